Source: an optimization exercise on an open RTL-to-GDS flow (aim: small area, a short achievable clock period and few clock cycles). Production flows keep margins and buffers that such runs may drop.
Function was checked by simulation only, so behaviour that the tests miss may differ from the original.
Runs are listed by start time; runs that overlapped did not see each other's results, and the first one shown may already differ from the original design.
The series may have gaps, and a smaller design here may also do less where the tests do not look.

File: flow/design.v
module q9_dotacc (
    input  wire         clk,
    input  wire         rst,
    input  wire         in_valid,
    output wire         in_ready,
    input  wire         in_first,
    input  wire         in_last,
    input  wire         in_fmt,
    input  wire [127:0] in_w,
    input  wire [127:0] in_a,
    input  wire [15:0]  in_sw,
    input  wire [15:0]  in_sa,
    output reg          out_valid,
    output wire [31:0]  out_acc,
    output wire         out_nsc,
    output wire         out_of
);
    reg         r0_v, r0_first, r0_last, r0_fmt;
    reg [31:0]  r0_ps;
    reg [95:0]  r0_wm, r0_am;
    reg [15:0]  r0_sw, r0_sa;
    assign in_ready = ~(r0_v & r0_fmt);
    integer i;
    always @(posedge clk) begin
        r0_v     <= ~rst & in_valid & in_ready;
        r0_first <= in_first;
        r0_last  <= in_last;
        r0_fmt   <= in_fmt;
        r0_sw    <= in_sw;
        r0_sa    <= in_sa;
        for (i = 0; i < 32; i = i + 1) begin
            r0_ps[i]         <= in_w[4*i+3] ^ in_a[4*i+3];
            r0_wm[3*i +: 3]  <= in_w[4*i +: 3];
            r0_am[3*i +: 3]  <= in_a[4*i +: 3];
        end
    end
    wire signed [12:0] s_lo, s_hi;
    q9_half_dot u_dot_lo (.ps(r0_ps[15:0]),  .wm(r0_wm[47:0]),  .am(r0_am[47:0]),  .s(s_lo));
    q9_half_dot u_dot_hi (.ps(r0_ps[31:16]), .wm(r0_wm[95:48]), .am(r0_am[95:48]), .s(s_hi));
    wire signed [13:0] s_first = {s_lo[12], s_lo} + (r0_fmt ? 14'sd0 : {s_hi[12], s_hi});
    reg         h_v, h_last;
    reg  [12:0] h_s;
    reg  [7:0]  h_sw, h_sa;
    always @(posedge clk) begin
        h_v    <= ~rst & ~h_v & r0_v & r0_fmt;
        h_last <= r0_last;
        h_s    <= s_hi;
        h_sw   <= r0_sw[15:8];
        h_sa   <= r0_sa[15:8];
    end
    reg                u_v, u_first, u_last, u_qf4;
    reg  signed [13:0] u_s;
    reg         [7:0]  u_sw, u_sa;
    always @(posedge clk) begin
        u_v     <= ~rst & (h_v | r0_v);
        u_first <= ~h_v & r0_first;
        u_last  <= h_v ? h_last : (r0_last & ~r0_fmt);
        u_qf4   <= h_v | r0_fmt;
        u_s     <= h_v ? {h_s[12], h_s} : s_first;
        u_sw    <= h_v ? h_sw : r0_sw[7:0];
        u_sa    <= h_v ? h_sa : r0_sa[7:0];
    end
    wire               c_nan, c_sign;
    wire        [18:0] c_sig;
    wire signed [10:0] c_k;
    q9_contrib u_c (
        .s(u_s), .qf4(u_qf4), .sw(u_sw), .sa(u_sa),
        .c_nan(c_nan), .c_sign(c_sign), .c_sig(c_sig), .c_k(c_k)
    );
    reg         r1_v, r1_first, r1_last;
    reg         r1_nan, r1_sign;
    reg  [18:0] r1_sig;
    reg  [10:0] r1_k;
    always @(posedge clk) begin
        r1_v     <= ~rst & u_v;
        r1_first <= u_first;
        r1_last  <= u_last;
        r1_nan   <= c_nan;
        r1_sign  <= c_sign;
        r1_sig   <= c_sig;
        r1_k     <= c_k;
    end
    reg [31:0] acc;
    reg        nsc;
    reg        ovf;
    assign out_acc = acc;
    assign out_nsc = nsc;
    assign out_of  = ovf;
    wire [31:0] acc_start = r1_first ? 32'h0000_0000 : acc;
    wire [31:0] sum;
    wire        of;
    q9_acc_add u_add (
        .acc(acc_start), .c_nan(r1_nan), .c_sign(r1_sign), .c_sig(r1_sig),
        .c_k(r1_k), .res(sum), .ovf(of)
    );
    always @(posedge clk) begin
        if (rst) begin
            out_valid <= 1'b0;
        end else begin
            out_valid <= r1_v & r1_last;
        end
        if (r1_v) begin
            acc <= sum;
            nsc <= (r1_first ? 1'b0 : nsc) | r1_nan;
            ovf <= (r1_first ? 1'b0 : ovf) | of;
        end
    end
endmodule
module q9_half_dot (
    input  wire        [15:0] ps,
    input  wire        [47:0] wm,
    input  wire        [47:0] am,
    output wire signed [12:0] s
);
    function [7:0] fp4_prod;
        input [2:0] cw, ca;
        reg [3:0] hw, ha;    
        reg [6:0] oh;        
        reg       f3w, f3a, f3, f9;
        begin
            hw[0] = (cw == 3'd1) | (cw == 3'd3);
            hw[1] = (cw == 3'd2) | (cw == 3'd5);
            hw[2] = (cw == 3'd4) | (cw == 3'd7);
            hw[3] = (cw == 3'd6);
            ha[0] = (ca == 3'd1) | (ca == 3'd3);
            ha[1] = (ca == 3'd2) | (ca == 3'd5);
            ha[2] = (ca == 3'd4) | (ca == 3'd7);
            ha[3] = (ca == 3'd6);
            f3w = cw[0] & (cw[2] | cw[1]);
            f3a = ca[0] & (ca[2] | ca[1]);
            f3  = f3w ^ f3a;
            f9  = f3w & f3a;
            oh[0] = hw[0] & ha[0];
            oh[1] = (hw[0] & ha[1]) | (hw[1] & ha[0]);
            oh[2] = (hw[0] & ha[2]) | (hw[1] & ha[1]) | (hw[2] & ha[0]);
            oh[3] = (hw[0] & ha[3]) | (hw[1] & ha[2]) | (hw[2] & ha[1]) | (hw[3] & ha[0]);
            oh[4] = (hw[1] & ha[3]) | (hw[2] & ha[2]) | (hw[3] & ha[1]);
            oh[5] = (hw[2] & ha[3]) | (hw[3] & ha[2]);
            oh[6] = hw[3] & ha[3];
            fp4_prod[0] = oh[0];
            fp4_prod[1] = oh[1] | (f3 & oh[0]);
            fp4_prod[2] = oh[2] | (f3 & oh[1]);
            fp4_prod[3] = oh[3] | (f3 & oh[2]) | (f9 & oh[0]);
            fp4_prod[4] = oh[4] | (f3 & oh[3]) | (f9 & oh[1]);
            fp4_prod[5] = oh[5] | (f3 & oh[4]) | (f9 & oh[2]);
            fp4_prod[6] = oh[6] | (f3 & oh[5]) | (f9 & oh[3]);
            fp4_prod[7] = f9 & oh[4];
        end
    endfunction
    wire [7:0] x0 = fp4_prod(wm[0 +: 3], am[0 +: 3]) ^ {8{ps[0]}};
    wire [7:0] x1 = fp4_prod(wm[3 +: 3], am[3 +: 3]) ^ {8{ps[1]}};
    wire [7:0] x2 = fp4_prod(wm[6 +: 3], am[6 +: 3]) ^ {8{ps[2]}};
    wire [7:0] x3 = fp4_prod(wm[9 +: 3], am[9 +: 3]) ^ {8{ps[3]}};
    wire [7:0] x4 = fp4_prod(wm[12 +: 3], am[12 +: 3]) ^ {8{ps[4]}};
    wire [7:0] x5 = fp4_prod(wm[15 +: 3], am[15 +: 3]) ^ {8{ps[5]}};
    wire [7:0] x6 = fp4_prod(wm[18 +: 3], am[18 +: 3]) ^ {8{ps[6]}};
    wire [7:0] x7 = fp4_prod(wm[21 +: 3], am[21 +: 3]) ^ {8{ps[7]}};
    wire [7:0] x8 = fp4_prod(wm[24 +: 3], am[24 +: 3]) ^ {8{ps[8]}};
    wire [7:0] x9 = fp4_prod(wm[27 +: 3], am[27 +: 3]) ^ {8{ps[9]}};
    wire [7:0] x10 = fp4_prod(wm[30 +: 3], am[30 +: 3]) ^ {8{ps[10]}};
    wire [7:0] x11 = fp4_prod(wm[33 +: 3], am[33 +: 3]) ^ {8{ps[11]}};
    wire [7:0] x12 = fp4_prod(wm[36 +: 3], am[36 +: 3]) ^ {8{ps[12]}};
    wire [7:0] x13 = fp4_prod(wm[39 +: 3], am[39 +: 3]) ^ {8{ps[13]}};
    wire [7:0] x14 = fp4_prod(wm[42 +: 3], am[42 +: 3]) ^ {8{ps[14]}};
    wire [7:0] x15 = fp4_prod(wm[45 +: 3], am[45 +: 3]) ^ {8{ps[15]}};
    wire s1, c2, s3, c4, s5, c6, s7, c8, s9, c10, s11, c12, s13, c14, s15, c16, s17, c18, s19, c20, s21, c22, s23, c24, s25, c26, s27, c28, s29, c30, s31, c32, s33, c34, s35, c36, s37, c38, s39, c40, s41, c42, s43, c44, s45, c46, s47, c48, s49, c50, s51, c52, s53, c54, s55, c56, s57, c58, s59, c60, s61, c62, s63, c64, s65, c66, s67, c68, s69, c70, s71, c72, s73, c74, s75, c76, s77, c78, s79, c80, s81, c82, s83, c84, s85, c86, s87, c88, s89, c90, s91, c92, s93, c94, s95, c96, s97, c98, s99, c100, s101, c102, s103, c104, s105, c106, s107, c108, s109, c110, s111, c112, s113, c114, s115, c116, s117, c118, s119, c120, s121, c122, s123, c124, s125, c126, s127, c128, s129, c130, s131, c132, s133, c134, s135, c136, s137, c138, s139, c140, s141, c142, s143, c144, s145, c146, s147, c148, s149, c150, s151, c152, s153, c154, s155, c156, s157, c158, s159, c160, s161, c162, s163, c164, s165, c166, s167, c168, s169, c170, s171, c172, s173, c174, s175, c176, s177, c178, s179, c180, s181, c182, s183, c184, s185, c186, s187, c188, s189, c190, s191, c192, s193, c194, s195, c196, s197, c198, s199, c200, s201, c202, s203, c204, s205, c206, s207, c208, s209, c210, s211, c212, s213, c214, s215, c216, s217, c218, s219, c220, s221, c222, s223, c224, s225, c226, s227, c228, s229, c230, s231, c232, s233, c234, s235, c236, s237, c238, s239, c240, s241, c242, s243, c244, s245, c246, s247, c248, s249, c250, s251, c252, s253, c254, s255, c256, s257, c258, s259, c260, s261, c262, s263, c264, s265, c266, s267, c268, s269, c270, s271, c272, s273, c274, s275, c276, s277, c278, s279, c280, s281, c282, s283, c284, s285, c286, s287, c288, s289, c290, s291, c292, s293, c294, s295, c296, s297, c298, s299, c300, s301, c302;
    assign s1 = x0[0] ^ ps[0] ^ x1[0];
    assign c2 = (x0[0] & ps[0]) | (x0[0] & x1[0]) | (ps[0] & x1[0]);
    assign s3 = ps[1] ^ x2[0] ^ ps[2];
    assign c4 = (ps[1] & x2[0]) | (ps[1] & ps[2]) | (x2[0] & ps[2]);
    assign s5 = s1 ^ s3 ^ x3[0];
    assign c6 = (s1 & s3) | (s1 & x3[0]) | (s3 & x3[0]);
    assign s7 = ps[3] ^ x4[0] ^ ps[4];
    assign c8 = (ps[3] & x4[0]) | (ps[3] & ps[4]) | (x4[0] & ps[4]);
    assign s9 = x5[0] ^ ps[5] ^ x6[0];
    assign c10 = (x5[0] & ps[5]) | (x5[0] & x6[0]) | (ps[5] & x6[0]);
    assign s11 = ps[6] ^ x7[0] ^ ps[7];
    assign c12 = (ps[6] & x7[0]) | (ps[6] & ps[7]) | (x7[0] & ps[7]);
    assign s13 = x8[0] ^ ps[8];
    assign c14 = x8[0] & ps[8];
    assign s15 = c2 ^ c4 ^ x0[1];
    assign c16 = (c2 & c4) | (c2 & x0[1]) | (c4 & x0[1]);
    assign s17 = x1[1] ^ x2[1] ^ x3[1];
    assign c18 = (x1[1] & x2[1]) | (x1[1] & x3[1]) | (x2[1] & x3[1]);
    assign s19 = s5 ^ s7 ^ s9;
    assign c20 = (s5 & s7) | (s5 & s9) | (s7 & s9);
    assign s21 = s11 ^ s13 ^ x9[0];
    assign c22 = (s11 & s13) | (s11 & x9[0]) | (s13 & x9[0]);
    assign s23 = ps[9] ^ x10[0] ^ ps[10];
    assign c24 = (ps[9] & x10[0]) | (ps[9] & ps[10]) | (x10[0] & ps[10]);
    assign s25 = c6 ^ c8 ^ c10;
    assign c26 = (c6 & c8) | (c6 & c10) | (c8 & c10);
    assign s27 = c12 ^ c14 ^ s15;
    assign c28 = (c12 & c14) | (c12 & s15) | (c14 & s15);
    assign s29 = s17 ^ x4[1] ^ x5[1];
    assign c30 = (s17 & x4[1]) | (s17 & x5[1]) | (x4[1] & x5[1]);
    assign s31 = x6[1] ^ x7[1] ^ x8[1];
    assign c32 = (x6[1] & x7[1]) | (x6[1] & x8[1]) | (x7[1] & x8[1]);
    assign s33 = x9[1] ^ x10[1];
    assign c34 = x9[1] & x10[1];
    assign s35 = c16 ^ c18 ^ x0[2];
    assign c36 = (c16 & c18) | (c16 & x0[2]) | (c18 & x0[2]);
    assign s37 = x1[2] ^ x2[2] ^ x3[2];
    assign c38 = (x1[2] & x2[2]) | (x1[2] & x3[2]) | (x2[2] & x3[2]);
    assign s39 = x4[2] ^ x5[2] ^ x6[2];
    assign c40 = (x4[2] & x5[2]) | (x4[2] & x6[2]) | (x5[2] & x6[2]);
    assign s41 = x7[2] ^ x8[2] ^ x9[2];
    assign c42 = (x7[2] & x8[2]) | (x7[2] & x9[2]) | (x8[2] & x9[2]);
    assign s43 = x10[2] ^ x11[2] ^ x12[2];
    assign c44 = (x10[2] & x11[2]) | (x10[2] & x12[2]) | (x11[2] & x12[2]);
    assign s45 = x0[3] ^ x1[3] ^ x2[3];
    assign c46 = (x0[3] & x1[3]) | (x0[3] & x2[3]) | (x1[3] & x2[3]);
    assign s47 = x3[3] ^ x4[3] ^ x5[3];
    assign c48 = (x3[3] & x4[3]) | (x3[3] & x5[3]) | (x4[3] & x5[3]);
    assign s49 = x6[3] ^ x7[3] ^ x8[3];
    assign c50 = (x6[3] & x7[3]) | (x6[3] & x8[3]) | (x7[3] & x8[3]);
    assign s51 = x9[3] ^ x10[3] ^ x11[3];
    assign c52 = (x9[3] & x10[3]) | (x9[3] & x11[3]) | (x10[3] & x11[3]);
    assign s53 = x0[4] ^ x1[4] ^ x2[4];
    assign c54 = (x0[4] & x1[4]) | (x0[4] & x2[4]) | (x1[4] & x2[4]);
    assign s55 = x3[4] ^ x4[4] ^ x5[4];
    assign c56 = (x3[4] & x4[4]) | (x3[4] & x5[4]) | (x4[4] & x5[4]);
    assign s57 = x6[4] ^ x7[4] ^ x8[4];
    assign c58 = (x6[4] & x7[4]) | (x6[4] & x8[4]) | (x7[4] & x8[4]);
    assign s59 = x9[4] ^ x10[4];
    assign c60 = x9[4] & x10[4];
    assign s61 = x0[5] ^ x1[5] ^ x2[5];
    assign c62 = (x0[5] & x1[5]) | (x0[5] & x2[5]) | (x1[5] & x2[5]);
    assign s63 = x3[5] ^ x4[5] ^ x5[5];
    assign c64 = (x3[5] & x4[5]) | (x3[5] & x5[5]) | (x4[5] & x5[5]);
    assign s65 = x6[5] ^ x7[5] ^ x8[5];
    assign c66 = (x6[5] & x7[5]) | (x6[5] & x8[5]) | (x7[5] & x8[5]);
    assign s67 = x9[5] ^ x10[5];
    assign c68 = x9[5] & x10[5];
    assign s69 = x0[6] ^ x1[6] ^ x2[6];
    assign c70 = (x0[6] & x1[6]) | (x0[6] & x2[6]) | (x1[6] & x2[6]);
    assign s71 = x3[6] ^ x4[6] ^ x5[6];
    assign c72 = (x3[6] & x4[6]) | (x3[6] & x5[6]) | (x4[6] & x5[6]);
    assign s73 = x6[6] ^ x7[6] ^ x8[6];
    assign c74 = (x6[6] & x7[6]) | (x6[6] & x8[6]) | (x7[6] & x8[6]);
    assign s75 = x9[6] ^ x10[6];
    assign c76 = x9[6] & x10[6];
    assign s77 = x0[7] ^ x1[7] ^ x2[7];
    assign c78 = (x0[7] & x1[7]) | (x0[7] & x2[7]) | (x1[7] & x2[7]);
    assign s79 = x3[7] ^ x4[7] ^ x5[7];
    assign c80 = (x3[7] & x4[7]) | (x3[7] & x5[7]) | (x4[7] & x5[7]);
    assign s81 = x6[7] ^ x7[7] ^ x8[7];
    assign c82 = (x6[7] & x7[7]) | (x6[7] & x8[7]) | (x7[7] & x8[7]);
    assign s83 = x9[7] ^ x10[7];
    assign c84 = x9[7] & x10[7];
    assign s85 = ~ps[0] ^ ~ps[1] ^ ~ps[2];
    assign c86 = (~ps[0] & ~ps[1]) | (~ps[0] & ~ps[2]) | (~ps[1] & ~ps[2]);
    assign s87 = ~ps[3] ^ ~ps[4] ^ ~ps[5];
    assign c88 = (~ps[3] & ~ps[4]) | (~ps[3] & ~ps[5]) | (~ps[4] & ~ps[5]);
    assign s89 = ~ps[6] ^ ~ps[7] ^ ~ps[8];
    assign c90 = (~ps[6] & ~ps[7]) | (~ps[6] & ~ps[8]) | (~ps[7] & ~ps[8]);
    assign s91 = ~ps[9] ^ ~ps[10];
    assign c92 = ~ps[9] & ~ps[10];
    assign s93 = s19 ^ s21 ^ s23;
    assign c94 = (s19 & s21) | (s19 & s23) | (s21 & s23);
    assign s95 = x11[0] ^ ps[11] ^ x12[0];
    assign c96 = (x11[0] & ps[11]) | (x11[0] & x12[0]) | (ps[11] & x12[0]);
    assign s97 = c20 ^ c22 ^ c24;
    assign c98 = (c20 & c22) | (c20 & c24) | (c22 & c24);
    assign s99 = s25 ^ s27 ^ s29;
    assign c100 = (s25 & s27) | (s25 & s29) | (s27 & s29);
    assign s101 = s31 ^ s33 ^ x11[1];
    assign c102 = (s31 & s33) | (s31 & x11[1]) | (s33 & x11[1]);
    assign s103 = c26 ^ c28 ^ c30;
    assign c104 = (c26 & c28) | (c26 & c30) | (c28 & c30);
    assign s105 = c32 ^ c34 ^ s35;
    assign c106 = (c32 & c34) | (c32 & s35) | (c34 & s35);
    assign s107 = s37 ^ s39 ^ s41;
    assign c108 = (s37 & s39) | (s37 & s41) | (s39 & s41);
    assign s109 = s43 ^ x13[2];
    assign c110 = s43 & x13[2];
    assign s111 = c36 ^ c38 ^ c40;
    assign c112 = (c36 & c38) | (c36 & c40) | (c38 & c40);
    assign s113 = c42 ^ c44 ^ s45;
    assign c114 = (c42 & c44) | (c42 & s45) | (c44 & s45);
    assign s115 = s47 ^ s49 ^ s51;
    assign c116 = (s47 & s49) | (s47 & s51) | (s49 & s51);
    assign s117 = x12[3] ^ x13[3] ^ x14[3];
    assign c118 = (x12[3] & x13[3]) | (x12[3] & x14[3]) | (x13[3] & x14[3]);
    assign s119 = c46 ^ c48 ^ c50;
    assign c120 = (c46 & c48) | (c46 & c50) | (c48 & c50);
    assign s121 = c52 ^ s53 ^ s55;
    assign c122 = (c52 & s53) | (c52 & s55) | (s53 & s55);
    assign s123 = s57 ^ s59 ^ x11[4];
    assign c124 = (s57 & s59) | (s57 & x11[4]) | (s59 & x11[4]);
    assign s125 = x12[4] ^ x13[4] ^ x14[4];
    assign c126 = (x12[4] & x13[4]) | (x12[4] & x14[4]) | (x13[4] & x14[4]);
    assign s127 = c54 ^ c56 ^ c58;
    assign c128 = (c54 & c56) | (c54 & c58) | (c56 & c58);
    assign s129 = c60 ^ s61 ^ s63;
    assign c130 = (c60 & s61) | (c60 & s63) | (s61 & s63);
    assign s131 = s65 ^ s67 ^ x11[5];
    assign c132 = (s65 & s67) | (s65 & x11[5]) | (s67 & x11[5]);
    assign s133 = x12[5] ^ x13[5] ^ x14[5];
    assign c134 = (x12[5] & x13[5]) | (x12[5] & x14[5]) | (x13[5] & x14[5]);
    assign s135 = c62 ^ c64 ^ c66;
    assign c136 = (c62 & c64) | (c62 & c66) | (c64 & c66);
    assign s137 = c68 ^ s69 ^ s71;
    assign c138 = (c68 & s69) | (c68 & s71) | (s69 & s71);
    assign s139 = s73 ^ s75 ^ x11[6];
    assign c140 = (s73 & s75) | (s73 & x11[6]) | (s75 & x11[6]);
    assign s141 = x12[6] ^ x13[6] ^ x14[6];
    assign c142 = (x12[6] & x13[6]) | (x12[6] & x14[6]) | (x13[6] & x14[6]);
    assign s143 = c70 ^ c72 ^ c74;
    assign c144 = (c70 & c72) | (c70 & c74) | (c72 & c74);
    assign s145 = c76 ^ s77 ^ s79;
    assign c146 = (c76 & s77) | (c76 & s79) | (s77 & s79);
    assign s147 = s81 ^ s83 ^ x11[7];
    assign c148 = (s81 & s83) | (s81 & x11[7]) | (s83 & x11[7]);
    assign s149 = x12[7] ^ x13[7] ^ x14[7];
    assign c150 = (x12[7] & x13[7]) | (x12[7] & x14[7]) | (x13[7] & x14[7]);
    assign s151 = c78 ^ c80 ^ c82;
    assign c152 = (c78 & c80) | (c78 & c82) | (c80 & c82);
    assign s153 = c84 ^ s85 ^ s87;
    assign c154 = (c84 & s85) | (c84 & s87) | (s85 & s87);
    assign s155 = s89 ^ s91 ^ ~ps[11];
    assign c156 = (s89 & s91) | (s89 & ~ps[11]) | (s91 & ~ps[11]);
    assign s157 = ~ps[12] ^ ~ps[13] ^ ~ps[14];
    assign c158 = (~ps[12] & ~ps[13]) | (~ps[12] & ~ps[14]) | (~ps[13] & ~ps[14]);
    assign s159 = s93 ^ s95 ^ ps[12];
    assign c160 = (s93 & s95) | (s93 & ps[12]) | (s95 & ps[12]);
    assign s161 = x13[0] ^ ps[13];
    assign c162 = x13[0] & ps[13];
    assign s163 = c94 ^ c96 ^ s97;
    assign c164 = (c94 & c96) | (c94 & s97) | (c96 & s97);
    assign s165 = s99 ^ s101 ^ x12[1];
    assign c166 = (s99 & s101) | (s99 & x12[1]) | (s101 & x12[1]);
    assign s167 = x13[1] ^ x14[1];
    assign c168 = x13[1] & x14[1];
    assign s169 = c98 ^ c100 ^ c102;
    assign c170 = (c98 & c100) | (c98 & c102) | (c100 & c102);
    assign s171 = s103 ^ s105 ^ s107;
    assign c172 = (s103 & s105) | (s103 & s107) | (s105 & s107);
    assign s173 = s109 ^ x14[2] ^ x15[2];
    assign c174 = (s109 & x14[2]) | (s109 & x15[2]) | (x14[2] & x15[2]);
    assign s175 = c104 ^ c106 ^ c108;
    assign c176 = (c104 & c106) | (c104 & c108) | (c106 & c108);
    assign s177 = c110 ^ s111 ^ s113;
    assign c178 = (c110 & s111) | (c110 & s113) | (s111 & s113);
    assign s179 = s115 ^ s117 ^ x15[3];
    assign c180 = (s115 & s117) | (s115 & x15[3]) | (s117 & x15[3]);
    assign s181 = c112 ^ c114 ^ c116;
    assign c182 = (c112 & c114) | (c112 & c116) | (c114 & c116);
    assign s183 = c118 ^ s119 ^ s121;
    assign c184 = (c118 & s119) | (c118 & s121) | (s119 & s121);
    assign s185 = s123 ^ s125 ^ x15[4];
    assign c186 = (s123 & s125) | (s123 & x15[4]) | (s125 & x15[4]);
    assign s187 = c120 ^ c122 ^ c124;
    assign c188 = (c120 & c122) | (c120 & c124) | (c122 & c124);
    assign s189 = c126 ^ s127 ^ s129;
    assign c190 = (c126 & s127) | (c126 & s129) | (s127 & s129);
    assign s191 = s131 ^ s133 ^ x15[5];
    assign c192 = (s131 & s133) | (s131 & x15[5]) | (s133 & x15[5]);
    assign s193 = c128 ^ c130 ^ c132;
    assign c194 = (c128 & c130) | (c128 & c132) | (c130 & c132);
    assign s195 = c134 ^ s135 ^ s137;
    assign c196 = (c134 & s135) | (c134 & s137) | (s135 & s137);
    assign s197 = s139 ^ s141 ^ x15[6];
    assign c198 = (s139 & s141) | (s139 & x15[6]) | (s141 & x15[6]);
    assign s199 = c136 ^ c138 ^ c140;
    assign c200 = (c136 & c138) | (c136 & c140) | (c138 & c140);
    assign s201 = c142 ^ s143 ^ s145;
    assign c202 = (c142 & s143) | (c142 & s145) | (s143 & s145);
    assign s203 = s147 ^ s149 ^ x15[7];
    assign c204 = (s147 & s149) | (s147 & x15[7]) | (s149 & x15[7]);
    assign s205 = c144 ^ c146 ^ c148;
    assign c206 = (c144 & c146) | (c144 & c148) | (c146 & c148);
    assign s207 = c150 ^ s151 ^ s153;
    assign c208 = (c150 & s151) | (c150 & s153) | (s151 & s153);
    assign s209 = s155 ^ s157 ^ ~ps[15];
    assign c210 = (s155 & s157) | (s155 & ~ps[15]) | (s157 & ~ps[15]);
    assign s211 = c152 ^ c154 ^ c156;
    assign c212 = (c152 & c154) | (c152 & c156) | (c154 & c156);
    assign s213 = c158 ^ c86 ^ c88;
    assign c214 = (c158 & c86) | (c158 & c88) | (c86 & c88);
    assign s215 = c90 ^ c92;
    assign c216 = c90 & c92;
    assign s217 = s159 ^ s161 ^ x14[0];
    assign c218 = (s159 & s161) | (s159 & x14[0]) | (s161 & x14[0]);
    assign s219 = c160 ^ c162 ^ s163;
    assign c220 = (c160 & c162) | (c160 & s163) | (c162 & s163);
    assign s221 = s165 ^ s167;
    assign c222 = s165 & s167;
    assign s223 = c164 ^ c166 ^ c168;
    assign c224 = (c164 & c166) | (c164 & c168) | (c166 & c168);
    assign s225 = s169 ^ s171 ^ s173;
    assign c226 = (s169 & s171) | (s169 & s173) | (s171 & s173);
    assign s227 = c170 ^ c172 ^ c174;
    assign c228 = (c170 & c172) | (c170 & c174) | (c172 & c174);
    assign s229 = s175 ^ s177 ^ s179;
    assign c230 = (s175 & s177) | (s175 & s179) | (s177 & s179);
    assign s231 = c176 ^ c178 ^ c180;
    assign c232 = (c176 & c178) | (c176 & c180) | (c178 & c180);
    assign s233 = s181 ^ s183 ^ s185;
    assign c234 = (s181 & s183) | (s181 & s185) | (s183 & s185);
    assign s235 = c182 ^ c184 ^ c186;
    assign c236 = (c182 & c184) | (c182 & c186) | (c184 & c186);
    assign s237 = s187 ^ s189 ^ s191;
    assign c238 = (s187 & s189) | (s187 & s191) | (s189 & s191);
    assign s239 = c188 ^ c190 ^ c192;
    assign c240 = (c188 & c190) | (c188 & c192) | (c190 & c192);
    assign s241 = s193 ^ s195 ^ s197;
    assign c242 = (s193 & s195) | (s193 & s197) | (s195 & s197);
    assign s243 = c194 ^ c196 ^ c198;
    assign c244 = (c194 & c196) | (c194 & c198) | (c196 & c198);
    assign s245 = s199 ^ s201 ^ s203;
    assign c246 = (s199 & s201) | (s199 & s203) | (s201 & s203);
    assign s247 = c200 ^ c202 ^ c204;
    assign c248 = (c200 & c202) | (c200 & c204) | (c202 & c204);
    assign s249 = s205 ^ s207 ^ s209;
    assign c250 = (s205 & s207) | (s205 & s209) | (s207 & s209);
    assign s251 = c206 ^ c208 ^ c210;
    assign c252 = (c206 & c208) | (c206 & c210) | (c208 & c210);
    assign s253 = s211 ^ s213 ^ s215;
    assign c254 = (s211 & s213) | (s211 & s215) | (s213 & s215);
    assign s255 = c212 ^ c214;
    assign c256 = c212 & c214;
    assign s257 = s217 ^ ps[14];
    assign c258 = s217 & ps[14];
    assign s259 = c218 ^ s219 ^ s221;
    assign c260 = (c218 & s219) | (c218 & s221) | (s219 & s221);
    assign s261 = c220 ^ c222 ^ s223;
    assign c262 = (c220 & c222) | (c220 & s223) | (c222 & s223);
    assign s263 = c224 ^ c226 ^ s227;
    assign c264 = (c224 & c226) | (c224 & s227) | (c226 & s227);
    assign s265 = c228 ^ c230 ^ s231;
    assign c266 = (c228 & c230) | (c228 & s231) | (c230 & s231);
    assign s267 = c232 ^ c234 ^ s235;
    assign c268 = (c232 & c234) | (c232 & s235) | (c234 & s235);
    assign s269 = c236 ^ c238 ^ s239;
    assign c270 = (c236 & c238) | (c236 & s239) | (c238 & s239);
    assign s271 = c240 ^ c242 ^ s243;
    assign c272 = (c240 & c242) | (c240 & s243) | (c242 & s243);
    assign s273 = c244 ^ c246 ^ s247;
    assign c274 = (c244 & c246) | (c244 & s247) | (c246 & s247);
    assign s275 = c248 ^ c250 ^ s251;
    assign c276 = (c248 & c250) | (c248 & s251) | (c250 & s251);
    assign s277 = c252 ^ c254 ^ s255;
    assign c278 = (c252 & c254) | (c252 & s255) | (c254 & s255);
    assign s279 = s257 ^ x15[0];
    assign c280 = s257 & x15[0];
    assign s281 = c258 ^ s259 ^ x15[1];
    assign c282 = (c258 & s259) | (c258 & x15[1]) | (s259 & x15[1]);
    assign s283 = c260 ^ s261 ^ s225;
    assign c284 = (c260 & s261) | (c260 & s225) | (s261 & s225);
    assign s285 = c262 ^ s263 ^ s229;
    assign c286 = (c262 & s263) | (c262 & s229) | (s263 & s229);
    assign s287 = c264 ^ s265 ^ s233;
    assign c288 = (c264 & s265) | (c264 & s233) | (s265 & s233);
    assign s289 = c266 ^ s267 ^ s237;
    assign c290 = (c266 & s267) | (c266 & s237) | (s267 & s237);
    assign s291 = c268 ^ s269 ^ s241;
    assign c292 = (c268 & s269) | (c268 & s241) | (s269 & s241);
    assign s293 = c270 ^ s271 ^ s245;
    assign c294 = (c270 & s271) | (c270 & s245) | (s271 & s245);
    assign s295 = c272 ^ s273 ^ s249;
    assign c296 = (c272 & s273) | (c272 & s249) | (s273 & s249);
    assign s297 = c274 ^ s275 ^ s253;
    assign c298 = (c274 & s275) | (c274 & s253) | (s275 & s253);
    assign s299 = c276 ^ s277 ^ c216;
    assign c300 = (c276 & s277) | (c276 & c216) | (s277 & c216);
    assign s301 = c278 ^ c256;
    assign c302 = c278 & c256;
    wire [12:0] ra = {c302, c300, c298, c296, c294, c292, c290, c288, c286, c284, c282, c280, s279};
    wire [12:0] rb = {1'b1, s301, s299, s297, s295, s293, s291, s289, s287, s285, s283, s281, ps[15]};
    wire [13:0] rc;
    wire [12:0] rs;
    assign rc[0] = 1'b0;
    genvar k;
    generate
        for (k = 0; k < 13; k = k + 1) begin : g_rca
            assign rs[k]   = ra[k] ^ rb[k] ^ rc[k];
            assign rc[k+1] = (ra[k] & rb[k]) | (ra[k] & rc[k]) | (rb[k] & rc[k]);
        end
    endgenerate
    assign s = rs;
endmodule
module q9_contrib (
    input  wire signed [13:0] s,
    input  wire               qf4,
    input  wire        [7:0]  sw,
    input  wire        [7:0]  sa,
    output wire               c_nan,
    output wire               c_sign,
    output wire        [18:0] c_sig,
    output wire signed [10:0] c_k
);
    wire [12:0] s_abs = s[13] ? -s[12:0] : s[12:0];
    wire [3:0] sig_w = qf4 ? {(sw[7:3] != 5'd0), sw[2:0]} : 4'd1;
    wire [3:0] sig_a = qf4 ? {(sa[7:3] != 5'd0), sa[2:0]} : 4'd1;
    wire [4:0] ew    = (sw[7:3] == 5'd0) ? 5'd1 : sw[7:3];
    wire [4:0] ea    = (sa[7:3] == 5'd0) ? 5'd1 : sa[7:3];
    wire [7:0]  sig_prod = sig_w * sig_a;
    wire [18:0] mag      = s_abs * sig_prod;
    wire signed [10:0] e_lsb = qf4 ? ($signed({6'd0, ew}) + $signed({6'd0, ea}) - 11'sd38)
                                   : ($signed({3'd0, sw}) + $signed({3'd0, sa}) - 11'sd256);
    reg [4:0] lz;
    integer i;
    always @(*) begin
        lz = 5'd19;
        for (i = 0; i < 19; i = i + 1)
            if (mag[i]) lz = 5'd18 - i[4:0];
    end
    wire zero = (mag == 19'd0);
    assign c_nan  = (sw == 8'hFF) | (sa == 8'hFF);
    assign c_sign = s[13] & ~zero;
    assign c_sig  = mag << lz;
    assign c_k    = zero ? -11'sd400 : e_lsb + 11'sd145 - $signed({6'd0, lz});
endmodule
module q9_acc_add (
    input  wire        [31:0] acc,
    input  wire               c_nan,
    input  wire               c_sign,
    input  wire        [18:0] c_sig,
    input  wire signed [10:0] c_k,
    output reg         [31:0] res,
    output reg                ovf
);
    wire [7:0]  a_e   = acc[30:23];
    wire        a_nz  = (a_e != 8'd0);
    wire        a_max = (a_e == 8'hFF);
    wire        a_nan = a_max & (acc[22:0] != 23'd0);
    wire        a_inf = a_max & (acc[22:0] == 23'd0);
    wire [23:0] a_sig = {a_nz, acc[22:0]};
    wire [7:0]  a_e1  = {a_e[7:1], a_e[0] | ~a_nz};
    wire [23:0] c_s24 = {c_sig, 5'd0};
    wire signed [11:0] d_ac = $signed({4'd0, a_e1}) - $signed({c_k[10], c_k});
    wire signed [11:0] d_ca = $signed({c_k[10], c_k}) - $signed({4'd0, a_e1});
    wire        a_big = ~d_ac[11];
    wire [11:0] d     = a_big ? d_ac : d_ca;
    wire [4:0]  sh    = (d > 12'd27) ? 5'd27 : d[4:0];
    wire [23:0] big_sig   = a_big ? a_sig : c_s24;
    wire [23:0] sml_sig = a_big ? c_s24 : a_sig;
    wire        s_big = a_big ? acc[31] : c_sign;
    wire        s_sml = a_big ? c_sign : acc[31];
    wire signed [11:0] eb_big = a_big ? $signed({4'd0, a_e1}) - 12'sd1
                                      : $signed({c_k[10], c_k}) - 12'sd1;
    wire [53:0] sw = {sml_sig, 3'd0, 27'd0} >> sh;
    wire [26:0] s_al = {sw[53:28], sw[27] | (sw[26:0] != 27'd0)};
    wire [26:0] b_al = {big_sig, 3'd0};
    wire        sub  = s_big ^ s_sml;
    wire [27:0] x_bs = sub ? ({1'b0, b_al} - {1'b0, s_al}) : ({1'b0, b_al} + {1'b0, s_al});
    wire [27:0] x_sb = {1'b0, s_al} - {1'b0, b_al};
    wire        neg  = sub & x_bs[27];
    wire [27:0] m    = neg ? x_sb : x_bs;
    wire        sgn  = neg ? s_sml : s_big;
    reg [4:0] lz;
    integer i;
    always @(*) begin
        lz = 5'd27;
        for (i = 0; i < 27; i = i + 1)
            if (m[i]) lz = 5'd26 - i[4:0];
    end
    wire [11:0] lmax = (eb_big > 12'sd27) ? 12'd27 : eb_big;
    wire [4:0]  ls   = ({7'd0, lz} > lmax) ? lmax[4:0] : lz;
    wire [26:0] mn   = m[26:0] << ls;
    wire [23:0] kept = m[27] ? m[27:4] : mn[26:3];
    wire        g    = m[27] ? m[3]    : mn[2];
    wire        st   = m[27] ? (m[2:0] != 3'd0) : (mn[1:0] != 2'd0);
    wire        up   = g & (st | kept[0]);
    wire [24:0] kr   = {1'b0, kept} + {24'd0, up};
    wire signed [11:0] e_base = m[27] ? eb_big + 12'sd1 : eb_big - $signed({7'd0, ls});
    wire signed [11:0] e_fld  = e_base + $signed({10'd0, kr[24:23]});
    always @(*) begin
        ovf = 1'b0;
        if (c_nan | a_nan) begin
            res = 32'h7FC0_0000;
        end else if (a_inf) begin
            res = acc;
        end else if (m == 28'd0) begin
            res = 32'h0000_0000;
        end else if (e_fld >= 12'sd255) begin
            res = {sgn, 8'hFF, 23'd0};
            ovf = 1'b1;
        end else begin
            res = {sgn, e_fld[7:0], kr[22:0]};
        end
    end
endmodule
File: flow/run.sh
#!/bin/bash
# synth_recipe.tcl (not shown) runs the flow's synth.tcl, then flattens the netlist and writes it again
# the make line also repeats each setting of config.mk as NAME=value (left out here)
make -C /OpenROAD-flow-scripts/flow DESIGN_CONFIG=/design/flow/config.mk WORK_HOME=/design/flow/orfs CLKGATE_MAP_FILE= SYNTH_SCRIPT=/design/flow/synth_recipe.tcl finish
File: flow/config.mk
export PLATFORM = sky130hd
export DESIGN_NAME = q9_dotacc
export DESIGN_NICKNAME = q9_dotacc
export VERILOG_FILES = /design/flow/design.v
export SDC_FILE = /design/flow/constraint.sdc
export NUM_CORES = 4
export LEC_CHECK = 0
export ABC_AREA = 1
export CAP_MARGIN = 20
export CORE_MARGIN = 2
export CORE_UTILIZATION = 40
export SLEW_MARGIN = 20
File: flow/constraint.sdc
create_clock -name core_clock -period 90.0 [get_ports {clk}]
set_input_delay 18.0000 -clock core_clock [delete_from_list [all_inputs] [get_ports {clk}]]
set_output_delay 18.0000 -clock core_clock [all_outputs]
set_load 0.01 [all_outputs]
==> notes.md, run 1 <==
The run finished with no timing, DRC or antenna violations. The tightest min-delay check is of the flop to flop type. Cells with a size suffix above 1 make up 2.980% of the layout. The most used standard cell by instance count after synthesis is sky130_fd_sc_hd__inv_1.

The post-detailed-route count of antenna-violating nets is 0. After synthesis, the netlist uses 73 different library cells. The area share of the largest cell type after synthesis came out at 16.06%. Counting the buffers created by CTS gives 44.

The setup slack after placement is 70.82 ns. After layout, the minimum clock period comes to 19.80 ns. The signal on the critical path passes through buf_4 -> nand2_1 -> clkdlybuf4s50_1. The placed wire-length estimate after detailed placement came out at 119800 um. The final clock period utilization by the worst path is 22.00%.

The final layout contains routed wiring with a total length of 141300 um. The standard cell core area is 112000 um^2. By count the netlist is led by sky130_fd_sc_hd__inv_1 (1300), sky130_fd_sc_hd__nand2_1 (1167), sky130_fd_sc_hd__nor2_1 (701), sky130_fd_sc_hd__o21ai_0 (475), sky130_fd_sc_hd__a21oi_1 (419). The total count of hold-check failures in the final report is 0. After detailed routing, the average wire length per cell comes to 16.99 um.

The worst setup path is captured at an output port. The horizontal die dimension came out at 339.5 um. The setup skew after layout came out at 0.05250 ns.

The site row count is 123. The remaining global-route overflow came out at 0. The number of post-CTS setup repair buffers is 0. For the worst setup path, the data arrival time is 1.80 ns.

After detailed routing, the number of vias per cell comes to 5.065. The routed via count is 42110. For this configuration, the core starts out at a cell density of 40.18%. The total nets after synthesis is 7447. The required arrival time at the worst endpoint is 72.00 ns. The worst setup path is of the flop to output port kind. The remaining max-slew budget at the tightest pin is 27.37%.

The initial antenna violation count came out at 2. The pin count of the biggest net entering global routing is 86. The final setup slack of the worst path came out at 70.20 ns. The slowest library cell on the worst path is sky130_fd_sc_hd__clkdlybuf4s50_1. The accumulated negative setup slack came out at 0 ns. The final estimated routing congestion in global placement came out at 0.9779. Clock-pin slew was measured on the worst setup and hold paths at 0.07 ns. The tree is rooted in a sky130_fd_sc_hd__clkbuf_16. The cell type with the largest total area after synthesis is sky130_fd_sc_hd__dfxtp_1. The largest buffer count on any clock path is 3. The floorplan die height came out at 339.5 um. The number of buffer and inverter instances along the worst setup path came out at 2. The slew at the pin closest to its max-slew limit is 1.086 ns. The number of sinks on the clock net came out at 395. The average instance in the mapped netlist occupies 6.891 um^2. The number of max-slew violations in the final report came to 0. The area growth from synthesis to final layout came out at 13.58%. The floorplan die area came out at 115200 um^2. The I/O pin count is 330. In this run the worst path has a maximum fanout of 15. The family with the most delay on the worst path is buffers and inverters. The count of input and output buffers is 329. During synthesis, Yosys emitted a total of 4 warnings. In this run, synthesis produced a sequential element count of 395. The insertion delay of the later-clocked pin in the worst-skew pair came out at 0.66 ns. The maximum cell stage delay along the critical path came out at 0.50 ns.

Setup repair after global routing left no endpoint under its margin. In the final design database the tool counted 7694 nets. The worst setup path is launched from a flop. The count of max-cap constraint violations came out at 0. The cts-stage hold buffer count came out at 0. The overall track demand over capacity in global routing is 24.07%. Among all flip-flop cells after synthesis, the most frequent one is sky130_fd_sc_hd__dfxtp_1.

In the post-synthesis netlist, the biggest area contributors are sky130_fd_sc_hd__dfxtp_1 (16%), sky130_fd_sc_hd__fa_1 (16%), sky130_fd_sc_hd__inv_1 (11%). TritonCTS built the clock tree. The number of instances in the synthesized netlist is 6532. In the synthesized netlist the async set-or-reset flop fraction comes to 0%. The detailed-routing iteration count for the pre-antenna-repair pass came out at 6. The via count of the first global-routing pass came out at 40900.

After detailed routing, the number of remaining DRC violations is 0. The H-tree depth is 2. The number of enable-type register cells in the synthesized netlist is 34. The fraction of the yosys area taken by sequential cells came out at 18.32%.

Summing every instance area after synthesis gives 45010 um^2. The wire length of the first global-routing pass came out at 221700 um. The number of gates given a new drive strength after cts came out at 0. The number of setup violations in the final report came out at 0. The DRC marker count from the first detailed-route iteration came out at 3182.

The maximum clock frequency came out at 50.51 MHz.
cell type report:
class / instances / area (um^2)
Multi-Input combinational cell: 4649 / 31030
Clock buffer: 59 / 1260
Clock inverter: 20 / 240.2
Sequential cell: 395 / 8250
Inverter: 1344 / 5047
Tap cell: 1500 / 1877
Fill cell: 11440 / 60910
Timing Repair Buffer: 345 / 3413
Antenna cell: 2 / 5.005
through the flow:
step	utilization, %	hold slack, ns	cells	cell area [um^2]
after floorplan	-	0.3096	6532	45010
after global placement	44.27	0.3120	8233	49600
after detailed placement	44.27	0.3121	8233	49600
after CTS	45.61	0.3186	8312	51100
after global routing	45.63	0.3256	8312	51120
final	45.63	0.3238	8314	51130
layer usage:
layer / part of all wire, % / vias to the layer above / track usage (%)
met5: 0 / - / 0
met4: 2.9 / 0 / 6.351
met3: 5.9 / 164 / 3.584
met2: 46 / 1133 / 40.07
met1: 45 / 19630 / 32.55
li1: - / 21180 / -
logic make-up after synthesis:
group | count (synthesis) | share of synthesized area [%]
and+or+nand+nor | 2402 | 22.23
buffers and inverters | 1488 | 12.78
AOI/OAI and AO/OA | 1244 | 15.92
adders and majority gates | 621 | 23.22
DFF | 395 | 18.32
xor gates and xnor gates | 378 | 7.439
muxes | 4 | 0.08895
worst paths after layout:
path | slack, ns | cells past startpoint | startpoint | endpoint
max | 70.20 | 3 | r0_fmt$_DFF_P_ | in_ready
min reg2reg | 0.32 | 0 | r0_sw[14]$_DFF_P_ | h_sw[6]$_DFF_P_
min | 0.32 | 0 | r0_sw[14]$_DFF_P_ | h_sw[6]$_DFF_P_
max reg2reg | 71.33 | 95 | r1_first$_DFF_P_ | acc[6]$_SDFFCE_PN0P_
registers in the layout (all words and copies together) (netlist names), 8 cells and up:
name    flops
h_sw        8
r1_k       11
u_s        14
acc        32
u_sw        8
u_sa        8
r0_am      96
r0_sw      16
r0_ps      32
r0_wm      96
r1_sig     19
h_s        13
r0_sa      16
h_sa        8
cells in the final DEF, fill, tap and decap left out, drive strengths merged, types with 21 or more instances in the layout:
| cell type | synthesis | routed |
|---|---|---|
| nand3 | 377 | 377 |
| a21oi | 421 | 421 |
| edfxtp | 34 | 34 |
| o21ai | 506 | 506 |
| clkdlybuf4s50 | 0 | 329 |
| inv | 1329 | 1333 |
| ha | 264 | 264 |
| o22ai | 73 | 73 |
| a22oi | 23 | 23 |
| nand2 | 1186 | 1186 |
| nor2 | 715 | 715 |
| fa | 357 | 357 |
| nor3 | 48 | 48 |
| xnor2 | 21 | 21 |
| nand4 | 39 | 39 |
| o21bai | 24 | 24 |
| clkinv | 15 | 25 |
| o221ai | 69 | 69 |
| dfxtp | 361 | 361 |
| a221oi | 39 | 39 |
| xor2 | 357 | 357 |
| clkbuf | 86 | 59 |
Testbench counts, summed over its fixed seeds: cycles 46,863.
Power of run 1 is not shown: default switching activity piles up to over one toggle a cycle in this logic, so the estimate is an artifact.
==> run 2: changes to the inputs <==
--- a/flow/design.v
+++ b/flow/design.v
@@ -20,8 +20,10 @@
     reg [95:0]  r0_wm, r0_am;
     reg [15:0]  r0_sw, r0_sa;
-    assign in_ready = ~(r0_v & r0_fmt);
+    reg rdy;
+    assign in_ready = rdy;
     integer i;
     always @(posedge clk) begin
         r0_v     <= ~rst & in_valid & in_ready;
+        rdy      <= rst | ~(in_valid & in_ready & in_fmt);
         r0_first <= in_first;
         r0_last  <= in_last;
@@ -532,22 +534,29 @@
     wire signed [11:0] d_ac = $signed({4'd0, a_e1}) - $signed({c_k[10], c_k});
     wire signed [11:0] d_ca = $signed({c_k[10], c_k}) - $signed({4'd0, a_e1});
-    wire        a_big = ~d_ac[11];
+    wire        a_ge  = (a_sig >= c_s24);
+    wire        e_gt  = ($signed({4'd0, a_e1}) > $signed({c_k[10], c_k}));
+    wire        e_eq  = ({3'd0, a_e1} == c_k);
+    wire        a_big = e_gt | (e_eq & a_ge);
     wire [11:0] d     = a_big ? d_ac : d_ca;
     wire [4:0]  sh    = (d > 12'd27) ? 5'd27 : d[4:0];
-    wire [23:0] big_sig   = a_big ? a_sig : c_s24;
+    wire [23:0] big_sig = a_big ? a_sig : c_s24;
     wire [23:0] sml_sig = a_big ? c_s24 : a_sig;
-    wire        s_big = a_big ? acc[31] : c_sign;
-    wire        s_sml = a_big ? c_sign : acc[31];
-    wire signed [11:0] eb_big = a_big ? $signed({4'd0, a_e1}) - 12'sd1
-                                      : $signed({c_k[10], c_k}) - 12'sd1;
-    wire [53:0] sw = {sml_sig, 3'd0, 27'd0} >> sh;
-    wire [26:0] s_al = {sw[53:28], sw[27] | (sw[26:0] != 27'd0)};
+    wire        s_big   = a_big ? acc[31] : c_sign;
+    wire        s_sml   = a_big ? c_sign : acc[31];
+    wire [9:0]  eb_big  = a_big ? {2'd0, a_e1} - 10'd1 : c_k[9:0] - 10'd1;
+    wire [26:0] al0 = {sml_sig, 3'd0};
+    wire [26:0] al1 = sh[4] ? {16'd0, al0[26:17], al0[16:0] != 17'd0}  : al0;
+    wire [26:0] al2 = sh[3] ? { 8'd0, al1[26:9],  al1[8:0]  != 9'd0}   : al1;
+    wire [26:0] al3 = sh[2] ? { 4'd0, al2[26:5],  al2[4:0]  != 5'd0}   : al2;
+    wire [26:0] al4 = sh[1] ? { 2'd0, al3[26:3],  al3[2:0]  != 3'd0}   : al3;
+    wire [26:0] s_al = sh[0] ? { 1'd0, al4[26:2], al4[1:0]  != 2'd0}   : al4;
     wire [26:0] b_al = {big_sig, 3'd0};
     wire        sub  = s_big ^ s_sml;
-    wire [27:0] x_bs = sub ? ({1'b0, b_al} - {1'b0, s_al}) : ({1'b0, b_al} + {1'b0, s_al});
-    wire [27:0] x_sb = {1'b0, s_al} - {1'b0, b_al};
-    wire        neg  = sub & x_bs[27];
-    wire [27:0] m    = neg ? x_sb : x_bs;
+    wire [27:0] x    = {1'b0, b_al} + ({1'b0, s_al} ^ {28{sub}}) + {27'd0, sub};
+    wire        neg  = sub & x[27];
+    wire        s_lo = (s_al[2:0] != 3'd0);
+    wire [27:0] m    = neg ? {1'b0, ~x[26:3], s_al[2:0]} : x;
     wire        sgn  = neg ? s_sml : s_big;
+    wire        zero = ~neg & (x == 28'd0);
     reg [4:0] lz;
     integer i;
@@ -555,16 +564,18 @@
         lz = 5'd27;
         for (i = 0; i < 27; i = i + 1)
-            if (m[i]) lz = 5'd26 - i[4:0];
+            if (x[i]) lz = 5'd26 - i[4:0];
     end
-    wire [11:0] lmax = (eb_big > 12'sd27) ? 12'd27 : eb_big;
-    wire [4:0]  ls   = ({7'd0, lz} > lmax) ? lmax[4:0] : lz;
-    wire [26:0] mn   = m[26:0] << ls;
+    wire [4:0]  ls   = ({5'd0, lz} > eb_big) ? eb_big[4:0] : lz;
+    wire [26:0] xn   = x[26:0] << ls;
+    wire [26:0] mn   = neg ? m[26:0] : xn;
     wire [23:0] kept = m[27] ? m[27:4] : mn[26:3];
     wire        g    = m[27] ? m[3]    : mn[2];
     wire        st   = m[27] ? (m[2:0] != 3'd0) : (mn[1:0] != 2'd0);
-    wire        up   = g & (st | kept[0]);
+    wire        up   = (g & (st | kept[0])) | (neg & ~s_lo);
     wire [24:0] kr   = {1'b0, kept} + {24'd0, up};
-    wire signed [11:0] e_base = m[27] ? eb_big + 12'sd1 : eb_big - $signed({7'd0, ls});
-    wire signed [11:0] e_fld  = e_base + $signed({10'd0, kr[24:23]});
+    wire [9:0]  e_base = m[27] ? eb_big + 10'd1 : eb_big - {5'd0, ls};
+    wire [9:0]  e_fld  = e_base + {8'd0, kr[24:23]};
+    wire        e_ovf  = (e_base >= 10'd255) | ((e_base == 10'd254) & (kr[24] | kr[23]))
+                       | ((e_base == 10'd253) & kr[24]);
     always @(*) begin
         ovf = 1'b0;
@@ -573,7 +584,7 @@
         end else if (a_inf) begin
             res = acc;
-        end else if (m == 28'd0) begin
+        end else if (zero) begin
             res = 32'h0000_0000;
-        end else if (e_fld >= 12'sd255) begin
+        end else if (e_ovf) begin
             res = {sgn, 8'hFF, 23'd0};
             ovf = 1'b1;
==> run 2 against run 1 <==
First-iteration DRC count decreased by 16%; register-to-register slack improved by 2.0 ns; setup slack better by 0.047 ns; fmax is 0.24% higher; final cell count shrank 4.8%; hold slack lost 0.0033 ns; cell area is 2.6% lower; sequential share of layout area rose by 0.47 points; still clean on timing, DRC and antenna; largest cell class unchanged; critical path depth decreased by 2; highest routed layer is now met5; utilization rose by 0.12 points; critical path type unchanged.
==> notes.md, run 2 <==
The number of buffers added by the clock tree synthesis step is 44 (unchanged). The accumulated negative setup slack came out at 0 ns (unchanged). The critical register-to-register path startpoint is r1_first$_DFF_P_ (unchanged). The mean number of vias per cell came out at 4.999 (was 5.065). The number of cell instances on the worst register-to-register path came out at 82 (was 95). The routed via count is 39560 (was 42110).

The number of max-slew violations in the final report is 0 (unchanged). The initial antenna violation count came out at 2 (unchanged). The final estimated routing congestion in global placement came to 0.9529 (was 0.9779). The worst-case hold path end point is r1_first$_DFF_P_ (was h_sw[6]$_DFF_P_). The number of buffer and inverter instances along the worst setup path is 1 (was 2). The insertion delay of the later-clocked pin in the worst-skew pair came out at 0.61 ns (was 0.66 ns). The cell type with the largest total area after synthesis is sky130_fd_sc_hd__dfxtp_1 (unchanged). The detailed-routing iteration count for the pre-antenna-repair pass came to 8 (was 6). The initial standard-cell utilization of the core came to 40.32% (was 40.18%). The setup skew after layout is 0.01530 ns (was 0.05250 ns).

The horizontal die dimension is 335.2 um (was 339.5 um). The number of setup violations in the final report came out at 0 (unchanged). The capture instance of the worst register-to-register path was acc[15]$_SDFFCE_PN0P_ (was acc[6]$_SDFFCE_PN0P_). The startpoint of the worst hold path is u_first$_DFF_P_ (was r0_sw[14]$_DFF_P_).

The maximum clock frequency came out at 50.62 MHz (was 50.51 MHz). Largest registers: r0_am (96), r0_wm (96) (unchanged). Commonest cells in the synthesized netlist: sky130_fd_sc_hd__inv_1 (1203), sky130_fd_sc_hd__nand2_1 (1117), sky130_fd_sc_hd__nor2_1 (622), sky130_fd_sc_hd__o21ai_0 (460), sky130_fd_sc_hd__a21oi_1 (369) (was sky130_fd_sc_hd__inv_1 (1300), sky130_fd_sc_hd__nand2_1 (1167), sky130_fd_sc_hd__nor2_1 (701), sky130_fd_sc_hd__o21ai_0 (475), sky130_fd_sc_hd__a21oi_1 (419)).

The dominant synthesized flop cell is sky130_fd_sc_hd__dfxtp_1 (unchanged). The fraction of the yosys area taken by sequential cells was 18.84% (was 18.32%). The total nets after synthesis came out at 7094 (was 7447). The slowest library cell on the worst path is sky130_fd_sc_hd__clkdlybuf4s50_1 (unchanged).

The startpoint type of the worst setup path is a flop (unchanged). The maximum fanout encountered on the critical timing path was 1 (was 15). The total number of nets in the final design is 7353 (was 7694).

The DRC marker count from the first detailed-route iteration is 2685 (was 3182). The most frequent standard cell in the layout excluding fill and tap cells is sky130_fd_sc_hd__inv_1 (unchanged). The share of post-route cells with drive strength above 1 was 4.555% (was 2.980%). The class of the most critical hold timing path is flop to flop (unchanged). The most used standard cell by instance count after synthesis is sky130_fd_sc_hd__inv_1 (unchanged). The buffer cell driving the clock tree root is sky130_fd_sc_hd__clkbuf_16 (unchanged). The per-instance average area after synthesis is 7.071 um^2 (was 6.891 um^2). The count of max-cap constraint violations came out at 0 (unchanged). The wire length of the first global-routing pass is 197200 um (was 221700 um). Unrepaired setup endpoints after global routing: no (unchanged). The standard cell core area came to 108900 um^2 (was 112000 um^2).

The cts-stage hold buffer count came out at 0 (unchanged). The netlist area before placement is 43890 um^2 (was 45010 um^2). The site row count came out at 121 (was 123). Highest-count cells in the layout ignoring fill and taps: sky130_fd_sc_hd__inv_1 (1203), sky130_fd_sc_hd__nand2_1 (1117), sky130_fd_sc_hd__nor2_1 (622) (was sky130_fd_sc_hd__inv_1 (1300), sky130_fd_sc_hd__nand2_1 (1167), sky130_fd_sc_hd__nor2_1 (701)). The floorplan die area came to 112400 um^2 (was 115200 um^2).

The clock tree from TritonCTS is built (unchanged). The number of gates given a new drive strength after cts is 0 (unchanged). The via count of the first global-routing pass came out at 38570 (was 40900).

Status: no timing/DRC/antenna violations (unchanged). The number of enable-type register cells in the synthesized netlist is 34 (unchanged). The internal reg-to-reg setup slack is 73.30 ns (was 71.33 ns).

The number of filler cells placed in the layout is 11110 (was 11440). The shortest period the worst path allows is 19.75 ns (was 19.80 ns). The non-filler instance count after layout came out at 7913 (was 8314). The arrival time at the worst endpoint is 1.75 ns (was 1.80 ns). The clock-pin slew on the worst setup and hold paths came out at 0.06 ns (was 0.07 ns). The placed wire-length estimate after detailed placement came out at 104000 um (was 119800 um). The I/O pin count was 330 (unchanged). The slew at the pin closest to its max-slew limit was 1.036 ns (was 1.086 ns). The area of the multi-input gates came out at 30080 um^2 (was 31030 um^2).

The kind of end point of the critical path is an output port (unchanged). The area growth from synthesis to final layout came out at 13.48% (was 13.58%). The area taken by flip-flops and latches came to 8269 um^2 (was 8250 um^2). The launch point of the critical path is out_valid$_SDFF_PP0_ (was r0_fmt$_DFF_P_). The pin count of the biggest net entering global routing came out at 77 (was 86).

The remaining max-slew budget at the tightest pin came to 30.87% (was 27.37%). Largest cells by area after synthesis: sky130_fd_sc_hd__dfxtp_1 (17%), sky130_fd_sc_hd__fa_1 (16%), sky130_fd_sc_hd__inv_1 (10%) (was sky130_fd_sc_hd__dfxtp_1 (16%), sky130_fd_sc_hd__fa_1 (16%), sky130_fd_sc_hd__inv_1 (11%)). The number of cells on the worst hold path came out at 0 (unchanged). The kind of critical path is flop to output port (unchanged). The overall track demand over capacity in global routing came out at 21.72% (was 24.07%).

Cell-by-cell trace of the critical path: clkdlybuf4s50_1 (was buf_4 -> nand2_1 -> clkdlybuf4s50_1). The post-detailed-route count of antenna-violating nets is 0 (unchanged). The required arrival time at the worst endpoint came out at 72.00 ns (about the same). The average wire per cell in the routed design is 15.55 um (was 16.99 um). The number of instances in the synthesized netlist came out at 6207 (was 6532). The detailed-route DRC error count was 0 (unchanged).

The sum of routed wire length over all layers is 123000 um (was 141300 um). The number of distinct library cells after synthesis came out at 74 (was 73). The antenna diode count was 0 (was 2).

The remaining global-route overflow came out at 0 (unchanged). The number of sinks on the clock net is 396 (was 395). The H-tree depth is 2 (unchanged). The number of warnings reported in the yosys synthesis log came out at 4 (unchanged). The final clock period utilization by the worst path is 21.95% (was 22.00%). The tightest hold margin is 0.3205 ns (was 0.3238 ns). The maximum cell stage delay along the critical path was 0.61 ns (was 0.50 ns). The total count of hold-check failures in the final report is 0 (unchanged).

The number of placed instances with taps included is 7834 (was 8233). The family with the most delay on the worst path is buffers and inverters (unchanged). The floorplan die height is 335.2 um (was 339.5 um). The number of post-CTS setup repair buffers is 0 (unchanged).

The largest buffer count on any clock path came out at 3 (unchanged). The register bit total from synthesis was 396 (was 395). The count of input and output buffers is 329 (unchanged). The share of synthesized registers carrying an async set or reset came out at 0% (unchanged). The area share of the largest cell type after synthesis came out at 16.51% (was 16.06%).
run 2: area by class of cell:
cell class | count | share of cell area [%]
Inverter | 1264 | 9.544
Clock inverter | 22 | 0.6004
Timing Repair Buffer | 346 | 6.868
Clock buffer | 57 | 2.437
Sequential cell | 396 | 16.60
Multi-Input combinational cell | 4414 | 60.39
Tap cell | 1414 | 3.552
run 2: metrics by stage:
stage | instance area, um^2 | util, % | setup WS [ns]
after floorplan | 43890 | - | 71.58
after global placement | 48290 | 44.36 | 70.91
after detailed placement | 48290 | 44.36 | 70.91
after CTS | 49800 | 45.75 | 70.23
after global routing | 49800 | 45.75 | 70.21
final | 49800 | 45.75 | 70.25
run 2: how the worst max path moves through the flow:
stage / to / slack [ns] / depth (start not counted)
after floorplan: out_acc[23] / 71.58 / 0
after global placement: out_valid / 70.91 / 1
after detailed placement: out_valid / 70.91 / 1
after CTS: out_valid / 70.23 / 1
after global routing: out_valid / 70.21 / 1
final: out_valid / 70.25 / 1
run 2: logic make-up after synthesis:
| kind of cell | after synthesis | share of synthesized area, % |
|---|---|---|
| buffers and inverters | 1397 | 12.65 |
| AND/OR/NAND/NOR | 2296 | 22.65 |
| flip-flops | 396 | 18.84 |
| multiplexers | 5 | 0.1140 |
| AO/OA/AOI/OAI | 1115 | 14.50 |
| adder cells (fa/ha/maj) | 593 | 22.98 |
| XOR/XNOR | 405 | 8.279 |
run 2: routing by layer:
metal	share of wire, %	vias to the layer above	track usage, %	routed length (um)
met5	0.011	-	0	13
met4	2.8	2	6.288	3497
met3	5.2	157	2.997	6387
met2	48	962	37.69	58850
met1	44	18280	28.00	54290
li1	-	20160	-	-
Testbench counts for the RTL of run 2, summed over its fixed seeds: cycles 46,863.
Power of run 2 is left out for the same reason.
==> run 3: changes to the inputs <==
==> flow/flow/run.sh (new file) <==
#!/bin/bash
# The standard layout (standard.sh, standard synthesis included), with
# every input and output port buffered by the smallest buffer cell instead of
# the one buffer_ports picks by default. Each tool's output goes to the ORFS
# logs under orfs/logs; this script's own output goes to flow_run.log.
set -euo pipefail
bash standard.sh "BUFFER_PORTS_ARGS=-buffer_cell sky130_fd_sc_hd__buf_1" finish > flow_run.log 2>&1
==> flow/standard.sh (new file) <==
#!/bin/bash
# synth_recipe.tcl (not shown) runs the flow's synth.tcl, then flattens the netlist and writes it again
# the make line also repeats each setting of config.mk as NAME=value (left out here)
make -C /OpenROAD-flow-scripts/flow DESIGN_CONFIG=/design/flow/config.mk WORK_HOME=/design/flow/orfs CLKGATE_MAP_FILE= SYNTH_SCRIPT=/design/flow/synth_recipe.tcl "${@:-finish}"
removed: flow/run.sh
==> run 3 against run 2 <==
Global-route usage increased by 0.071 points; fmax increased by 2.3%; largest cell class unchanged; cell area decreased by 4.2%; final cell count about the same; synthesized area unchanged; wire length increased by 0.28%; die area unchanged.
==> notes.md, run 3 <==
The maximum fanout encountered on the critical timing path is 1 (unchanged). The post-placement cell area came out at 46230 um^2 (was 48290 um^2). The family with the most delay on the worst path is buffers and inverters (unchanged). The most frequent standard cell in the layout excluding fill and tap cells is sky130_fd_sc_hd__inv_1 (unchanged).

The proportion of synthesized area in mux cells is 0.1140% (unchanged). The number of enable-type register cells in the synthesized netlist is 34 (unchanged). The final setup slack of the worst path came out at 70.69 ns (was 70.25 ns).

The maximum clock frequency came out at 51.78 MHz (was 50.62 MHz). The pin count of the biggest net entering global routing came to 77 (unchanged). The floorplan die area is 112400 um^2 (unchanged). The dominant synthesized flop cell was sky130_fd_sc_hd__dfxtp_1 (unchanged). The number of gates given a new drive strength after cts came to 0 (unchanged). The accumulated negative setup slack came out at 0 ns (unchanged). The via count of the first global-routing pass is 38660 (was 38570). The startpoint type of the worst setup path was a flop (unchanged). The area share of the largest cell type after synthesis came out at 16.51% (unchanged). The buffer cell driving the clock tree root is sky130_fd_sc_hd__clkbuf_16 (unchanged). Largest registers: r0_am (96), r0_wm (96) (unchanged). The share of synthesized registers carrying an async set or reset came out at 0% (unchanged). The share of post-route cells with drive strength above 1 is 4.496% (was 4.555%).

The setup slack after placement came out at 71.32 ns (was 70.91 ns). The placed wire-length estimate after detailed placement came to 103800 um (was 104000 um). The final estimated routing congestion in global placement came to 0.9565 (was 0.9529).

The class of the most critical hold timing path is flop to flop (unchanged). The detailed-routing iteration count for the pre-antenna-repair pass came out at 5 (was 8). The per-instance average area after synthesis came to 7.071 um^2 (unchanged). The post-synthesis share of cell area spent on full adders, half adders and majority gates came out at 22.98% (unchanged). The site row count came to 121 (unchanged). The sum of routed wire length over all layers is 123400 um (was 123000 um). The slowest library cell on the worst path was sky130_fd_sc_hd__buf_1 (was sky130_fd_sc_hd__clkdlybuf4s50_1). The overall track demand over capacity in global routing came to 21.79% (was 21.72%). The mean number of vias per cell was 5.012 (was 4.999). Commonest cells in the synthesized netlist: sky130_fd_sc_hd__inv_1 (1203), sky130_fd_sc_hd__nand2_1 (1117), sky130_fd_sc_hd__nor2_1 (622), sky130_fd_sc_hd__o21ai_0 (460), sky130_fd_sc_hd__a21oi_1 (369) (unchanged). Highest-count cells in the layout ignoring fill and taps: sky130_fd_sc_hd__inv_1 (1203), sky130_fd_sc_hd__nand2_1 (1117), sky130_fd_sc_hd__nor2_1 (622) (unchanged).

The total count of hold-check failures in the final report is 0 (unchanged). The most used standard cell by instance count after synthesis is sky130_fd_sc_hd__inv_1 (unchanged). The standard cell core area came out at 108900 um^2 (unchanged). The slew at the pin closest to its max-slew limit came out at 1.094 ns (was 1.036 ns).

The fraction of synthesized cell area in xor and xnor cells is 8.279% (unchanged). The cell type with the largest total area after synthesis is sky130_fd_sc_hd__dfxtp_1 (unchanged). The number of sinks on the clock net is 396 (unchanged). The kind of end point of the critical path was an output port (unchanged).

The kind of critical path is flop to output port (unchanged). The number of instances in the synthesized netlist was 6207 (unchanged). The largest buffer count on any clock path is 3 (unchanged). The I/O pin count is 330 (unchanged). The final core utilization came out at 43.82% (was 45.75%).

The detailed-route DRC error count came out at 0 (unchanged). The number of filler cells placed in the layout came to 11180 (was 11110). The largest family of logic cells by synthesized area is adder cells (unchanged). The initial antenna violation count came out at 0 (was 2).

The number of buffer and inverter instances along the worst setup path came out at 1 (unchanged). The average wire per cell in the routed design is 15.60 um (was 15.55 um). The required arrival time at the worst endpoint came to 72.00 ns (about the same).

The number of post-CTS setup repair buffers is 0 (unchanged). The post-route cell area is 47700 um^2 (was 49800 um^2). The total nets after synthesis is 7094 (unchanged). The initial standard-cell utilization of the core came out at 40.32% (unchanged).

The register bit total from synthesis is 396 (unchanged). The number of buffers added by the clock tree synthesis step came out at 43 (was 44). The total number of nets in the final design was 7351 (was 7353). Unrepaired setup endpoints after global routing: no (unchanged).

The fraction of the yosys area taken by sequential cells came out at 18.84% (unchanged). The floorplan die height came to 335.2 um (unchanged). The antenna diode count came to 0 (unchanged).

The maximum cell stage delay along the critical path came out at 0.39 ns (was 0.61 ns). The insertion delay of the later-clocked pin in the worst-skew pair came to 0.62 ns (was 0.61 ns). The clock-pin slew on the worst setup and hold paths is 0.06 ns (about the same). The count of input and output buffers is 329 (unchanged). Largest cells by area after synthesis: sky130_fd_sc_hd__dfxtp_1 (17%), sky130_fd_sc_hd__fa_1 (16%), sky130_fd_sc_hd__inv_1 (10%) (unchanged). Cell-by-cell trace of the critical path: buf_1 (was clkdlybuf4s50_1). The remaining max-slew budget at the tightest pin came out at 27.07% (was 30.87%). The cts-stage hold buffer count is 0 (unchanged).

The horizontal die dimension is 335.2 um (unchanged). The area growth from synthesis to final layout is 8.686% (was 13.48%). The routed via count is 39640 (was 39560).

The final clock period utilization by the worst path came to 21.46% (was 21.95%). The remaining global-route overflow came out at 0 (unchanged). The number of setup violations in the final report is 0 (unchanged). The setup skew after layout came out at 0.04101 ns (was 0.01530 ns). The synthesized-area fraction occupied by and/or/nand/nor cells came out at 22.65% (unchanged). The shortest period the worst path allows came out at 19.31 ns (was 19.75 ns). The arrival time at the worst endpoint is 1.31 ns (was 1.75 ns). The number of distinct library cells after synthesis is 74 (unchanged). The number of max-slew violations in the final report is 0 (unchanged). The compound-gate portion of the synthesized area is 14.50% (unchanged). The count of max-cap constraint violations is 0 (unchanged). The H-tree depth is 2 (unchanged). The clock tree from TritonCTS is built (unchanged). The DRC marker count from the first detailed-route iteration came out at 2561 (was 2685). The netlist area before placement is 43890 um^2 (unchanged). The wire length of the first global-routing pass came out at 198300 um (was 197200 um). The post-detailed-route count of antenna-violating nets is 0 (unchanged). Status: no timing/DRC/antenna violations (unchanged). The number of warnings reported in the yosys synthesis log is 4 (unchanged).
[run 3: per-layer routing]
layer	GRT usage (%)	up-vias	wire (um)
li1	-	20140	-
met1	28.19	18300	54770
met2	37.69	1041	58350
met3	2.893	157	6582
met4	6.488	0	3688
met5	0	-	0
[run 3: per-stage QoR]
step / instances / hold slack [ns]
after detailed placement: 7833 / 0.3138
after global routing: 7908 / 0.3284
after global placement: 7833 / 0.3133
after floorplan: 6207 / 0.3096
after CTS: 7908 / 0.3224
final: 7908 / 0.3204
[run 3: cells by family (layout without fill, tap and decap cells)]
group / after synthesis / count (layout)
XOR/XNOR: 405 / 405
multiplexers: 5 / 5
AO/OA/AOI/OAI: 1115 / 1115
flip-flops: 396 / 396
adder cells (fa/ha/maj): 593 / 593
AND/OR/NAND/NOR: 2296 / 2296
buffers and inverters: 1397 / 1684
[run 3: final cells by class]
class	instances	area [um^2]	area share (%)
multi-input cells	4414	30080	63.06
flip-flops and latches	396	8270	17.34
inverters	1264	4753	9.965
well taps	1414	1769	3.709
repair buffers	345	1355	2.841
clock buffers	53	1156	2.424
clock inverters	22	319.1	0.6689
[run 3: path summary, 6_finish.rpt]
path,from,endpoint,slack (ns),depth (start not counted)
min reg2reg,r0_sa[13]$_DFF_P_,h_sa[5]$_DFF_P_,0.32,0
min,r0_sa[13]$_DFF_P_,h_sa[5]$_DFF_P_,0.32,0
max reg2reg,r1_first$_DFF_P_,acc[17]$_SDFFCE_PN0P_,72.68,81
max,out_valid$_SDFF_PP0_,out_valid,70.69,1
Power of run 3 is left out for the same reason.
==> run 4: changes to the inputs <==
--- a/flow/config.mk
+++ b/flow/config.mk
@@ -10,3 +10,5 @@
 export CORE_MARGIN = 2
 export CORE_UTILIZATION = 40
+export CTS_CLUSTER_DIAMETER = 300
+export CTS_CLUSTER_SIZE = 22
 export SLEW_MARGIN = 20
==> run 4 against run 3 <==
Cell area shrank 1.9%; register-to-register slack better by 0.04 ns; die area stayed put; via count down 0.42%; sequential cell count did not move; critical path type unchanged.
==> notes.md, run 4 <==
Status: no timing/DRC/antenna violations (unchanged). Cell-by-cell trace of the critical path: buf_1 (unchanged). The final clock period utilization by the worst path came out at 21.46% (about the same). The floorplan die area came out at 112400 um^2 (unchanged). The standard cell core area is 108900 um^2 (unchanged).

The per-instance average area after synthesis was 7.071 um^2 (unchanged). The most used standard cell by instance count after synthesis is sky130_fd_sc_hd__inv_1 (unchanged). The number of sinks on the clock net is 396 (unchanged).

The cell type with the largest total area after synthesis is sky130_fd_sc_hd__dfxtp_1 (unchanged). The mean number of vias per cell came out at 5.023 (was 5.012). The largest buffer count on any clock path is 3 (unchanged). The required arrival time at the worst endpoint is 72.00 ns (about the same).

The class of the most critical hold timing path was flop to flop (unchanged). The clock-pin slew on the worst setup and hold paths is 0.10 ns (was 0.06 ns). The post-detailed-route count of antenna-violating nets is 0 (unchanged). The kind of end point of the critical path is an output port (unchanged).

The count of max-cap constraint violations is 0 (unchanged). The shortest period the worst path allows is 19.31 ns (about the same). The placed wire-length estimate after detailed placement is 103800 um (unchanged). The number of max-slew violations in the final report came out at 0 (unchanged).

The startpoint type of the worst setup path is a flop (unchanged). The sum of met2 wire segment lengths after detailed routing was 58460 um (was 58350 um). The compound-gate portion of the synthesized area came out at 14.50% (unchanged). The slew at the pin closest to its max-slew limit is 1.089 ns (was 1.094 ns). The site row count came out at 121 (unchanged).

The highest metal layer with signal wires is met4 (unchanged). The share of post-route cells with drive strength above 1 came out at 3.802% (was 4.496%). The netlist area before placement is 43890 um^2 (unchanged). The average wire per cell in the routed design is 15.60 um (about the same).

The floorplan die height is 335.2 um (unchanged). The accumulated negative setup slack is 0 ns (unchanged). The number of distinct library cells after synthesis came out at 74 (unchanged). Largest registers: r0_am (96), r0_wm (96) (unchanged). The wire length of the first global-routing pass is 197300 um (was 198300 um). The final estimated routing congestion in global placement is 0.9565 (unchanged). The pin count of the biggest net entering global routing came to 77 (unchanged). Unrepaired setup endpoints after global routing: no (unchanged). The final setup slack of the worst path was 70.69 ns (about the same).

The post-synthesis share of cell area spent on full adders, half adders and majority gates is 22.98% (unchanged). Highest-count cells in the layout ignoring fill and taps: sky130_fd_sc_hd__inv_1 (1203), sky130_fd_sc_hd__nand2_1 (1117), sky130_fd_sc_hd__nor2_1 (622) (unchanged). The initial antenna violation count came out at 0 (unchanged).

The remaining max-slew budget at the tightest pin is 27.37% (was 27.07%). The share of synthesized registers carrying an async set or reset came out at 0% (unchanged). The insertion delay of the later-clocked pin in the worst-skew pair is 0.61 ns (was 0.62 ns). The overall track demand over capacity in global routing is 21.57% (was 21.79%). The count of input and output buffers was 329 (unchanged). The total number of nets in the final design is 7329 (was 7351).

The H-tree depth came to 1 (was 2). The kind of critical path is flop to output port (unchanged). The setup skew after layout is 0.02743 ns (was 0.04101 ns). The number of buffer and inverter instances along the worst setup path is 1 (unchanged). The cts-stage hold buffer count came out at 0 (unchanged). The fraction of the yosys area taken by sequential cells came to 18.84% (unchanged). The number of instances in the synthesized netlist came to 6207 (unchanged). The number of setup violations in the final report is 0 (unchanged). The maximum cell stage delay along the critical path is 0.40 ns (was 0.39 ns). The family with the most delay on the worst path is buffers and inverters (unchanged). The maximum clock frequency came out at 51.78 MHz (about the same). The initial standard-cell utilization of the core is 40.32% (unchanged). The number of buffers added by the clock tree synthesis step is 21 (was 43). The I/O pin count came out at 330 (unchanged). The largest family of logic cells by synthesized area is adder cells (unchanged). Largest cells by area after synthesis: sky130_fd_sc_hd__dfxtp_1 (17%), sky130_fd_sc_hd__fa_1 (16%), sky130_fd_sc_hd__inv_1 (10%) (unchanged). The proportion of synthesized area in mux cells came out at 0.1140% (unchanged). The clock tree from TritonCTS is built (unchanged). The buffer cell driving the clock tree root is sky130_fd_sc_hd__clkbuf_16 (unchanged). The total nets after synthesis came out at 7094 (unchanged). The number of warnings reported in the yosys synthesis log is 4 (unchanged).

The setup slack after placement was 71.32 ns (unchanged). The via count of the first global-routing pass was 38510 (was 38660). The dominant synthesized flop cell is sky130_fd_sc_hd__dfxtp_1 (unchanged). The detailed-route DRC error count is 0 (unchanged). The register bit total from synthesis came out at 396 (unchanged). The maximum fanout encountered on the critical timing path came out at 1 (unchanged). The synthesized-area fraction occupied by and/or/nand/nor cells came out at 22.65% (unchanged). The most frequent standard cell in the layout excluding fill and tap cells is sky130_fd_sc_hd__inv_1 (unchanged). The arrival time at the worst endpoint came to 1.31 ns (about the same). The routed via count is 39470 (was 39640). The wire length on met3 is 6147 um (was 6582 um). The DRC marker count from the first detailed-route iteration was 2485 (was 2561). The area growth from synthesis to final layout came out at 6.568% (was 8.686%). The fraction of synthesized cell area in xor and xnor cells came out at 8.279% (unchanged).

The number of enable-type register cells in the synthesized netlist was 34 (unchanged). The slowest library cell on the worst path is sky130_fd_sc_hd__buf_1 (unchanged). Commonest cells in the synthesized netlist: sky130_fd_sc_hd__inv_1 (1203), sky130_fd_sc_hd__nand2_1 (1117), sky130_fd_sc_hd__nor2_1 (622), sky130_fd_sc_hd__o21ai_0 (460), sky130_fd_sc_hd__a21oi_1 (369) (unchanged). The sum of routed wire length over all layers came out at 122600 um (was 123400 um). The total count of hold-check failures in the final report came out at 0 (unchanged). The post-route met1 wirelength is 54690 um (was 54770 um). The horizontal die dimension came out at 335.2 um (unchanged). The area share of the largest cell type after synthesis came out at 16.51% (unchanged). The remaining global-route overflow came out at 0 (unchanged). The detailed-routing iteration count for the pre-antenna-repair pass is 6 (was 5). The number of post-CTS setup repair buffers is 0 (unchanged). The number of gates given a new drive strength after cts was 0 (unchanged). The antenna diode count came out at 0 (unchanged).
[run 4: cell counts after synthesis]
Identical to the previous run, type by type.
[run 4: metrics by stage]
step	utilization, %	cell area (um^2)	hold slack, ns	std cells
global route	42.97	46770	0.3341	7858
floorplan	-	43890	0.3096	6207
CTS	42.97	46770	0.3279	7858
detailed placement	42.47	46230	0.3138	7833
global placement	42.47	46230	0.3133	7833
finish	42.97	46770	0.3191	7858
[run 4: routing by layer]
layer | global-route usage [%] | vias up
li1 | - | 20070
met1 | 28.21 | 18270
met2 | 37.83 | 1002
met3 | 2.114 | 134
met4 | 5.686 | 0
met5 | 0 | -
[run 4: cells by family after synthesis]
| family | count (synthesis) |
|---|---|
| DFF | 396 |
| and+or+nand+nor | 2296 |
| muxes | 5 |
| AOI/OAI and AO/OA | 1115 |
| adders and majority gates | 593 |
| xor gates and xnor gates | 405 |
| buffers and inverters | 1397 |
[run 4: area by class of cell]
| type | count | area, um^2 |
|---|---|---|
| clock buffer | 24 | 536.8 |
| timing repair buffer | 345 | 1355 |
| fill | 11280 | 62080 |
| clock inverter | 1 | 8.758 |
| sequential | 396 | 8270 |
| tap | 1414 | 1769 |
| multi-input combinational | 4414 | 30080 |
| inverter | 1264 | 4753 |
[run 4: path summary, 6_finish.rpt]
| check | from | depth (start not counted) | to | slack [ns] |
|---|---|---|---|---|
| worst max-delay path | out_valid$_SDFF_PP0_ | 1 | out_valid | 70.69 |
| worst min-delay path | r0_sw[10]$_DFF_P_ | 0 | h_sw[2]$_DFF_P_ | 0.32 |
| worst max register to register | r1_first$_DFF_P_ | 81 | acc[17]$_SDFFCE_PN0P_ | 72.72 |
| worst min register to register | r0_sw[10]$_DFF_P_ | 0 | h_sw[2]$_DFF_P_ | 0.32 |
Power of run 4 is left out for the same reason.
==> run 5: changes to the inputs <==
--- a/flow/design.v
+++ b/flow/design.v
@@ -76,10 +76,10 @@
     always @(posedge clk) begin
         r1_v     <= ~rst & u_v;
-        r1_first <= u_first;
+        r1_first <= u_v & u_first;
         r1_last  <= u_last;
-        r1_nan   <= c_nan;
+        r1_nan   <= u_v & c_nan;
         r1_sign  <= c_sign;
-        r1_sig   <= c_sig;
-        r1_k     <= c_k;
+        r1_sig   <= u_v ? c_sig : 19'd0;
+        r1_k     <= u_v ? c_k : -11'sd400;
     end
     reg [31:0] acc;
@@ -102,9 +102,7 @@
             out_valid <= r1_v & r1_last;
         end
-        if (r1_v) begin
-            acc <= sum;
-            nsc <= (r1_first ? 1'b0 : nsc) | r1_nan;
-            ovf <= (r1_first ? 1'b0 : ovf) | of;
-        end
+        acc <= sum;
+        nsc <= (r1_first ? 1'b0 : nsc) | r1_nan;
+        ovf <= (r1_first ? 1'b0 : ovf) | of;
     end
 endmodule
==> flow/flow/run.sh (replaced) <==
#!/bin/bash
# The standard layout (standard.sh, standard synthesis included), with
# two changes to how it is built:
#  - every input and output port is buffered by sky130_fd_sc_hd__buf_1 instead
#    of the buffer cell buffer_ports picks by default (clkdlybuf4s50_1);
#  - clock tree synthesis runs with the flow's usual arguments plus
#    -dont_use_dummy_load (no dummy load cells), with sinks clustered 22 at a
#    time within 300 um.
# Each tool's output goes to the ORFS logs under orfs/logs; this script's own
# output goes to flow_run.log in the folder it runs in.
set -euo pipefail
bash standard.sh \
  "BUFFER_PORTS_ARGS=-buffer_cell sky130_fd_sc_hd__buf_1" \
  "CTS_ARGS=-sink_clustering_enable -repair_clock_nets -sink_clustering_size 22 -sink_clustering_max_diameter 300 -dont_use_dummy_load" \
  finish > flow_run.log 2>&1
==> run 5 against run 4 <==
Wire length shrank 0.55%; utilization rose by 0.22 points; non-clock buffer count is 2 higher; register-to-register slack improved by 0.12 ns; still clean on timing, DRC and antenna; synthesized area shrank 1.6%; global-route usage about the same; die area is 1.5% lower; sequential cell count did not move; highest routed layer unchanged; via count down 0.46%; synthesized cell count is essentially flat.
==> notes.md, run 5 <==
The wire length of the first global-routing pass is 195000 um (was 197300 um). The insertion delay of the later-clocked pin in the worst-skew pair is 0.60 ns (was 0.61 ns). The class of the most critical hold timing path is flop to flop (unchanged). The final clock period utilization by the worst path is 21.42% (was 21.46%). The most frequent standard cell in the layout excluding fill and tap cells is sky130_fd_sc_hd__inv_1 (unchanged). The number of filler cells placed in the layout was 11210 (was 11280).

The post-route cell area was 46230 um^2 (was 46770 um^2). The site row count came out at 120 (was 121). Largest cells by area after synthesis: sky130_fd_sc_hd__dfxtp_1 (18%), sky130_fd_sc_hd__fa_1 (16%), sky130_fd_sc_hd__inv_1 (10%) (was sky130_fd_sc_hd__dfxtp_1 (17%), sky130_fd_sc_hd__fa_1 (16%), sky130_fd_sc_hd__inv_1 (10%)).

Highest-count cells in the layout ignoring fill and taps: sky130_fd_sc_hd__inv_1 (1206), sky130_fd_sc_hd__nand2_1 (1145), sky130_fd_sc_hd__nor2_1 (625) (was sky130_fd_sc_hd__inv_1 (1203), sky130_fd_sc_hd__nand2_1 (1117), sky130_fd_sc_hd__nor2_1 (622)). The post-detailed-route count of antenna-violating nets came to 0 (unchanged). The clock tree from TritonCTS is built (unchanged). The number of instances in the synthesized netlist came to 6206 (was 6207). The number of cell instances on the worst register-to-register path is 86 (was 81). The total count of hold-check failures in the final report came out at 0 (unchanged). The number of gates given a new drive strength after cts is 0 (unchanged). The fraction of the yosys area taken by sequential cells came out at 18.35% (was 18.84%). The I/O pin count was 330 (unchanged).

The number of post-CTS setup repair buffers is 0 (unchanged). The number of max-slew violations in the final report came out at 0 (unchanged). The maximum fanout encountered on the critical timing path is 3 (was 1). The kind of critical path is flop to output port (unchanged). The clock-pin slew on the worst setup and hold paths is 0.12 ns (was 0.10 ns).

The remaining max-slew budget at the tightest pin came out at 33.07% (was 27.37%). The remaining global-route overflow came out at 0 (unchanged). The mean number of vias per cell came to 5.007 (was 5.023). The total number of nets in the final design came out at 7333 (was 7329). The number of buffer and inverter instances along the worst setup path is 1 (unchanged).

The slowest library cell on the worst path is sky130_fd_sc_hd__dfxtp_1 (was sky130_fd_sc_hd__buf_1). The family with the most delay on the worst path is flip-flops (was buffers and inverters). The dominant synthesized flop cell was sky130_fd_sc_hd__dfxtp_1 (unchanged). The initial antenna violation count is 0 (unchanged). The cell type with the largest total area after synthesis was sky130_fd_sc_hd__dfxtp_1 (unchanged). The total nets after synthesis is 7093 (was 7094). The routed via count came to 39290 (was 39470). The pin count of the biggest net entering global routing came out at 72 (was 77). The maximum cell stage delay along the critical path came to 0.43 ns (was 0.40 ns). The standard cell core area is 107100 um^2 (was 108900 um^2). The share of post-route cells with drive strength above 1 is 2.731% (was 3.802%). The number of enable-type register cells in the synthesized netlist came out at 0 (was 34).

The final core utilization came out at 43.19% (was 42.97%). Cell-by-cell trace of the critical path: buf_1 (unchanged). Largest registers: r0_am (96), r0_wm (96) (unchanged). The proportion of synthesized area in mux cells is 0.1390% (was 0.1140%). The maximum clock frequency is 51.86 MHz (was 51.78 MHz). The detailed-routing iteration count for the pre-antenna-repair pass came to 6 (unchanged).

The accumulated negative setup slack came out at 0 ns (unchanged). The placed wire-length estimate after detailed placement came out at 104300 um (was 103800 um). The number of warnings reported in the yosys synthesis log is 4 (unchanged). The number of distinct library cells after synthesis is 73 (was 74).

The arrival time at the worst endpoint is 1.28 ns (was 1.31 ns). Status: no timing/DRC/antenna violations (unchanged). Unrepaired setup endpoints after global routing: no (unchanged). The netlist area before placement came out at 43200 um^2 (was 43890 um^2). The largest family of logic cells by synthesized area is adder cells (unchanged).

The post-placement cell area is 45690 um^2 (was 46230 um^2). The floorplan die area came out at 110700 um^2 (was 112400 um^2). The required arrival time at the worst endpoint is 72.00 ns (about the same).

The largest buffer count on any clock path came out at 3 (unchanged). The slew at the pin closest to its max-slew limit is 1.001 ns (was 1.089 ns). The count of max-cap constraint violations is 0 (unchanged). The number of sinks on the clock net was 396 (unchanged). The number of cells on the worst hold path came out at 0 (unchanged). The floorplan die height is 332.7 um (was 335.2 um). The overall track demand over capacity in global routing came out at 21.61% (was 21.57%). The fraction of synthesized cell area in xor and xnor cells is 8.057% (was 8.279%). The number of setup violations in the final report is 0 (unchanged).

The via count of the first global-routing pass came out at 38010 (was 38510). The DRC marker count from the first detailed-route iteration is 2378 (was 2485). The area growth from synthesis to final layout is 7.014% (was 6.568%). The area share of the largest cell type after synthesis came to 18.35% (was 16.51%). The synthesized-area fraction occupied by and/or/nand/nor cells is 22.40% (was 22.65%).

The H-tree depth came out at 1 (unchanged). The share of synthesized registers carrying an async set or reset came out at 0% (unchanged). The initial standard-cell utilization of the core came to 40.36% (was 40.32%). The setup skew after layout is 0.03356 ns (was 0.02743 ns).

The most used standard cell by instance count after synthesis was sky130_fd_sc_hd__inv_1 (unchanged). The cts-stage hold buffer count is 0 (unchanged). The detailed-route DRC error count came out at 0 (unchanged). The final estimated routing congestion in global placement is 0.9448 (was 0.9565). The sum of routed wire length over all layers came out at 121900 um (was 122600 um). The per-instance average area after synthesis is 6.962 um^2 (was 7.071 um^2). The buffer cell driving the clock tree root is sky130_fd_sc_hd__clkbuf_16 (unchanged).

The number of logic stages on the critical path including buffering came to 1 (unchanged). The horizontal die dimension came to 332.7 um (was 335.2 um). The post-synthesis share of cell area spent on full adders, half adders and majority gates came to 23.34% (was 22.98%). The count of input and output buffers is 329 (unchanged). The startpoint type of the worst setup path is a flop (unchanged). The compound-gate portion of the synthesized area is 15.37% (was 14.50%).

The shortest period the worst path allows came out at 19.28 ns (was 19.31 ns). The kind of end point of the critical path is an output port (unchanged). The register bit total from synthesis came out at 396 (unchanged).

Commonest cells in the synthesized netlist: sky130_fd_sc_hd__inv_1 (1206), sky130_fd_sc_hd__nand2_1 (1145), sky130_fd_sc_hd__nor2_1 (625), sky130_fd_sc_hd__o21ai_0 (465), sky130_fd_sc_hd__dfxtp_1 (396) (was sky130_fd_sc_hd__inv_1 (1203), sky130_fd_sc_hd__nand2_1 (1117), sky130_fd_sc_hd__nor2_1 (622), sky130_fd_sc_hd__o21ai_0 (460), sky130_fd_sc_hd__a21oi_1 (369)). The number of buffers added by the clock tree synthesis step came out at 21 (unchanged). The antenna diode count came out at 0 (unchanged). The average wire per cell in the routed design came to 15.53 um (was 15.60 um). The tightest hold margin came out at 0.3255 ns (was 0.3191 ns).
## run 5: stage by stage
step                      cells  setup slack (ns)
final                      7847             70.72
after global routing       7847             70.66
after CTS                  7846             70.65
after detailed placement   7825             71.35
after global placement     7825             71.39
after floorplan            6206             71.64
## run 5: final timing paths
check,from,endpoint,slack (ns)
setup / recovery,acc[0]$_SDFF_PN0_,out_acc[0],70.72
hold / removal,r0_sa[12]$_DFF_P_,h_sa[4]$_DFF_P_,0.33
setup reg to reg,r1_first$_DFF_P_,acc[30]$_SDFF_PN1_,72.84
hold reg to reg,r0_sa[12]$_DFF_P_,h_sa[4]$_DFF_P_,0.33
## run 5: routing by layer
metal  GRT usage (%)  vias up  wire length, um
li1                -    20120                -
met1           27.68    18130            54210
met2           38.42      888            58710
met3           1.772      157             4884
met4           6.741        0             4084
met5               0        -                0
## run 5: cells by family (layout without fill, tap and decap cells)
group / count (synthesis) / in the layout
simple gates: 2291 / 2291
compound gates: 1145 / 1145
fa+ha+maj: 593 / 593
xor+xnor: 394 / 394
mux: 6 / 6
buf+inv: 1381 / 1619
flops: 396 / 396
## run 5: layout make-up
class                           count  area [um^2]  share of cell area, %
Multi-Input combinational cell   4429        29960                  64.79
Inverter                         1251         4698                  10.16
Sequential cell                   396         7928                  17.15
Tap cell                         1403         1755                  3.797
Clock buffer                       21        525.5                  1.137
Timing Repair Buffer              347         1370                  2.963
Testbench counts for the RTL of run 5, summed over its fixed seeds: cycles 46,863.
Power of run 5 is left out for the same reason.
==> run 6: changes to the inputs <==
--- a/flow/config.mk
+++ b/flow/config.mk
@@ -9,5 +9,5 @@
 export CAP_MARGIN = 20
 export CORE_MARGIN = 2
-export CORE_UTILIZATION = 40
+export CORE_UTILIZATION = 60
 export CTS_CLUSTER_DIAMETER = 300
 export CTS_CLUSTER_SIZE = 22
==> run 6 against run 5 <==
Still clean on timing, DRC and antenna; fmax increased by 0.81%; cell area fell by 1.2%; wire length is 4.8% lower; global-route usage is 9.3 points higher; first-iteration DRC count rose by 27%; setup slack gained 0.15 ns; sequential share of layout area rose by 0.21 points; critical path depth unchanged; synthesized area is the same; critical endpoint is now out_acc[11].
==> notes.md, run 6 <==
Status: no timing/DRC/antenna violations (unchanged). The horizontal die dimension is 272.3 um (was 332.7 um). The non-filler instance count after layout came out at 7394 (was 7847). The buffer cell driving the clock tree root is sky130_fd_sc_hd__clkbuf_16 (unchanged). The slowest library cell on the worst path is sky130_fd_sc_hd__dfxtp_1 (unchanged). The initial standard-cell utilization of the core was 60.54% (was 40.36%). The accumulated negative setup slack came out at 0 ns (unchanged). The number of max-slew violations in the final report is 0 (unchanged). The family with the most delay on the worst path is flip-flops (unchanged). The number of filler cells placed in the layout came out at 6764 (was 11210). The overall track demand over capacity in global routing is 30.92% (was 21.61%). The kind of critical path is flop to output port (unchanged). The startpoint type of the worst setup path is a flop (unchanged). The setup skew after layout is 0.03214 ns (was 0.03356 ns).

Largest registers: r0_am (96), r0_wm (96) (unchanged). The count of input and output buffers came out at 329 (unchanged). The area of the multi-input gates came out at 29970 um^2 (was 29960 um^2). The per-instance average area after synthesis came out at 6.962 um^2 (unchanged).

The pin count of the biggest net entering global routing came out at 90 (was 72). The count of max-cap constraint violations is 0 (unchanged). The number of setup violations in the final report is 0 (unchanged). The number of post-CTS setup repair buffers is 0 (unchanged). The area share of the largest cell type after synthesis was 18.35% (unchanged). The DRC marker count from the first detailed-route iteration is 3013 (was 2378).

Largest cells by area after synthesis: sky130_fd_sc_hd__dfxtp_1 (18%), sky130_fd_sc_hd__fa_1 (16%), sky130_fd_sc_hd__inv_1 (10%) (unchanged). The maximum fanout encountered on the critical timing path came out at 2 (was 3). The routed via count is 39910 (was 39290). The maximum clock frequency came out at 52.28 MHz (was 51.86 MHz). The placed wire-length estimate after detailed placement came to 98050 um (was 104300 um).

The most used standard cell by instance count after synthesis is sky130_fd_sc_hd__inv_1 (unchanged). The total nets after synthesis came out at 7093 (unchanged). The post-detailed-route count of antenna-violating nets is 0 (unchanged).

The number of buffers added by the clock tree synthesis step is 21 (unchanged). The sum of met2 wire segment lengths after detailed routing came out at 55150 um (was 58710 um). The cts-stage hold buffer count is 0 (unchanged). The insertion delay of the later-clocked pin in the worst-skew pair came out at 0.59 ns (was 0.60 ns).

The clock tree from TritonCTS is built (unchanged). The initial antenna violation count is 0 (unchanged). The floorplan die area came out at 74170 um^2 (was 110700 um^2). The area growth from synthesis to final layout is 5.737% (was 7.014%). The number of distinct library cells after synthesis is 73 (unchanged). The fraction of the yosys area taken by sequential cells came out at 18.35% (unchanged). The total count of hold-check failures in the final report is 0 (unchanged).

Cell-by-cell trace of the critical path: buf_1 (unchanged). The netlist area before placement is 43200 um^2 (unchanged). The shortest period the worst path allows was 19.13 ns (was 19.28 ns). The arrival time at the worst endpoint was 1.13 ns (was 1.28 ns). The area taken by flip-flops and latches came out at 7928 um^2 (unchanged). The final estimated routing congestion in global placement is 0.9829 (was 0.9448). The class of the most critical hold timing path is flop to flop (unchanged). The cell type with the largest total area after synthesis is sky130_fd_sc_hd__dfxtp_1 (unchanged).

The final clock period utilization by the worst path came to 21.25% (was 21.42%). The wire length of the first global-routing pass came out at 187700 um (was 195000 um). The number of buffer and inverter instances along the worst setup path is 1 (unchanged). The slew at the pin closest to its max-slew limit came out at 1.007 ns (was 1.001 ns). The H-tree depth came out at 1 (unchanged). The most frequent standard cell in the layout excluding fill and tap cells is sky130_fd_sc_hd__inv_1 (unchanged). The highest metal layer with signal wires is met4 (unchanged). The antenna diode count came out at 0 (unchanged). The post-route met1 wirelength is 50480 um (was 54210 um). The required arrival time at the worst endpoint was 72.00 ns (about the same). Highest-count cells in the layout ignoring fill and taps: sky130_fd_sc_hd__inv_1 (1206), sky130_fd_sc_hd__nand2_1 (1145), sky130_fd_sc_hd__nor2_1 (625) (unchanged).

The average wire per cell in the routed design came out at 15.69 um (was 15.53 um). The number of placed instances with taps included is 7373 (was 7825). The number of sinks on the clock net is 396 (unchanged). The remaining global-route overflow is 0 (unchanged). The clock-pin slew on the worst setup and hold paths is 0.12 ns (about the same). The kind of end point of the critical path was an output port (unchanged).

The floorplan die height is 272.3 um (was 332.7 um). The register bit total from synthesis is 396 (unchanged). The number of warnings reported in the yosys synthesis log is 4 (unchanged). Commonest cells in the synthesized netlist: sky130_fd_sc_hd__inv_1 (1206), sky130_fd_sc_hd__nand2_1 (1145), sky130_fd_sc_hd__nor2_1 (625), sky130_fd_sc_hd__o21ai_0 (465), sky130_fd_sc_hd__dfxtp_1 (396) (unchanged). Unrepaired setup endpoints after global routing: no (unchanged). The sum of routed wire length over all layers was 116000 um (was 121900 um). The wire length on met3 came out at 6644 um (was 4884 um). The detailed-route DRC error count came out at 0 (unchanged). The dominant synthesized flop cell is sky130_fd_sc_hd__dfxtp_1 (unchanged). The total number of nets in the final design was 7333 (unchanged). The remaining max-slew budget at the tightest pin came to 32.41% (was 33.07%). The maximum cell stage delay along the critical path came to 0.37 ns (was 0.43 ns). The share of synthesized registers carrying an async set or reset is 0% (unchanged). The share of post-route cells with drive strength above 1 is 2.762% (was 2.731%). The mean number of vias per cell came to 5.398 (was 5.007). The via count of the first global-routing pass came out at 38170 (was 38010). The I/O pin count came out at 330 (unchanged).

The site row count came to 98 (was 120). The number of gates given a new drive strength after cts came to 0 (unchanged). The number of enable-type register cells in the synthesized netlist came out at 0 (unchanged). The detailed-routing iteration count for the pre-antenna-repair pass came out at 6 (unchanged). The number of instances in the synthesized netlist is 6206 (unchanged). The largest buffer count on any clock path came to 3 (unchanged).

The standard cell core area came out at 71360 um^2 (was 107100 um^2).
==> run 6: cell counts after synthesis <==
Identical to the previous run, type by type.
==> run 6: cell families after synthesis <==
logic type,Yosys count,synth area share [%]
AO/OA/AOI/OAI,1145,15.37
XOR/XNOR,394,8.057
adder cells (fa/ha/maj),593,23.34
buffers and inverters,1381,12.35
flip-flops,396,18.35
multiplexers,6,0.1390
AND/OR/NAND/NOR,2291,22.40
==> run 6: final timing paths <==
check / start / endpoint / slack (ns) / cells past startpoint
max: acc[11]$_SDFF_PN0_ / out_acc[11] / 70.87 / 1
min: r0_sa[15]$_DFF_P_ / h_sa[7]$_DFF_P_ / 0.33 / 0
max reg2reg: r1_first$_DFF_P_ / acc[30]$_SDFF_PN1_ / 71.96 / 82
min reg2reg: r0_sa[15]$_DFF_P_ / h_sa[7]$_DFF_P_ / 0.33 / 0
==> run 6: area by class of cell <==
class / count / area share, %
multi-input combinational: 4429 / 65.61
sequential: 396 / 17.35
inverter: 1251 / 10.28
timing repair buffer: 347 / 2.999
tap: 950 / 2.602
clock buffer: 21 / 1.150
==> run 6: through the flow <==
step / hold slack (ns) / utilization (%) / worst slack, ns / instance area [um^2]
6_report: 0.3319 / 64.01 / 70.87 / 45680
5_1_grt: 0.3378 / 64.01 / 70.39 / 45680
4_1_cts: 0.3337 / 63.98 / 70.84 / 45660
3_5_place_dp: 0.3132 / 63.25 / 71.50 / 45130
3_3_place_gp: 0.3106 / 63.25 / 71.52 / 45130
2_1_floorplan: 0.3096 / - / 71.64 / 43200
==> run 6: metal layers <==
layer | track usage (%) | up-vias
li1 | - | 20110
met1 | 40.36 | 18410
met2 | 53.93 | 1207
met3 | 3.174 | 182
met4 | 9.427 | 0
met5 | 0 | -
Power of run 6 is left out for the same reason.
==> run 7: changes to the inputs <==
--- a/flow/config.mk
+++ b/flow/config.mk
@@ -9,6 +9,7 @@
 export CAP_MARGIN = 20
 export CORE_MARGIN = 2
-export CORE_UTILIZATION = 60
+export CORE_UTILIZATION = 40
 export CTS_CLUSTER_DIAMETER = 300
 export CTS_CLUSTER_SIZE = 22
+export PLACE_DENSITY = 0.75
 export SLEW_MARGIN = 20
==> run 7 against run 6 <==
Highest routed layer unchanged; sequential cell count unchanged; wire length increased by 6.7%; utilization decreased by 21 points; global-route usage decreased by 8.9 points; synthesized area unchanged; critical endpoint is now out_valid; clock skew increased by 0.0050 ns; final cell count increased by 6.1%; sequential share of layout area decreased by 0.21 points; hold slack about the same; register-to-register slack got worse by 0.24 ns; critical path depth unchanged; non-clock buffer count increased by 1.
==> notes.md, run 7 <==
Status: no timing/DRC/antenna violations (unchanged). The overall track demand over capacity in global routing came out at 22.02% (was 30.92%). The mean number of vias per cell is 5.128 (was 5.398). Unrepaired setup endpoints after global routing: no (unchanged).

The count of input and output buffers was 329 (unchanged). Largest cells by area after synthesis: sky130_fd_sc_hd__dfxtp_1 (18%), sky130_fd_sc_hd__fa_1 (16%), sky130_fd_sc_hd__inv_1 (10%) (unchanged). The floorplan die area came out at 110700 um^2 (was 74170 um^2). The site row count is 120 (was 98).

The post-route cell area is 46240 um^2 (was 45680 um^2). The largest family of logic cells by synthesized area is adder cells (unchanged). The launch point of the critical path is out_valid$_SDFF_PP0_ (was acc[11]$_SDFF_PN0_).

The fraction of synthesized cell area in xor and xnor cells came out at 8.057% (unchanged). The remaining max-slew budget at the tightest pin came to 22.68% (was 32.41%). The number of warnings reported in the yosys synthesis log is 4 (unchanged). The H-tree depth came to 1 (unchanged). The total count of hold-check failures in the final report is 0 (unchanged). The area share of the largest cell type after synthesis is 18.35% (unchanged). The total number of nets in the final design came out at 7334 (was 7333). The detailed-route DRC error count is 0 (unchanged). The pin count of the biggest net entering global routing came out at 46 (was 90). The class of the most critical hold timing path is flop to flop (unchanged).

The insertion delay of the later-clocked pin in the worst-skew pair was 0.60 ns (was 0.59 ns). The number of enable-type register cells in the synthesized netlist came to 0 (unchanged). The via count of the first global-routing pass was 39330 (was 38170). The cts-stage hold buffer count came out at 0 (unchanged). The synthesized-area fraction occupied by and/or/nand/nor cells is 22.40% (unchanged).

The share of post-route cells with drive strength above 1 is 2.762% (about the same). The clock tree from TritonCTS was built (unchanged). The per-instance average area after synthesis came to 6.962 um^2 (unchanged). The final core utilization was 43.19% (was 64.01%). The fraction of the yosys area taken by sequential cells came out at 18.35% (unchanged).

The startpoint type of the worst setup path is a flop (unchanged). The floorplan die height is 332.7 um (was 272.3 um). The maximum cell stage delay along the critical path was 0.46 ns (was 0.37 ns).

The buffer cell driving the clock tree root is sky130_fd_sc_hd__clkbuf_16 (unchanged). Highest-count cells in the layout ignoring fill and taps: sky130_fd_sc_hd__inv_1 (1206), sky130_fd_sc_hd__nand2_1 (1145), sky130_fd_sc_hd__nor2_1 (624) (was sky130_fd_sc_hd__inv_1 (1206), sky130_fd_sc_hd__nand2_1 (1145), sky130_fd_sc_hd__nor2_1 (625)). The placed wire-length estimate after detailed placement is 104400 um (was 98050 um).

The post-synthesis share of cell area spent on full adders, half adders and majority gates is 23.34% (unchanged). The most used standard cell by instance count after synthesis is sky130_fd_sc_hd__inv_1 (unchanged). The area growth from synthesis to final layout is 7.023% (was 5.737%). The proportion of synthesized area in mux cells came to 0.1390% (unchanged). The number of buffer and inverter instances along the worst setup path came out at 1 (unchanged).

The initial antenna violation count is 0 (unchanged). The standard cell core area came to 107100 um^2 (was 71360 um^2). The required arrival time at the worst endpoint came out at 72.00 ns (about the same). The family with the most delay on the worst path was flip-flops (unchanged).

The accumulated negative setup slack came out at 0 ns (unchanged). The final clock period utilization by the worst path is 21.37% (was 21.25%). The sum of routed wire length over all layers came out at 123700 um (was 116000 um). The compound-gate portion of the synthesized area came to 15.37% (unchanged). The number of max-slew violations in the final report came out at 0 (unchanged).

The share of synthesized registers carrying an async set or reset was 0% (unchanged). The number of setup violations in the final report is 0 (unchanged). The number of distinct library cells after synthesis is 73 (unchanged). The post-detailed-route count of antenna-violating nets was 0 (unchanged). The arrival time at the worst endpoint is 1.23 ns (was 1.13 ns). The kind of end point of the critical path was an output port (unchanged).

The dominant synthesized flop cell is sky130_fd_sc_hd__dfxtp_1 (unchanged). The number of sinks on the clock net is 396 (unchanged). The number of instances in the synthesized netlist is 6206 (unchanged). The kind of critical path is flop to output port (unchanged). The maximum fanout encountered on the critical timing path is 1 (was 2). The remaining global-route overflow came out at 0 (unchanged). The final estimated routing congestion in global placement came out at 0.9798 (was 0.9829). The setup skew after layout is 0.03717 ns (was 0.03214 ns). The wire length of the first global-routing pass is 199200 um (was 187700 um). The horizontal die dimension is 332.7 um (was 272.3 um). The netlist area before placement came out at 43200 um^2 (unchanged).

The largest buffer count on any clock path is 3 (unchanged). The initial standard-cell utilization of the core came out at 40.36% (was 60.54%). Commonest cells in the synthesized netlist: sky130_fd_sc_hd__inv_1 (1206), sky130_fd_sc_hd__nand2_1 (1145), sky130_fd_sc_hd__nor2_1 (625), sky130_fd_sc_hd__o21ai_0 (465), sky130_fd_sc_hd__dfxtp_1 (396) (unchanged). The shortest period the worst path allows is 19.24 ns (was 19.13 ns). The maximum clock frequency is 51.99 MHz (was 52.28 MHz). The antenna diode count is 0 (unchanged). The most frequent standard cell in the layout excluding fill and tap cells is sky130_fd_sc_hd__inv_1 (unchanged). The total nets after synthesis was 7093 (unchanged). The slowest library cell on the worst path was sky130_fd_sc_hd__dfxtp_1 (unchanged). The count of max-cap constraint violations is 0 (unchanged). The slew at the pin closest to its max-slew limit was 1.151 ns (was 1.007 ns).

The cell type with the largest total area after synthesis is sky130_fd_sc_hd__dfxtp_1 (unchanged). Cell-by-cell trace of the critical path: buf_1 (unchanged). The post-placement cell area came to 45710 um^2 (was 45130 um^2).

The DRC marker count from the first detailed-route iteration is 3008 (was 3013). The average wire per cell in the routed design came to 15.77 um (was 15.69 um). The routed via count was 40250 (was 39910). The startpoint of the worst hold path is r0_sw[11]$_DFF_P_ (was r0_sa[15]$_DFF_P_). The number of post-CTS setup repair buffers came out at 0 (unchanged).

Largest registers: r0_am (96), r0_wm (96) (unchanged). The clock-pin slew on the worst setup and hold paths is 0.09 ns (was 0.12 ns). The register bit total from synthesis came out at 396 (unchanged).

The number of buffers added by the clock tree synthesis step came out at 21 (unchanged). The detailed-routing iteration count for the pre-antenna-repair pass came out at 6 (unchanged). The number of gates given a new drive strength after cts came out at 0 (unchanged). The I/O pin count is 330 (unchanged). The critical register-to-register path startpoint was r1_first$_DFF_P_ (unchanged).
-- run 7: cell types whose count changed in the layout (fill, tap and decap cells not counted), sizes merged --
cell  delta
buf      +1
-- run 7: area by class of cell --
| class | instances | area (um^2) |
|---|---|---|
| fillers | 10900 | 60810 |
| multi-input cells | 4429 | 29950 |
| flip-flops and latches | 396 | 7929 |
| inverters | 1251 | 4698 |
| well taps | 1403 | 1755 |
| repair buffers | 348 | 1378 |
| clock buffers | 21 | 525.5 |
-- run 7: final timing paths --
| check | endpoint | slack (ns) | cells past startpoint |
|---|---|---|---|
| min reg2reg | h_sw[3]$_DFF_P_ | 0.33 | 0 |
| min | h_sw[3]$_DFF_P_ | 0.33 | 0 |
| max reg2reg | acc[30]$_SDFF_PN1_ | 71.72 | 89 |
| max | out_valid | 70.77 | 1 |
-- run 7: routing by layer --
layer  track usage, %  wire [um]  up-vias
met5                0          0        -
met4            10.03       6422        0
met3            2.081       6193      274
li1                 -          -    20100
met1            26.34      50760    18650
met2            39.73      60360     1224
-- run 7: kinds of logic after synthesis --
| logic type | count (synthesis) |
|---|---|
| AND/OR/NAND/NOR | 2291 |
| buffers and inverters | 1381 |
| multiplexers | 6 |
| XOR/XNOR | 394 |
| adder cells (fa/ha/maj) | 593 |
| flip-flops | 396 |
| AO/OA/AOI/OAI | 1145 |
-- run 7: stage by stage --
step	worst slack (ns)	std cells	hold slack (ns)
2_1_floorplan	71.64	6206	0.3096
3_3_place_gp	71.32	7827	0.3100
3_5_place_dp	71.31	7827	0.3121
4_1_cts	70.66	7848	0.3318
5_1_grt	70.45	7848	0.3352
6_report	70.77	7848	0.3316
Power of run 7 is left out for the same reason.
==> run 8: changes to the inputs <==
--- a/flow/design.v
+++ b/flow/design.v
@@ -65,5 +65,5 @@
     wire               c_nan, c_sign;
     wire        [18:0] c_sig;
-    wire signed [10:0] c_k;
+    wire signed [9:0]  c_k;
     q9_contrib u_c (
         .s(u_s), .qf4(u_qf4), .sw(u_sw), .sa(u_sa),
@@ -73,5 +73,5 @@
     reg         r1_nan, r1_sign;
     reg  [18:0] r1_sig;
-    reg  [10:0] r1_k;
+    reg  [9:0]  r1_k;
     always @(posedge clk) begin
         r1_v     <= ~rst & u_v;
@@ -81,5 +81,5 @@
         r1_sign  <= c_sign;
         r1_sig   <= u_v ? c_sig : 19'd0;
-        r1_k     <= u_v ? c_k : -11'sd400;
+        r1_k     <= u_v ? c_k : -10'sd32;
     end
     reg [31:0] acc;
@@ -489,5 +489,5 @@
     output wire               c_sign,
     output wire        [18:0] c_sig,
-    output wire signed [10:0] c_k
+    output wire signed [9:0]  c_k
 );
     wire [12:0] s_abs = s[13] ? -s[12:0] : s[12:0];
@@ -511,5 +511,7 @@
     assign c_sign = s[13] & ~zero;
     assign c_sig  = mag << lz;
-    assign c_k    = zero ? -11'sd400 : e_lsb + 11'sd145 - $signed({6'd0, lz});
+    wire signed [10:0] k_raw = e_lsb + 11'sd145 - $signed({6'd0, lz});
+    assign c_k    = (zero | (k_raw < -11'sd32)) ? -10'sd32
+                  : (k_raw > 11'sd256) ? 10'sd256 : k_raw[9:0];
 endmodule
 module q9_acc_add (
@@ -518,5 +520,5 @@
     input  wire               c_sign,
     input  wire        [18:0] c_sig,
-    input  wire signed [10:0] c_k,
+    input  wire signed [9:0]  c_k,
     output reg         [31:0] res,
     output reg                ovf
@@ -530,17 +532,17 @@
     wire [7:0]  a_e1  = {a_e[7:1], a_e[0] | ~a_nz};
     wire [23:0] c_s24 = {c_sig, 5'd0};
-    wire signed [11:0] d_ac = $signed({4'd0, a_e1}) - $signed({c_k[10], c_k});
-    wire signed [11:0] d_ca = $signed({c_k[10], c_k}) - $signed({4'd0, a_e1});
+    wire signed [10:0] d_ac = $signed({3'd0, a_e1}) - $signed({c_k[9], c_k});
+    wire signed [10:0] d_ca = $signed({c_k[9], c_k}) - $signed({3'd0, a_e1});
     wire        a_ge  = (a_sig >= c_s24);
-    wire        e_gt  = ($signed({4'd0, a_e1}) > $signed({c_k[10], c_k}));
-    wire        e_eq  = ({3'd0, a_e1} == c_k);
+    wire        e_gt  = ($signed({2'd0, a_e1}) > c_k);
+    wire        e_eq  = ({2'd0, a_e1} == c_k);
     wire        a_big = e_gt | (e_eq & a_ge);
-    wire [11:0] d     = a_big ? d_ac : d_ca;
-    wire [4:0]  sh    = (d > 12'd27) ? 5'd27 : d[4:0];
+    wire [10:0] d     = a_big ? d_ac : d_ca;
+    wire [4:0]  sh    = (d > 11'd27) ? 5'd27 : d[4:0];
     wire [23:0] big_sig = a_big ? a_sig : c_s24;
     wire [23:0] sml_sig = a_big ? c_s24 : a_sig;
     wire        s_big   = a_big ? acc[31] : c_sign;
     wire        s_sml   = a_big ? c_sign : acc[31];
-    wire [9:0]  eb_big  = a_big ? {2'd0, a_e1} - 10'd1 : c_k[9:0] - 10'd1;
+    wire [9:0]  eb_big  = a_big ? {2'd0, a_e1} - 10'd1 : c_k - 10'd1;
     wire [26:0] al0 = {sml_sig, 3'd0};
     wire [26:0] al1 = sh[4] ? {16'd0, al0[26:17], al0[16:0] != 17'd0}  : al0;
@@ -557,12 +559,13 @@
     wire        sgn  = neg ? s_sml : s_big;
     wire        zero = ~neg & (x == 28'd0);
-    reg [4:0] lz;
+    wire [26:0] bar  = (eb_big > 10'd26) ? 27'd0 : (27'h4000000 >> eb_big[4:0]);
+    wire [26:0] xb   = x[26:0] | bar;
+    reg [4:0] ls;
     integer i;
     always @(*) begin
-        lz = 5'd27;
+        ls = 5'd27;
         for (i = 0; i < 27; i = i + 1)
-            if (x[i]) lz = 5'd26 - i[4:0];
+            if (xb[i]) ls = 5'd26 - i[4:0];
     end
-    wire [4:0]  ls   = ({5'd0, lz} > eb_big) ? eb_big[4:0] : lz;
     wire [26:0] xn   = x[26:0] << ls;
     wire [26:0] mn   = neg ? m[26:0] : xn;
==> flow/flow/run.sh (replaced) <==
#!/bin/bash
# The standard layout (standard.sh) with three changes to how it is
# built:
#  - synthesis is the standard synthesis script with the final ABC
#    mapping of combinational logic done by flow/q9_abc.script (an
#    area-oriented script) -- see flow/q9_synth.tcl;
#  - every input and output port is buffered by sky130_fd_sc_hd__buf_1 instead
#    of the cell buffer_ports picks by default (clkdlybuf4s50_1);
#  - clock tree synthesis runs with the flow's usual arguments plus
#    -dont_use_dummy_load, with sinks clustered 22 at a time within 300 um.
# Each tool's output goes to the ORFS logs under orfs/logs; this script's own
# output goes to flow_run.log in the folder it runs in.
set -euo pipefail
export Q9_WORK="$PWD"
export Q9_ABC_SCRIPT="$PWD/flow/q9_abc.script"
bash standard.sh \
  "SYNTH_SCRIPT=$PWD/flow/q9_synth.tcl" \
  "BUFFER_PORTS_ARGS=-buffer_cell sky130_fd_sc_hd__buf_1" \
  "CTS_ARGS=-sink_clustering_enable -repair_clock_nets -sink_clustering_size 22 -sink_clustering_max_diameter 300 -dont_use_dummy_load" \
  finish > flow_run.log 2>&1
==> flow/flow/q9_abc.script (new file) <==
strash
dc2
dch -f
map -a
topo
stime -c
buffer -c
upsize -c
dnsize -c
==> flow/flow/q9_synth.tcl (new file) <==
# The standard synthesis (its synth_recipe.tcl, sourced unchanged), with
# one change: the final ABC technology mapping of the combinational logic uses
# flow/q9_abc.script, an area-oriented script, instead of ORFS's
# abc_area.script. Registers are mapped before that step and are not passed
# to ABC, so they are the standard synthesis's.
proc abc {args} {
    set i [lsearch -exact $args -script]
    if {$i >= 0} {
        set args [lreplace $args [expr {$i + 1}] [expr {$i + 1}] $::env(Q9_ABC_SCRIPT)]
    }
    puts "q9_synth: abc with $::env(Q9_ABC_SCRIPT)"
    yosys abc {*}$args
}
source $::env(Q9_WORK)/synth_recipe.tcl
--- a/flow/config.mk
+++ b/flow/config.mk
@@ -12,4 +12,3 @@
 export CTS_CLUSTER_DIAMETER = 300
 export CTS_CLUSTER_SIZE = 22
-export PLACE_DENSITY = 0.75
 export SLEW_MARGIN = 20
==> run 8 against run 7 <==
Global-route usage down 0.32 points; cell area decreased by 4.4%; hold slack worse by 0.0039 ns; synthesized area is 4.2% lower; critical path type unchanged.
==> notes.md, run 8 <==
The fraction of synthesized cell area in xor and xnor cells was 8.505% (was 8.057%). Largest registers: r0_am (96), r0_wm (96) (unchanged). The post-detailed-route count of antenna-violating nets is 0 (unchanged). The shortest period the worst path allows came out at 19.18 ns (was 19.24 ns). The synthesized-area fraction occupied by and/or/nand/nor cells came out at 17.43% (was 22.40%). The mean number of vias per cell came out at 5.072 (was 5.128). The routed via count is 36690 (was 40250). The share of synthesized registers carrying an async set or reset is 0% (unchanged). The accumulated negative setup slack is 0 ns (unchanged).

The share of post-route cells with drive strength above 1 is 3.069% (was 2.762%). The number of sinks on the clock net came out at 395 (was 396). The maximum fanout encountered on the critical timing path is 4 (was 1).

The maximum cell stage delay along the critical path came out at 0.40 ns (was 0.46 ns). The family with the most delay on the worst path is flip-flops (unchanged). The standard cell core area came to 102200 um^2 (was 107100 um^2). The overall track demand over capacity in global routing came to 21.70% (was 22.02%).

Largest cells by area after synthesis: sky130_fd_sc_hd__dfxtp_1 (19%), sky130_fd_sc_hd__fa_1 (17%), sky130_fd_sc_hd__inv_1 (10%) (was sky130_fd_sc_hd__dfxtp_1 (18%), sky130_fd_sc_hd__fa_1 (16%), sky130_fd_sc_hd__inv_1 (10%)). The tightest hold margin came out at 0.3277 ns (was 0.3316 ns). The buffer cell driving the clock tree root is sky130_fd_sc_hd__clkbuf_16 (unchanged). The area share of the largest cell type after synthesis came out at 19.11% (was 18.35%).

The largest buffer count on any clock path is 3 (unchanged). The remaining max-slew budget at the tightest pin came out at 29.25% (was 22.68%). The initial antenna violation count was 1 (was 0). The post-synthesis share of cell area spent on full adders, half adders and majority gates is 24.20% (was 23.34%). The wire length of the first global-routing pass is 186800 um (was 199200 um).

The number of gates given a new drive strength after cts is 0 (unchanged). The total count of hold-check failures in the final report came out at 0 (unchanged). The total nets after synthesis came to 6516 (was 7093).

The kind of end point of the critical path is an output port (unchanged). The fraction of the yosys area taken by sequential cells was 19.11% (was 18.35%). Status: no timing/DRC/antenna violations (unchanged). The initial standard-cell utilization of the core is 40.49% (was 40.36%). The maximum clock frequency came out at 52.13 MHz (was 51.99 MHz).

The floorplan die height is 325.6 um (was 332.7 um). The number of post-CTS setup repair buffers is 0 (unchanged). The number of warnings reported in the yosys synthesis log came to 4 (unchanged). The number of buffer and inverter instances along the worst setup path was 1 (unchanged).

The cts-stage hold buffer count came out at 0 (unchanged). The slowest library cell on the worst path is sky130_fd_sc_hd__dfxtp_1 (unchanged). The placed wire-length estimate after detailed placement came out at 99360 um (was 104400 um). The most used standard cell by instance count after synthesis is sky130_fd_sc_hd__inv_1 (unchanged). The netlist area before placement is 41370 um^2 (was 43200 um^2). The via count of the first global-routing pass was 35810 (was 39330).

The dominant synthesized flop cell was sky130_fd_sc_hd__dfxtp_1 (unchanged). The number of instances in the synthesized netlist is 5635 (was 6206). The site row count is 117 (was 120). The average wire per cell in the routed design came out at 16.11 um (was 15.77 um). The per-instance average area after synthesis was 7.342 um^2 (was 6.962 um^2). The I/O pin count came to 330 (unchanged). The proportion of synthesized area in mux cells is 0.1210% (was 0.1390%). The horizontal die dimension is 325.6 um (was 332.7 um). The count of input and output buffers came out at 329 (unchanged). The detailed-route DRC error count is 0 (unchanged). The compound-gate portion of the synthesized area is 18.35% (was 15.37%). The number of setup violations in the final report came out at 0 (unchanged). The final estimated routing congestion in global placement is 0.9705 (was 0.9798). The antenna diode count is 0 (unchanged). The clock tree from TritonCTS is built (unchanged). The register bit total from synthesis came out at 395 (was 396). The final clock period utilization by the worst path was 21.32% (was 21.37%). Unrepaired setup endpoints after global routing: no (unchanged). The count of max-cap constraint violations came to 0 (unchanged). The startpoint type of the worst setup path is a flop (unchanged).

The sum of routed wire length over all layers was 116500 um (was 123700 um). The arrival time at the worst endpoint came out at 1.18 ns (was 1.23 ns). The number of max-slew violations in the final report came out at 0 (unchanged). The required arrival time at the worst endpoint came out at 72.00 ns (about the same). Cell-by-cell trace of the critical path: buf_1 (unchanged). The number of distinct library cells after synthesis was 81 (was 73). The number of enable-type register cells in the synthesized netlist was 0 (unchanged). The cell type with the largest total area after synthesis was sky130_fd_sc_hd__dfxtp_1 (unchanged). The class of the most critical hold timing path was flop to flop (unchanged). The total number of nets in the final design came out at 6749 (was 7334). Highest-count cells in the layout ignoring fill and taps: sky130_fd_sc_hd__inv_1 (1109), sky130_fd_sc_hd__nand2_1 (922), sky130_fd_sc_hd__nor2_1 (571) (was sky130_fd_sc_hd__inv_1 (1206), sky130_fd_sc_hd__nand2_1 (1145), sky130_fd_sc_hd__nor2_1 (624)). The detailed-routing iteration count for the pre-antenna-repair pass came to 8 (was 6).

The insertion delay of the later-clocked pin in the worst-skew pair came out at 0.60 ns (about the same). The area growth from synthesis to final layout is 6.884% (was 7.023%). The kind of critical path is flop to output port (unchanged). The final core utilization came to 43.27% (was 43.19%). The H-tree depth came to 1 (unchanged). The setup skew after layout came to 0.02537 ns (was 0.03717 ns).

The pin count of the biggest net entering global routing came to 106 (was 46). The remaining global-route overflow is 0 (unchanged). The slew at the pin closest to its max-slew limit came out at 1.058 ns (was 1.151 ns). Commonest cells in the synthesized netlist: sky130_fd_sc_hd__inv_1 (1109), sky130_fd_sc_hd__nand2_1 (922), sky130_fd_sc_hd__nor2_1 (571), sky130_fd_sc_hd__a21oi_1 (418), sky130_fd_sc_hd__dfxtp_1 (395) (was sky130_fd_sc_hd__inv_1 (1206), sky130_fd_sc_hd__nand2_1 (1145), sky130_fd_sc_hd__nor2_1 (625), sky130_fd_sc_hd__o21ai_0 (465), sky130_fd_sc_hd__dfxtp_1 (396)). The largest family of logic cells by synthesized area was adder cells (unchanged). The DRC marker count from the first detailed-route iteration came out at 2646 (was 3008).

The most frequent standard cell in the layout excluding fill and tap cells is sky130_fd_sc_hd__inv_1 (unchanged). The floorplan die area came out at 106000 um^2 (was 110700 um^2). The clock-pin slew on the worst setup and hold paths is 0.10 ns (was 0.09 ns). The number of buffers added by the clock tree synthesis step came out at 21 (unchanged).
run 8: final timing paths:
kind	slack, ns	to	cells past startpoint	startpoint
max	70.82	out_acc[27]	1	acc[27]$_SDFF_PN1_
min	0.33	h_sw[5]$_DFF_P_	0	r0_sw[13]$_DFF_P_
max reg2reg	71.67	acc[30]$_SDFF_PN1_	89	r1_first$_DFF_P_
min reg2reg	0.33	h_sw[5]$_DFF_P_	0	r0_sw[13]$_DFF_P_
run 8: cell type report:
class	instances	area, um^2
repair buffers	344	1348
multi-input cells	3950	28380
well taps	1368	1712
fillers	10650	57960
inverters	1156	4344
flip-flops and latches	395	7908
clock buffers	21	525.5
run 8: per-layer routing:
layer  global-route usage (%)  up-vias  wire (um)
met4                    5.199        2       2946
met1                    28.91    17250      52560
met2                    37.92      841      55550
met3                    1.900      121       5440
li1                         -    18480          -
met5                        0        -          7
run 8: per-stage QoR:
| step | cell area (um^2) | setup slack [ns] | std cells |
|---|---|---|---|
| floorplan | 41370 | 71.62 | 5635 |
| global placement | 43690 | 71.48 | 7213 |
| detailed placement | 43690 | 71.46 | 7213 |
| CTS | 44220 | 70.76 | 7234 |
| global route | 44220 | 69.93 | 7234 |
| finish | 44220 | 70.82 | 7234 |
run 8: logic make-up after synthesis:
group,Yosys count
AND/OR/NAND/NOR,1746
buffers and inverters,1290
AO/OA/AOI/OAI,1212
adder cells (fa/ha/maj),587
XOR/XNOR,400
flip-flops,395
multiplexers,5
Testbench counts for the RTL of run 8, summed over its fixed seeds: cycles 46,863.
Power of run 8 is left out for the same reason.
==> run 9: changes to the inputs <==
--- a/flow/config.mk
+++ b/flow/config.mk
@@ -9,5 +9,5 @@
 export CAP_MARGIN = 20
 export CORE_MARGIN = 2
-export CORE_UTILIZATION = 40
+export CORE_UTILIZATION = 70
 export CTS_CLUSTER_DIAMETER = 300
 export CTS_CLUSTER_SIZE = 22
==> run 9 against run 8 <==
Count of clock-buffer cells in the layout unchanged; first-iteration DRC count increased by 18%; still clean; non-clock buffer count increased by 1; sequential cell count unchanged; die area decreased by 42%; critical path depth unchanged; utilization increased by 31 points; highest routed layer is now met4; sequential share of layout area increased by 0.30 points; via count increased by 2.0%.
==> notes.md, run 9 <==
The maximum fanout encountered on the critical timing path is 3 (was 4). The initial standard-cell utilization of the core came out at 70.49% (was 40.49%). The number of instances in the synthesized netlist came out at 5635 (unchanged). The number of sinks on the clock net was 395 (unchanged). The overall track demand over capacity in global routing is 34.17% (was 21.70%).

The setup skew after layout is 0.01629 ns (was 0.02537 ns). Unrepaired setup endpoints after global routing: no (unchanged). The number of setup violations in the final report came to 0 (unchanged). The area growth from synthesis to final layout is 5.102% (was 6.884%). The floorplan die height came out at 247.1 um (was 325.6 um). Largest cells by area after synthesis: sky130_fd_sc_hd__dfxtp_1 (19%), sky130_fd_sc_hd__fa_1 (17%), sky130_fd_sc_hd__inv_1 (10%) (unchanged). The startpoint type of the worst setup path was a flop (unchanged). The via count of the first global-routing pass was 35460 (was 35810). The routed via count is 37440 (was 36690). The maximum cell stage delay along the critical path is 0.38 ns (was 0.40 ns). The floorplan die area came out at 61060 um^2 (was 106000 um^2). Largest registers: r0_am (96), r0_wm (96) (unchanged). The site row count was 89 (was 117).

The dominant synthesized flop cell is sky130_fd_sc_hd__dfxtp_1 (unchanged). The total number of nets in the final design is 6750 (was 6749). The placed wire-length estimate after detailed placement is 89530 um (was 99360 um).

The netlist area before placement is 41370 um^2 (unchanged). The number of buffer and inverter instances along the worst setup path is 1 (unchanged). The arrival time at the worst endpoint came to 1.11 ns (was 1.18 ns). The horizontal die dimension is 247.1 um (was 325.6 um). The final estimated routing congestion in global placement came out at 1.052 (was 0.9705). The area taken by flip-flops and latches came out at 7908 um^2 (unchanged). The detailed-route DRC error count came to 0 (unchanged). The slew at the pin closest to its max-slew limit is 1.084 ns (was 1.058 ns). The sum of routed wire length over all layers is 106000 um (was 116500 um). The shortest period the worst path allows came out at 19.11 ns (was 19.18 ns). The share of post-route cells with drive strength above 1 is 3.085% (was 3.069%). The area share of the largest cell type after synthesis came out at 19.11% (unchanged). The cell type with the largest total area after synthesis is sky130_fd_sc_hd__dfxtp_1 (unchanged). The most frequent standard cell in the layout excluding fill and tap cells is sky130_fd_sc_hd__inv_1 (unchanged).

The class of the most critical hold timing path is flop to flop (unchanged). The remaining max-slew budget at the tightest pin came out at 27.48% (was 29.25%). The fraction of the yosys area taken by sequential cells came out at 19.11% (unchanged). The initial antenna violation count is 0 (was 1).

The number of distinct library cells after synthesis is 81 (unchanged). The slowest library cell on the worst path is sky130_fd_sc_hd__dfxtp_1 (unchanged). The kind of end point of the critical path was an output port (unchanged). The insertion delay of the later-clocked pin in the worst-skew pair is 0.57 ns (was 0.60 ns). The standard cell core area is 58690 um^2 (was 102200 um^2). Commonest cells in the synthesized netlist: sky130_fd_sc_hd__inv_1 (1109), sky130_fd_sc_hd__nand2_1 (922), sky130_fd_sc_hd__nor2_1 (571), sky130_fd_sc_hd__a21oi_1 (418), sky130_fd_sc_hd__dfxtp_1 (395) (unchanged).

The final clock period utilization by the worst path is 21.23% (was 21.32%). The critical register-to-register path startpoint is r1_first$_DFF_P_ (unchanged). The count of input and output buffers came out at 329 (unchanged). The total count of hold-check failures in the final report is 0 (unchanged).

The wire length of the first global-routing pass came out at 169400 um (was 186800 um). The buffer cell driving the clock tree root was sky130_fd_sc_hd__clkbuf_16 (unchanged). Cell-by-cell trace of the critical path: buf_1 (unchanged).

The accumulated negative setup slack came to 0 ns (unchanged). The capture instance of the worst register-to-register path is acc[30]$_SDFF_PN1_ (unchanged). The share of synthesized registers carrying an async set or reset came out at 0% (unchanged). The remaining global-route overflow came out at 0 (unchanged).

The number of enable-type register cells in the synthesized netlist came out at 0 (unchanged). The register bit total from synthesis is 395 (unchanged). The family with the most delay on the worst path was flip-flops (unchanged). The mean number of vias per cell came out at 5.639 (was 5.072).

The per-instance average area after synthesis came out at 7.342 um^2 (unchanged). The average wire per cell in the routed design came out at 15.97 um (was 16.11 um). The number of gates given a new drive strength after cts is 0 (unchanged). The number of cell instances on the worst register-to-register path came out at 95 (was 89). The maximum clock frequency came out at 52.33 MHz (was 52.13 MHz). The number of cells on the worst hold path is 0 (unchanged).

The number of buffers added by the clock tree synthesis step is 21 (unchanged). The cts-stage hold buffer count came out at 0 (unchanged). The area of the multi-input gates came to 28380 um^2 (unchanged). The total nets after synthesis came out at 6516 (unchanged). The pin count of the biggest net entering global routing is 85 (was 106). The number of filler cells placed in the layout was 4762 (was 10650). The DRC marker count from the first detailed-route iteration came out at 3111 (was 2646). The post-detailed-route count of antenna-violating nets was 0 (unchanged). The I/O pin count came out at 330 (unchanged).

The most used standard cell by instance count after synthesis was sky130_fd_sc_hd__inv_1 (unchanged). The detailed-routing iteration count for the pre-antenna-repair pass came out at 6 (was 8). The kind of critical path is flop to output port (unchanged).

The required arrival time at the worst endpoint came out at 72.00 ns (about the same). Status: no timing/DRC/antenna violations (unchanged). The startpoint of the worst hold path is r0_sa[13]$_DFF_P_ (was r0_sw[13]$_DFF_P_). The number of warnings reported in the yosys synthesis log is 4 (unchanged). The clock-pin slew on the worst setup and hold paths came to 0.09 ns (was 0.10 ns). The non-filler instance count after layout came to 6640 (was 7234).

The antenna diode count came out at 0 (unchanged). The H-tree depth is 1 (unchanged). The number of max-slew violations in the final report is 0 (unchanged). The number of post-CTS setup repair buffers came to 0 (unchanged). Highest-count cells in the layout ignoring fill and taps: sky130_fd_sc_hd__inv_1 (1109), sky130_fd_sc_hd__nand2_1 (922), sky130_fd_sc_hd__nor2_1 (571) (unchanged). The internal reg-to-reg setup slack came out at 71.69 ns (was 71.67 ns). The count of max-cap constraint violations is 0 (unchanged). The number of placed instances with taps included was 6619 (was 7213).

The worst-case hold path end point is h_sa[5]$_DFF_P_ (was h_sw[5]$_DFF_P_). The largest buffer count on any clock path came out at 3 (unchanged). The clock tree from TritonCTS is built (unchanged).
## run 9: cell counts after synthesis
Identical to the previous run, type by type.
## run 9: cell families after synthesis
| kind of cell | count (synthesis) | share of synthesized area [%] |
|---|---|---|
| compound gates | 1212 | 18.35 |
| xor+xnor | 400 | 8.505 |
| fa+ha+maj | 587 | 24.20 |
| buf+inv | 1290 | 12.29 |
| flops | 395 | 19.11 |
| mux | 5 | 0.1210 |
| simple gates | 1746 | 17.43 |
## run 9: layout make-up
class	count	area share [%]
clock buffer	21	1.209
inverter	1156	9.991
sequential	395	18.19
timing repair buffer	345	3.116
multi-input combinational	3950	65.27
tap	773	2.224
## run 9: layer usage
layer / vias to the layer above / global-route usage [%] / wire length (um)
met4: 0 / 10.01 / 3598
met3: 214 / 4.395 / 7649
met2: 1351 / 59.66 / 50490
met5: - / 0 / 0
met1: 17390 / 44.14 / 44310
li1: 18490 / - / -
## run 9: worst reg2reg max path, delay by kind of cell (launching register included)
kind                       cells  cell delay [ns]
xor gates and xnor gates       3             0.78
AOI/OAI and AO/OA             24             4.52
adders and majority gates      6             1.28
and+or+nand+nor               44             7.92
buffers and inverters         18             3.02
DFF                            1             0.67
## run 9: metrics by stage
step	instance area (um^2)	utilization [%]	worst slack [ns]	hold WS (ns)
6_report	43480	74.09	70.89	0.3190
5_1_grt	43480	74.09	70.21	0.3374
4_1_cts	43480	74.09	70.87	0.3220
3_5_place_dp	42950	73.20	71.48	0.3121
3_3_place_gp	42950	73.20	71.49	0.3111
2_1_floorplan	41370	-	71.62	0.3096
## run 9: how the worst max path moves through the flow
| stage | from | to | slack, ns | depth (start not counted) |
|---|---|---|---|---|
| 5_1_grt | r1_first$_DFF_P_ | acc[30]$_SDFF_PN1_ | 70.21 | 95 |
| 4_1_cts | acc[16]$_SDFF_PN0_ | out_acc[16] | 70.87 | 1 |
| 3_3_place_gp | acc[27]$_SDFF_PN1_ | out_acc[27] | 71.49 | 1 |
| 2_1_floorplan | acc[1]$_SDFF_PN0_ | out_acc[1] | 71.62 | 0 |
| 3_5_place_dp | acc[16]$_SDFF_PN0_ | out_acc[16] | 71.48 | 1 |
| 6_report | acc[16]$_SDFF_PN0_ | out_acc[16] | 70.89 | 1 |
Power of run 9 is left out for the same reason.
==> run 10: changes to the inputs <==
--- a/flow/design.v
+++ b/flow/design.v
@@ -496,6 +496,6 @@
     wire [4:0] ew    = (sw[7:3] == 5'd0) ? 5'd1 : sw[7:3];
     wire [4:0] ea    = (sa[7:3] == 5'd0) ? 5'd1 : sa[7:3];
-    wire [7:0]  sig_prod = sig_w * sig_a;
-    wire [18:0] mag      = s_abs * sig_prod;
+    wire [16:0] mag_w    = s_abs * sig_w;
+    wire [18:0] mag      = mag_w * sig_a;
     wire signed [10:0] e_lsb = qf4 ? ($signed({6'd0, ew}) + $signed({6'd0, ea}) - 11'sd38)
                                    : ($signed({3'd0, sw}) + $signed({3'd0, sa}) - 11'sd256);
@@ -574,5 +574,6 @@
     wire        st   = m[27] ? (m[2:0] != 3'd0) : (mn[1:0] != 2'd0);
     wire        up   = (g & (st | kept[0])) | (neg & ~s_lo);
-    wire [24:0] kr   = {1'b0, kept} + {24'd0, up};
+    wire [24:0] kinc = {1'b0, kept} + 25'd1;
+    wire [24:0] kr   = up ? kinc : {1'b0, kept};
     wire [9:0]  e_base = m[27] ? eb_big + 10'd1 : eb_big - {5'd0, ls};
     wire [9:0]  e_fld  = e_base + {8'd0, kr[24:23]};
==> run 10 against run 9 <==
Critical endpoint is now out_acc[27]; critical path type unchanged; wire length rose by 3.8%; count of clock-buffer cells in the layout did not move; clock skew rose by 0.0086 ns; register-to-register slack improved by 2.1 ns; utilization rose by 0.68 points.
==> notes.md, run 10 <==
Status: no timing/DRC/antenna violations (unchanged). The number of distinct library cells after synthesis came out at 77 (was 81). The maximum cell stage delay along the critical path was 0.39 ns (was 0.38 ns). The clock-pin slew on the worst setup and hold paths is 0.10 ns (was 0.09 ns).

The number of filler cells placed in the layout is 4629 (was 4762). The number of gates given a new drive strength after cts came to 0 (unchanged). The total count of hold-check failures in the final report came out at 0 (unchanged). The remaining max-slew budget at the tightest pin is 26.79% (was 27.48%). The startpoint type of the worst setup path is a flop (unchanged). The post-detailed-route count of antenna-violating nets came to 0 (unchanged). The slowest library cell on the worst path is sky130_fd_sc_hd__dfxtp_1 (unchanged). The antenna diode count came out at 0 (unchanged). The wire length of the first global-routing pass came to 175800 um (was 169400 um).

The required arrival time at the worst endpoint is 72.00 ns (about the same). The clock tree from TritonCTS is built (unchanged). The most frequent standard cell in the layout excluding fill and tap cells is sky130_fd_sc_hd__inv_1 (unchanged).

The pin count of the biggest net entering global routing is 111 (was 85). The slew at the pin closest to its max-slew limit was 1.087 ns (was 1.084 ns). The site row count is 88 (was 89). The final estimated routing congestion in global placement is 1.001 (was 1.052).

The overall track demand over capacity in global routing is 35.92% (was 34.17%). The fraction of the yosys area taken by sequential cells came to 19.29% (was 19.11%). The number of buffers added by the clock tree synthesis step is 21 (unchanged). The buffer cell driving the clock tree root is sky130_fd_sc_hd__clkbuf_16 (unchanged). The detailed-route DRC error count is 0 (unchanged). The setup skew after layout came out at 0.02492 ns (was 0.01629 ns).

Highest-count cells in the layout ignoring fill and taps: sky130_fd_sc_hd__inv_1 (1061), sky130_fd_sc_hd__nand2_1 (935), sky130_fd_sc_hd__nor2_1 (560) (was sky130_fd_sc_hd__inv_1 (1109), sky130_fd_sc_hd__nand2_1 (922), sky130_fd_sc_hd__nor2_1 (571)). The I/O pin count is 330 (unchanged). The accumulated negative setup slack is 0 ns (unchanged). The cts-stage hold buffer count came out at 0 (unchanged).

The total number of nets in the final design is 6743 (was 6750). The number of enable-type register cells in the synthesized netlist is 0 (unchanged). The netlist area before placement is 40990 um^2 (was 41370 um^2). The maximum fanout encountered on the critical timing path came to 4 (was 3). The standard cell core area came out at 57810 um^2 (was 58690 um^2). The setup slack after placement is 71.48 ns (about the same). The area of the multi-input gates came out at 28270 um^2 (was 28380 um^2). Largest cells by area after synthesis: sky130_fd_sc_hd__dfxtp_1 (19%), sky130_fd_sc_hd__fa_1 (17%), sky130_fd_sc_hd__inv_1 (9.7%) (was sky130_fd_sc_hd__dfxtp_1 (19%), sky130_fd_sc_hd__fa_1 (17%), sky130_fd_sc_hd__inv_1 (10%)). The kind of end point of the critical path is an output port (unchanged). The internal reg-to-reg setup slack came out at 73.75 ns (was 71.69 ns). The detailed-routing iteration count for the pre-antenna-repair pass is 11 (was 6). The shortest period the worst path allows came out at 19.13 ns (was 19.11 ns). The class of the most critical hold timing path is flop to flop (unchanged). The average wire per cell in the routed design came out at 16.56 um (was 15.97 um). The area taken by flip-flops and latches came out at 7908 um^2 (unchanged). The horizontal die dimension is 246.0 um (was 247.1 um).

The number of warnings reported in the yosys synthesis log came out at 4 (unchanged). The floorplan die area came out at 60510 um^2 (was 61060 um^2). Commonest cells in the synthesized netlist: sky130_fd_sc_hd__inv_1 (1061), sky130_fd_sc_hd__nand2_1 (935), sky130_fd_sc_hd__nor2_1 (563), sky130_fd_sc_hd__a21oi_1 (450), sky130_fd_sc_hd__dfxtp_1 (395) (was sky130_fd_sc_hd__inv_1 (1109), sky130_fd_sc_hd__nand2_1 (922), sky130_fd_sc_hd__nor2_1 (571), sky130_fd_sc_hd__a21oi_1 (418), sky130_fd_sc_hd__dfxtp_1 (395)). The number of max-slew violations in the final report came out at 0 (unchanged). The register bit total from synthesis was 395 (unchanged). The initial standard-cell utilization of the core is 70.91% (was 70.49%). The number of setup violations in the final report came out at 0 (unchanged).

The remaining global-route overflow came out at 0 (unchanged). The H-tree depth came out at 1 (unchanged). The number of post-CTS setup repair buffers came to 0 (unchanged).

The floorplan die height came out at 246.0 um (was 247.1 um). Largest registers: r0_am (96), r0_wm (96) (unchanged). The insertion delay of the later-clocked pin in the worst-skew pair came out at 0.58 ns (was 0.57 ns). The final clock period utilization by the worst path is 21.26% (was 21.23%). The initial antenna violation count was 1 (was 0). The count of input and output buffers came to 329 (unchanged). Unrepaired setup endpoints after global routing: no (unchanged). The cell type with the largest total area after synthesis is sky130_fd_sc_hd__dfxtp_1 (unchanged). The maximum clock frequency is 52.26 MHz (was 52.33 MHz).

The number of sinks on the clock net came out at 395 (unchanged). The number of buffer and inverter instances along the worst setup path is 1 (unchanged). The arrival time at the worst endpoint is 1.13 ns (was 1.11 ns).

The family with the most delay on the worst path is flip-flops (unchanged). The total nets after synthesis is 6505 (was 6516). The number of instances in the synthesized netlist is 5647 (was 5635). The area growth from synthesis to final layout is 5.439% (was 5.102%). The per-instance average area after synthesis came out at 7.259 um^2 (was 7.342 um^2). The count of max-cap constraint violations came out at 0 (unchanged). The area share of the largest cell type after synthesis is 19.29% (was 19.11%). The routed via count is 37960 (was 37440).

The final setup slack of the worst path came to 70.87 ns (was 70.89 ns). The DRC marker count from the first detailed-route iteration is 3524 (was 3111). The via count of the first global-routing pass was 36440 (was 35460).

The most used standard cell by instance count after synthesis is sky130_fd_sc_hd__inv_1 (unchanged). The share of synthesized registers carrying an async set or reset is 0% (unchanged). The sum of routed wire length over all layers is 110100 um (was 106000 um).

Cell-by-cell trace of the critical path: buf_1 (unchanged). The share of post-route cells with drive strength above 1 came to 2.975% (was 3.085%). The largest buffer count on any clock path is 3 (unchanged). The placed wire-length estimate after detailed placement is 92480 um (was 89530 um). The kind of critical path is flop to output port (unchanged). The dominant synthesized flop cell is sky130_fd_sc_hd__dfxtp_1 (unchanged). The mean number of vias per cell came out at 5.710 (was 5.639).
[run 10: cell types whose count changed after synthesis, moves of 14 or more]
| cell | previous run | this run |
|---|---|---|
| sky130_fd_sc_hd__a22oi_1 | 55 | 73 |
| sky130_fd_sc_hd__o21ai_1 | 66 | 82 |
| sky130_fd_sc_hd__inv_1 | 1109 | 1061 |
| sky130_fd_sc_hd__nor2_2 | 11 | 25 |
| sky130_fd_sc_hd__fa_1 | 355 | 338 |
| sky130_fd_sc_hd__o21a_1 | 13 | 27 |
| sky130_fd_sc_hd__a21oi_1 | 418 | 450 |
| sky130_fd_sc_hd__o211ai_1 | 32 | 18 |
| sky130_fd_sc_hd__buf_2 | 5 | 22 |
| sky130_fd_sc_hd__buf_6 | 20 | 6 |
[run 10: cell type report]
class	count	area share, %
clock buffers	21	1.216
inverters	1118	9.715
multi-input cells	4003	65.41
flip-flops and latches	395	18.30
well taps	765	2.215
repair buffers	346	3.153
[run 10: final timing paths]
path | start | end | cells past startpoint
worst max-delay path | acc[27]$_SDFF_PN1_ | out_acc[27] | 1
worst min register to register | u_last$_DFF_P_ | r1_last$_DFF_P_ | 0
worst min-delay path | u_last$_DFF_P_ | r1_last$_DFF_P_ | 0
worst max register to register | r1_first$_DFF_P_ | acc[5]$_SDFF_PN0_ | 89
[run 10: through the flow]
stage	hold slack [ns]	cells	cell area [um^2]	utilization (%)
floorplan	0.3096	5647	40990	-
CTS	0.3317	6648	43220	74.77
finish	0.3308	6648	43220	74.77
global placement	0.3105	6627	42690	73.86
global route	0.3385	6648	43220	74.77
detailed placement	0.3121	6627	42690	73.86
[run 10: cells by family after synthesis]
logic type / synth area share, %
AND/OR/NAND/NOR: 17.43
AO/OA/AOI/OAI: 18.96
buffers and inverters: 11.79
adder cells (fa/ha/maj): 23.41
XOR/XNOR: 8.946
flip-flops: 19.29
multiplexers: 0.1709
[run 10: routing by layer]
metal  routed length, um  up-vias  GRT usage [%]
met3                8658      255          5.403
li1                    -    18590              -
met2               51720     1507          61.62
met1               45560    17610          46.20
met5                  15        -              0
met4                4144        2          12.23
Testbench counts for the RTL of run 10, summed over its fixed seeds: cycles 46,863.
Power of run 10 is left out for the same reason.
==> run 11: changes to the inputs <==
==> flow/flow/q9_abc.script (replaced) <==
strash
dch
amap
topo
stime -c
buffer -c
upsize -c
dnsize -c
==> run 11 against run 10 <==
Register-to-register slack better by 0.51 ns; count of clock-buffer cells in the layout stayed put; non-clock buffer count is 6 higher; global-route usage is 0.16 points lower; via count is 2.5% higher; sequential cell count stayed put; cell area is 1.6% lower; largest cell class unchanged; highest routed layer unchanged.
==> notes.md, run 11 <==
The setup slack after placement is 71.48 ns (about the same). The setup skew after layout was 0.07801 ns (was 0.02492 ns). The number of max-slew violations in the final report was 0 (unchanged). The number of buffer and inverter instances along the worst setup path is 1 (unchanged). The placed wire-length estimate after detailed placement is 89720 um (was 92480 um). The number of instances in the synthesized netlist is 5573 (was 5647). The number of placed instances with taps included is 6523 (was 6627). Commonest cells in the synthesized netlist: sky130_fd_sc_hd__nor2_1 (1036), sky130_fd_sc_hd__inv_1 (810), sky130_fd_sc_hd__o21ai_0 (470), sky130_fd_sc_hd__a21oi_1 (439), sky130_fd_sc_hd__dfxtp_1 (395) (was sky130_fd_sc_hd__inv_1 (1061), sky130_fd_sc_hd__nand2_1 (935), sky130_fd_sc_hd__nor2_1 (563), sky130_fd_sc_hd__a21oi_1 (450), sky130_fd_sc_hd__dfxtp_1 (395)). The number of gates given a new drive strength after cts is 0 (unchanged). The clock-pin slew on the worst setup and hold paths is 0.12 ns (was 0.10 ns). The internal reg-to-reg setup slack came out at 74.26 ns (was 73.75 ns). The mean number of vias per cell is 5.945 (was 5.710). The per-instance average area after synthesis came to 7.232 um^2 (was 7.259 um^2). The largest buffer count on any clock path came to 3 (unchanged).

The overall track demand over capacity in global routing is 35.77% (was 35.92%). The class of the most critical hold timing path is flop to flop (unchanged). The kind of critical path is flop to output port (unchanged). The post-detailed-route count of antenna-violating nets was 0 (unchanged). The final estimated routing congestion in global placement is 1.051 (was 1.001). The clock tree from TritonCTS was built (unchanged). The area of the multi-input gates is 28510 um^2 (was 28270 um^2). The horizontal die dimension came to 243.9 um (was 246.0 um).

The area growth from synthesis to final layout was 5.526% (was 5.439%). The startpoint type of the worst setup path is a flop (unchanged). The count of input and output buffers came out at 329 (unchanged). The number of sinks on the clock net was 395 (unchanged).

The critical register-to-register path startpoint is r1_first$_DFF_P_ (unchanged). The total number of nets in the final design came to 6648 (was 6743). The wire length of the first global-routing pass is 175400 um (was 175800 um).

The I/O pin count is 330 (unchanged). The slew at the pin closest to its max-slew limit is 1.092 ns (was 1.087 ns). The share of synthesized registers carrying an async set or reset came out at 0% (unchanged).

The maximum fanout encountered on the critical timing path came to 2 (was 4). The maximum clock frequency came out at 52.24 MHz (was 52.26 MHz). The count of max-cap constraint violations came out at 0 (unchanged). The standard cell core area came out at 56600 um^2 (was 57810 um^2). The floorplan die area is 59510 um^2 (was 60510 um^2). The pin count of the biggest net entering global routing is 69 (was 111). The final core utilization is 75.13% (was 74.77%). The H-tree depth is 1 (unchanged).

The register bit total from synthesis is 395 (unchanged). Largest cells by area after synthesis: sky130_fd_sc_hd__dfxtp_1 (20%), sky130_fd_sc_hd__fa_1 (17%), sky130_fd_sc_hd__nor2_1 (9.6%) (was sky130_fd_sc_hd__dfxtp_1 (19%), sky130_fd_sc_hd__fa_1 (17%), sky130_fd_sc_hd__inv_1 (9.7%)). The maximum cell stage delay along the critical path is 0.36 ns (was 0.39 ns). The fraction of the yosys area taken by sequential cells came to 19.62% (was 19.29%). The number of filler cells placed in the layout was 4540 (was 4629).

The remaining max-slew budget at the tightest pin was 26.41% (was 26.79%). The non-filler instance count after layout is 6544 (was 6648). The required arrival time at the worst endpoint is 72.00 ns (about the same).

The kind of end point of the critical path is an output port (unchanged). The number of buffers added by the clock tree synthesis step is 21 (unchanged). The most frequent standard cell in the layout excluding fill and tap cells was sky130_fd_sc_hd__nor2_1 (was sky130_fd_sc_hd__inv_1). The share of post-route cells with drive strength above 1 is 4.250% (was 2.975%). The detailed-routing iteration count for the pre-antenna-repair pass came out at 7 (was 11).

The final clock period utilization by the worst path is 21.27% (was 21.26%). The number of post-CTS setup repair buffers came out at 0 (unchanged). The site row count is 87 (was 88). The remaining global-route overflow is 0 (unchanged). The accumulated negative setup slack came out at 0 ns (unchanged). The arrival time at the worst endpoint is 1.14 ns (was 1.13 ns). The via count of the first global-routing pass is 36200 (was 36440). The antenna diode count is 0 (unchanged). The shortest period the worst path allows is 19.14 ns (was 19.13 ns).

The initial antenna violation count was 1 (unchanged). The most used standard cell by instance count after synthesis is sky130_fd_sc_hd__nor2_1 (was sky130_fd_sc_hd__inv_1). The sum of routed wire length over all layers is 108100 um (was 110100 um).

The area taken by flip-flops and latches is 7908 um^2 (unchanged). Cell-by-cell trace of the critical path: buf_1 (unchanged). The launch point of the critical path was acc[5]$_SDFF_PN0_ (was acc[27]$_SDFF_PN1_). Highest-count cells in the layout ignoring fill and taps: sky130_fd_sc_hd__nor2_1 (1034), sky130_fd_sc_hd__inv_1 (810), sky130_fd_sc_hd__o21ai_0 (469) (was sky130_fd_sc_hd__inv_1 (1061), sky130_fd_sc_hd__nand2_1 (935), sky130_fd_sc_hd__nor2_1 (560)). The number of warnings reported in the yosys synthesis log is 4 (unchanged). Largest registers: r0_am (96), r0_wm (96) (unchanged).

The netlist area before placement is 40300 um^2 (was 40990 um^2). The average wire per cell in the routed design is 16.52 um (was 16.56 um). The family with the most delay on the worst path is flip-flops (unchanged). The floorplan die height was 243.9 um (was 246.0 um). The number of enable-type register cells in the synthesized netlist is 0 (unchanged). The number of setup violations in the final report was 0 (unchanged). The slowest library cell on the worst path is sky130_fd_sc_hd__dfxtp_1 (unchanged).

The cell type with the largest total area after synthesis is sky130_fd_sc_hd__dfxtp_1 (unchanged). The routed via count was 38910 (was 37960). The number of distinct library cells after synthesis came out at 82 (was 77). Unrepaired setup endpoints after global routing: no (unchanged). The cts-stage hold buffer count came out at 0 (unchanged). The total nets after synthesis is 6431 (was 6505). The initial standard-cell utilization of the core is 71.20% (was 70.91%). The dominant synthesized flop cell was sky130_fd_sc_hd__dfxtp_1 (unchanged). The total count of hold-check failures in the final report is 0 (unchanged). The insertion delay of the later-clocked pin in the worst-skew pair is 0.61 ns (was 0.58 ns). Status: no timing/DRC/antenna violations (unchanged). The buffer cell driving the clock tree root is sky130_fd_sc_hd__clkbuf_16 (unchanged). The detailed-route DRC error count is 0 (unchanged). The final setup slack of the worst path is 70.86 ns (was 70.87 ns). The startpoint of the worst hold path is r0_sw[14]$_DFF_P_ (was u_last$_DFF_P_).

The area share of the largest cell type after synthesis came out at 19.62% (was 19.29%). The DRC marker count from the first detailed-route iteration is 3533 (was 3524).
==> run 11: path summary, 6_finish.rpt <==
path / end / cells past startpoint
worst max-delay path: out_acc[5] / 1
worst min-delay path: h_sw[6]$_DFF_P_ / 0
worst min register to register: h_sw[6]$_DFF_P_ / 0
worst max register to register: acc[29]$_SDFF_PN1_ / 71
==> run 11: kinds of logic after synthesis <==
logic type / count (synthesis) / synth area share, %
buf+inv: 1020 / 9.668
compound gates: 1692 / 26.21
fa+ha+maj: 564 / 23.81
xor+xnor: 3 / 0.06521
flops: 395 / 19.62
simple gates: 1899 / 20.64
==> run 11: area by class of cell <==
cell class | instances | area share [%]
Multi-Input combinational cell | 4158 | 67.03
Tap cell | 756 | 2.224
Sequential cell | 395 | 18.59
Clock buffer | 21 | 1.236
Timing Repair Buffer | 352 | 3.310
Inverter | 862 | 7.608
==> run 11: through the flow <==
step	hold WS (ns)	cell area, um^2
after floorplan	0.3096	40300
after global placement	0.3108	42000
after detailed placement	0.3128	42000
after CTS	0.3311	42530
after global routing	0.3345	42530
final	0.3302	42530
==> run 11: per-layer routing <==
layer	up-vias	track usage (%)	part of all wire, %
li1	19350	-	-
met1	17700	47.55	42
met2	1613	60.47	46
met3	236	4.620	8.3
met4	2	11.82	3.5
met5	-	0	0.012
Power of run 11 is left out for the same reason.
==> run 12: changes to the inputs <==
==> flow/flow/q9_abc.script (replaced) <==
strash
dch
amap
strash
dch
amap
topo
stime -c
buffer -c
upsize -c
dnsize -c
==> run 12 against run 11 <==
Via count is 1.4% lower; critical path type unchanged; register-to-register slack worse by 0.58 ns; global-route usage hardly changed; non-clock buffer count is 4 higher; die area is 1.2% lower; sequential cell count stayed put; synthesized area is 1.2% lower.
==> notes.md, run 12 <==
The class of the most critical hold timing path is flop to flop (unchanged). The floorplan die height came to 242.5 um (was 243.9 um). The number of cell instances on the worst register-to-register path was 77 (was 71).

The total nets after synthesis came out at 6313 (was 6431). The dominant synthesized flop cell is sky130_fd_sc_hd__dfxtp_1 (unchanged). The DRC marker count from the first detailed-route iteration came out at 3350 (was 3533).

The register bit total from synthesis is 395 (unchanged). The most frequent standard cell in the layout excluding fill and tap cells is sky130_fd_sc_hd__nor2_1 (unchanged). The post-detailed-route count of antenna-violating nets was 0 (unchanged). Cell-by-cell trace of the critical path: buf_1 (unchanged).

The family with the most delay on the worst path is flip-flops (unchanged). The standard cell core area came out at 56280 um^2 (was 56600 um^2). The number of buffer and inverter instances along the worst setup path came out at 1 (unchanged). The initial antenna violation count came to 3 (was 1). The initial standard-cell utilization of the core came out at 70.76% (was 71.20%). The remaining global-route overflow is 0 (unchanged). The slowest library cell on the worst path was sky130_fd_sc_hd__dfxtp_1 (unchanged).

The buffer cell driving the clock tree root is sky130_fd_sc_hd__clkbuf_16 (unchanged). The share of post-route cells with drive strength above 1 is 4.436% (was 4.250%). The placed wire-length estimate after detailed placement was 89150 um (was 89720 um). The number of warnings reported in the yosys synthesis log was 4 (unchanged). The pin count of the biggest net entering global routing was 65 (was 69).

The tightest hold margin was 0.3293 ns (was 0.3302 ns). The floorplan die area came out at 58810 um^2 (was 59510 um^2). Commonest cells in the synthesized netlist: sky130_fd_sc_hd__nor2_1 (997), sky130_fd_sc_hd__inv_1 (806), sky130_fd_sc_hd__o21ai_0 (473), sky130_fd_sc_hd__dfxtp_1 (395), sky130_fd_sc_hd__a21oi_1 (393) (was sky130_fd_sc_hd__nor2_1 (1036), sky130_fd_sc_hd__inv_1 (810), sky130_fd_sc_hd__o21ai_0 (470), sky130_fd_sc_hd__a21oi_1 (439), sky130_fd_sc_hd__dfxtp_1 (395)). The critical register-to-register path startpoint is r1_first$_DFF_P_ (unchanged). The site row count was 87 (unchanged). The horizontal die dimension is 242.5 um (was 243.9 um). The clock-pin slew on the worst setup and hold paths is 0.08 ns (was 0.12 ns). The total count of hold-check failures in the final report is 0 (unchanged). The fraction of the yosys area taken by sequential cells came out at 19.86% (was 19.62%). The maximum fanout encountered on the critical timing path is 2 (unchanged). The setup slack after placement came out at 71.44 ns (was 71.48 ns).

The number of sinks on the clock net came out at 395 (unchanged). The H-tree depth is 1 (unchanged). The number of post-CTS setup repair buffers is 0 (unchanged). The wire length of the first global-routing pass was 173700 um (was 175400 um). The internal reg-to-reg setup slack came out at 73.68 ns (was 74.26 ns). The startpoint type of the worst setup path is a flop (unchanged). The overall track demand over capacity in global routing came out at 35.79% (was 35.77%). The detailed-route DRC error count is 0 (unchanged). The shortest period the worst path allows is 19.09 ns (was 19.14 ns). Largest registers: r0_am (96), r0_wm (96) (unchanged).

The via count of the first global-routing pass is 35860 (was 36200). The number of cells on the worst hold path came out at 0 (unchanged). The routed via count is 38370 (was 38910). The netlist area before placement was 39820 um^2 (was 40300 um^2).

The number of setup violations in the final report came to 0 (unchanged). The number of instances in the synthesized netlist is 5455 (was 5573). The largest buffer count on any clock path is 3 (unchanged). The count of input and output buffers came out at 329 (unchanged). Unrepaired setup endpoints after global routing: no (unchanged). The startpoint of the worst hold path was r0_sw[9]$_DFF_P_ (was r0_sw[14]$_DFF_P_). The capture instance of the worst register-to-register path is acc[0]$_SDFF_PN0_ (was acc[29]$_SDFF_PN1_). The area growth from synthesis to final layout is 5.772% (was 5.526%). The share of synthesized registers carrying an async set or reset came out at 0% (unchanged).

Largest cells by area after synthesis: sky130_fd_sc_hd__dfxtp_1 (20%), sky130_fd_sc_hd__fa_1 (17%), sky130_fd_sc_hd__nor2_1 (9.4%) (was sky130_fd_sc_hd__dfxtp_1 (20%), sky130_fd_sc_hd__fa_1 (17%), sky130_fd_sc_hd__nor2_1 (9.6%)). The clock tree from TritonCTS is built (unchanged). The number of distinct library cells after synthesis is 94 (was 82). The accumulated negative setup slack came out at 0 ns (unchanged).

The I/O pin count came to 330 (unchanged). The kind of critical path is flop to output port (unchanged). The kind of end point of the critical path is an output port (unchanged). The area share of the largest cell type after synthesis is 19.86% (was 19.62%). The number of enable-type register cells in the synthesized netlist is 0 (unchanged). The setup skew after layout came out at 0.02309 ns (was 0.07801 ns). The worst-case hold path end point is h_sw[1]$_DFF_P_ (was h_sw[6]$_DFF_P_). The number of buffers added by the clock tree synthesis step is 21 (unchanged). The detailed-routing iteration count for the pre-antenna-repair pass was 7 (unchanged). The final estimated routing congestion in global placement is 0.9892 (was 1.051). Status: no timing/DRC/antenna violations (unchanged). The required arrival time at the worst endpoint came out at 72.00 ns (about the same). The final clock period utilization by the worst path is 21.21% (was 21.27%). The average wire per cell in the routed design came out at 16.71 um (was 16.52 um).

The count of max-cap constraint violations is 0 (unchanged). The most used standard cell by instance count after synthesis is sky130_fd_sc_hd__nor2_1 (unchanged). The sum of routed wire length over all layers came out at 107600 um (was 108100 um). The mean number of vias per cell is 5.958 (was 5.945).

The per-instance average area after synthesis is 7.300 um^2 (was 7.232 um^2). The total number of nets in the final design is 6541 (was 6648). The slew at the pin closest to its max-slew limit was 1.087 ns (was 1.092 ns). The arrival time at the worst endpoint came out at 1.09 ns (was 1.14 ns).

The maximum clock frequency is 52.38 MHz (was 52.24 MHz). The cts-stage hold buffer count came to 0 (unchanged). The number of max-slew violations in the final report came out at 0 (unchanged). The insertion delay of the later-clocked pin in the worst-skew pair is 0.58 ns (was 0.61 ns). The number of gates given a new drive strength after cts came out at 0 (unchanged). Highest-count cells in the layout ignoring fill and taps: sky130_fd_sc_hd__nor2_1 (997), sky130_fd_sc_hd__inv_1 (806), sky130_fd_sc_hd__o21ai_0 (472) (was sky130_fd_sc_hd__nor2_1 (1034), sky130_fd_sc_hd__inv_1 (810), sky130_fd_sc_hd__o21ai_0 (469)). The cell type with the largest total area after synthesis is sky130_fd_sc_hd__dfxtp_1 (unchanged). The remaining max-slew budget at the tightest pin was 27.10% (was 26.41%).

The number of logic stages on the critical path including buffering is 1 (unchanged). The final setup slack of the worst path came out at 70.91 ns (was 70.86 ns). The maximum cell stage delay along the critical path came out at 0.36 ns (about the same).
[run 12: cell types whose count changed after synthesis, moves of 8 or more]
cell	delta
sky130_fd_sc_hd__nor2_1	-39
sky130_fd_sc_hd__o21a_1	+30
sky130_fd_sc_hd__or2_2	+8
sky130_fd_sc_hd__a31oi_1	+23
sky130_fd_sc_hd__a21oi_1	-46
sky130_fd_sc_hd__o22a_1	-11
sky130_fd_sc_hd__inv_2	-16
sky130_fd_sc_hd__nor2b_1	-10
sky130_fd_sc_hd__o22ai_1	-10
sky130_fd_sc_hd__a21o_1	+12
sky130_fd_sc_hd__nor4_1	-17
sky130_fd_sc_hd__a22oi_1	-13
[run 12: final cells by class]
| class | instances | area, um^2 |
|---|---|---|
| multi-input combinational | 4071 | 28140 |
| clock buffer | 21 | 525.5 |
| timing repair buffer | 356 | 1443 |
| inverter | 838 | 3151 |
| antenna | 2 | 5.005 |
| fill | 4496 | 14160 |
| sequential | 395 | 7908 |
| tap | 756 | 945.9 |
[run 12: how the worst max path moves through the flow]
| stage | to | slack (ns) | startpoint |
|---|---|---|---|
| finish | out_acc[13] | 70.91 | acc[13]$_SDFF_PN0_ |
| global route | out_acc[30] | 70.87 | acc[30]$_SDFF_PN1_ |
| CTS | out_acc[13] | 70.89 | acc[13]$_SDFF_PN0_ |
| detailed placement | r0_v$_DFF_P_ | 71.44 | rst |
| global placement | rdy$_DFF_P_ | 71.47 | rst |
| floorplan | out_acc[23] | 71.65 | acc[23]$_SDFF_PN1_ |
[run 12: per-layer routing]
| metal | track usage, % | vias to the layer above | wire [um] |
|---|---|---|---|
| li1 | - | 18960 | - |
| met1 | 46.03 | 17610 | 44750 |
| met2 | 62.18 | 1522 | 50950 |
| met3 | 4.354 | 268 | 7989 |
| met4 | 12.45 | 2 | 3875 |
| met5 | 0 | - | 13 |
[run 12: kinds of logic (layout without fill, tap and decap cells)]
| family | Yosys count | count (layout) | synth area share [%] |
|---|---|---|---|
| and+or+nand+nor | 1839 | 1839 | 20.19 |
| DFF | 395 | 395 | 19.86 |
| other | 0 | 2 | 0 |
| xor gates and xnor gates | 3 | 3 | 0.06600 |
| buffers and inverters | 989 | 1215 | 9.477 |
| adders and majority gates | 564 | 564 | 24.09 |
| AOI/OAI and AO/OA | 1665 | 1665 | 26.32 |
[run 12: stage by stage]
step / std cells / cell area [um^2] / util, %
6_report: 6439 / 42120 / 74.84
5_1_grt: 6439 / 42120 / 74.84
4_1_cts: 6435 / 42090 / 74.79
3_5_place_dp: 6414 / 41560 / 73.86
3_3_place_gp: 6414 / 41560 / 73.86
2_1_floorplan: 5455 / 39820 / -
Power of run 12 is left out for the same reason.
==> run 13: changes to the inputs <==
==> flow/flow/q9_abc.script (replaced) <==
strash
dch
amap
strash
dch
amap
strash
dch
amap
topo
stime -c
buffer -c
upsize -c
dnsize -c
==> run 13 against run 12 <==
Register-to-register slack got worse by 1.7 ns; hold slack got worse by 0.00051 ns; via count decreased by 0.41%; utilization decreased by 0.12 points; wire length decreased by 0.64%; non-clock buffer count unchanged; final cell count decreased by 0.36%; count of clock-buffer cells in the layout unchanged; setup slack improved by 0.0040 ns; sequential cell count unchanged; global-route usage decreased by 0.13 points; cell area decreased by 0.36%.
==> notes.md, run 13 <==
The clock-pin slew on the worst setup and hold paths came out at 0.08 ns (about the same). The floorplan die area came out at 58550 um^2 (was 58810 um^2). The cell type with the largest total area after synthesis is sky130_fd_sc_hd__dfxtp_1 (unchanged). The post-detailed-route count of antenna-violating nets is 0 (unchanged). The total number of nets in the final design was 6520 (was 6541). Commonest cells in the synthesized netlist: sky130_fd_sc_hd__nor2_1 (1031), sky130_fd_sc_hd__inv_1 (789), sky130_fd_sc_hd__o21ai_0 (450), sky130_fd_sc_hd__dfxtp_1 (395), sky130_fd_sc_hd__nand2_1 (394) (was sky130_fd_sc_hd__nor2_1 (997), sky130_fd_sc_hd__inv_1 (806), sky130_fd_sc_hd__o21ai_0 (473), sky130_fd_sc_hd__dfxtp_1 (395), sky130_fd_sc_hd__a21oi_1 (393)).

The detailed-routing iteration count for the pre-antenna-repair pass is 7 (unchanged). The maximum cell stage delay along the critical path came out at 0.35 ns (was 0.36 ns). The overall track demand over capacity in global routing came out at 35.66% (was 35.79%).

The register bit total from synthesis is 395 (unchanged). The pin count of the biggest net entering global routing was 64 (was 65). The slowest library cell on the worst path is sky130_fd_sc_hd__dfxtp_1 (unchanged). The final estimated routing congestion in global placement came out at 0.9941 (was 0.9892). The antenna diode count is 0 (was 2).

The detailed-route DRC error count came out at 0 (unchanged). The startpoint of the worst hold path was r0_sw[9]$_DFF_P_ (unchanged). The clock tree from TritonCTS is built (unchanged). The worst-case hold path end point is h_sw[1]$_DFF_P_ (unchanged). The DRC marker count from the first detailed-route iteration was 3559 (was 3350). The largest family of logic cells by synthesized area is compound AO/OA/AOI/OAI gates (unchanged). The netlist area before placement came out at 39640 um^2 (was 39820 um^2). The floorplan die height is 242.0 um (was 242.5 um). The via count of the first global-routing pass came to 35610 (was 35860). The number of warnings reported in the yosys synthesis log came to 4 (unchanged). The H-tree depth is 1 (unchanged). The cts-stage hold buffer count came out at 0 (unchanged). The share of post-route cells with drive strength above 1 is 4.488% (was 4.436%). The post-synthesis share of cell area spent on full adders, half adders and majority gates came out at 24.20% (was 24.09%). The startpoint type of the worst setup path is a flop (unchanged).

The number of post-CTS setup repair buffers came to 0 (unchanged). The number of buffers added by the clock tree synthesis step came out at 21 (unchanged). Unrepaired setup endpoints after global routing: no (unchanged).

Cell-by-cell trace of the critical path: buf_1 (unchanged). The sum of routed wire length over all layers is 106900 um (was 107600 um). The area growth from synthesis to final layout is 5.874% (was 5.772%). The average wire per cell in the routed design came out at 16.66 um (was 16.71 um). The proportion of synthesized area in mux cells is 0% (unchanged). Status: no timing/DRC/antenna violations (unchanged). The area share of the largest cell type after synthesis is 19.95% (was 19.86%). The capture instance of the worst register-to-register path is acc[30]$_SDFF_PN1_ (was acc[0]$_SDFF_PN0_). The fraction of the yosys area taken by sequential cells came to 19.95% (was 19.86%). Highest-count cells in the layout ignoring fill and taps: sky130_fd_sc_hd__nor2_1 (1031), sky130_fd_sc_hd__inv_1 (789), sky130_fd_sc_hd__o21ai_0 (449) (was sky130_fd_sc_hd__nor2_1 (997), sky130_fd_sc_hd__inv_1 (806), sky130_fd_sc_hd__o21ai_0 (472)). The number of buffer and inverter instances along the worst setup path is 1 (unchanged). The total nets after synthesis came to 6277 (was 6313). The number of instances in the synthesized netlist is 5419 (was 5455). The fraction of synthesized cell area in xor and xnor cells was 0.02210% (was 0.06599%). The horizontal die dimension is 242.0 um (was 242.5 um).

The number of cell instances on the worst register-to-register path is 95 (was 77). The synthesized-area fraction occupied by and/or/nand/nor cells is 21.07% (was 20.19%). The number of cells on the worst hold path is 0 (unchanged). The number of setup violations in the final report came out at 0 (unchanged). The remaining global-route overflow is 0 (unchanged). The placed wire-length estimate after detailed placement came to 88550 um (was 89150 um). The I/O pin count came out at 330 (unchanged). The number of max-slew violations in the final report came out at 0 (unchanged). The accumulated negative setup slack came out at 0 ns (unchanged).

The dominant synthesized flop cell is sky130_fd_sc_hd__dfxtp_1 (unchanged). The initial standard-cell utilization of the core came to 70.57% (was 70.76%). The critical register-to-register path startpoint was r1_first$_DFF_P_ (unchanged). The maximum fanout encountered on the critical timing path is 2 (unchanged). The shortest period the worst path allows came out at 19.09 ns (about the same). The most frequent standard cell in the layout excluding fill and tap cells is sky130_fd_sc_hd__nor2_1 (unchanged).

The buffer cell driving the clock tree root is sky130_fd_sc_hd__clkbuf_16 (unchanged). The number of enable-type register cells in the synthesized netlist came out at 0 (unchanged). The setup skew after layout is 0.01543 ns (was 0.02309 ns). The standard cell core area is 56170 um^2 (was 56280 um^2). The class of the most critical hold timing path is flop to flop (unchanged). The per-instance average area after synthesis came to 7.315 um^2 (was 7.300 um^2). The largest buffer count on any clock path came out at 3 (unchanged). The required arrival time at the worst endpoint is 72.00 ns (about the same). The arrival time at the worst endpoint is 1.09 ns (about the same).

The internal reg-to-reg setup slack is 71.96 ns (was 73.68 ns). The site row count came to 87 (unchanged). The number of gates given a new drive strength after cts is 0 (unchanged). The slew at the pin closest to its max-slew limit came out at 1.078 ns (was 1.087 ns). The count of max-cap constraint violations is 0 (unchanged). The compound-gate portion of the synthesized area was 25.38% (was 26.32%). The initial antenna violation count came out at 0 (was 3). Largest cells by area after synthesis: sky130_fd_sc_hd__dfxtp_1 (20%), sky130_fd_sc_hd__fa_1 (17%), sky130_fd_sc_hd__nor2_1 (9.8%) (was sky130_fd_sc_hd__dfxtp_1 (20%), sky130_fd_sc_hd__fa_1 (17%), sky130_fd_sc_hd__nor2_1 (9.4%)). The insertion delay of the later-clocked pin in the worst-skew pair came out at 0.57 ns (was 0.58 ns).

The count of input and output buffers is 329 (unchanged). The maximum clock frequency is 52.39 MHz (was 52.38 MHz). The number of sinks on the clock net came to 395 (unchanged). The launch point of the critical path is acc[10]$_SDFF_PN0_ (was acc[13]$_SDFF_PN0_). The wire length of the first global-routing pass came out at 172400 um (was 173700 um). The kind of critical path is flop to output port (unchanged). The most used standard cell by instance count after synthesis was sky130_fd_sc_hd__nor2_1 (unchanged). The routed via count is 38210 (was 38370).

The share of synthesized registers carrying an async set or reset came out at 0% (unchanged). The total count of hold-check failures in the final report is 0 (unchanged). The kind of end point of the critical path was an output port (unchanged). The mean number of vias per cell is 5.955 (was 5.958). The final clock period utilization by the worst path is 21.21% (about the same). Largest registers: r0_am (96), r0_wm (96) (unchanged).

The number of distinct library cells after synthesis came out at 90 (was 94). The remaining max-slew budget at the tightest pin was 27.89% (was 27.10%). The family with the most delay on the worst path is flip-flops (unchanged).
==> run 13: final cells by class <==
cell class / instances / area [um^2]
multi-input cells: 4056 / 28030
fillers: 4513 / 14200
flip-flops and latches: 395 / 7908
inverters: 832 / 3126
repair buffers: 356 / 1438
well taps: 756 / 945.9
clock buffers: 21 / 525.5
==> run 13: per-layer routing <==
layer  track usage (%)  share of wire (%)  vias up
met3             4.453                7.7      267
met5                 0                  0        -
li1                  -                  -    18890
met1             46.50                 41    17510
met4             11.78                3.6        0
met2             61.57                 47     1541
==> run 13: how the worst max path moves through the flow <==
stage | depth (start not counted) | slack [ns] | to
2_1_floorplan | 0 | 71.65 | out_acc[28]
3_3_place_gp | 3 | 71.49 | r0_v$_DFF_P_
3_5_place_dp | 3 | 71.44 | r0_v$_DFF_P_
4_1_cts | 1 | 70.89 | out_acc[26]
5_1_grt | 95 | 70.65 | acc[30]$_SDFF_PN1_
6_report | 1 | 70.91 | out_acc[10]
==> run 13: cell families (layout without fill, tap and decap cells) <==
logic type | after synthesis | count (layout)
buffers and inverters | 968 | 1209
AOI/OAI and AO/OA | 1590 | 1590
DFF | 395 | 395
adders and majority gates | 564 | 564
and+or+nand+nor | 1901 | 1901
xor gates and xnor gates | 1 | 1
==> run 13: stage by stage <==
step                      area, um^2  util, %  setup slack [ns]  cells  hold slack, ns
after global placement         41440    73.77             71.49   6395          0.3113
final                          41970    74.72             70.91   6416          0.3288
after floorplan                39640        -             71.65   5419          0.3096
after global routing           41970    74.72             70.65   6416          0.3404
after detailed placement       41440    73.78             71.44   6395          0.3121
after CTS                      41970    74.72             70.89   6416          0.3311
==> run 13: worst register-to-register path, delay by kind of cell, from the launching register on <==
kind                     cells  cell delay, ns
adder cells (fa/ha/maj)      4            0.97
AO/OA/AOI/OAI               27            4.66
buffers and inverters       20            3.79
flip-flops                   1            0.31
AND/OR/NAND/NOR             44            8.18
Power of run 13 is left out for the same reason.
==> run 14: changes to the inputs <==
--- a/flow/config.mk
+++ b/flow/config.mk
@@ -9,5 +9,5 @@
 export CAP_MARGIN = 20
 export CORE_MARGIN = 2
-export CORE_UTILIZATION = 70
+export CORE_UTILIZATION = 80
 export CTS_CLUSTER_DIAMETER = 300
 export CTS_CLUSTER_SIZE = 22
==> run 14 against run 13 <==
Cell area fell by 0.36%; synthesized area did not move; setup slack got worse by 0.084 ns; via count rose by 7.4%; die area fell by 12%; wire length rose by 11%; synthesized cell count did not move; critical path depth did not move; final cell count fell by 1.5%; hold slack got worse by 0.0040 ns; critical path type unchanged.
==> notes.md, run 14 <==
Status: no timing/DRC/antenna violations (unchanged). The sum of routed wire length over all layers is 119000 um (was 106900 um). The number of cells on the worst hold path came to 0 (unchanged). The floorplan die area came to 51350 um^2 (was 58550 um^2). The post-placement cell area is 41280 um^2 (was 41440 um^2). The slowest library cell on the worst path was sky130_fd_sc_hd__dfxtp_1 (unchanged). The accumulated negative setup slack is 0 ns (unchanged). The share of synthesized registers carrying an async set or reset came out at 0% (unchanged). The final estimated routing congestion in global placement is 1.039 (was 0.9941).

The maximum cell stage delay along the critical path came out at 0.42 ns (was 0.35 ns). The wire length of the first global-routing pass is 186300 um (was 172400 um). The kind of critical path is flop to output port (unchanged).

The startpoint type of the worst setup path is a flop (unchanged). The capture instance of the worst register-to-register path was acc[30]$_SDFF_PN1_ (unchanged). The class of the most critical hold timing path is flop to flop (unchanged).

The post-detailed-route count of antenna-violating nets came to 0 (unchanged). Unrepaired setup endpoints after global routing: no (unchanged). The number of setup violations in the final report is 0 (unchanged). The number of buffer and inverter instances along the worst setup path is 1 (unchanged). The horizontal die dimension came out at 226.6 um (was 242.0 um). Commonest cells in the synthesized netlist: sky130_fd_sc_hd__nor2_1 (1031), sky130_fd_sc_hd__inv_1 (789), sky130_fd_sc_hd__o21ai_0 (450), sky130_fd_sc_hd__dfxtp_1 (395), sky130_fd_sc_hd__nand2_1 (394) (unchanged). The number of max-slew violations in the final report came out at 0 (unchanged). The number of instances in the synthesized netlist came out at 5419 (unchanged). The cts-stage hold buffer count is 0 (unchanged).

The post-route cell area came out at 41820 um^2 (was 41970 um^2). The per-instance average area after synthesis came to 7.315 um^2 (unchanged). The total nets after synthesis was 6277 (unchanged). The buffer cell driving the clock tree root is sky130_fd_sc_hd__clkbuf_16 (unchanged). The detailed-route DRC error count came out at 0 (unchanged). Largest registers: r0_am (96), r0_wm (96) (unchanged).

The cell type with the largest total area after synthesis is sky130_fd_sc_hd__dfxtp_1 (unchanged). The total number of nets in the final design came out at 6515 (was 6520). The area growth from synthesis to final layout is 5.495% (was 5.874%). The pin count of the biggest net entering global routing came out at 63 (was 64). Largest cells by area after synthesis: sky130_fd_sc_hd__dfxtp_1 (20%), sky130_fd_sc_hd__fa_1 (17%), sky130_fd_sc_hd__nor2_1 (9.8%) (unchanged). The proportion of synthesized area in mux cells came out at 0% (unchanged). The share of post-route cells with drive strength above 1 is 4.403% (was 4.488%).

The number of filler cells placed in the layout came to 2870 (was 4513). The number of distinct library cells after synthesis is 90 (unchanged). The mean number of vias per cell is 6.491 (was 5.955). The most frequent standard cell in the layout excluding fill and tap cells is sky130_fd_sc_hd__nor2_1 (unchanged). The netlist area before placement came out at 39640 um^2 (unchanged). The worst-case hold path end point is h_sw[5]$_DFF_P_ (was h_sw[1]$_DFF_P_). The arrival time at the worst endpoint is 1.17 ns (was 1.09 ns). The number of logic stages on the critical path including buffering is 1 (unchanged). The initial standard-cell utilization of the core came to 80.98% (was 70.57%). The remaining max-slew budget at the tightest pin came to 20.52% (was 27.89%). The floorplan die height was 226.6 um (was 242.0 um). The via count of the first global-routing pass came out at 39050 (was 35610). Highest-count cells in the layout ignoring fill and taps: sky130_fd_sc_hd__nor2_1 (1031), sky130_fd_sc_hd__inv_1 (789), sky130_fd_sc_hd__o21ai_0 (450) (was sky130_fd_sc_hd__nor2_1 (1031), sky130_fd_sc_hd__inv_1 (789), sky130_fd_sc_hd__o21ai_0 (449)).

The placed wire-length estimate after detailed placement is 94120 um (was 88550 um). The maximum clock frequency came out at 52.17 MHz (was 52.39 MHz). The register bit total from synthesis was 395 (unchanged). The number of gates given a new drive strength after cts came to 0 (unchanged).

The setup skew after layout came out at 0.04086 ns (was 0.01543 ns). The internal reg-to-reg setup slack was 71.52 ns (was 71.96 ns). The initial antenna violation count is 1 (was 0). The total count of hold-check failures in the final report came out at 0 (unchanged).

The routed via count is 41020 (was 38210). Cell-by-cell trace of the critical path: buf_1 (unchanged). The post-synthesis share of cell area spent on full adders, half adders and majority gates came to 24.20% (unchanged). The number of sinks on the clock net came out at 395 (unchanged). The number of post-CTS setup repair buffers is 0 (unchanged).

The clock tree from TritonCTS is built (unchanged). The clock-pin slew on the worst setup and hold paths is 0.09 ns (was 0.08 ns). The fraction of synthesized cell area in xor and xnor cells came out at 0.02210% (unchanged). The remaining global-route overflow is 0 (unchanged). The I/O pin count came out at 330 (unchanged). The overall track demand over capacity in global routing is 45.25% (was 35.66%). The dominant synthesized flop cell was sky130_fd_sc_hd__dfxtp_1 (unchanged). The number of cell instances on the worst register-to-register path is 92 (was 95). The kind of end point of the critical path is an output port (unchanged). The largest buffer count on any clock path is 3 (unchanged). The detailed-routing iteration count for the pre-antenna-repair pass came out at 8 (was 7). The count of max-cap constraint violations is 0 (unchanged).

The average wire per cell in the routed design is 18.83 um (was 16.66 um). The number of enable-type register cells in the synthesized netlist came out at 0 (unchanged). The final clock period utilization by the worst path came out at 21.30% (was 21.21%).

The number of buffers added by the clock tree synthesis step is 21 (unchanged). The final core utilization is 85.43% (was 74.72%). The compound-gate portion of the synthesized area came out at 25.38% (unchanged). The site row count is 81 (was 87). The DRC marker count from the first detailed-route iteration is 5018 (was 3559). The synthesized-area fraction occupied by and/or/nand/nor cells is 21.07% (unchanged). The count of input and output buffers is 329 (unchanged).

The shortest period the worst path allows came out at 19.17 ns (was 19.09 ns). The startpoint of the worst hold path is r0_sw[13]$_DFF_P_ (was r0_sw[9]$_DFF_P_). The standard cell core area is 48950 um^2 (was 56170 um^2). The H-tree depth came out at 1 (unchanged).

The area share of the largest cell type after synthesis is 19.95% (unchanged). The most used standard cell by instance count after synthesis is sky130_fd_sc_hd__nor2_1 (unchanged). The tightest hold margin is 0.3248 ns (was 0.3288 ns). The family with the most delay on the worst path is flip-flops (unchanged). The required arrival time at the worst endpoint came out at 72.00 ns (about the same). The largest family of logic cells by synthesized area was compound AO/OA/AOI/OAI gates (unchanged).

The critical register-to-register path startpoint is r1_first$_DFF_P_ (unchanged). The maximum fanout encountered on the critical timing path came out at 2 (unchanged). The insertion delay of the later-clocked pin in the worst-skew pair came to 0.59 ns (was 0.57 ns). The number of warnings reported in the yosys synthesis log came out at 4 (unchanged). The slew at the pin closest to its max-slew limit is 1.192 ns (was 1.078 ns).

The fraction of the yosys area taken by sequential cells came to 19.95% (unchanged).
run 14: cell types whose count changed in the layout (fill, tap and decap cells not counted), sizes merged:
cell	delta
buf	-5
diode	+1
run 14: worst max-delay path by stage:
stage	endpoint	slack (ns)	from
CTS	out_acc[28]	70.89	acc[28]$_SDFF_PN1_
global placement	r0_v$_DFF_P_	71.49	rst
floorplan	out_acc[28]	71.65	acc[28]$_SDFF_PN1_
finish	out_acc[28]	70.83	acc[28]$_SDFF_PN1_
detailed placement	rdy$_DFF_P_	71.46	rst
global route	acc[30]$_SDFF_PN1_	70.45	r1_first$_DFF_P_
run 14: per-stage QoR:
stage	instances	worst slack (ns)
6_report	6320	70.83
4_1_cts	6318	70.89
5_1_grt	6320	70.45
3_3_place_gp	6297	71.49
2_1_floorplan	5419	71.65
3_5_place_dp	6297	71.46
run 14: final cells by class:
type	instances	area [um^2]	area share, %
multi-input cells	4056	28030	67.02
repair buffers	351	1400	3.348
diodes	1	2.502	0.005984
clock buffers	21	525.5	1.257
inverters	832	3126	7.474
flip-flops and latches	395	7908	18.91
well taps	664	830.8	1.987
run 14: kinds of logic after synthesis:
kind of cell / after synthesis
AOI/OAI and AO/OA: 1590
xor gates and xnor gates: 1
adders and majority gates: 564
buffers and inverters: 968
DFF: 395
and+or+nand+nor: 1901
run 14: layer usage:
metal | vias to the layer above | track usage (%) | share of wire [%]
li1 | 18910 | - | -
met1 | 18540 | 52.77 | 36
met2 | 2792 | 76.71 | 46
met3 | 776 | 8.747 | 10
met4 | 0 | 28.61 | 7.7
met5 | - | 0 | 0
Power of run 14 is left out for the same reason.
==> run 15: changes to the inputs <==
--- a/flow/flow/run.sh
+++ b/flow/flow/run.sh
@@ -2,7 +2,7 @@
 # The standard layout (standard.sh) with three changes to how it is
 # built:
-#  - synthesis is the standard synthesis script with the final ABC
-#    mapping of combinational logic done by flow/q9_abc.script (an
-#    area-oriented script) -- see flow/q9_synth.tcl;
+#  - synthesis is the standard synthesis script run with Yosys's synth
+#    -noabc and with the final ABC mapping of combinational logic done by
+#    flow/q9_abc.script (an area-oriented script) -- see flow/q9_synth.tcl;
 #  - every input and output port is buffered by sky130_fd_sc_hd__buf_1 instead
 #    of the cell buffer_ports picks by default (clkdlybuf4s50_1);
==> flow/flow/q9_abc.script (replaced) <==
strash
dch
amap
strash
dch
amap
topo
stime -c
buffer -c
upsize -c
dnsize -c
==> flow/flow/q9_synth.tcl (replaced) <==
# The standard synthesis (its synth_recipe.tcl, read and run as it is) with
# two changes:
#  - Yosys's synth runs with -noabc as well as -nofsm -noshare, so the quick
#    ABC pass inside synth's fine step is skipped and full adders are
#    extracted from the logic as written, without the inverters that pass
#    leaves around them;
#  - the final ABC technology mapping of combinational logic uses
#    flow/q9_abc.script, an area-oriented script, instead of ORFS's
#    abc_area.script.
# Registers are mapped before ABC and are not passed to it, so they are the
# standard synthesis's; the design is flattened and renamed as synth_recipe.tcl
# does.
proc abc {args} {
    set i [lsearch -exact $args -script]
    if {$i >= 0} {
        set args [lreplace $args [expr {$i + 1}] [expr {$i + 1}] $::env(Q9_ABC_SCRIPT)]
    }
    puts "q9_synth: abc with $::env(Q9_ABC_SCRIPT)"
    yosys abc {*}$args
}
set q9_f [open $::env(Q9_WORK)/synth_recipe.tcl]
set q9_text [read $q9_f]
close $q9_f
set q9_text [string map {"yosys synth -nofsm -noshare" "yosys synth -nofsm -noshare -noabc"} $q9_text]
eval $q9_text
--- a/flow/config.mk
+++ b/flow/config.mk
@@ -9,5 +9,5 @@
 export CAP_MARGIN = 20
 export CORE_MARGIN = 2
-export CORE_UTILIZATION = 80
+export CORE_UTILIZATION = 70
 export CTS_CLUSTER_DIAMETER = 300
 export CTS_CLUSTER_SIZE = 22
==> run 15 against run 14 <==
Still clean on timing, DRC and antenna; setup slack better by 0.067 ns; clock skew fell by 0.021 ns; cell area decreased by 2.0%; final cell count fell by 4.8%; via count decreased by 10%; critical path depth is the same; count of clock-buffer cells in the layout unchanged; die area increased by 12%; fmax up 0.35%; wire length down 11%; synthesized area is 2.2% lower; sequential share of layout area is 0.39 points higher; critical path type unchanged; critical endpoint unchanged; highest routed layer is now met5.
==> notes.md, run 15 <==
The detailed-routing iteration count for the pre-antenna-repair pass is 9 (was 8). The cell type with the largest total area after synthesis is sky130_fd_sc_hd__dfxtp_1 (unchanged). The remaining global-route overflow came out at 0 (unchanged). The average wire per cell in the routed design was 17.70 um (was 18.83 um).

The arrival time at the worst endpoint is 1.10 ns (was 1.17 ns). The class of the most critical hold timing path is flop to flop (unchanged). The post-route cell area came out at 40970 um^2 (was 41820 um^2). The startpoint of the worst hold path is r0_sa[11]$_DFF_P_ (was r0_sw[13]$_DFF_P_).

The initial antenna violation count is 1 (unchanged). The detailed-route DRC error count is 0 (unchanged). The buffer cell driving the clock tree root is sky130_fd_sc_hd__clkbuf_16 (unchanged). The insertion delay of the later-clocked pin in the worst-skew pair is 0.57 ns (was 0.59 ns). The placed wire-length estimate after detailed placement was 88390 um (was 94120 um). The post-placement cell area is 40440 um^2 (was 41280 um^2). The count of max-cap constraint violations is 0 (unchanged). The per-instance average area after synthesis came out at 7.619 um^2 (was 7.315 um^2). The number of max-slew violations in the final report came out at 0 (unchanged). The kind of critical path is flop to output port (unchanged). The family with the most delay on the worst path is flip-flops (unchanged). The routed via count came out at 36880 (was 41020).

The setup skew after layout came out at 0.01955 ns (was 0.04086 ns). The slew at the pin closest to its max-slew limit is 1.136 ns (was 1.192 ns). The final estimated routing congestion in global placement is 1.043 (was 1.039). The number of cell instances on the worst register-to-register path came to 79 (was 92). The DRC marker count from the first detailed-route iteration is 3016 (was 5018). The area share of the largest cell type after synthesis came to 20.40% (was 19.95%). The startpoint type of the worst setup path is a flop (unchanged). The number of cells on the worst hold path is 0 (unchanged). The clock-pin slew on the worst setup and hold paths came to 0.09 ns (about the same).

The mean number of vias per cell came out at 6.131 (was 6.491). The most used standard cell by instance count after synthesis is sky130_fd_sc_hd__nor2_1 (unchanged). The critical register-to-register path startpoint is r1_first$_DFF_P_ (unchanged). The count of input and output buffers is 329 (unchanged). The final clock period utilization by the worst path is 21.22% (was 21.30%).

The floorplan die area is 57280 um^2 (was 51350 um^2). The pin count of the biggest net entering global routing came to 65 (was 63). The area growth from synthesis to final layout is 5.677% (was 5.495%).

The worst-case hold path end point was h_sa[3]$_DFF_P_ (was h_sw[5]$_DFF_P_). The overall track demand over capacity in global routing came out at 36.79% (was 45.25%). The maximum fanout encountered on the critical timing path is 3 (was 2). The share of synthesized registers carrying an async set or reset came out at 0% (unchanged). Commonest cells in the synthesized netlist: sky130_fd_sc_hd__nor2_1 (939), sky130_fd_sc_hd__o21ai_0 (517), sky130_fd_sc_hd__inv_1 (485), sky130_fd_sc_hd__nand2_1 (454), sky130_fd_sc_hd__dfxtp_1 (395) (was sky130_fd_sc_hd__nor2_1 (1031), sky130_fd_sc_hd__inv_1 (789), sky130_fd_sc_hd__o21ai_0 (450), sky130_fd_sc_hd__dfxtp_1 (395), sky130_fd_sc_hd__nand2_1 (394)). The number of enable-type register cells in the synthesized netlist was 0 (unchanged). Unrepaired setup endpoints after global routing: no (unchanged). The number of logic stages on the critical path including buffering came out at 1 (unchanged). The initial standard-cell utilization of the core came out at 70.64% (was 80.98%). The number of buffer and inverter instances along the worst setup path came out at 1 (unchanged). The internal reg-to-reg setup slack came out at 71.77 ns (was 71.52 ns).

The floorplan die height is 239.3 um (was 226.6 um). The accumulated negative setup slack is 0 ns (unchanged). The number of post-CTS setup repair buffers came out at 0 (unchanged). The number of gates given a new drive strength after cts came out at 0 (unchanged). The number of warnings reported in the yosys synthesis log is 4 (unchanged). The largest buffer count on any clock path came out at 3 (unchanged).

The horizontal die dimension was 239.3 um (was 226.6 um). Cell-by-cell trace of the critical path: buf_1 (unchanged). The site row count is 86 (was 81). The number of buffers added by the clock tree synthesis step came to 21 (unchanged). Highest-count cells in the layout ignoring fill and taps: sky130_fd_sc_hd__nor2_1 (939), sky130_fd_sc_hd__o21ai_0 (517), sky130_fd_sc_hd__inv_1 (485) (was sky130_fd_sc_hd__nor2_1 (1031), sky130_fd_sc_hd__inv_1 (789), sky130_fd_sc_hd__o21ai_0 (450)).

The standard cell core area is 54880 um^2 (was 48950 um^2). The sum of routed wire length over all layers is 106500 um (was 119000 um). The total number of nets in the final design is 6210 (was 6515). The most frequent standard cell in the layout excluding fill and tap cells is sky130_fd_sc_hd__nor2_1 (unchanged). The maximum cell stage delay along the critical path came out at 0.37 ns (was 0.42 ns). The I/O pin count is 330 (unchanged). The total count of hold-check failures in the final report is 0 (unchanged).

The register bit total from synthesis came out at 395 (unchanged). Status: no timing/DRC/antenna violations (unchanged). The number of filler cells placed in the layout came out at 4339 (was 2870). The post-detailed-route count of antenna-violating nets is 0 (unchanged).

The number of setup violations in the final report came out at 0 (unchanged). The netlist area before placement was 38770 um^2 (was 39640 um^2). The number of instances in the synthesized netlist came out at 5088 (was 5419). The number of sinks on the clock net is 395 (unchanged).

The maximum clock frequency is 52.35 MHz (was 52.17 MHz). The kind of end point of the critical path is an output port (unchanged). The fraction of the yosys area taken by sequential cells is 20.40% (was 19.95%).

The H-tree depth is 1 (unchanged). The capture instance of the worst register-to-register path is acc[25]$_SDFF_PP1_ (was acc[30]$_SDFF_PN1_). The remaining max-slew budget at the tightest pin came out at 23.44% (was 20.52%). The shortest period the worst path allows came out at 19.10 ns (was 19.17 ns).

The dominant synthesized flop cell was sky130_fd_sc_hd__dfxtp_1 (unchanged). The wire length of the first global-routing pass is 169400 um (was 186300 um). The cts-stage hold buffer count is 0 (unchanged). The number of distinct library cells after synthesis came out at 86 (was 90). Largest cells by area after synthesis: sky130_fd_sc_hd__dfxtp_1 (20%), sky130_fd_sc_hd__fa_1 (18%), sky130_fd_sc_hd__nor2_1 (9.1%) (was sky130_fd_sc_hd__dfxtp_1 (20%), sky130_fd_sc_hd__fa_1 (17%), sky130_fd_sc_hd__nor2_1 (9.8%)). The via count of the first global-routing pass came out at 34470 (was 39050). The clock tree from TritonCTS was built (unchanged). The slowest library cell on the worst path is sky130_fd_sc_hd__dfxtp_1 (unchanged). The required arrival time at the worst endpoint came out at 72.00 ns (about the same). The share of post-route cells with drive strength above 1 came to 4.425% (was 4.403%). The total nets after synthesis came to 5985 (was 6277). The antenna diode count came to 0 (was 1). Largest registers: r0_am (96), r0_wm (96) (unchanged).
-- run 15: cell count changes after synthesis, sizes merged, moves of 22 or more --
cell    delta
nor2      -99
o21ai     +68
o221ai    -26
a211oi    +27
nor2b     +31
nor3      -41
nand2     +63
clkbuf    +22
a21oi    -107
inv      -316
ha        +25
-- run 15: final cells by class --
type                    instances  area (um^2)  share of cell area, %
well taps                     704        880.8                  2.150
clock buffers                  21        525.5                  1.283
inverters                     510         1921                  4.688
flip-flops and latches        395         7908                  19.30
repair buffers                344         1351                  3.298
multi-input cells            4041        28380                  69.28
-- run 15: cell families after synthesis --
kind of cell	Yosys count	share of synthesized area (%)
flip-flops	395	20.40
AND/OR/NAND/NOR	1864	21.03
XOR/XNOR	3	0.06779
adder cells (fa/ha/maj)	603	26.28
AO/OA/AOI/OAI	1571	25.77
buffers and inverters	652	6.461
-- run 15: worst max-delay path by stage --
stage | slack [ns] | to | start
final | 70.90 | out_acc[28] | acc[28]$_SDFF_PP1_
after global routing | 70.43 | acc[25]$_SDFF_PP1_ | r1_first$_DFF_P_
after CTS | 70.88 | out_acc[28] | acc[28]$_SDFF_PP1_
after detailed placement | 71.47 | rdy$_DFF_P_ | rst
after global placement | 71.50 | r0_v$_DFF_P_ | rst
after floorplan | 71.64 | out_acc[28] | acc[28]$_SDFF_PP1_
-- run 15: metal layers --
metal | vias to the layer above | part of all wire, % | track usage, %
met5 | - | 0.013 | 0
met4 | 2 | 4.5 | 14.70
met3 | 292 | 8.3 | 6.385
met2 | 1531 | 46 | 62.46
met1 | 16930 | 41 | 46.67
li1 | 18120 | - | -
-- run 15: per-stage QoR --
step | utilization [%] | cells | worst slack [ns] | hold slack [ns]
after floorplan | - | 5088 | 71.64 | 0.3096
after global placement | 73.66 | 5993 | 71.50 | 0.3105
after detailed placement | 73.68 | 5994 | 71.47 | 0.3121
after CTS | 74.64 | 6015 | 70.88 | 0.3314
after global routing | 74.65 | 6015 | 70.43 | 0.3336
final | 74.65 | 6015 | 70.90 | 0.3313
Power of run 15 is left out for the same reason.
==> run 16: changes to the inputs <==
--- a/flow/design.v
+++ b/flow/design.v
@@ -533,10 +533,7 @@
     wire [23:0] c_s24 = {c_sig, 5'd0};
     wire signed [10:0] d_ac = $signed({3'd0, a_e1}) - $signed({c_k[9], c_k});
-    wire signed [10:0] d_ca = $signed({c_k[9], c_k}) - $signed({3'd0, a_e1});
     wire        a_ge  = (a_sig >= c_s24);
-    wire        e_gt  = ($signed({2'd0, a_e1}) > c_k);
-    wire        e_eq  = ({2'd0, a_e1} == c_k);
-    wire        a_big = e_gt | (e_eq & a_ge);
-    wire [10:0] d     = a_big ? d_ac : d_ca;
+    wire        a_big = ~d_ac[10] & ((d_ac != 11'd0) | a_ge);
+    wire [10:0] d     = d_ac[10] ? -d_ac : d_ac;
     wire [4:0]  sh    = (d > 11'd27) ? 5'd27 : d[4:0];
     wire [23:0] big_sig = a_big ? a_sig : c_s24;
==> run 16 against run 15 <==
Largest cell class unchanged; hold slack got worse by 0.0046 ns; via count is 0.56% lower; synthesized cell count is 0.14% higher; highest routed layer is now met4; non-clock buffer count up 2; critical path type unchanged; fmax decreased by 0.29%; still clean on timing, DRC and antenna; clock skew is 0.050 ns higher; count of clock-buffer cells in the layout stayed put; wire length fell by 1.8%.
==> notes.md, run 16 <==
Status: no timing/DRC/antenna violations (unchanged). The arrival time at the worst endpoint came out at 1.16 ns (was 1.10 ns). The area taken by flip-flops and latches came to 7908 um^2 (unchanged). The number of cell instances on the worst register-to-register path is 84 (was 79). The maximum clock frequency is 52.20 MHz (was 52.35 MHz). The netlist area before placement came out at 38610 um^2 (was 38770 um^2).

The sum of routed wire length over all layers came to 104600 um (was 106500 um). The register bit total from synthesis came out at 395 (unchanged). The I/O pin count came out at 330 (unchanged).

The buffer cell driving the clock tree root is sky130_fd_sc_hd__clkbuf_16 (unchanged). The number of filler cells placed in the layout came to 4402 (was 4339). The dominant synthesized flop cell is sky130_fd_sc_hd__dfxtp_1 (unchanged). Cell-by-cell trace of the critical path: buf_1 (unchanged). The average wire per cell in the routed design was 17.36 um (was 17.70 um). The kind of critical path is flop to output port (unchanged).

The per-instance average area after synthesis is 7.578 um^2 (was 7.619 um^2). The overall track demand over capacity in global routing came out at 36.16% (was 36.79%). The maximum fanout encountered on the critical timing path is 4 (was 3). The maximum cell stage delay along the critical path came to 0.40 ns (was 0.37 ns). The horizontal die dimension came out at 238.9 um (was 239.3 um). The largest buffer count on any clock path is 3 (unchanged). The setup skew after layout came to 0.06982 ns (was 0.01955 ns). The cts-stage hold buffer count is 0 (unchanged). The DRC marker count from the first detailed-route iteration is 2989 (was 3016). Highest-count cells in the layout ignoring fill and taps: sky130_fd_sc_hd__nor2_1 (948), sky130_fd_sc_hd__o21ai_0 (527), sky130_fd_sc_hd__inv_1 (495) (was sky130_fd_sc_hd__nor2_1 (939), sky130_fd_sc_hd__o21ai_0 (517), sky130_fd_sc_hd__inv_1 (485)). The slew at the pin closest to its max-slew limit came out at 1.087 ns (was 1.136 ns).

The tightest hold margin was 0.3267 ns (was 0.3313 ns). The area share of the largest cell type after synthesis came out at 20.48% (was 20.40%). The startpoint type of the worst setup path was a flop (unchanged). The accumulated negative setup slack came out at 0 ns (unchanged). The number of logic stages on the critical path including buffering came out at 1 (unchanged).

The via count of the first global-routing pass was 34330 (was 34470). The number of gates given a new drive strength after cts is 0 (unchanged). Largest cells by area after synthesis: sky130_fd_sc_hd__dfxtp_1 (20%), sky130_fd_sc_hd__fa_1 (18%), sky130_fd_sc_hd__nor2_1 (9.2%) (was sky130_fd_sc_hd__dfxtp_1 (20%), sky130_fd_sc_hd__fa_1 (18%), sky130_fd_sc_hd__nor2_1 (9.1%)). The slowest library cell on the worst path is sky130_fd_sc_hd__dfxtp_1 (unchanged).

The clock-pin slew on the worst setup and hold paths came out at 0.09 ns (about the same). Unrepaired setup endpoints after global routing: no (unchanged). The share of post-route cells with drive strength above 1 is 4.363% (was 4.425%). The standard cell core area is 54770 um^2 (was 54880 um^2).

The family with the most delay on the worst path is flip-flops (unchanged). The H-tree depth is 1 (unchanged). The remaining global-route overflow came out at 0 (unchanged). Commonest cells in the synthesized netlist: sky130_fd_sc_hd__nor2_1 (948), sky130_fd_sc_hd__o21ai_0 (527), sky130_fd_sc_hd__inv_1 (496), sky130_fd_sc_hd__nand2_1 (489), sky130_fd_sc_hd__dfxtp_1 (395) (was sky130_fd_sc_hd__nor2_1 (939), sky130_fd_sc_hd__o21ai_0 (517), sky130_fd_sc_hd__inv_1 (485), sky130_fd_sc_hd__nand2_1 (454), sky130_fd_sc_hd__dfxtp_1 (395)). The number of cells on the worst hold path is 0 (unchanged). The most frequent standard cell in the layout excluding fill and tap cells is sky130_fd_sc_hd__nor2_1 (unchanged). The fraction of the yosys area taken by sequential cells is 20.48% (was 20.40%). The insertion delay of the later-clocked pin in the worst-skew pair was 0.59 ns (was 0.57 ns). The total number of nets in the final design came out at 6211 (was 6210). The share of synthesized registers carrying an async set or reset was 0% (unchanged). The routed via count came out at 36670 (was 36880). The post-detailed-route count of antenna-violating nets was 0 (unchanged).

The final estimated routing congestion in global placement is 1.008 (was 1.043). The placed wire-length estimate after detailed placement was 86860 um (was 88390 um). The number of warnings reported in the yosys synthesis log came to 4 (unchanged). The final core utilization was 74.48% (was 74.65%).

The initial standard-cell utilization of the core came out at 70.49% (was 70.64%). The initial antenna violation count came to 0 (was 1). The detailed-routing iteration count for the pre-antenna-repair pass is 10 (was 9). The number of max-slew violations in the final report came out at 0 (unchanged). The detailed-route DRC error count came to 0 (unchanged). The count of max-cap constraint violations is 0 (unchanged). The number of instances in the synthesized netlist came out at 5095 (was 5088). The number of sinks on the clock net was 395 (unchanged). The total count of hold-check failures in the final report came out at 0 (unchanged). The final clock period utilization by the worst path came out at 21.29% (was 21.22%). The cell type with the largest total area after synthesis is sky130_fd_sc_hd__dfxtp_1 (unchanged). The site row count is 86 (unchanged).

The mean number of vias per cell came to 6.088 (was 6.131). The number of distinct library cells after synthesis came out at 84 (was 86). The remaining max-slew budget at the tightest pin came out at 27.27% (was 23.44%). The class of the most critical hold timing path is flop to flop (unchanged). The pin count of the biggest net entering global routing came to 63 (was 65). The count of input and output buffers is 329 (unchanged). The shortest period the worst path allows came to 19.16 ns (was 19.10 ns). The number of post-CTS setup repair buffers came out at 0 (unchanged).

The floorplan die area is 57050 um^2 (was 57280 um^2). Largest registers: r0_am (96), r0_wm (96) (unchanged). The total nets after synthesis is 5986 (was 5985). The area growth from synthesis to final layout was 5.661% (was 5.677%). The kind of end point of the critical path is an output port (unchanged). The number of buffer and inverter instances along the worst setup path came to 1 (unchanged). The number of buffers added by the clock tree synthesis step was 21 (unchanged). The floorplan die height is 238.9 um (was 239.3 um). The wire length of the first global-routing pass came out at 167200 um (was 169400 um). The most used standard cell by instance count after synthesis is sky130_fd_sc_hd__nor2_1 (unchanged). The number of enable-type register cells in the synthesized netlist came out at 0 (unchanged).

The area of the multi-input gates is 28160 um^2 (was 28380 um^2). The clock tree from TritonCTS is built (unchanged). The required arrival time at the worst endpoint came out at 72.00 ns (about the same).

The number of setup violations in the final report came out at 0 (unchanged).
## run 16: cell count changes after synthesis, sizes merged, moves of 7 or more
cell,change
nand2,+33
a21oi,-25
nor2b,-25
o21a,-13
o21ai,+13
inv,+12
o21bai,+10
or2,+9
nand2b,-8
nor2,+8
nand4,-7
nor3,+7
o22ai,-7
## run 16: cells by family (layout without fill, tap and decap cells)
logic type	count (synthesis)	count (layout)	share of synthesized area (%)
compound gates	1558	1558	25.67
flops	395	395	20.48
other cells	0	1	0
simple gates	1880	1880	21.09
buf+inv	665	888	6.585
fa+ha+maj	597	597	26.17
## run 16: final cells by class
type / instances / share of cell area (%)
multi-input cells: 4035 / 69.03
repair buffers: 346 / 3.340
flip-flops and latches: 395 / 19.38
clock buffers: 21 / 1.288
inverters: 521 / 4.797
diodes: 1 / 0.006134
well taps: 704 / 2.159
## run 16: layer usage
metal / GRT usage, % / part of all wire (%)
met1: 46.75 / 42
met2: 62.41 / 47
met3: 4.619 / 7.1
met4: 12.71 / 3.8
met5: 0 / 0
## run 16: final timing paths
| check | from | to | slack (ns) |
|---|---|---|---|
| worst min-delay path | r0_sa[15]$_DFF_P_ | h_sa[7]$_DFF_P_ | 0.33 |
| worst max register to register | r1_first$_DFF_P_ | acc[0]$_SDFF_PP0_ | 71.99 |
| worst min register to register | r0_sa[15]$_DFF_P_ | h_sa[7]$_DFF_P_ | 0.33 |
| worst max-delay path | acc[27]$_SDFF_PP1_ | out_acc[27] | 70.84 |
## run 16: per-stage QoR
stage / cell area (um^2) / worst slack, ns / std cells
after floorplan: 38610 / 71.62 / 5095
after global placement: 40270 / 71.48 / 6001
after detailed placement: 40270 / 71.47 / 6001
after CTS: 40790 / 70.83 / 6022
after global routing: 40790 / 70.42 / 6022
final: 40800 / 70.84 / 6023
Testbench counts for the RTL of run 16, summed over its fixed seeds: cycles 46,863.
Power of run 16 is left out for the same reason.

[re-timing with driven ports]
How much do the figures lean on ideal ports? The routed layouts below were timed once more, with nothing changed but the port constraints. Step 1 (the two cells are an assumption about what drives the block):
set clk [get_ports {clk}]
set_driving_cell -lib_cell sky130_fd_sc_hd__clkbuf_16 $clk
set_driving_cell -lib_cell sky130_fd_sc_hd__buf_2 [delete_from_list [all_inputs] $clk]
Step 2, shift: input delay + t, output delay - t, t = (earliest + latest rising clock arrival at the registers) / 2. This alone moves slack from input paths to output paths. a / b / c = ideal / step 1 / step 2; a / b = the first two.
run	t, ns	slack for setup (ns)	hold WS [ns]	cell pins on the clock port's net
run 1	0.701	70.200 / 70.130 / 70.831	0.324 / 0.324 / 0.324	1
run 2	0.666	70.247 / 70.179 / 70.845	0.320 / 0.320 / 0.320	1
run 3	0.673	70.687 / 70.620 / 71.293	0.320 / 0.320 / 0.320	1
run 4	0.661	70.688 / 70.621 / 71.282	0.319 / 0.319 / 0.319	1
run 5	0.647	70.719 / 70.653 / 71.300	0.326 / 0.326 / 0.326	1
run 6	0.638	70.873 / 70.805 / 71.443	0.332 / 0.332 / 0.332	1
run 7	0.650	70.765 / 70.702 / 71.352	0.332 / 0.332 / 0.332	1
run 8	0.651	70.816 / 70.754 / 71.405	0.328 / 0.328 / 0.328	1
run 9	0.624	70.891 / 70.829 / 71.453	0.319 / 0.319 / 0.319	1
run 10	0.633	70.865 / 70.802 / 71.435	0.331 / 0.331 / 0.331	1
run 11	0.636	70.859 / 70.794 / 71.430	0.330 / 0.330 / 0.330	1
run 12	0.631	70.910 / 70.843 / 71.424	0.329 / 0.329 / 0.329	1
run 13	0.631	70.914 / 70.849 / 71.448	0.329 / 0.329 / 0.329	1
run 14	0.633	70.830 / 70.763 / 71.396	0.325 / 0.325 / 0.325	1
run 15	0.625	70.898 / 70.833 / 71.456	0.331 / 0.331 / 0.331	1
run 16	0.622	70.841 / 70.777 / 71.399	0.327 / 0.327 / 0.327	1
After both steps every run listed still meets setup and hold.
